Background: an optimization exercise with open tools, aiming at small area, a short achievable clock period and few clock cycles per item. Do not read the settings as production practice. At most, simulation tests tie the RTL to the original design; equivalence was not proved. Runs are listed by start time; runs that overlapped did not see each other's results, and the first one shown may already differ from the original design. Not every run is shown, and edits may drop behaviour that the tests do not exercise. Only the layout flow was run in runs 2 to 5 and 8 to 12; the RTL was not checked for function there.

==> flow/design.v <==
module aes_sbox (
  input  wire [7:0] x,
  output reg  [7:0] y
);
  always @(*) begin
      case (x)
        8'h00: y = 8'h63;
        8'h01: y = 8'h7c;
        8'h02: y = 8'h77;
        8'h03: y = 8'h7b;
        8'h04: y = 8'hf2;
        8'h05: y = 8'h6b;
        8'h06: y = 8'h6f;
        8'h07: y = 8'hc5;
        8'h08: y = 8'h30;
        8'h09: y = 8'h01;
        8'h0a: y = 8'h67;
        8'h0b: y = 8'h2b;
        8'h0c: y = 8'hfe;
        8'h0d: y = 8'hd7;
        8'h0e: y = 8'hab;
        8'h0f: y = 8'h76;
        8'h10: y = 8'hca;
        8'h11: y = 8'h82;
        8'h12: y = 8'hc9;
        8'h13: y = 8'h7d;
        8'h14: y = 8'hfa;
        8'h15: y = 8'h59;
        8'h16: y = 8'h47;
        8'h17: y = 8'hf0;
        8'h18: y = 8'had;
        8'h19: y = 8'hd4;
        8'h1a: y = 8'ha2;
        8'h1b: y = 8'haf;
        8'h1c: y = 8'h9c;
        8'h1d: y = 8'ha4;
        8'h1e: y = 8'h72;
        8'h1f: y = 8'hc0;
        8'h20: y = 8'hb7;
        8'h21: y = 8'hfd;
        8'h22: y = 8'h93;
        8'h23: y = 8'h26;
        8'h24: y = 8'h36;
        8'h25: y = 8'h3f;
        8'h26: y = 8'hf7;
        8'h27: y = 8'hcc;
        8'h28: y = 8'h34;
        8'h29: y = 8'ha5;
        8'h2a: y = 8'he5;
        8'h2b: y = 8'hf1;
        8'h2c: y = 8'h71;
        8'h2d: y = 8'hd8;
        8'h2e: y = 8'h31;
        8'h2f: y = 8'h15;
        8'h30: y = 8'h04;
        8'h31: y = 8'hc7;
        8'h32: y = 8'h23;
        8'h33: y = 8'hc3;
        8'h34: y = 8'h18;
        8'h35: y = 8'h96;
        8'h36: y = 8'h05;
        8'h37: y = 8'h9a;
        8'h38: y = 8'h07;
        8'h39: y = 8'h12;
        8'h3a: y = 8'h80;
        8'h3b: y = 8'he2;
        8'h3c: y = 8'heb;
        8'h3d: y = 8'h27;
        8'h3e: y = 8'hb2;
        8'h3f: y = 8'h75;
        8'h40: y = 8'h09;
        8'h41: y = 8'h83;
        8'h42: y = 8'h2c;
        8'h43: y = 8'h1a;
        8'h44: y = 8'h1b;
        8'h45: y = 8'h6e;
        8'h46: y = 8'h5a;
        8'h47: y = 8'ha0;
        8'h48: y = 8'h52;
        8'h49: y = 8'h3b;
        8'h4a: y = 8'hd6;
        8'h4b: y = 8'hb3;
        8'h4c: y = 8'h29;
        8'h4d: y = 8'he3;
        8'h4e: y = 8'h2f;
        8'h4f: y = 8'h84;
        8'h50: y = 8'h53;
        8'h51: y = 8'hd1;
        8'h52: y = 8'h00;
        8'h53: y = 8'hed;
        8'h54: y = 8'h20;
        8'h55: y = 8'hfc;
        8'h56: y = 8'hb1;
        8'h57: y = 8'h5b;
        8'h58: y = 8'h6a;
        8'h59: y = 8'hcb;
        8'h5a: y = 8'hbe;
        8'h5b: y = 8'h39;
        8'h5c: y = 8'h4a;
        8'h5d: y = 8'h4c;
        8'h5e: y = 8'h58;
        8'h5f: y = 8'hcf;
        8'h60: y = 8'hd0;
        8'h61: y = 8'hef;
        8'h62: y = 8'haa;
        8'h63: y = 8'hfb;
        8'h64: y = 8'h43;
        8'h65: y = 8'h4d;
        8'h66: y = 8'h33;
        8'h67: y = 8'h85;
        8'h68: y = 8'h45;
        8'h69: y = 8'hf9;
        8'h6a: y = 8'h02;
        8'h6b: y = 8'h7f;
        8'h6c: y = 8'h50;
        8'h6d: y = 8'h3c;
        8'h6e: y = 8'h9f;
        8'h6f: y = 8'ha8;
        8'h70: y = 8'h51;
        8'h71: y = 8'ha3;
        8'h72: y = 8'h40;
        8'h73: y = 8'h8f;
        8'h74: y = 8'h92;
        8'h75: y = 8'h9d;
        8'h76: y = 8'h38;
        8'h77: y = 8'hf5;
        8'h78: y = 8'hbc;
        8'h79: y = 8'hb6;
        8'h7a: y = 8'hda;
        8'h7b: y = 8'h21;
        8'h7c: y = 8'h10;
        8'h7d: y = 8'hff;
        8'h7e: y = 8'hf3;
        8'h7f: y = 8'hd2;
        8'h80: y = 8'hcd;
        8'h81: y = 8'h0c;
        8'h82: y = 8'h13;
        8'h83: y = 8'hec;
        8'h84: y = 8'h5f;
        8'h85: y = 8'h97;
        8'h86: y = 8'h44;
        8'h87: y = 8'h17;
        8'h88: y = 8'hc4;
        8'h89: y = 8'ha7;
        8'h8a: y = 8'h7e;
        8'h8b: y = 8'h3d;
        8'h8c: y = 8'h64;
        8'h8d: y = 8'h5d;
        8'h8e: y = 8'h19;
        8'h8f: y = 8'h73;
        8'h90: y = 8'h60;
        8'h91: y = 8'h81;
        8'h92: y = 8'h4f;
        8'h93: y = 8'hdc;
        8'h94: y = 8'h22;
        8'h95: y = 8'h2a;
        8'h96: y = 8'h90;
        8'h97: y = 8'h88;
        8'h98: y = 8'h46;
        8'h99: y = 8'hee;
        8'h9a: y = 8'hb8;
        8'h9b: y = 8'h14;
        8'h9c: y = 8'hde;
        8'h9d: y = 8'h5e;
        8'h9e: y = 8'h0b;
        8'h9f: y = 8'hdb;
        8'ha0: y = 8'he0;
        8'ha1: y = 8'h32;
        8'ha2: y = 8'h3a;
        8'ha3: y = 8'h0a;
        8'ha4: y = 8'h49;
        8'ha5: y = 8'h06;
        8'ha6: y = 8'h24;
        8'ha7: y = 8'h5c;
        8'ha8: y = 8'hc2;
        8'ha9: y = 8'hd3;
        8'haa: y = 8'hac;
        8'hab: y = 8'h62;
        8'hac: y = 8'h91;
        8'had: y = 8'h95;
        8'hae: y = 8'he4;
        8'haf: y = 8'h79;
        8'hb0: y = 8'he7;
        8'hb1: y = 8'hc8;
        8'hb2: y = 8'h37;
        8'hb3: y = 8'h6d;
        8'hb4: y = 8'h8d;
        8'hb5: y = 8'hd5;
        8'hb6: y = 8'h4e;
        8'hb7: y = 8'ha9;
        8'hb8: y = 8'h6c;
        8'hb9: y = 8'h56;
        8'hba: y = 8'hf4;
        8'hbb: y = 8'hea;
        8'hbc: y = 8'h65;
        8'hbd: y = 8'h7a;
        8'hbe: y = 8'hae;
        8'hbf: y = 8'h08;
        8'hc0: y = 8'hba;
        8'hc1: y = 8'h78;
        8'hc2: y = 8'h25;
        8'hc3: y = 8'h2e;
        8'hc4: y = 8'h1c;
        8'hc5: y = 8'ha6;
        8'hc6: y = 8'hb4;
        8'hc7: y = 8'hc6;
        8'hc8: y = 8'he8;
        8'hc9: y = 8'hdd;
        8'hca: y = 8'h74;
        8'hcb: y = 8'h1f;
        8'hcc: y = 8'h4b;
        8'hcd: y = 8'hbd;
        8'hce: y = 8'h8b;
        8'hcf: y = 8'h8a;
        8'hd0: y = 8'h70;
        8'hd1: y = 8'h3e;
        8'hd2: y = 8'hb5;
        8'hd3: y = 8'h66;
        8'hd4: y = 8'h48;
        8'hd5: y = 8'h03;
        8'hd6: y = 8'hf6;
        8'hd7: y = 8'h0e;
        8'hd8: y = 8'h61;
        8'hd9: y = 8'h35;
        8'hda: y = 8'h57;
        8'hdb: y = 8'hb9;
        8'hdc: y = 8'h86;
        8'hdd: y = 8'hc1;
        8'hde: y = 8'h1d;
        8'hdf: y = 8'h9e;
        8'he0: y = 8'he1;
        8'he1: y = 8'hf8;
        8'he2: y = 8'h98;
        8'he3: y = 8'h11;
        8'he4: y = 8'h69;
        8'he5: y = 8'hd9;
        8'he6: y = 8'h8e;
        8'he7: y = 8'h94;
        8'he8: y = 8'h9b;
        8'he9: y = 8'h1e;
        8'hea: y = 8'h87;
        8'heb: y = 8'he9;
        8'hec: y = 8'hce;
        8'hed: y = 8'h55;
        8'hee: y = 8'h28;
        8'hef: y = 8'hdf;
        8'hf0: y = 8'h8c;
        8'hf1: y = 8'ha1;
        8'hf2: y = 8'h89;
        8'hf3: y = 8'h0d;
        8'hf4: y = 8'hbf;
        8'hf5: y = 8'he6;
        8'hf6: y = 8'h42;
        8'hf7: y = 8'h68;
        8'hf8: y = 8'h41;
        8'hf9: y = 8'h99;
        8'hfa: y = 8'h2d;
        8'hfb: y = 8'h0f;
        8'hfc: y = 8'hb0;
        8'hfd: y = 8'h54;
        8'hfe: y = 8'hbb;
        8'hff: y = 8'h16;
        default: y = 8'h00;
      endcase
  end
endmodule
module aes_inv_sbox (
  input  wire [7:0] x,
  output reg  [7:0] y
);
  always @(*) begin
      case (x)
        8'h00: y = 8'h52;
        8'h01: y = 8'h09;
        8'h02: y = 8'h6a;
        8'h03: y = 8'hd5;
        8'h04: y = 8'h30;
        8'h05: y = 8'h36;
        8'h06: y = 8'ha5;
        8'h07: y = 8'h38;
        8'h08: y = 8'hbf;
        8'h09: y = 8'h40;
        8'h0a: y = 8'ha3;
        8'h0b: y = 8'h9e;
        8'h0c: y = 8'h81;
        8'h0d: y = 8'hf3;
        8'h0e: y = 8'hd7;
        8'h0f: y = 8'hfb;
        8'h10: y = 8'h7c;
        8'h11: y = 8'he3;
        8'h12: y = 8'h39;
        8'h13: y = 8'h82;
        8'h14: y = 8'h9b;
        8'h15: y = 8'h2f;
        8'h16: y = 8'hff;
        8'h17: y = 8'h87;
        8'h18: y = 8'h34;
        8'h19: y = 8'h8e;
        8'h1a: y = 8'h43;
        8'h1b: y = 8'h44;
        8'h1c: y = 8'hc4;
        8'h1d: y = 8'hde;
        8'h1e: y = 8'he9;
        8'h1f: y = 8'hcb;
        8'h20: y = 8'h54;
        8'h21: y = 8'h7b;
        8'h22: y = 8'h94;
        8'h23: y = 8'h32;
        8'h24: y = 8'ha6;
        8'h25: y = 8'hc2;
        8'h26: y = 8'h23;
        8'h27: y = 8'h3d;
        8'h28: y = 8'hee;
        8'h29: y = 8'h4c;
        8'h2a: y = 8'h95;
        8'h2b: y = 8'h0b;
        8'h2c: y = 8'h42;
        8'h2d: y = 8'hfa;
        8'h2e: y = 8'hc3;
        8'h2f: y = 8'h4e;
        8'h30: y = 8'h08;
        8'h31: y = 8'h2e;
        8'h32: y = 8'ha1;
        8'h33: y = 8'h66;
        8'h34: y = 8'h28;
        8'h35: y = 8'hd9;
        8'h36: y = 8'h24;
        8'h37: y = 8'hb2;
        8'h38: y = 8'h76;
        8'h39: y = 8'h5b;
        8'h3a: y = 8'ha2;
        8'h3b: y = 8'h49;
        8'h3c: y = 8'h6d;
        8'h3d: y = 8'h8b;
        8'h3e: y = 8'hd1;
        8'h3f: y = 8'h25;
        8'h40: y = 8'h72;
        8'h41: y = 8'hf8;
        8'h42: y = 8'hf6;
        8'h43: y = 8'h64;
        8'h44: y = 8'h86;
        8'h45: y = 8'h68;
        8'h46: y = 8'h98;
        8'h47: y = 8'h16;
        8'h48: y = 8'hd4;
        8'h49: y = 8'ha4;
        8'h4a: y = 8'h5c;
        8'h4b: y = 8'hcc;
        8'h4c: y = 8'h5d;
        8'h4d: y = 8'h65;
        8'h4e: y = 8'hb6;
        8'h4f: y = 8'h92;
        8'h50: y = 8'h6c;
        8'h51: y = 8'h70;
        8'h52: y = 8'h48;
        8'h53: y = 8'h50;
        8'h54: y = 8'hfd;
        8'h55: y = 8'hed;
        8'h56: y = 8'hb9;
        8'h57: y = 8'hda;
        8'h58: y = 8'h5e;
        8'h59: y = 8'h15;
        8'h5a: y = 8'h46;
        8'h5b: y = 8'h57;
        8'h5c: y = 8'ha7;
        8'h5d: y = 8'h8d;
        8'h5e: y = 8'h9d;
        8'h5f: y = 8'h84;
        8'h60: y = 8'h90;
        8'h61: y = 8'hd8;
        8'h62: y = 8'hab;
        8'h63: y = 8'h00;
        8'h64: y = 8'h8c;
        8'h65: y = 8'hbc;
        8'h66: y = 8'hd3;
        8'h67: y = 8'h0a;
        8'h68: y = 8'hf7;
        8'h69: y = 8'he4;
        8'h6a: y = 8'h58;
        8'h6b: y = 8'h05;
        8'h6c: y = 8'hb8;
        8'h6d: y = 8'hb3;
        8'h6e: y = 8'h45;
        8'h6f: y = 8'h06;
        8'h70: y = 8'hd0;
        8'h71: y = 8'h2c;
        8'h72: y = 8'h1e;
        8'h73: y = 8'h8f;
        8'h74: y = 8'hca;
        8'h75: y = 8'h3f;
        8'h76: y = 8'h0f;
        8'h77: y = 8'h02;
        8'h78: y = 8'hc1;
        8'h79: y = 8'haf;
        8'h7a: y = 8'hbd;
        8'h7b: y = 8'h03;
        8'h7c: y = 8'h01;
        8'h7d: y = 8'h13;
        8'h7e: y = 8'h8a;
        8'h7f: y = 8'h6b;
        8'h80: y = 8'h3a;
        8'h81: y = 8'h91;
        8'h82: y = 8'h11;
        8'h83: y = 8'h41;
        8'h84: y = 8'h4f;
        8'h85: y = 8'h67;
        8'h86: y = 8'hdc;
        8'h87: y = 8'hea;
        8'h88: y = 8'h97;
        8'h89: y = 8'hf2;
        8'h8a: y = 8'hcf;
        8'h8b: y = 8'hce;
        8'h8c: y = 8'hf0;
        8'h8d: y = 8'hb4;
        8'h8e: y = 8'he6;
        8'h8f: y = 8'h73;
        8'h90: y = 8'h96;
        8'h91: y = 8'hac;
        8'h92: y = 8'h74;
        8'h93: y = 8'h22;
        8'h94: y = 8'he7;
        8'h95: y = 8'had;
        8'h96: y = 8'h35;
        8'h97: y = 8'h85;
        8'h98: y = 8'he2;
        8'h99: y = 8'hf9;
        8'h9a: y = 8'h37;
        8'h9b: y = 8'he8;
        8'h9c: y = 8'h1c;
        8'h9d: y = 8'h75;
        8'h9e: y = 8'hdf;
        8'h9f: y = 8'h6e;
        8'ha0: y = 8'h47;
        8'ha1: y = 8'hf1;
        8'ha2: y = 8'h1a;
        8'ha3: y = 8'h71;
        8'ha4: y = 8'h1d;
        8'ha5: y = 8'h29;
        8'ha6: y = 8'hc5;
        8'ha7: y = 8'h89;
        8'ha8: y = 8'h6f;
        8'ha9: y = 8'hb7;
        8'haa: y = 8'h62;
        8'hab: y = 8'h0e;
        8'hac: y = 8'haa;
        8'had: y = 8'h18;
        8'hae: y = 8'hbe;
        8'haf: y = 8'h1b;
        8'hb0: y = 8'hfc;
        8'hb1: y = 8'h56;
        8'hb2: y = 8'h3e;
        8'hb3: y = 8'h4b;
        8'hb4: y = 8'hc6;
        8'hb5: y = 8'hd2;
        8'hb6: y = 8'h79;
        8'hb7: y = 8'h20;
        8'hb8: y = 8'h9a;
        8'hb9: y = 8'hdb;
        8'hba: y = 8'hc0;
        8'hbb: y = 8'hfe;
        8'hbc: y = 8'h78;
        8'hbd: y = 8'hcd;
        8'hbe: y = 8'h5a;
        8'hbf: y = 8'hf4;
        8'hc0: y = 8'h1f;
        8'hc1: y = 8'hdd;
        8'hc2: y = 8'ha8;
        8'hc3: y = 8'h33;
        8'hc4: y = 8'h88;
        8'hc5: y = 8'h07;
        8'hc6: y = 8'hc7;
        8'hc7: y = 8'h31;
        8'hc8: y = 8'hb1;
        8'hc9: y = 8'h12;
        8'hca: y = 8'h10;
        8'hcb: y = 8'h59;
        8'hcc: y = 8'h27;
        8'hcd: y = 8'h80;
        8'hce: y = 8'hec;
        8'hcf: y = 8'h5f;
        8'hd0: y = 8'h60;
        8'hd1: y = 8'h51;
        8'hd2: y = 8'h7f;
        8'hd3: y = 8'ha9;
        8'hd4: y = 8'h19;
        8'hd5: y = 8'hb5;
        8'hd6: y = 8'h4a;
        8'hd7: y = 8'h0d;
        8'hd8: y = 8'h2d;
        8'hd9: y = 8'he5;
        8'hda: y = 8'h7a;
        8'hdb: y = 8'h9f;
        8'hdc: y = 8'h93;
        8'hdd: y = 8'hc9;
        8'hde: y = 8'h9c;
        8'hdf: y = 8'hef;
        8'he0: y = 8'ha0;
        8'he1: y = 8'he0;
        8'he2: y = 8'h3b;
        8'he3: y = 8'h4d;
        8'he4: y = 8'hae;
        8'he5: y = 8'h2a;
        8'he6: y = 8'hf5;
        8'he7: y = 8'hb0;
        8'he8: y = 8'hc8;
        8'he9: y = 8'heb;
        8'hea: y = 8'hbb;
        8'heb: y = 8'h3c;
        8'hec: y = 8'h83;
        8'hed: y = 8'h53;
        8'hee: y = 8'h99;
        8'hef: y = 8'h61;
        8'hf0: y = 8'h17;
        8'hf1: y = 8'h2b;
        8'hf2: y = 8'h04;
        8'hf3: y = 8'h7e;
        8'hf4: y = 8'hba;
        8'hf5: y = 8'h77;
        8'hf6: y = 8'hd6;
        8'hf7: y = 8'h26;
        8'hf8: y = 8'he1;
        8'hf9: y = 8'h69;
        8'hfa: y = 8'h14;
        8'hfb: y = 8'h63;
        8'hfc: y = 8'h55;
        8'hfd: y = 8'h21;
        8'hfe: y = 8'h0c;
        8'hff: y = 8'h7d;
        default: y = 8'h00;
      endcase
  end
endmodule
module aes_core (
  input  wire         clk,
  input  wire         rst,        
  input  wire         key_load,   
  input  wire         key_256,    
  input  wire [255:0] key,
  input  wire         start,      
  input  wire         dir,        
  input  wire [127:0] din,
  output wire         ready,
  output reg          done,
  output wire [127:0] dout
);
  function [7:0] xtime(input [7:0] a);
    xtime = {a[6:0], 1'b0} ^ (a[7] ? 8'h1b : 8'h00);
  endfunction
  function [7:0] gmul(input [7:0] a, input [3:0] b);
    reg [7:0] a2, a4, a8;
    begin
      a2 = xtime(a);
      a4 = xtime(a2);
      a8 = xtime(a4);
      gmul = (b[0] ? a : 8'h00) ^ (b[1] ? a2 : 8'h00) ^
             (b[2] ? a4 : 8'h00) ^ (b[3] ? a8 : 8'h00);
    end
  endfunction
  function [7:0] get_byte(input [127:0] s, input integer b);
    get_byte = s[127 - 8*b -: 8];
  endfunction
  function [127:0] shift_rows(input [127:0] s);
    integer r, c;
    begin
      for (c = 0; c < 4; c = c + 1)
        for (r = 0; r < 4; r = r + 1)
          shift_rows[127 - 8*(4*c + r) -: 8] = get_byte(s, 4*((c + r) % 4) + r);
    end
  endfunction
  function [127:0] inv_shift_rows(input [127:0] s);
    integer r, c;
    begin
      for (c = 0; c < 4; c = c + 1)
        for (r = 0; r < 4; r = r + 1)
          inv_shift_rows[127 - 8*(4*c + r) -: 8] = get_byte(s, 4*((c + 4 - r) % 4) + r);
    end
  endfunction
  function [31:0] mix_col(input [31:0] a);
    reg [7:0] a0, a1, a2, a3;
    begin
      {a0, a1, a2, a3} = a;
      mix_col = {gmul(a0,2) ^ gmul(a1,3) ^ a2          ^ a3,
                 a0          ^ gmul(a1,2) ^ gmul(a2,3) ^ a3,
                 a0          ^ a1          ^ gmul(a2,2) ^ gmul(a3,3),
                 gmul(a0,3) ^ a1          ^ a2          ^ gmul(a3,2)};
    end
  endfunction
  function [31:0] inv_mix_col(input [31:0] a);
    reg [7:0] a0, a1, a2, a3;
    begin
      {a0, a1, a2, a3} = a;
      inv_mix_col = {gmul(a0,14) ^ gmul(a1,11) ^ gmul(a2,13) ^ gmul(a3,9),
                     gmul(a0,9)  ^ gmul(a1,14) ^ gmul(a2,11) ^ gmul(a3,13),
                     gmul(a0,13) ^ gmul(a1,9)  ^ gmul(a2,14) ^ gmul(a3,11),
                     gmul(a0,11) ^ gmul(a1,13) ^ gmul(a2,9)  ^ gmul(a3,14)};
    end
  endfunction
  function [127:0] mix_columns(input [127:0] s);
    mix_columns = {mix_col(s[127:96]), mix_col(s[95:64]),
                   mix_col(s[63:32]),  mix_col(s[31:0])};
  endfunction
  function [127:0] inv_mix_columns(input [127:0] s);
    inv_mix_columns = {inv_mix_col(s[127:96]), inv_mix_col(s[95:64]),
                       inv_mix_col(s[63:32]),  inv_mix_col(s[31:0])};
  endfunction
  reg          aes256;         
  reg          expanding;      
  reg  [3:0]   kidx;           
  reg  [7:0]   rcon;
  reg  [255:0] kw;             
  reg  [1919:0] rk;            
  wire [3:0]   nr = aes256 ? 4'd14 : 4'd10;
  wire [31:0]  klast  = kw[31:0];
  wire [127:0] kold   = aes256 ? kw[255:128] : kw[127:0];
  wire         krot   = !aes256 || !kidx[0];
  wire [31:0]  ksub_in = krot ? {klast[23:0], klast[31:24]} : klast;
  wire [31:0]  ksub_out;
  genvar g;
  generate
    for (g = 0; g < 4; g = g + 1) begin : g_ksbox
      aes_sbox u_sbox (.x(ksub_in[8*g +: 8]), .y(ksub_out[8*g +: 8]));
    end
  endgenerate
  wire [31:0]  kt  = ksub_out ^ (krot ? {rcon, 24'h0} : 32'h0);
  wire [31:0]  kn0 = kold[127:96] ^ kt;
  wire [31:0]  kn1 = kold[95:64]  ^ kn0;
  wire [31:0]  kn2 = kold[63:32]  ^ kn1;
  wire [31:0]  kn3 = kold[31:0]   ^ kn2;
  wire [127:0] knew = {kn0, kn1, kn2, kn3};
  reg          busy;
  reg          dir_r;
  reg  [3:0]   rnd;            
  reg  [127:0] state;
  wire [3:0]   rd_idx = busy ? (dir_r ? nr - rnd : rnd)
                             : (dir ? nr : 4'd0);
  wire [127:0] rkey   = rk[128*rd_idx +: 128];
  wire         last   = (rnd == nr);
  wire [127:0] enc_sub;
  wire [127:0] dec_sub;
  wire [127:0] dec_shift = inv_shift_rows(state);
  generate
    for (g = 0; g < 16; g = g + 1) begin : g_sbox
      aes_sbox     u_sbox  (.x(state[8*g +: 8]),     .y(enc_sub[8*g +: 8]));
      aes_inv_sbox u_isbox (.x(dec_shift[8*g +: 8]), .y(dec_sub[8*g +: 8]));
    end
  endgenerate
  wire [127:0] enc_shift = shift_rows(enc_sub);
  wire [127:0] enc_next  = (last ? enc_shift : mix_columns(enc_shift)) ^ rkey;
  wire [127:0] dec_ark   = dec_sub ^ rkey;
  wire [127:0] dec_next  = last ? dec_ark : inv_mix_columns(dec_ark);
  assign ready = !busy && !expanding;
  assign dout  = state;
  always @(posedge clk) begin
    if (rst) begin
      busy      <= 1'b0;
      expanding <= 1'b0;
      done      <= 1'b0;
      aes256    <= 1'b0;
      kidx      <= 4'd0;
      rcon      <= 8'h01;
      rnd       <= 4'd0;
      dir_r     <= 1'b0;
    end else begin
      done <= 1'b0;
      if (ready && key_load) begin
        aes256    <= key_256;
        expanding <= 1'b1;
        rcon      <= 8'h01;
        rk[127:0] <= key[255:128];
        if (key_256) begin
          kw            <= key;
          rk[255:128]   <= key[127:0];
          kidx          <= 4'd2;
        end else begin
          kw[127:0]     <= key[255:128];
          kidx          <= 4'd1;
        end
      end else if (expanding) begin
        rk[128*kidx +: 128] <= knew;
        if (aes256)
          kw <= {kw[127:0], knew};
        else
          kw[127:0] <= knew;
        if (krot)
          rcon <= xtime(rcon);
        kidx <= kidx + 4'd1;
        if (kidx == nr)
          expanding <= 1'b0;
      end else if (ready && start) begin
        busy  <= 1'b1;
        dir_r <= dir;
        rnd   <= 4'd1;
        state <= din ^ rkey;
      end else if (busy) begin
        state <= dir_r ? dec_next : enc_next;
        rnd   <= rnd + 4'd1;
        if (last) begin
          busy <= 1'b0;
          done <= 1'b1;
        end
      end
    end
  end
endmodule
==> flow/run.sh <==
#!/bin/bash
# synth_recipe.tcl (not shown) runs the flow's synth.tcl, then flattens the netlist and writes it again
# the make line also repeats each setting of config.mk as NAME=value (left out here)
make -C /OpenROAD-flow-scripts/flow DESIGN_CONFIG=/design/flow/config.mk WORK_HOME=/design/flow/orfs CLKGATE_MAP_FILE= SYNTH_SCRIPT=/design/flow/synth_recipe.tcl finish
==> flow/config.mk <==
export PLATFORM = sky130hd
export DESIGN_NAME = aes_core
export DESIGN_NICKNAME = aes_core
export VERILOG_FILES = /design/flow/design.v
export SDC_FILE = /design/flow/constraint.sdc
export NUM_CORES = 8
export LEC_CHECK = 0
export CAP_MARGIN = 20
export CORE_MARGIN = 2
export CORE_UTILIZATION = 30
export PLACE_DENSITY = 0.45
export SLEW_MARGIN = 20
==> flow/constraint.sdc <==
create_clock -name core_clock -period 12.0 [get_ports {clk}]
set_input_delay 2.4000 -clock core_clock [delete_from_list [all_inputs] [get_ports {clk}]]
set_output_delay 2.4000 -clock core_clock [all_outputs]
set_load 0.01 [all_outputs]
==> flow_results.org, run 1 <==
** Outcome
- Result of the run :: timing/DRC/antenna clean

** Logic synthesis
- Seq/Total Area, Yosys :: 29.3%
- Number of unique standard cell types used by synthesis :: 146
- The synthesized design contains 2304 enable-type register cells.
- Yosys printed 3 warnings.
- The number of nets in the synthesized netlist is approximately 33000.
- Flip-flop and latch count after synthesis :: 2581
- A synthesized cell averages 7.81 um^2.
- Post-synthesis instance total :: 32628
- Top cell type's share of synthesized area :: 27.2%
- Yosys attributes the largest share of cell area to edfxtp_1 27%, o21ai_0 7.6%, nand2_1 7.5%, a21oi_1 5.2%, xnor2_1 3.6%.
- Cell taking the most area after synthesis :: edfxtp_1
- Of all flip-flops after synthesis, the portion carrying an async set or reset was 0%.
- Most used DFF post-synth :: edfxtp_1
- Cell Area, Synth :: 255000 um^2

** Worst setup path
- Slowest stage delay, CP :: 0.86 ns
- CP Data Arrival Time :: approximately 12 ns
- Data required time at the worst endpoint :: 12.83 ns
- STA classifies the critical path endpoint as a register.
- Critical R2R Launch :: busy
- The signal on the critical path passes through buf_8 > nand3b_1 > o211a_4 > buf_12 > nor3_4 > buf_4 > a32o_1 > a31o_2 > xor2_1 > xnor3_1 > xor2_1 > xnor3_1 > xnor2_1 > o21a_2 > buf_12 > buf_4 > a311oi_1 > o31ai_1 > a22oi_1 > nor4_1.
- The critical path starts at dir.
- The worst setup path is launched from an input pin.
- Worst setup path class :: in -> reg
- Slowest stage cell, crit path :: o31ai_1
- Along the worst path, the maximum fanout reaches 52.
- Setup slack on the worst reg-to-reg path comes out at 0.54 ns.

** Finish
- The library cells used most frequently in the layout, excluding fill and tap cells, are 5041 x nand2_1, 3875 x o21ai_0, 2634 x a21oi_1.
- Filler cells :: 90233
- Leading cell type in the layout, fill and taps excluded :: nand2_1
- Core Util, Final :: 34.5%
- Of the cells placed in the final design, the portion with a size suffix greater than 1 is 11.7%.
- From synthesis to final layout, the design area changed by 14.6%.
- The net count of the finished layout is 33091.

** Worst hold path
- Hold/Removal Path Class :: reg -> reg
- Hold Path Origin :: kw[113]

** Place
- The HPWL after detailed placement is 1460 mm.
- The count of buffers added on input and output ports is 519.
- At the end of routability-driven placement, the weighted congestion stood at 1.07.

** CTS
- After clock tree synthesis, the setup repair step added 0 buffers.
- Counting the buffers created by CTS gives 342.
- Clock-pin slew was measured on the worst setup and hold paths at ~0.060 ns.
- In this run the number of H-tree levels came out at 5.
- TritonCTS built the clock tree.
- Clock latency on the worst-skew pair, taken at its later pin, is 1.13 ns.
- Cts repair resizes :: 0
- CTS Hold Bufs :: 0
- In this run the clock root is driven by a clkbuf_16.
- # clock sinks :: 2581
- The longest clock path from root to sink contains 4 buffers.

** Drt
- The count of nets left with antenna violations once routing finished came out at 0.
- The first TritonRoute pass finished after 10 iterations.
- The routed layout has 304301 vias.
- Vias per std cell :: slightly below 7
- Summed over all layers, the routed wires come to ~2000 mm.
- Iter 0 DRT Violations :: 54039
- Number of design rule violations left after detail routing :: 0
- Dividing the detail-routed wire length by the instance count gives 45.4 um.

** Floorplan
- In this run the count of I/O pins placed on the die edge is 520.
- The die covers 856000 um^2.
- The initial utilization of the core area, before any placement, comes to 30.1%.
- Measured along the x axis, the die boundary spans roughly 930 um.
- Site Rows :: 338
- Die span in y :: approximately 930 um
- The core region is about 850000 um^2.

** Timing
- Worst setup skew after layout :: 0.148 ns
- Final count of hold timing violations :: 0
- At the pin with the least slew margin, the transition time is 1.32 ns.
- Headroom to the max-slew limit came out at ~11%.
- Final max-slew violation count :: 0
- The tightest hold path in the finished design has a slack of just under 0.5 ns.
- Minimum period implied by the final worst setup slack :: approximately 11 ns
- After layout, the worst path uses 95.5% of the clock period.
- Setup violations remaining at the end of the flow were counted as 0.
- F_max :: 87.3 MHz
- Setup repair after global routing missed its margin :: no

** Global routing
- The number of antenna violations at the first check in global routing was 250.
- GRT overflow :: 0
- In the global route stage, overall resource usage came out at a little over two fifths.
- The number of global-route vias before repair is 276696.
- Entering global routing, the biggest net connects about 180 pins.
- Wire length of the first global-routing pass :: 2640 mm

** Job
- Across the run, the number of max-cap violations was 0.
## cells in the mapped netlist (83+ instances only)
library cell,instances
and2_1,149
buf_4,185
nand3_1,1076
nand2_1,5068
nor3_1,909
nand4_1,117
o221ai_1,286
nand2b_1,127
and3_1,193
a21oi_1,2653
a311oi_1,437
o311ai_0,307
inv_1,145
dfxtp_1,277
nor2b_1,196
o2111ai_1,136
o22ai_1,343
a22oi_1,131
o32ai_1,113
buf_1,275
mux2i_1,748
mux2_2,228
a221o_1,83
a31oi_1,651
nor2_1,2388
o31ai_1,162
xnor2_1,1041
xnor3_1,200
buf_6,87
a211o_1,103
a32oi_1,159
clkbuf_1,1895
xor2_1,378
ha_1,426
o21ai_0,3888
a2111oi_0,113
buf_2,945
a211oi_1,717
o211ai_1,575
a221oi_1,386
or3_1,165
a21o_1,130
o21a_1,108
edfxtp_1,2304
nor4_1,129
## area by class of cell
type	instances	area (um^2)	share of cell area, %
multi-input cells	26467	167000	57.3
flip-flops and latches	2581	74700	25.6
repair buffers	2698	23500	8.06
well taps	11220	14000	4.81
clock buffers	433	8970	3.07
clock inverters	191	2280	0.782
inverters	185	721	0.247
diodes	131	328	0.112
## sequential cells by signal, summed over array words and instances, names as in the netlist
register and cells:
rk 1920, rnd 4, dir_r 1, aes256 1, busy 1, kidx 4, kw 256, state 128
done 1, g_sbox.u_sbox.y 128, g_sbox.u_isbox.y 128, expanding 1, rcon 8
## worst max-delay path, delay by kind of cell
family,cells,cell delay [ns]
buf+inv,5,1.69
simple gates,3,1.41
xor+xnor,5,3.14
compound gates,7,3.39
## cell families after synthesis
family                     synth area share (%)
AOI/OAI and AO/OA                          31.5
and+or+nand+nor                            18.5
buffers and inverters                      6.30
DFF                                        29.3
xor gates and xnor gates                   7.73
muxes                                      4.58
adders and majority gates                  2.09
## metal layers
metal / share of wire (%) / track usage (%) / vias up
met3: 12 / 13.1 / 4707
met2: 40 / 61.1 / 24275
met5: 0.032 / 0 / -
met4: 7.9 / 27.8 / 88
met1: 40 / 59.0 / 152734
li1: - / - / 122497
## metrics by stage
step / setup WS, ns / TNS (ns) / area, um^2 / cells
floorplan: -15.51 / - / 255000 / 32628
global placement: -0.0207 / -0.0207 / 280000 / 43132
detailed placement: 0.261 / 0 / 280000 / 43143
CTS: 1.26 / 0 / 291000 / 43767
global route: 0.550 / 0 / 292000 / 43839
finish: 0.539 / 0 / 292000 / 43906
## worst paths after layout
kind | endpoint | cells after the start
worst max-delay path | g_sbox[4].u_sbox.y[6] | 20
worst min-delay path | kw[241] | 2
worst max register to register | g_sbox[4].u_sbox.y[6] | 20
worst min register to register | kw[241] | 2
Testbench counts, summed over its fixed seeds: cycles 17,220, blocks 1,239.
Power of run 1 is left out: the tool's default activity adds up to more than one toggle a clock period on the data nets, which glitch-free logic cannot reach.
==> run 2, diff against run 1 <==
==> flow/design.v (replaced) <==
module aes_sbox (
  input  wire [7:0] x,
  output wire [7:0] y
);
  wire U0, U1, U2, U3, U4, U5, U6, U7;
  wire T1, T2, T3, T4, T5, T6, T7, T8, T9, T10, T11, T12;
  wire T13, T14, T15, T16, T17, T18, T19, T20, T21, T22, T23, T24;
  wire T25, T26, T27, M1, M2, M3, M4, M5, M6, M7, M8, M9;
  wire M10, M11, M12, M13, M14, M15, M16, M17, M18, M19, M20, M21;
  wire M22, M23, M24, M25, M26, M27, M28, M29, M30, M31, M32, M33;
  wire M34, M35, M36, M37, M38, M39, M40, M41, M42, M43, M44, M45;
  wire M46, M47, M48, M49, M50, M51, M52, M53, M54, M55, M56, M57;
  wire M58, M59, M60, M61, M62, M63, L0, L1, L2, L3, L4, L5;
  wire L6, L7, L8, L9, L10, L11, L12, L13, L14, L15, L16, L17;
  wire L18, L19, L20, L21, L22, L23, L24, L25, L26, L27, L28, L29;
  wire S0, S1, S2, S3, S4, S5, S6, S7;
  assign {U0, U1, U2, U3, U4, U5, U6, U7} = x;
  assign T1 = U0 ^ U3;
  assign T2 = U0 ^ U5;
  assign T3 = U0 ^ U6;
  assign T4 = U3 ^ U5;
  assign T5 = U4 ^ U6;
  assign T6 = T1 ^ T5;
  assign T7 = U1 ^ U2;
  assign T8 = U7 ^ T6;
  assign T9 = U7 ^ T7;
  assign T10 = T6 ^ T7;
  assign T11 = U1 ^ U5;
  assign T12 = U2 ^ U5;
  assign T13 = T3 ^ T4;
  assign T14 = T6 ^ T11;
  assign T15 = T5 ^ T11;
  assign T16 = T5 ^ T12;
  assign T17 = T9 ^ T16;
  assign T18 = U3 ^ U7;
  assign T19 = T7 ^ T18;
  assign T20 = T1 ^ T19;
  assign T21 = U6 ^ U7;
  assign T22 = T7 ^ T21;
  assign T23 = T2 ^ T22;
  assign T24 = T2 ^ T10;
  assign T25 = T20 ^ T17;
  assign T26 = T3 ^ T16;
  assign T27 = T1 ^ T12;
  assign M1 = T13 & T6;
  assign M2 = T23 & T8;
  assign M3 = T14 ^ M1;
  assign M4 = T19 & U7;
  assign M5 = M4 ^ M1;
  assign M6 = T3 & T16;
  assign M7 = T22 & T9;
  assign M8 = T26 ^ M6;
  assign M9 = T20 & T17;
  assign M10 = M9 ^ M6;
  assign M11 = T1 & T15;
  assign M12 = T4 & T27;
  assign M13 = M12 ^ M11;
  assign M14 = T2 & T10;
  assign M15 = M14 ^ M11;
  assign M16 = M3 ^ M2;
  assign M17 = M5 ^ T24;
  assign M18 = M8 ^ M7;
  assign M19 = M10 ^ M15;
  assign M20 = M16 ^ M13;
  assign M21 = M17 ^ M15;
  assign M22 = M18 ^ M13;
  assign M23 = M19 ^ T25;
  assign M24 = M22 ^ M23;
  assign M25 = M22 & M20;
  assign M26 = M21 ^ M25;
  assign M27 = M20 ^ M21;
  assign M28 = M23 ^ M25;
  assign M29 = M28 & M27;
  assign M30 = M26 & M24;
  assign M31 = M20 & M23;
  assign M32 = M27 & M31;
  assign M33 = M27 ^ M25;
  assign M34 = M21 & M22;
  assign M35 = M24 & M34;
  assign M36 = M24 ^ M25;
  assign M37 = M21 ^ M29;
  assign M38 = M32 ^ M33;
  assign M39 = M23 ^ M30;
  assign M40 = M35 ^ M36;
  assign M41 = M38 ^ M40;
  assign M42 = M37 ^ M39;
  assign M43 = M37 ^ M38;
  assign M44 = M39 ^ M40;
  assign M45 = M42 ^ M41;
  assign M46 = M44 & T6;
  assign M47 = M40 & T8;
  assign M48 = M39 & U7;
  assign M49 = M43 & T16;
  assign M50 = M38 & T9;
  assign M51 = M37 & T17;
  assign M52 = M42 & T15;
  assign M53 = M45 & T27;
  assign M54 = M41 & T10;
  assign M55 = M44 & T13;
  assign M56 = M40 & T23;
  assign M57 = M39 & T19;
  assign M58 = M43 & T3;
  assign M59 = M38 & T22;
  assign M60 = M37 & T20;
  assign M61 = M42 & T1;
  assign M62 = M45 & T4;
  assign M63 = M41 & T2;
  assign L0 = M61 ^ M62;
  assign L1 = M50 ^ M56;
  assign L2 = M46 ^ M48;
  assign L3 = M47 ^ M55;
  assign L4 = M54 ^ M58;
  assign L5 = M49 ^ M61;
  assign L6 = M62 ^ L5;
  assign L7 = M46 ^ L3;
  assign L8 = M51 ^ M59;
  assign L9 = M52 ^ M53;
  assign L10 = M53 ^ L4;
  assign L11 = M60 ^ L2;
  assign L12 = M48 ^ M51;
  assign L13 = M50 ^ L0;
  assign L14 = M52 ^ M61;
  assign L15 = M55 ^ L1;
  assign L16 = M56 ^ L0;
  assign L17 = M57 ^ L1;
  assign L18 = M58 ^ L8;
  assign L19 = M63 ^ L4;
  assign L20 = L0 ^ L1;
  assign L21 = L1 ^ L7;
  assign L22 = L3 ^ L12;
  assign L23 = L18 ^ L2;
  assign L24 = L15 ^ L9;
  assign L25 = L6 ^ L10;
  assign L26 = L7 ^ L9;
  assign L27 = L8 ^ L10;
  assign L28 = L11 ^ L14;
  assign L29 = L11 ^ L17;
  assign S0 = L6 ^ L24;
  assign S1 = ~(L16 ^ L26);
  assign S2 = ~(L19 ^ L28);
  assign S3 = L6 ^ L21;
  assign S4 = L20 ^ L22;
  assign S5 = L25 ^ L29;
  assign S6 = ~(L13 ^ L27);
  assign S7 = ~(L6 ^ L23);
  assign y = {S0, S1, S2, S3, S4, S5, S6, S7};
endmodule
module aes_sbox_ed (
  input  wire [7:0] x,
  input  wire       dec,
  output wire [7:0] y
);
  function [7:0] binv(input [7:0] b);
    integer i;
    begin
      for (i = 0; i < 8; i = i + 1)
        binv[i] = b[(i + 2) % 8] ^ b[(i + 5) % 8] ^ b[(i + 7) % 8];
      binv = binv ^ 8'h05;
    end
  endfunction
  wire [7:0] si = dec ? binv(x) : x;
  wire [7:0] so;
  aes_sbox u_s (.x(si), .y(so));
  assign y = dec ? binv(so) : so;
endmodule
module aes_core (
  input  wire         clk,
  input  wire         rst,        
  input  wire         key_load,   
  input  wire         key_256,    
  input  wire [255:0] key,
  input  wire         start,      
  input  wire         dir,        
  input  wire [127:0] din,
  output wire         ready,
  output reg          done,
  output wire [127:0] dout
);
  function [7:0] xtime(input [7:0] a);
    xtime = {a[6:0], 1'b0} ^ (a[7] ? 8'h1b : 8'h00);
  endfunction
  function [7:0] xinv(input [7:0] a);
    xinv = a[0] ? (({1'b0, a[7:1]} ^ 8'h8d)) : {1'b0, a[7:1]};
  endfunction
  function [127:0] shift_rows(input [127:0] s);
    integer r, c;
    begin
      for (c = 0; c < 4; c = c + 1)
        for (r = 0; r < 4; r = r + 1)
          shift_rows[127 - 8*(4*c + r) -: 8] = s[127 - 8*(4*((c + r) % 4) + r) -: 8];
    end
  endfunction
  function [127:0] inv_shift_rows(input [127:0] s);
    integer r, c;
    begin
      for (c = 0; c < 4; c = c + 1)
        for (r = 0; r < 4; r = r + 1)
          inv_shift_rows[127 - 8*(4*c + r) -: 8] = s[127 - 8*(4*((c + 4 - r) % 4) + r) -: 8];
    end
  endfunction
  function [31:0] mix_col(input [31:0] a);
    reg [7:0] a0, a1, a2, a3, t;
    begin
      {a0, a1, a2, a3} = a;
      t = a0 ^ a1 ^ a2 ^ a3;
      mix_col = {a0 ^ t ^ xtime(a0 ^ a1),
                 a1 ^ t ^ xtime(a1 ^ a2),
                 a2 ^ t ^ xtime(a2 ^ a3),
                 a3 ^ t ^ xtime(a3 ^ a0)};
    end
  endfunction
  function [31:0] p_col(input [31:0] a);
    reg [7:0] a0, a1, a2, a3, u, v;
    begin
      {a0, a1, a2, a3} = a;
      u = xtime(xtime(a0 ^ a2));
      v = xtime(xtime(a1 ^ a3));
      p_col = {a0 ^ u, a1 ^ v, a2 ^ u, a3 ^ v};
    end
  endfunction
  function [127:0] mix_columns(input [127:0] s);
    mix_columns = {mix_col(s[127:96]), mix_col(s[95:64]),
                   mix_col(s[63:32]),  mix_col(s[31:0])};
  endfunction
  function [127:0] p_columns(input [127:0] s);
    p_columns = {p_col(s[127:96]), p_col(s[95:64]),
                 p_col(s[63:32]),  p_col(s[31:0])};
  endfunction
  reg  [127:0] q;           
  reg          qv, qdir;
  reg  [255:0] s;           
  reg          s256, sdec, sraw;
  reg  [255:0] w;           
  reg          wend;        
  reg  [7:0]   rcon;
  reg          krot, kfwd, k256, kfirst;
  reg          conv;        
  reg  [3:0]   ccnt;
  reg  [127:0] r2, r1;      
  reg          pbusy, pdir, p256, yv, klp;
  reg  [4:0]   cnt;         
  wire [127:0] w_hi = w[255:128];
  wire [127:0] w_lo = w[127:0];
  wire [4:0] nr2   = p256 ? 5'd28 : 5'd20;            
  wire [4:0] plast = yv ? nr2 - 5'd1 : nr2 - 5'd2;    
  wire       pend  = pbusy && (cnt == plast);
  wire       free  = (!pbusy || pend) && !conv;
  wire       wnow  = pbusy ? !klp : wend;
  wire issue_x = qv && free && (qdir == sdec);
  wire issue_y = qv && pbusy && (cnt == 5'd0) && (qdir == pdir);
  wire swap_s  = qv && free && (qdir != sdec) && wnow;
  wire conv_s  = qv && free && (qdir != sdec) && !wnow;
  wire issue   = issue_x || issue_y;
  assign ready = (!qv || issue) && !(pbusy && klp && !pend);
  wire take_key   = ready && key_load;
  wire take_start = ready && start;
  wire step_en = conv ||
                 (pbusy && ((cnt == 5'd0 && kfirst) ||
                            (cnt[0] && cnt <= nr2 - 5'd3)));
  wire [127:0] ka = w_hi;
  wire [127:0] kb = w_lo;
  wire [127:0] kbase = (k256 || kfirst) ? ka : kb;
  wire [31:0]  ksin  = kfirst ? ka[31:0] :
                       (!kfwd && !k256) ? (kb[31:0] ^ kb[63:32]) : kb[31:0];
  wire [31:0]  ksub_in = krot ? {ksin[23:0], ksin[31:24]} : ksin;
  wire [31:0]  ksub;
  genvar g;
  generate
    for (g = 0; g < 4; g = g + 1) begin : g_ksbox
      aes_sbox u_sbox (.x(ksub_in[8*g +: 8]), .y(ksub[8*g +: 8]));
    end
  endgenerate
  wire [31:0]  kt  = ksub ^ (krot ? {rcon, 24'h0} : 32'h0);
  wire [31:0]  kw0 = kbase[127:96] ^ kt;
  wire [31:0]  kn1 = kbase[95:64] ^ kw0;
  wire [31:0]  kn2 = kbase[63:32] ^ kn1;
  wire [31:0]  kn3 = kbase[31:0]  ^ kn2;
  wire [31:0]  kp1 = kbase[95:64] ^ kbase[127:96];
  wire [31:0]  kp2 = kbase[63:32] ^ kbase[95:64];
  wire [31:0]  kp3 = kbase[31:0]  ^ kbase[63:32];
  wire [127:0] knew = kfwd ? {kw0, kn1, kn2, kn3} : {kw0, kp1, kp2, kp3};
  wire [127:0] sb;
  generate
    for (g = 0; g < 16; g = g + 1) begin : g_sbox
      aes_sbox_ed u_sbox (.x(r2[8*g +: 8]), .dec(pdir), .y(sb[8*g +: 8]));
    end
  endgenerate
  wire         g1  = pdir || (cnt >= nr2 - 5'd2);
  wire [127:0] st1 = sb ^ (g1 ? w_lo : 128'h0);
  wire [127:0] mcin = pdir ? p_columns(r1) : r1;
  wire [127:0] k2   = cnt[0] ? w_lo : w_hi;
  wire [127:0] st2  = mix_columns(mcin) ^ (pdir ? 128'h0 : k2);
  wire [127:0] ld   = issue ? (q ^ s[255:128]) : st2;
  wire         shd  = issue ? qdir : pdir;
  wire [127:0] r2n  = shd ? inv_shift_rows(ld) : shift_rows(ld);
  assign dout = r1;
  always @(posedge clk) begin
    r1 <= st1;
    r2 <= r2n;
    if (take_start)
      q <= din;
  end
  always @(posedge clk) begin
    if (take_key)
      s <= key;
    else if (swap_s)
      s <= {w_lo, w_hi};
    if (issue_x || conv_s)
      w <= s;
    else if (step_en)
      w <= {w_lo, knew};
  end
  always @(posedge clk) begin
    if (rst) begin
      qv    <= 1'b0;
      qdir  <= 1'b0;
      s256  <= 1'b0;
      sdec  <= 1'b0;
      sraw  <= 1'b0;
      wend  <= 1'b0;
      rcon  <= 8'h01;
      krot  <= 1'b1;
      kfwd  <= 1'b1;
      k256  <= 1'b0;
      kfirst <= 1'b0;
      conv  <= 1'b0;
      ccnt  <= 4'd0;
      pbusy <= 1'b0;
      pdir  <= 1'b0;
      p256  <= 1'b0;
      yv    <= 1'b0;
      klp   <= 1'b0;
      cnt   <= 5'd0;
      done  <= 1'b0;
    end else begin
      done <= pbusy && ((cnt == nr2 - 5'd2) || (yv && cnt == nr2 - 5'd1));
      if (take_start) begin
        qv   <= 1'b1;
        qdir <= dir;
      end else if (issue) begin
        qv   <= 1'b0;
      end
      if (take_key) begin
        s256 <= key_256;
        sdec <= 1'b0;
        sraw <= !key_256;
      end else if (swap_s) begin
        sdec <= !sdec;
        sraw <= 1'b0;
      end
      if (issue_x || conv_s) begin
        kfwd   <= !sdec;
        k256   <= s256;
        kfirst <= sraw;
        krot   <= 1'b1;
        rcon   <= s256 ? (sdec ? 8'h40 : 8'h01)
                       : (sdec ? 8'h1b : (sraw ? 8'h01 : 8'h02));
      end else if (step_en) begin
        kfirst <= 1'b0;
        if (krot)
          rcon <= kfwd ? xtime(rcon) : xinv(rcon);
        krot <= k256 ? !krot : 1'b1;
      end
      if (conv_s) begin
        conv <= 1'b1;
        ccnt <= (s256 ? 4'd12 : 4'd8) + {3'd0, sraw};
      end else if (conv) begin
        if (ccnt == 4'd0)
          conv <= 1'b0;
        else
          ccnt <= ccnt - 4'd1;
      end
      if (take_key || issue_x || conv_s || swap_s)
        wend <= 1'b0;
      else if (conv && ccnt == 4'd0)
        wend <= 1'b1;
      else if (pend)
        wend <= !klp;
      if (issue_x) begin
        pbusy <= 1'b1;
        cnt   <= 5'd0;
        pdir  <= qdir;
        p256  <= s256;
        yv    <= 1'b0;
        klp   <= take_key;
      end else if (pbusy) begin
        if (issue_y)
          yv <= 1'b1;
        if (pend) begin
          pbusy <= 1'b0;
          klp   <= 1'b0;
        end else begin
          cnt <= cnt + 5'd1;
          if (take_key)
            klp <= 1'b1;
        end
      end
    end
  end
endmodule
==> flow_results.org, run 2 <==
** CTS
- After clock tree synthesis, the setup repair step added 0 buffers.
- Number of CTS-inserted buffers :: 119
- The longest clock path from root to sink contains 4 buffers.
- In this run, post-CTS repair resized a total of 0 instances.
- Counting every sink on the clock net gives 930.
- After clock tree synthesis, the flow added hold-fix buffers numbering 0.
- Clock latency reported for the late side of the worst-skew pair :: 0.95 ns
- Buffer cell driving the clock tree root :: clkbuf_16
- The clock tree synthesis step divided the H-tree into 3 levels.
- TritonCTS built the clock tree.
- Clock-pin slew was measured on the worst setup and hold paths at 0.07 ns.

** Worst setup path
- Reg-to-Reg End :: w[26]
- In this run the worst setup path begins at kfirst.
- Worst setup path class :: reg -> reg
- The slowest stage of the critical path belongs to the cell dfxtp_2.
- Type of element launching the critical path :: register
- For the worst setup path, the data arrival time is 9.57 ns.
- R2R depth :: 21
- Critical R2R Launch :: kfirst
- Kind of capture point of the worst setup path :: register
- Slowest stage delay, CP :: roughly 1.1 ns
- Cell-by-cell listing of the critical path :: buf_4 > nor2_1 > mux2i_1 > a22oi_1 > nor3_1 > a211oi_2 > nor2_1 > xor2_1 > inv_1 > ha_1 > xnor3_1 > xnor2_1 > nor2_1 > a211o_1 > a31oi_1 > xnor2_1 > xnor3_1 > xnor2_2 > xnor2_1 > a211o_1 > nand3_1
- Critical Path Fanout Max :: 55
- For the worst setup path, the data required time is around 13 ns.
- FF-to-FF setup slack :: 3.17 ns

** Floorplan
- Measured along the y axis, the die boundary spans 581 um.
- Die W :: approximately 580 um
- Floorplan die area :: 338000 um^2
- After floorplanning, the core was sized to cover between 300000 and 400000 um^2.
- After floorplanning, the core was divided into 212 placement rows.
- Once the floorplan was initialized, standard cells occupied about 30% of the core.
- During I/O placement, the number of pins put on the boundary was 520.

** Timing
- Final Hold Slack :: 0.452 ns
- In the finished design, the share of the clock period the worst path needs comes to 73.6%.
- Setup violations remaining at the end of the flow were counted as 0.
- Slew at the pin with the worst max-slew slack :: about 1.4 ns
- Setup repair after global routing left no endpoint under its margin.
- The final-report hold violation count was 0.
- Total negative slack :: 0 ns
- Headroom to the max-slew limit came out at 6.95%.
- Subtracting the final worst setup slack from the clock period gives 8.83 ns.
- Based on the critical path, the design can be clocked at up to ~110 MHz.
- Clock skew on the completed layout was measured at 0.146 ns.
- Final max-slew violation count :: 0

** Drt
- Number of detailed-route iterations in the first pass :: 8
- Routed wirelength normalized by instance count :: 30.4 um
- Total length of routed wires :: 493 mm
- Number of design rule violations left after detail routing :: 0
- The detail route stage leaves a number of antenna-violating nets equal to 0.
- Detailed routing inserted a total of around 90000 vias.
- Iter 0 DRT Violations :: 10891
- Vias per std cell :: between 5 and 6

** Logic synthesis
- Number of unique standard cell types used by synthesis :: 146
- Count of yosys warnings during synthesis :: 2
- Counting flops with an async set or reset pin after synthesis yields a share of 0%.
- Flip-flop and latch count after synthesis :: 930
- Mean cell area of the mapped netlist :: 8.70 um^2
- Most used DFF post-synth :: edfxtp_1
- Top cell type's share of synthesized area :: 19.2%
- After synthesis, the cell types taking the most area are edfxtp_1 19%, xnor2_1 16%, nand2_1 7.8%, xor2_1 7.5%, dfxtp_1 5.8%.
- Among all cell types in the netlist, the one instantiated most often is nand2_1.
- Sequential cells were found to cover 25.0% of the synthesized design area.
- Cell taking the most area after synthesis :: edfxtp_1
- Summing every instance area after synthesis gives around 100000 um^2.
- Net count of the mapped netlist :: 11938
- Synthesis produced a netlist whose cell count is 11502.
- Number of enable-type register cells in the synthesized netlist :: 640
- Most numerous cell types in the synthesized netlist :: 2072 x nand2_1, 1793 x xnor2_1, 885 x nor2_1

** Place
- At the end of routability-driven placement, the weighted congestion stood at 1.01.
- The count of buffers added on input and output ports is 519.
- Summed over all nets, the half-perimeter wirelength after detailed placement is 395 mm.

** Finish
- In the final design database the tool counted 12080 nets.
- Multi-input combinational cell area :: around 72000 um^2
- Cells with a size suffix above 1 make up under 10% of the layout.
- The top cell types in the final layout, fill and taps aside, are 2069 x nand2_1, 1785 x xnor2_1, 882 x nor2_1.
- Across the whole layout, storage elements account for 25000 um^2.
- The largest registers in the layout are s (256), w (256).
- From synthesis to final layout, the design area changed by 13.6%.
- The layout has 34621 filler cells.
- Leading cell type in the layout, fill and taps excluded :: nand2_1

** Job
- Maxcap violations :: 0

** Worst hold path
- Endpoint, Worst Hold :: w[47]
- The startpoint identified for the worst hold timing path is s[47].
- The tightest min-delay check is of the reg -> reg type.
- Counting instances, the worst hold path has a depth of 2.

** Global routing
- Largest net degree at the start of global routing :: 146
- Via count of the first global-routing pass :: approximately 84000
- Global routing consumed, over all layers together, ~28% of the routing resources.
- GRT overflow :: 0
- The first global-routing pass estimated 675 mm of wire.
- The number of antenna violations at the first check in global routing came to 63.

** Outcome
- Result of the run :: timing/DRC/antenna clean
-- run 2: changes by cell type in the layout (fill, tap and decap cells not counted), moves of 847 or more --
cell      before   now
nand3_1     1072   195
buf_4       2015   208
nor2_1      2351   882
xnor2_1      938  1785
edfxtp_1    2304   640
nand2_1     5041  2069
a21oi_1     2634   580
o21ai_0     3875   410
-- run 2: worst max-delay path by stage --
stage	slack (ns)	end
floorplan	2.26	s[0]
global placement	3.49	w[26]
detailed placement	3.45	w[90]
CTS	3.35	w[26]
global route	2.68	w[20]
finish	3.17	w[26]
-- run 2: cells by family (layout without fill, tap and decap cells) --
group | Yosys count | in the layout | share of synthesized area (%)
AND/OR/NAND/NOR | 3914 | 3914 | 17.0
XOR/XNOR | 3117 | 3117 | 33.2
adder cells (fa/ha/maj) | 72 | 72 | 0.839
multiplexers | 616 | 616 | 6.79
AO/OA/AOI/OAI | 2037 | 2037 | 13.6
other | 0 | 86 | 0
flip-flops | 930 | 930 | 25.0
buffers and inverters | 816 | 1058 | 3.56
-- run 2: final cells by class --
type                    instances  share of cell area (%)
inverters                     103                   0.349
multi-input cells            9756                    63.0
flip-flops and latches        930                    22.0
repair buffers                734                    6.07
diodes                         86                   0.189
clock buffers                 153                    2.84
clock inverters                68                   0.675
well taps                    4387                    4.83
-- run 2: critical path: cells and delay by family (launching register included) --
family	cells	cell delay, ns
AO/OA/AOI/OAI	5	1.18
XOR/XNOR	7	3.44
adder cells (fa/ha/maj)	1	0.32
buffers and inverters	2	0.69
flip-flops	1	1.05
multiplexers	1	0.22
AND/OR/NAND/NOR	5	1.69
-- run 2: metrics by stage --
| stage | worst slack [ns] | instance area (um^2) | cells | utilization (%) |
|---|---|---|---|---|
| 5_1_grt | 2.68 | 114000 | 16207 | 34.2 |
| 3_3_place_gp | 3.49 | 109000 | 15909 | 32.9 |
| 3_5_place_dp | 3.45 | 109000 | 15910 | 32.9 |
| 4_1_cts | 3.35 | 113000 | 16131 | 34.1 |
| 6_report | 3.17 | 114000 | 16217 | 34.2 |
| 2_1_floorplan | 2.26 | 100000 | 11502 | - |
-- run 2: routing by layer --
| metal | routed length [um] | vias to the layer above | GRT usage (%) |
|---|---|---|---|
| met4 | 27100 | 4 | 13.3 |
| met2 | 207000 | 3983 | 41.3 |
| li1 | - | 39999 | - |
| met1 | 220000 | 44291 | 39.6 |
| met5 | 22 | - | 0 |
| met3 | 38500 | 615 | 4.56 |
Power of run 2 is left out for the same reason.
==> run 3, diff against run 2 <==
--- a/flow/design.v
+++ b/flow/design.v
@@ -147,19 +147,12 @@
 endmodule
-module aes_sbox_ed (
+module aes_binv (
   input  wire [7:0] x,
-  input  wire       dec,
   output wire [7:0] y
 );
-  function [7:0] binv(input [7:0] b);
-    integer i;
-    begin
-      for (i = 0; i < 8; i = i + 1)
-        binv[i] = b[(i + 2) % 8] ^ b[(i + 5) % 8] ^ b[(i + 7) % 8];
-      binv = binv ^ 8'h05;
+  genvar i;
+  generate
+    for (i = 0; i < 8; i = i + 1) begin : g_bit
+      assign y[i] = x[(i + 2) % 8] ^ x[(i + 5) % 8] ^ x[(i + 7) % 8] ^ ((8'h05 >> i) & 1'b1);
     end
-  endfunction
-  wire [7:0] si = dec ? binv(x) : x;
-  wire [7:0] so;
-  aes_sbox u_s (.x(si), .y(so));
-  assign y = dec ? binv(so) : so;
+  endgenerate
 endmodule
@@ -182,3 +175,3 @@
   function [7:0] xinv(input [7:0] a);
-    xinv = a[0] ? (({1'b0, a[7:1]} ^ 8'h8d)) : {1'b0, a[7:1]};
+    xinv = a[0] ? ({1'b0, a[7:1]} ^ 8'h8d) : {1'b0, a[7:1]};
   endfunction
@@ -234,6 +227,7 @@
   reg          wend;        
+  reg  [31:0]  t_r;         
   reg  [7:0]   rcon;
   reg          krot, kfwd, k256, kfirst;
-  reg          conv;        
-  reg  [3:0]   ccnt;
+  reg          kb, kph, kconv;    
+  reg  [3:0]   kcnt;
   reg  [127:0] r2, r1;      
@@ -241,2 +235,3 @@
   reg  [4:0]   cnt;         
+  reg          ready_r;
   wire [127:0] w_hi = w[255:128];
@@ -246,20 +241,45 @@
   wire       pend  = pbusy && (cnt == plast);
-  wire       free  = (!pbusy || pend) && !conv;
+  wire       free  = (!pbusy || pend) && !kb;
+  wire       need_conv = (qdir != sdec);
+  wire       need_init = !qdir && !sdec && sraw;
   wire       wnow  = pbusy ? !klp : wend;
-  wire issue_x = qv && free && (qdir == sdec);
+  wire issue_x = qv && free && !need_conv && !need_init;
   wire issue_y = qv && pbusy && (cnt == 5'd0) && (qdir == pdir);
-  wire swap_s  = qv && free && (qdir != sdec) && wnow;
-  wire conv_s  = qv && free && (qdir != sdec) && !wnow;
+  wire swap_s  = qv && free && need_conv && wnow;
+  wire job_s   = qv && free && ((need_conv && !wnow) || need_init);
   wire issue   = issue_x || issue_y;
-  assign ready = (!qv || issue) && !(pbusy && klp && !pend);
-  wire take_key   = ready && key_load;
-  wire take_start = ready && start;
-  wire step_en = conv ||
-                 (pbusy && ((cnt == 5'd0 && kfirst) ||
-                            (cnt[0] && cnt <= nr2 - 5'd3)));
-  wire [127:0] ka = w_hi;
-  wire [127:0] kb = w_lo;
-  wire [127:0] kbase = (k256 || kfirst) ? ka : kb;
-  wire [31:0]  ksin  = kfirst ? ka[31:0] :
-                       (!kfwd && !k256) ? (kb[31:0] ^ kb[63:32]) : kb[31:0];
+  wire kwb     = kb && !kph && (kcnt == 4'd0);        
+  wire step_en = (pbusy && cnt[0] && (cnt <= nr2 - 5'd3)) || (kb && kph);
+  assign ready = ready_r;
+  wire take_key   = ready_r && key_load;
+  wire take_start = ready_r && start;
+  wire       c_pbusy = issue_x || (pbusy && !pend);
+  wire [4:0] c_cnt   = issue_x ? 5'd0 : cnt + 5'd1;
+  wire       c_yv    = issue_x ? 1'b0 : (yv || issue_y);
+  wire       c_p256  = issue_x ? s256 : p256;
+  wire       c_pdir  = issue_x ? qdir : pdir;
+  wire       c_kb    = job_s || (kb && !kwb);
+  wire [4:0] c_nr2   = c_p256 ? 5'd28 : 5'd20;
+  wire [4:0] c_plast = c_yv ? c_nr2 - 5'd1 : c_nr2 - 5'd2;
+  wire       c_pend  = c_pbusy && (c_cnt == c_plast);
+  wire       c_free  = (!c_pbusy || c_pend) && !c_kb;
+  wire       c_flip  = swap_s || (kwb && kconv);
+  wire       c_sdec  = c_flip ? !sdec : sdec;
+  wire       c_sraw  = (swap_s || kwb) ? 1'b0 : sraw;
+  wire       c_klp   = !issue_x && pbusy && !pend && klp;
+  wire       c_qv    = qv && !issue;
+  wire       c_ok    = !(c_pbusy && c_klp && !c_pend);
+  wire       c_ix_e  = c_free && !c_sdec && !c_sraw;    
+  wire       c_ix_d  = c_free && c_sdec;                
+  wire       rdy_c = c_ok && (!c_qv ||
+                     (qdir ? (c_ix_d || (c_pbusy && c_cnt == 5'd0 && c_pdir))
+                           : (c_ix_e || (c_pbusy && c_cnt == 5'd0 && !c_pdir))));
+  wire       rdy_a0 = c_ok && (c_ix_e || (issue_x && !qdir));
+  wire       rdy_a1 = c_ok && (c_ix_d || (issue_x && qdir));
+  wire       rdy_b = !(c_pbusy && !c_pend);
+  wire       ready_n = take_start ? (dir ? rdy_a1 : rdy_a0) :
+                       take_key   ? rdy_b : rdy_c;
+  wire [127:0] kbase = (k256 || kfirst) ? w_hi : w_lo;
+  wire [31:0]  ksin  = kfirst ? w_hi[31:0] :
+                       (!kfwd && !k256) ? (w_lo[31:0] ^ w_lo[63:32]) : w_lo[31:0];
   wire [31:0]  ksub_in = krot ? {ksin[23:0], ksin[31:24]} : ksin;
@@ -272,15 +292,18 @@
   endgenerate
-  wire [31:0]  kt  = ksub ^ (krot ? {rcon, 24'h0} : 32'h0);
-  wire [31:0]  kw0 = kbase[127:96] ^ kt;
-  wire [31:0]  kn1 = kbase[95:64] ^ kw0;
-  wire [31:0]  kn2 = kbase[63:32] ^ kn1;
-  wire [31:0]  kn3 = kbase[31:0]  ^ kn2;
-  wire [31:0]  kp1 = kbase[95:64] ^ kbase[127:96];
-  wire [31:0]  kp2 = kbase[63:32] ^ kbase[95:64];
-  wire [31:0]  kp3 = kbase[31:0]  ^ kbase[63:32];
-  wire [127:0] knew = kfwd ? {kw0, kn1, kn2, kn3} : {kw0, kp1, kp2, kp3};
-  wire [127:0] sb;
+  wire [31:0]  tsub = ksub ^ (krot ? {rcon, 24'h0} : 32'h0);
+  wire [31:0]  kb0 = kbase[127:96];
+  wire [31:0]  kb1 = kbase[95:64];
+  wire [31:0]  kb2 = kbase[63:32];
+  wire [31:0]  kb3 = kbase[31:0];
+  wire [31:0]  kw0 = kb0 ^ t_r;
+  wire [31:0]  kn1 = (kb0 ^ kb1) ^ t_r;
+  wire [31:0]  kn2 = (kb0 ^ kb1 ^ kb2) ^ t_r;
+  wire [31:0]  kn3 = (kb0 ^ kb1 ^ kb2 ^ kb3) ^ t_r;
+  wire [127:0] knew = kfwd ? {kw0, kn1, kn2, kn3}
+                           : {kw0, kb1 ^ kb0, kb2 ^ kb1, kb3 ^ kb2};
+  wire [127:0] so, sob;
   generate
     for (g = 0; g < 16; g = g + 1) begin : g_sbox
-      aes_sbox_ed u_sbox (.x(r2[8*g +: 8]), .dec(pdir), .y(sb[8*g +: 8]));
+      aes_sbox u_sbox (.x(r2[8*g +: 8]), .y(so[8*g +: 8]));
+      aes_binv u_bo   (.x(so[8*g +: 8]), .y(sob[8*g +: 8]));
     end
@@ -288,3 +311,3 @@
   wire         g1  = pdir || (cnt >= nr2 - 5'd2);
-  wire [127:0] st1 = sb ^ (g1 ? w_lo : 128'h0);
+  wire [127:0] st1 = (pdir ? sob : so) ^ (g1 ? w_lo : 128'h0);
   wire [127:0] mcin = pdir ? p_columns(r1) : r1;
@@ -294,8 +317,16 @@
   wire         shd  = issue ? qdir : pdir;
-  wire [127:0] r2n  = shd ? inv_shift_rows(ld) : shift_rows(ld);
+  wire [127:0] sh   = shd ? inv_shift_rows(ld) : shift_rows(ld);
+  wire [127:0] shb;
+  generate
+    for (g = 0; g < 16; g = g + 1) begin : g_bin
+      aes_binv u_bi (.x(sh[8*g +: 8]), .y(shb[8*g +: 8]));
+    end
+  endgenerate
+  wire [127:0] r2n = shd ? shb : sh;
   assign dout = r1;
   always @(posedge clk) begin
-    r1 <= st1;
-    r2 <= r2n;
-    if (take_start)
+    r1  <= st1;
+    r2  <= r2n;
+    t_r <= tsub;
+    if (ready_r)
       q <= din;
@@ -305,5 +336,7 @@
       s <= key;
-    else if (swap_s)
+    else if (swap_s || (kwb && kconv))
       s <= {w_lo, w_hi};
-    if (issue_x || conv_s)
+    else if (kwb)
+      s[127:0] <= w_hi;
+    if (issue_x || job_s)
       w <= s;
@@ -314,2 +347,3 @@
     if (rst) begin
+      ready_r <= 1'b1;
       qv    <= 1'b0;
@@ -325,4 +359,6 @@
       kfirst <= 1'b0;
-      conv  <= 1'b0;
-      ccnt  <= 4'd0;
+      kb    <= 1'b0;
+      kph   <= 1'b0;
+      kconv <= 1'b0;
+      kcnt  <= 4'd0;
       pbusy <= 1'b0;
@@ -335,9 +371,7 @@
     end else begin
+      ready_r <= ready_n;
       done <= pbusy && ((cnt == nr2 - 5'd2) || (yv && cnt == nr2 - 5'd1));
-      if (take_start) begin
-        qv   <= 1'b1;
+      qv <= take_start || (qv && !issue);
+      if (ready_r)
         qdir <= dir;
-      end else if (issue) begin
-        qv   <= 1'b0;
-      end
       if (take_key) begin
@@ -346,7 +380,13 @@
         sraw <= !key_256;
-      end else if (swap_s) begin
-        sdec <= !sdec;
-        sraw <= 1'b0;
+      end else begin
+        if (swap_s || (kwb && kconv))
+          sdec <= !sdec;
+        if (swap_s || kwb)
+          sraw <= 1'b0;
       end
-      if (issue_x || conv_s) begin
+      if (take_key || issue_x || job_s || swap_s)
+        wend <= 1'b0;
+      else if (pend)
+        wend <= !klp;
+      if (issue_x || job_s) begin
         kfwd   <= !sdec;
@@ -363,17 +403,14 @@
       end
-      if (conv_s) begin
-        conv <= 1'b1;
-        ccnt <= (s256 ? 4'd12 : 4'd8) + {3'd0, sraw};
-      end else if (conv) begin
-        if (ccnt == 4'd0)
-          conv <= 1'b0;
-        else
-          ccnt <= ccnt - 4'd1;
+      if (job_s) begin
+        kb    <= 1'b1;
+        kph   <= 1'b0;
+        kconv <= need_conv;
+        kcnt  <= need_conv ? ((s256 ? 4'd13 : 4'd9) + {3'd0, sraw}) : 4'd2;
+      end else if (kb) begin
+        kph <= !kph;
+        if (kph)
+          kcnt <= kcnt - 4'd1;
+        if (kwb)
+          kb <= 1'b0;
       end
-      if (take_key || issue_x || conv_s || swap_s)
-        wend <= 1'b0;
-      else if (conv && ccnt == 4'd0)
-        wend <= 1'b1;
-      else if (pend)
-        wend <= !klp;
       if (issue_x) begin
@@ -399,2 +436,3 @@
   end
+  wire ready_c = (!qv || issue) && !(pbusy && klp && !pend);
 endmodule
--- a/flow/config.mk
+++ b/flow/config.mk
@@ -11,2 +11,3 @@
 export PLACE_DENSITY = 0.45
+export SETUP_SLACK_MARGIN = 5
 export SLEW_MARGIN = 20
==> flow_results.org, run 3 <==
** Outcome
- The run finished with no timing, DRC or antenna violations.

** Timing
- The final-report hold violation count is 0.
- F_max :: 146 MHz
- Setup violations remaining at the end of the flow were counted as 0.
- Worst setup skew after layout :: 0.0636 ns
- For the pin with the worst max-slew slack, the measured transition is between 1 and 1.5 ns.
- The clock period could shrink to 6.86 ns.
- Relative max-transition margin :: 16.6%
- After layout, the worst path uses between 50% and 60% of the clock period.
- Setup repair after global routing missed its margin :: yes
- Setup total negative slack on the finished layout was measured at 0 ns.
- Final max-slew violation count :: 0

** Global routing
- Global routing used a little under 30% of the available tracks.
- Wire length of the first global-routing pass :: 669 mm
- Entering global routing, the biggest net connects 165 pins.
- Summed over all layers, the global routing overflow is 0.
- Antenna violations before repair :: 56
- The number of global-route vias before repair came to 83690.

** Logic synthesis
- Seq/Total Area, Yosys :: between 20% and 30%
- The synthesized design devotes to its leading area cell type 20.2% of total area.
- The cell count after synthesis came out at 11711.
- edfxtp_1 takes more of the synthesized area than any other cell.
- Count of yosys warnings during synthesis :: 1
- Flip-flop and latch count after synthesis :: 965
- Cell Area, Synth :: 95000 um^2
- For this run, asynchronously set or reset flops after synthesis account for 0%.
- The synthesized design contains between 600 and 700 enable-type register cells.
- Most numerous cell types in the synthesized netlist :: 2282 x nand2_1, 1836 x xnor2_1, 989 x xor2_1
- Most used DFF post-synth :: edfxtp_1
- The number of nets in the synthesized netlist is between 10000 and 15000.
- Area contributors post-synth :: edfxtp_1 20%, xnor2_1 17%, xor2_1 9.1%, nand2_1 9.0%, dfxtp_1 6.8%
- Number of unique standard cell types used by synthesis :: 125
- Most frequently used cell type in the post-synthesis netlist :: nand2_1
- Averaged over all synthesized cells, the footprint is about 8.1 um^2.

** Worst setup path
- Reg-to-Reg End :: t_r[4]
- Critical R2R Launch :: kfwd
- Worst setup path startpoint :: kfwd
- In this run the register-to-register setup slack is 5.14 ns.
- The worst register-to-register path has a depth of 20.
- Critical Path Fanout Max :: 57
- Worst setup path class :: reg -> reg
- STA classifies the critical path endpoint as a register.
- In this run the worst setup path terminates at t_r[4].
- STA classifies the critical path startpoint as a register.
- For the worst setup path, the data required time is 12.71 ns.
- STA puts the critical path data arrival time at 7.57 ns.

** CTS
- Clock H-tree levels :: 3
- Reg clk slew, reported paths :: 0.06 ns
- CTS Hold Bufs :: 0
- CTS tree :: done
- # clock sinks :: roughly 970
- Buffer cell driving the clock tree root :: clkbuf_16
- The later pin in the worst-skew pair is clocked with a latency of ~0.83 ns.
- Clock tree buffer depth :: 3
- Clock tree synthesis inserted a total of 119 buffers.

** Drt
- Iter 0 DRT Violations :: 11205
- In the routed design, unresolved DRC markers number 0.
- In the routed layout, each cell is associated on average with a via count of 5.57.
- Via count :: between 80000 and 90000
- Number of nets still failing antenna checks after routing :: 0
- After detailed routing, the average wire length per cell comes to 30.4 um.
- Number of detailed-route iterations in the first pass :: 10
- Wires add up to 489 mm.

** Floorplan
- From bottom edge to top edge, the die measures 567 um.
- Initial cell density of the core :: 30.2%
- The core region is 315000 um^2.
- The die covers 321000 um^2.
- 520 I/O pins were placed.
- The floorplan step set the die width to 567 um.
- Site Rows :: approximately 200

** Finish
- The library cells used most frequently in the layout, excluding fill and tap cells, are 2278 x nand2_1, 1818 x xnor2_1, 976 x xor2_1.
- P&R area growth vs syn :: 14.5%
- Final net count :: 12274
- Filler cells :: 32944
- Cells with a size suffix above 1 make up 6.47% of the layout.
- Leaving out fill and tap cells, the most frequent cell in the layout is nand2_1.
- The largest registers in the layout are s (256), w (256).

** Place
- Detailed Place HPWL :: 391 mm
- Routability congestion estimate :: between 0.9 and 1
- During placement, the flow inserted port buffers numbering 519.

** Job
- Across the run, the number of max-cap violations was 0.

** Worst hold path
- The path class of the tightest hold or removal check is reg -> reg.
## run 3: cell types whose count changed after synthesis, moves of 54 or more
cell and change:
mux2i_1 -125, xor3_1 -88, xnor3_1 -88, xor2_1 +137
clkbuf_1 +61, a21oi_1 +62, o21ai_0 +267, nand2_1 +210
nor3_1 +73, nor2_1 +54
## run 3: worst min path at each step
| stage | from | depth (start not counted) | to | slack [ns] |
|---|---|---|---|---|
| 3_3_place_gp | p256 | 2 | p256 | 0.45 |
| 5_1_grt | p256 | 2 | p256 | 0.50 |
| 3_5_place_dp | p256 | 2 | p256 | 0.46 |
| 2_1_floorplan | p256 | 2 | p256 | 0.44 |
| 4_1_cts | p256 | 2 | p256 | 0.47 |
| 6_report | p256 | 2 | p256 | 0.47 |
## run 3: cell families (layout without fill, tap and decap cells)
group	count (synthesis)	count (layout)	share of synthesized area, %
XOR/XNOR	3014	3015	30.2
AND/OR/NAND/NOR	4025	4025	17.8
adder cells (fa/ha/maj)	63	63	0.790
multiplexers	425	425	4.68
AO/OA/AOI/OAI	2344	2344	15.7
flip-flops	965	965	27.1
buffers and inverters	875	1106	3.80
other	0	11	0
## run 3: routing by layer
metal  GRT usage [%]  up-vias  wire (um)
met5               0        -         40
met3            4.52      617      41300
met2            43.6     4217     208000
li1                -    40452          -
met4            12.7        6      24900
met1            41.0    44533     215000
## run 3: timing repair
| action | 4_1_cts | 5_1_grt |
|---|---|---|
| resized for setup | 5 | 24 |
| gates cloned | 1 | 0 |
| endpoints found under the hold margin | 0 | 0 |
| pin swaps | 1 | 2 |
| endpoints found under the setup margin | 8 | 52 |
| setup buffers | 0 | 8 |
## run 3: critical path, cell delays in order, from the launching register on
cell      delay [ns]
dfxtp_4         0.59
buf_6           0.44
nor3b_1         0.13
xor2_1          0.32
mux2i_4         0.17
xnor2_1         0.17
o21ai_1         0.71
xor2_2          0.38
xnor2_1         0.53
inv_1           0.14
ha_1            0.33
xor2_1          0.17
xnor2_2         0.36
xnor2_2         0.25
buf_4           0.29
nor2_1          0.50
o32ai_1         0.17
a211oi_2        0.29
xor2_1          0.31
xor2_1          0.28
xor2_1          0.19
## run 3: final cells by class
| class | count | area, um^2 | area share (%) |
|---|---|---|---|
| diodes | 11 | 27.5 | 0.0253 |
| multi-input cells | 9872 | 66200 | 60.8 |
| clock buffers | 176 | 3500 | 3.21 |
| repair buffers | 778 | 7270 | 6.68 |
| flip-flops and latches | 965 | 25700 | 23.7 |
| well taps | 4160 | 5200 | 4.78 |
| clock inverters | 52 | 483 | 0.444 |
| inverters | 100 | 378 | 0.347 |
## run 3: stage by stage
step / cells / setup slack, ns / hold WS (ns) / area [um^2] / util, %
after floorplan: 11711 / 5.62 / 0.436 / 95000 / -
after global placement: 15865 / 4.58 / 0.453 / 104000 / 33.2
after detailed placement: 15865 / 4.61 / 0.464 / 104000 / 33.2
after CTS: 16094 / 5.02 / 0.471 / 108000 / 34.4
after global routing: 16103 / 4.82 / 0.499 / 109000 / 34.5
final: 16114 / 5.14 / 0.471 / 109000 / 34.5
Power of run 3 is left out for the same reason.
==> run 4, diff against run 3 <==
--- a/flow/config.mk
+++ b/flow/config.mk
@@ -7,2 +7,3 @@
 export LEC_CHECK = 0
+export ABC_AREA = 1
 export CAP_MARGIN = 20
==> flow_results.org, run 4 <==
** Logic synthesis
- Area contributors post-synth :: nand2_1 25%, edfxtp_1 20%, xor2_1 8.7%, nand3_1 8.1%, xnor2_1 6.8%
- The synthesized design contains 640 enable-type register cells.
- Flip-flop and latch count after synthesis :: 965
- Synthesis handed over a netlist of between 15000 and 20000 instances.
- Mean cell area of the mapped netlist :: approximately 6.3 um^2
- Most numerous cell types in the synthesized netlist :: 6516 x nand2_1, 1564 x nand3_1, 1198 x inv_1
- For this run, the number of Yosys warnings is 1.
- Synthesis produced a netlist with a net count of roughly 16000.
- Most used DFF post-synth :: edfxtp_1
- Most frequently used cell type in the post-synthesis netlist :: nand2_1
- The biggest area contributor in the post-synthesis netlist is nand2_1.
- Async set-or-reset flop fraction in the synthesized netlist :: 0%
- Number of unique standard cell types used by synthesis :: between 60 and 70
- Of the post-synthesis cell area, the dominant cell type holds 25.4%.
- Cell Area, Synth :: approximately 96000 um^2
- Sequential cells were found to cover about 27% of the synthesized design area.

** CTS
- Clock tree synthesis selected as its root buffer the cell clkbuf_16.
- CTS Hold Bufs :: 0
- The clock net in this run drives a total of 965 sinks.
- Clock tree buffer depth :: 4
- Number of CTS-inserted buffers :: 139
- Clock latency reported for the late side of the worst-skew pair :: 0.88 ns
- Clock H-tree levels :: 4
- Reg clk slew, reported paths :: 0.06 ns
- In this run the post-CTS setup repair buffer count came out at 0.
- TritonCTS built the clock tree.
- Cts repair resizes :: 0

** Finish
- For this run, the share of the core covered by cells in the final layout is 34.6%.
- The net count of the finished layout is about 16000.
- The largest registers in the layout are s (256), w (256).
- Share of post-route cells with drive strength above 1 :: 6.60%
- The library cell used most frequently in the layout, excluding fill and tap cells, is nand2_1.
- P&R area growth vs syn :: 14.6%
- Most used cells in the layout excluding fill and tap cells :: 6514 x nand2_1, 1563 x nand3_1, 1194 x inv_1

** Worst hold path
- The worst hold path begins at kconv.
- The worst hold path belongs to the class reg -> reg.

** Timing
- The number of pins exceeding their max-slew limit in the final report is 0.
- For the final database, setup skew stands at 0.0944 ns.
- F_max :: 171 MHz
- Setup violations remaining at the end of the flow were counted as 0.
- Slew at the pin with the worst max-slew slack :: roughly 1.3 ns
- Minimum period implied by the final worst setup slack :: 5.86 ns
- Final count of hold timing violations :: 0
- Hold is met by 0.481 ns.
- Final clock period utilization by the worst path :: 48.9%
- Summed over all failing endpoints, the final setup total negative slack is 0 ns.
- Setup repair after global routing missed its margin :: no
- Relative max-transition margin :: a little over an eighth
- After layout, the worst setup slack is 6.14 ns.

** Worst setup path
- Along the worst path, the maximum fanout reaches 94.
- At the worst endpoint, the required time is 12.67 ns.
- CP Data Arrival Time :: between 6 and 7 ns
- Critical R2R Launch :: cnt[0]
- Worst setup path class :: reg -> reg
- The most critical setup path has its startpoint at cnt[0].
- The largest single stage delay on the critical path is 0.84 ns.
- The slowest stage of the critical path belongs to the cell buf_4.
- Kind of capture point of the worst setup path :: register
- Type of element launching the critical path :: register
- Cell-by-cell listing of the critical path :: inv_2 > a21oi_1 > nand2_1 > nand2_1 > nand3_1 > nor3_2 > inv_2 > nor2_1 > inv_1 > o21ai_4 > buf_4 > buf_4 > o21ai_0 > xor2_1 > inv_1 > o21ai_0 > a21oi_1

** Place
- Port buffering added ~520 buffers.
- Detailed placement ended at an HPWL of ~380 mm.
- Setup Slack @ Placement :: 6.23 ns
- Routability-driven placement finished with a final weighted congestion of 0.974.

** Drt
- For this block, the routed nets add up to 465 mm of wire.
- The detailed router finished its first iteration with 10761 violations.
- The first detailed-routing pass took 5 iterations.
- The detailed router placed 99506 vias in this run.
- The count of nets left with antenna violations once routing finished came out at 0.
- Number of design rule violations left after detail routing :: 0
- Dividing the detail-routed wire length by the instance count gives 23.4 um.
- Using the TritonRoute via totals, the vias-per-cell ratio works out to 5.02.

** Global routing
- Entering global routing, the biggest net connects 209 pins.
- Across every metal layer, demand over resource in global routing totals 27.6%.
- Via count of the first global-routing pass :: 89375
- GRT overflow :: 0
- The first global-routing pass estimated around 650 mm of wire.
- The number of antenna violations at the first check in global routing came to 40.

** Floorplan
- From bottom edge to top edge, the die measures approximately 570 um.
- In this run the horizontal extent of the chip is 570 um.
- The floorplan has a little over 200 rows.
- In this run the count of I/O pins placed on the die edge is 520.
- Initial cell density of the core :: 30.2%
- The die covers 325000 um^2.
- The total area inside the core boundary comes to 319000 um^2.

** Outcome
- Result of the run :: timing/DRC/antenna clean

** Job
- Maxcap violations :: 0
-- run 4: cell count changes in the layout (fill, tap and decap cells not counted), moves of 384 or more --
cell	before	now
nand3_1	147	1563
nor2_1	930	472
inv_1	98	1194
xnor2_1	1818	740
nand2_1	2278	6514
a21oi_1	637	253
-- run 4: metal layers --
metal	up-vias	GRT usage [%]	routed length [um]
met4	16	11.4	21900
met3	491	4.03	33900
met1	46545	39.2	214000
met5	-	0	107
li1	49008	-	-
met2	3446	41.4	195000
-- run 4: area by class of cell --
cell class | instances | area [um^2]
Fill cell | 34702 | 208000
Multi-Input combinational cell | 12516 | 63800
Sequential cell | 965 | 25700
Timing Repair Buffer | 587 | 5770
Tap cell | 4180 | 5230
Inverter | 1327 | 5030
Clock buffer | 188 | 3940
Clock inverter | 58 | 668
Antenna cell | 8 | 20.0
-- run 4: final timing paths --
path	end	slack, ns	cells past startpoint
worst max-delay path	r2[100]	6.14	17
worst min-delay path	kconv	0.48	2
worst max register to register	r2[100]	6.14	17
worst min register to register	kconv	0.48	2
-- run 4: critical path: cells and delay by family, from the launching register on --
kind	cells	cell delay [ns]
AND/OR/NAND/NOR	5	1.12
buffers and inverters	6	2.39
flip-flops	1	0.65
XOR/XNOR	1	0.33
AO/OA/AOI/OAI	5	1.09
-- run 4: cell families (layout without fill, tap and decap cells) --
logic type / Yosys count / in the layout / share of synthesized area [%]
and+or+nand+nor: 9198 / 9198 / 40.1
xor gates and xnor gates: 1793 / 1793 / 17.3
AOI/OAI and AO/OA: 1450 / 1450 / 7.89
DFF: 965 / 965 / 26.8
buffers and inverters: 1726 / 2160 / 7.02
muxes: 27 / 27 / 0.282
other: 0 / 8 / 0
adders and majority gates: 48 / 48 / 0.625
-- run 4: per-stage QoR --
step | area, um^2 | std cells
after floorplan | 96200 | 15207
after global routing | 110000 | 19823
final | 110000 | 19829
after detailed placement | 106000 | 19575
after global placement | 106000 | 19575
after CTS | 110000 | 19821
Power of run 4 is left out for the same reason.
==> run 5, diff against run 4 <==
--- a/flow/design.v
+++ b/flow/design.v
@@ -236,2 +236,3 @@
   reg          ready_r;
+  reg          tsel;        
   wire [127:0] w_hi = w[255:128];
@@ -251,3 +252,5 @@
   wire kwb     = kb && !kph && (kcnt == 4'd0);        
-  wire step_en = (pbusy && cnt[0] && (cnt <= nr2 - 5'd3)) || (kb && kph);
+  wire step_en = (pbusy && !pdir && !cnt[0] && (cnt <= nr2 - 5'd4)) ||
+                 (pbusy &&  pdir &&  cnt[0] && (cnt <= nr2 - 5'd3)) ||
+                 (kb && kph);
   assign ready = ready_r;
@@ -284,3 +287,5 @@
                        (!kfwd && !k256) ? (w_lo[31:0] ^ w_lo[63:32]) : w_lo[31:0];
-  wire [31:0]  ksub_in = krot ? {ksin[23:0], ksin[31:24]} : ksin;
+  wire [31:0]  ksin_s  = s[31:0];
+  wire [31:0]  ksub_in = tsel ? {ksin_s[23:0], ksin_s[31:24]} :
+                         krot ? {ksin[23:0], ksin[31:24]} : ksin;
   wire [31:0]  ksub;
@@ -292,3 +297,4 @@
   endgenerate
-  wire [31:0]  tsub = ksub ^ (krot ? {rcon, 24'h0} : 32'h0);
+  wire [7:0]   rcx  = tsel ? (s256 ? 8'h01 : 8'h02) : (krot ? rcon : 8'h00);
+  wire [31:0]  tsub = ksub ^ {rcx, 24'h0};
   wire [31:0]  kb0 = kbase[127:96];
@@ -313,4 +319,3 @@
   wire [127:0] mcin = pdir ? p_columns(r1) : r1;
-  wire [127:0] k2   = cnt[0] ? w_lo : w_hi;
-  wire [127:0] st2  = mix_columns(mcin) ^ (pdir ? 128'h0 : k2);
+  wire [127:0] st2  = mix_columns(mcin) ^ (pdir ? 128'h0 : w_hi);
   wire [127:0] ld   = issue ? (q ^ s[255:128]) : st2;
@@ -348,2 +353,3 @@
       ready_r <= 1'b1;
+      tsel  <= 1'b1;
       qv    <= 1'b0;
@@ -372,2 +378,3 @@
       ready_r <= ready_n;
+      tsel  <= c_free;
       done <= pbusy && ((cnt == nr2 - 5'd2) || (yv && cnt == nr2 - 5'd1));
==> flow/flow/run.sh (new file) <==
#!/bin/bash
# Standard ORFS layout, with repair_timing aiming at a setup margin well
# beyond the clock period's slack (the SDC is the standard flow's, unchanged).
set -euo pipefail
bash standard.sh SETUP_SLACK_MARGIN=8 finish > standard_flow.log 2>&1
==> flow/standard.sh (new file) <==
#!/bin/bash
# synth_recipe.tcl (not shown) runs the flow's synth.tcl, then flattens the netlist and writes it again
# the make line also repeats each setting of config.mk as NAME=value (left out here)
make -C /OpenROAD-flow-scripts/flow DESIGN_CONFIG=/design/flow/config.mk WORK_HOME=/design/flow/orfs CLKGATE_MAP_FILE= SYNTH_SCRIPT=/design/flow/synth_recipe.tcl "${@:-finish}"
--- a/flow/config.mk
+++ b/flow/config.mk
@@ -12,3 +12,2 @@
 export PLACE_DENSITY = 0.45
-export SETUP_SLACK_MARGIN = 5
 export SLEW_MARGIN = 20
removed: flow/run.sh
==> flow_results.org, run 5 <==
** Floorplan
- The die covers 316000 um^2.
- Die span in y :: 562 um
- I/O pin count :: 520
- Floorplan Core Area :: 309000 um^2
- After floorplanning, the core was divided into around 200 placement rows.
- Die W :: 562 um
- For this configuration, the core starts out at a cell density of 30.2%.

** Place
- After legalization and detailed placement, the total HPWL measured 376 mm.
- Buffers placed on the I/O ports in this run total slightly above 500.
- In this run, placement finished with an instance count of 19117.
- Routability congestion estimate :: between 0.9 and 1

** Timing
- Final Hold Slack :: 0.477 ns
- Final clock period utilization by the worst path :: between 30% and 40%
- The number of pins exceeding their max-slew limit in the final report is 0.
- Final setup violation count :: 0
- Total negative slack :: 0 ns
- At the pin with the least slew margin, the transition time is roughly 1.3 ns.
- Setup repair after global routing missed its margin :: yes
- Minimum period implied by the final worst setup slack :: 4.48 ns
- The final-report hold violation count is 0.
- On the final layout, the worst clock skew is 0.0789 ns.
- F_max :: between 200 and 250 MHz
- Relative max-transition margin :: 14.7%

** CTS
- Buffer cell driving the clock tree root :: clkbuf_16
- After clock tree synthesis, the clock-pin slew on the worst setup and hold paths is roughly 0.06 ns.
- Clock latency reported for the late side of the worst-skew pair :: 0.87 ns
- Clock H-tree levels :: 4
- No sink is reached through more buffers than the 4 on the longest clock path.
- For this design, the sink count on the clock tree is 966.
- TritonCTS built the clock tree.
- Clock tree synthesis inserted a total of 134 buffers.
- CTS Hold Bufs :: 0

** Logic synthesis
- The synthesized design contains 640 enable-type register cells.
- The synthesized design devotes to its leading area cell type a little over a quarter of total area.
- Mean cell area of the mapped netlist :: 6.33 um^2
- Most frequently used cell type in the post-synthesis netlist :: nand2_1
- When the netlist entered floorplanning its net count stood at 15193.
- Most numerous cell types in the synthesized netlist :: 6626 x nand2_1, 1478 x nand3_1, 1271 x inv_1
- Seq/Total Area, Yosys :: 27.6%
- The most used flip-flop cell after synthesis is edfxtp_1.
- Async set-or-reset flop fraction in the synthesized netlist :: 0%
- Area contributors post-synth :: nand2_1 27%, edfxtp_1 21%, xor2_1 9.7%, nand3_1 7.9%, dfxtp_1 7.0%
- Synthesis handed over a netlist of 14755 instances.
- Number of unique standard cell types used by synthesis :: 69
- Cell Area, Synth :: 93400 um^2
- Count of yosys warnings during synthesis :: 1
- The largest total area in the synthesized netlist belongs to nand2_1.
- The synthesized design contains 966 register bits.

** Worst setup path
- STA classifies the critical path endpoint as a register.
- Counting stages on the worst path, the most repeated cell is nand2_2.
- The largest single stage delay on the critical path is 0.36 ns.
- By startpoint and endpoint, the worst setup path is classified as reg -> reg.
- The worst setup path is launched from a register.
- Slowest stage cell, crit path :: dfxtp_4
- Critical Path Fanout Max :: 8
- Data required time at the worst endpoint :: 12.79 ns
- CP Data Arrival Time :: 5.27 ns
- Broken down by cell family, the worst path's largest delay share belongs to simple AND/OR/NAND/NOR gates.
- Buf/Inv on CP :: 5

** Finish
- In the final layout, the multi-input gates occupy about 84000 um^2.
- For this run, the share of the core covered by cells in the final layout is 46.1%.
- In the final layout, flip-flops and latches occupy 26500 um^2.
- Top Registers :: s (256), w (256)
- The finished layout holds 20592 standard cells, fillers aside.
- Filler cells :: 30869
- Leading cell type in the layout, fill and taps excluded :: nand2_1
- Most used cells in the layout excluding fill and tap cells :: 4524 x nand2_1, 1502 x nand2_2, 1003 x inv_1
- The area growth from synthesis to layout is 52.8%.
- The post-route netlist has 37.2% of its cells at a drive strength greater than 1.
- Final net count :: 16786

** Drt
- Iter 0 DRT Violations :: 10704
- Via count :: 105589
- The first detailed-routing pass took 8 iterations.
- For this block, the routed nets add up to 502 mm of wire.
- Dividing the detail-routed via count by the number of cells gives 5.13.
- Dividing the detail-routed wire length by the instance count gives 24.4 um.
- Number of nets still failing antenna checks after routing :: 0
- For this run, design rule violations remaining after detail routing come to 0.

** Global routing
- The number of global-route vias before repair was approximately 94000.
- GRT overflow :: 0
- Antenna violations before repair :: 42
- Entering global routing, the biggest net connects 261 pins.
- The first global-routing pass estimated roughly 670 mm of wire.
- Overall track demand over capacity in global routing :: 29.4%

** Worst hold path
- Hold/Removal Path Class :: reg -> reg

** Outcome
- The flow ran to the end and the layout has no timing, DRC or antenna violations.

** Job
- The tool flagged a number of max-cap violations equal to 0.
run 5: changes by cell type after synthesis, sizes merged, moves of 23 or more:
cell | before | now
or2 | 36 | 59
xnor2 | 798 | 742
nor2 | 532 | 450
nand2 | 6851 | 6802
nand3 | 1617 | 1505
a21oi | 254 | 132
buf | 135 | 97
o21ai | 1119 | 971
xor2 | 995 | 1083
run 5: cell families after synthesis:
kind of cell	after synthesis	share of synthesized area, %
simple gates	8993	39.8
xor+xnor	1825	18.0
buf+inv	1706	7.04
compound gates	1189	6.62
flops	966	27.6
fa+ha+maj	48	0.643
mux	28	0.300
run 5: final timing paths:
check,slack [ns],endpoint,from,depth (start not counted)
hold / removal,0.48,kconv,kconv,2
setup reg to reg,7.52,t_r[8],k256,31
setup / recovery,7.52,t_r[8],k256,31
hold reg to reg,0.48,kconv,kconv,2
run 5: what timing repair did:
action | in CTS | in global routing
hold endpoints to repair | 0 | 0
resized for setup | 2976 | 3413
setup buffers | 615 | 558
cloned | 30 | 12
setup endpoints to repair | 1128 | 722
pin swaps | 825 | 1626
run 5: per-layer routing:
metal	GRT usage (%)	routed length, um	vias up
li1	-	-	49865
met1	39.9	211000	51020
met2	45.1	221000	3905
met3	5.01	40300	789
met4	14.0	29300	10
met5	0	73	-
run 5: cell type report:
class | count | area share, %
Multi-Input combinational cell | 12087 | 58.7
Sequential cell | 966 | 18.6
Timing Repair Buffer | 1800 | 12.0
Inverter | 1351 | 3.87
Tap cell | 4120 | 3.61
Clock buffer | 167 | 2.58
Clock inverter | 74 | 0.555
Timing Repair inverter | 8 | 0.0684
Antenna cell | 19 | 0.0333
run 5: stage by stage:
stage          setup slack, ns  area, um^2
5_1_grt                   7.32      143000
3_3_place_gp              6.09      103000
3_5_place_dp              6.01      103000
4_1_cts                   7.62      124000
2_1_floorplan             5.99       93600
6_report                  7.52      143000
run 5: worst reg2reg max path, delay by kind of cell, from the launching register on:
family                     cells  cell delay [ns]
buffers and inverters          5             0.65
xor gates and xnor gates       3             0.56
and+or+nand+nor               21             2.44
adders and majority gates      1             0.31
AOI/OAI and AO/OA              1             0.10
DFF                            1             0.36
Power of run 5 is left out for the same reason.
==> run 6, diff against run 5 <==
--- a/flow/design.v
+++ b/flow/design.v
@@ -239,18 +239,26 @@
   wire [127:0] w_lo = w[127:0];
+  reg  ix, iy, sw, jb, st, pe, g1r;    
   wire [4:0] nr2   = p256 ? 5'd28 : 5'd20;            
   wire [4:0] plast = yv ? nr2 - 5'd1 : nr2 - 5'd2;    
-  wire       pend  = pbusy && (cnt == plast);
-  wire       free  = (!pbusy || pend) && !kb;
-  wire       need_conv = (qdir != sdec);
-  wire       need_init = !qdir && !sdec && sraw;
-  wire       wnow  = pbusy ? !klp : wend;
-  wire issue_x = qv && free && !need_conv && !need_init;
-  wire issue_y = qv && pbusy && (cnt == 5'd0) && (qdir == pdir);
-  wire swap_s  = qv && free && need_conv && wnow;
-  wire job_s   = qv && free && ((need_conv && !wnow) || need_init);
-  wire issue   = issue_x || issue_y;
+  wire       pend_c  = pbusy && (cnt == plast);
+  wire       free_c  = (!pbusy || pend_c) && !kb;
+  wire       wnow_c  = pbusy ? !klp : wend;
+  wire       ndc_c   = (qdir != sdec);
+  wire       nin_c   = !qdir && !sdec && sraw;
+  wire       ix_c = qv && free_c && !ndc_c && !nin_c;
+  wire       iy_c = qv && pbusy && (cnt == 5'd0) && (qdir == pdir);
+  wire       sw_c = qv && free_c && ndc_c && wnow_c;
+  wire       jb_c = qv && free_c && ((ndc_c && !wnow_c) || nin_c);
+  wire       st_c = (pbusy && !pdir && !cnt[0] && (cnt <= nr2 - 5'd4)) ||
+                    (pbusy &&  pdir &&  cnt[0] && (cnt <= nr2 - 5'd3)) ||
+                    (kb && kph);
+  wire       g1_c = pdir || (cnt >= nr2 - 5'd2);
+  wire issue_x = ix;
+  wire issue_y = iy;
+  wire swap_s  = sw;
+  wire job_s   = jb;
+  wire pend    = pe;
+  wire step_en = st;
+  wire issue   = ix || iy;
   wire kwb     = kb && !kph && (kcnt == 4'd0);        
-  wire step_en = (pbusy && !pdir && !cnt[0] && (cnt <= nr2 - 5'd4)) ||
-                 (pbusy &&  pdir &&  cnt[0] && (cnt <= nr2 - 5'd3)) ||
-                 (kb && kph);
   assign ready = ready_r;
@@ -258,8 +266,9 @@
   wire take_start = ready_r && start;
-  wire       c_pbusy = issue_x || (pbusy && !pend);
-  wire [4:0] c_cnt   = issue_x ? 5'd0 : cnt + 5'd1;
-  wire       c_yv    = issue_x ? 1'b0 : (yv || issue_y);
-  wire       c_p256  = issue_x ? s256 : p256;
-  wire       c_pdir  = issue_x ? qdir : pdir;
-  wire       c_kb    = job_s || (kb && !kwb);
+  wire       c_pbusy = ix || (pbusy && !pe);
+  wire [4:0] c_cnt   = ix ? 5'd0 : cnt + 5'd1;
+  wire       c_yv    = ix ? 1'b0 : (yv || iy);
+  wire       c_p256  = ix ? s256 : p256;
+  wire       c_pdir  = ix ? qdir : pdir;
+  wire       c_kb    = jb || (kb && !kwb);
+  wire       c_kph   = jb ? 1'b0 : (kb ? !kph : kph);
   wire [4:0] c_nr2   = c_p256 ? 5'd28 : 5'd20;
@@ -268,6 +277,7 @@
   wire       c_free  = (!c_pbusy || c_pend) && !c_kb;
-  wire       c_flip  = swap_s || (kwb && kconv);
+  wire       c_flip  = sw || (kwb && kconv);
   wire       c_sdec  = c_flip ? !sdec : sdec;
-  wire       c_sraw  = (swap_s || kwb) ? 1'b0 : sraw;
-  wire       c_klp   = !issue_x && pbusy && !pend && klp;
+  wire       c_sraw  = (sw || kwb) ? 1'b0 : sraw;
+  wire       c_klp   = !ix && pbusy && !pe && klp;
+  wire       c_wend  = (ix || jb || sw) ? 1'b0 : (pe ? !klp : wend);
   wire       c_qv    = qv && !issue;
@@ -276,7 +286,8 @@
   wire       c_ix_d  = c_free && c_sdec;                
+  wire       c_iy0   = c_pbusy && (c_cnt == 5'd0);      
   wire       rdy_c = c_ok && (!c_qv ||
-                     (qdir ? (c_ix_d || (c_pbusy && c_cnt == 5'd0 && c_pdir))
-                           : (c_ix_e || (c_pbusy && c_cnt == 5'd0 && !c_pdir))));
-  wire       rdy_a0 = c_ok && (c_ix_e || (issue_x && !qdir));
-  wire       rdy_a1 = c_ok && (c_ix_d || (issue_x && qdir));
+                     (qdir ? (c_ix_d || (c_iy0 && c_pdir))
+                           : (c_ix_e || (c_iy0 && !c_pdir))));
+  wire       rdy_a0 = c_ok && (c_ix_e || (ix && !qdir));
+  wire       rdy_a1 = c_ok && (c_ix_d || (ix && qdir));
   wire       rdy_b = !(c_pbusy && !c_pend);
@@ -284,8 +295,26 @@
                        take_key   ? rdy_b : rdy_c;
+  wire       n_qv   = take_start || c_qv;
+  wire       n_qdir = ready_r ? dir : qdir;
+  wire       n_ndc  = (n_qdir != c_sdec);
+  wire       n_nin  = !n_qdir && !c_sdec && c_sraw;
+  wire       n_wnow = c_pbusy ? !c_klp : c_wend;
+  wire       ix_n = n_qv && c_free && !n_ndc && !n_nin;
+  wire       iy_n = n_qv && c_iy0 && (n_qdir == c_pdir);
+  wire       sw_n = n_qv && c_free && n_ndc && n_wnow;
+  wire       jb_n = n_qv && c_free && ((n_ndc && !n_wnow) || n_nin);
+  wire       st_n = (c_pbusy && !c_pdir && !c_cnt[0] && (c_cnt <= c_nr2 - 5'd4)) ||
+                    (c_pbusy &&  c_pdir &&  c_cnt[0] && (c_cnt <= c_nr2 - 5'd3)) ||
+                    (c_kb && c_kph);
+  wire       g1_n = c_pdir || (c_cnt >= c_nr2 - 5'd2);
   wire [127:0] kbase = (k256 || kfirst) ? w_hi : w_lo;
-  wire [31:0]  ksin  = kfirst ? w_hi[31:0] :
-                       (!kfwd && !k256) ? (w_lo[31:0] ^ w_lo[63:32]) : w_lo[31:0];
-  wire [31:0]  ksin_s  = s[31:0];
-  wire [31:0]  ksub_in = tsel ? {ksin_s[23:0], ksin_s[31:24]} :
-                         krot ? {ksin[23:0], ksin[31:24]} : ksin;
+  reg          ks_s, ks_a, ks_x, ks_br, ks_bn;
+  reg  [7:0]   rcx;
+  function [31:0] rotw(input [31:0] a);
+    rotw = {a[23:0], a[31:24]};
+  endfunction
+  wire [31:0]  ksub_in = (rotw(s[31:0]) & {32{ks_s}}) |
+                         (rotw(w_hi[31:0]) & {32{ks_a}}) |
+                         (rotw(w_lo[31:0] ^ w_lo[63:32]) & {32{ks_x}}) |
+                         (rotw(w_lo[31:0]) & {32{ks_br}}) |
+                         (w_lo[31:0] & {32{ks_bn}});
   wire [31:0]  ksub;
@@ -297,4 +326,14 @@
   endgenerate
-  wire [7:0]   rcx  = tsel ? (s256 ? 8'h01 : 8'h02) : (krot ? rcon : 8'h00);
   wire [31:0]  tsub = ksub ^ {rcx, 24'h0};
+  wire         kld    = ix || jb;
+  wire         n_kfwd   = kld ? !sdec : kfwd;
+  wire         n_k256   = kld ? s256 : k256;
+  wire         n_kfirst = kld ? sraw : (st ? 1'b0 : kfirst);
+  wire         n_krot   = kld ? 1'b1 : (st ? (k256 ? !krot : 1'b1) : krot);
+  wire [7:0]   rcon_i   = s256 ? (sdec ? 8'h40 : 8'h01)
+                               : (sdec ? 8'h1b : (sraw ? 8'h01 : 8'h02));
+  wire [7:0]   n_rcon   = kld ? rcon_i :
+                          (st && krot) ? (kfwd ? xtime(rcon) : xinv(rcon)) : rcon;
+  wire         n_inv128 = !n_kfwd && !n_k256;
+  wire         n_kbs    = !c_free && !n_kfirst && !n_inv128;
   wire [31:0]  kb0 = kbase[127:96];
@@ -316,4 +355,3 @@
   endgenerate
-  wire         g1  = pdir || (cnt >= nr2 - 5'd2);
-  wire [127:0] st1 = (pdir ? sob : so) ^ (g1 ? w_lo : 128'h0);
+  wire [127:0] st1 = (pdir ? sob : so) ^ (g1r ? w_lo : 128'h0);
   wire [127:0] mcin = pdir ? p_columns(r1) : r1;
@@ -354,2 +392,15 @@
       tsel  <= 1'b1;
+      ks_s  <= 1'b1;
+      ks_a  <= 1'b0;
+      ks_x  <= 1'b0;
+      ks_br <= 1'b0;
+      ks_bn <= 1'b0;
+      rcx   <= 8'h00;
+      ix    <= 1'b0;
+      iy    <= 1'b0;
+      sw    <= 1'b0;
+      jb    <= 1'b0;
+      st    <= 1'b0;
+      pe    <= 1'b0;
+      g1r   <= 1'b0;
       qv    <= 1'b0;
@@ -379,2 +430,9 @@
       tsel  <= c_free;
+      ix    <= ix_n;
+      iy    <= iy_n;
+      sw    <= sw_n;
+      jb    <= jb_n;
+      st    <= st_n;
+      pe    <= c_pend;
+      g1r   <= g1_n;
       done <= pbusy && ((cnt == nr2 - 5'd2) || (yv && cnt == nr2 - 5'd1));
@@ -397,15 +455,13 @@
         wend <= !klp;
-      if (issue_x || job_s) begin
-        kfwd   <= !sdec;
-        k256   <= s256;
-        kfirst <= sraw;
-        krot   <= 1'b1;
-        rcon   <= s256 ? (sdec ? 8'h40 : 8'h01)
-                       : (sdec ? 8'h1b : (sraw ? 8'h01 : 8'h02));
-      end else if (step_en) begin
-        kfirst <= 1'b0;
-        if (krot)
-          rcon <= kfwd ? xtime(rcon) : xinv(rcon);
-        krot <= k256 ? !krot : 1'b1;
-      end
+      kfwd   <= n_kfwd;
+      k256   <= n_k256;
+      kfirst <= n_kfirst;
+      krot   <= n_krot;
+      rcon   <= n_rcon;
+      ks_s   <= c_free;
+      ks_a   <= !c_free && n_kfirst;
+      ks_x   <= !c_free && !n_kfirst && n_inv128;
+      ks_br  <= n_kbs && n_krot;
+      ks_bn  <= n_kbs && !n_krot;
+      rcx    <= c_free ? (s256 ? 8'h01 : 8'h02) : (n_krot ? n_rcon : 8'h00);
       if (job_s) begin
@@ -413,4 +469,4 @@
         kph   <= 1'b0;
-        kconv <= need_conv;
-        kcnt  <= need_conv ? ((s256 ? 4'd13 : 4'd9) + {3'd0, sraw}) : 4'd2;
+        kconv <= ndc_c;
+        kcnt  <= ndc_c ? ((s256 ? 4'd13 : 4'd9) + {3'd0, sraw}) : 4'd2;
       end else if (kb) begin
@@ -443,3 +499,5 @@
   end
-  wire ready_c = (!qv || issue) && !(pbusy && klp && !pend);
+  wire ready_c = (!qv || ix_c || iy_c) && !(pbusy && klp && !pend_c);
+  wire dec_ok  = (ix == ix_c) && (iy == iy_c) && (sw == sw_c) && (jb == jb_c) &&
+                 (st == st_c) && (pe == pend_c) && (g1r == g1_c) && (tsel == free_c);
 endmodule
--- a/flow/flow/run.sh
+++ b/flow/flow/run.sh
@@ -4,2 +4,2 @@
 set -euo pipefail
-bash standard.sh SETUP_SLACK_MARGIN=8 finish > standard_flow.log 2>&1
+bash standard.sh SETUP_SLACK_MARGIN=6 finish > standard_flow.log 2>&1
==> flow_results.org, run 6 <==
** Finish
- Multi-input combinational cell area :: 64300 um^2
- Top Registers :: s (256), w (256)
- Across the whole layout, storage elements account for between 20000 and 30000 um^2.
- The filler cells instantiated in the layout total 35846.
- Leading cell type in the layout, fill and taps excluded :: nand2_1
- Final net count :: 16666
- P&R area growth vs syn :: 14.3%
- Most used cells in the layout excluding fill and tap cells :: 7485 x nand2_1, 1668 x nand3_1, 1245 x inv_1
- Cells with a size suffix above 1 make up approximately 6.1% of the layout.

** Drt
- The detailed router placed about 100k vias in this run.
- In the routed layout, each cell is associated on average with a via count of 4.99.
- Dividing the detail-routed wire length by the instance count gives 22.9 um.
- In the routed design, unresolved DRC markers number 0.
- After the first detailed-routing iteration, the DRC count stood at 10661.
- Total length of routed wires :: 473 mm
- The detail route stage leaves a number of antenna-violating nets equal to 0.
- The first detailed-routing pass took 8 iterations.

** Logic synthesis
- Area contributors post-synth :: nand2_1 29%, edfxtp_1 20%, nand3_1 8.6%, xor2_1 7.5%, dfxtp_1 7.1%
- Most frequently used cell type in the post-synthesis netlist :: nand2_1
- The number of nets handed over by synthesis was approximately 16000.
- Cell taking the most area after synthesis :: nand2_1
- Most numerous cell types in the synthesized netlist :: 7487 x nand2_1, 1669 x nand3_1, 1250 x inv_1
- Top cell type's share of synthesized area :: around 29%
- Flip-flop and latch count after synthesis :: 985
- In this run the cell area of the synthesized design comes to 97500 um^2.
- For this run, the number of Yosys warnings is 1.
- Number of unique standard cell types used by synthesis :: 74
- Sequential cells were found to cover 26.8% of the synthesized design area.
- A synthesized cell averages between 6 and 7 um^2.
- Post-synthesis instance total :: 15877
- Number of enable-type register cells in the synthesized netlist :: between 600 and 700
- The most used flip-flop cell after synthesis is edfxtp_1.
- After synthesis, the share of flip-flops with an asynchronous set or reset is 0%.

** Place
- Detailed Place HPWL :: 393 mm
- Routability-driven placement finished with a final weighted congestion of 1.01.
- Port buffering added roughly 520 buffers.

** Floorplan
- I/O pin count :: 520
- Floorplan Core Area :: 324000 um^2
- The die is 574 um wide.
- For this configuration, the core starts out at a cell density of 30.1%.
- Die span in y :: 574 um
- Floorplan die area :: 329000 um^2
- After floorplanning, the core was divided into 209 placement rows.

** Timing
- Total negative slack :: 0 ns
- Setup repair after global routing missed its margin :: no
- The worst pin sits at a relative slew slack of 14.9%.
- The worst path uses 44.4% of the clock period.
- The final-report hold violation count was 0.
- The clock arrives with 0.0934 ns of skew.
- Setup violations remaining at the end of the flow were counted as 0.
- After layout, the minimum clock period comes to 5.33 ns.
- F_max :: around 190 MHz
- Slew at the pin with the worst max-slew slack :: roughly 1.3 ns
- The number of pins exceeding their max-slew limit in the final report was 0.

** CTS
- In this run the post-CTS setup repair buffer count came out at 0.
- After clock tree synthesis, the clock-pin slew on the worst setup and hold paths is 0.06 ns.
- The H-tree was split into 4 levels.
- # clock sinks :: 985
- Buffer cell driving the clock tree root :: clkbuf_16
- Clock tree buffer depth :: 4
- For the worst-skew pair, the clock arrives at the later sink with an insertion delay of 0.85 ns.
- In this run, CTS created clock tree buffers numbering 140.
- In this run, post-CTS repair resized a total of 0 instances.
- TritonCTS built the clock tree.
- CTS Hold Bufs :: 0

** Worst hold path
- In this run the worst hold path is classified as reg -> reg.
- The worst hold path passes through 2 cells.

** Job
- Maxcap violations :: 0

** Worst setup path
- R2R depth :: 29
- Worst setup path class :: reg -> reg
- For the worst setup path, the data required time is 12.71 ns.
- On the worst path, the slowest cell contributes a delay of 0.77 ns.
- The slowest stage of the critical path is the dfxtp_1 cell.
- Kind of capture point of the worst setup path :: register
- By instance count, the cell type seen most on the critical path is nand2_1.
- CP Data Arrival Time :: 6.05 ns
- Critical Path Fanout Max :: 20
- Type of element launching the critical path :: register

** Global routing
- Via count of the first global-routing pass :: 92521
- The first global-routing pass estimated 663 mm of wire.
- Global routing consumed, over all layers together, 27.5% of the routing resources.
- Global routing finished with a remaining overflow of 0.
- Largest net degree at the start of global routing :: 221
- The number of antenna violations at the first check in global routing is 35.

** Outcome
- The run finished with no timing, DRC or antenna violations.
-- run 6: cell types whose count changed in the layout (fill, tap and decap cells not counted), sizes merged, moves of 39 or more --
cell | previous run | this run
inv | 1343 | 1400
clkdlybuf4s50 | 389 | 519
o21ai | 971 | 859
xor2 | 1083 | 860
nor2 | 450 | 564
nand3 | 1505 | 1725
clkdlybuf4s15 | 39 | 0
a31oi | 11 | 74
buf | 1277 | 63
xnor2 | 742 | 683
nand2 | 6806 | 7783
nand3b | 97 | 53
dlygate4sd2 | 75 | 0
-- run 6: final timing paths --
path                            startpoint       to  slack [ns]
worst min register to register       kconv    kconv        0.48
worst min-delay path                 kconv    kconv        0.48
worst max-delay path                  ks_a  t_r[13]        6.67
worst max register to register        ks_a  t_r[13]        6.67
-- run 6: kinds of logic after synthesis --
kind of cell	after synthesis	share of synthesized area, %
AO/OA/AOI/OAI	1191	6.58
XOR/XNOR	1543	14.4
adder cells (fa/ha/maj)	48	0.616
buffers and inverters	1774	7.35
flip-flops	985	26.8
multiplexers	26	0.286
AND/OR/NAND/NOR	10310	44.0
-- run 6: critical path, delay by kind of cell, from the launching register on --
family,cells,cell delay [ns]
flip-flops,1,0.77
adder cells (fa/ha/maj),1,0.28
buffers and inverters,7,0.93
XOR/XNOR,5,0.93
AND/OR/NAND/NOR,15,2.02
AO/OA/AOI/OAI,1,0.27
-- run 6: through the flow --
step	cell area [um^2]	cells	hold slack [ns]	utilization (%)	setup WS, ns
3_3_place_gp	107000	20411	0.462	33.0	6.59
4_1_cts	111000	20656	0.475	34.4	6.78
2_1_floorplan	97500	15877	0.442	-	6.37
5_1_grt	111000	20658	0.499	34.4	6.19
6_report	111000	20667	0.481	34.4	6.67
3_5_place_dp	107000	20411	0.466	33.0	6.56
-- run 6: area by class of cell --
type,instances,share of cell area [%]
antenna,11,0.0247
clock buffer,182,3.56
clock inverter,63,0.488
inverter,1401,4.78
multi-input combinational,13118,57.7
sequential,985,23.5
tap,4325,4.86
timing repair buffer,582,5.12
-- run 6: layer usage --
metal | GRT usage, % | share of wire [%] | vias to the layer above
li1 | - | - | 51019
met1 | 38.7 | 46 | 48065
met2 | 41.9 | 42 | 3509
met3 | 3.99 | 7.3 | 526
met4 | 11.3 | 4.6 | 18
met5 | 0 | 0.026 | -
Testbench counts for the RTL of run 6, summed over its fixed seeds: cycles 16,679, blocks 1,239.
Power of run 6 is left out for the same reason.
==> run 7, diff against run 6 <==
--- a/flow/flow/run.sh
+++ b/flow/flow/run.sh
@@ -4,2 +4,2 @@
 set -euo pipefail
-bash standard.sh SETUP_SLACK_MARGIN=6 finish > standard_flow.log 2>&1
+bash standard.sh SETUP_SLACK_MARGIN=7 finish > standard_flow.log 2>&1
==> flow_results.org, run 7 <==
** Outcome
- Result of the run :: timing/DRC/antenna clean

** Place
- The congestion estimate from routability-driven global placement came to approximately 0.99.
- Inst Count DP :: 20413
- Buffers placed on the I/O ports in this run total 519.
- Detailed placement ended at an HPWL of 392 mm.

** Timing
- Final max-slew violation count :: 0
- Slew at the pin with the worst max-slew slack :: 1.19 ns
- Setup violations remaining at the end of the flow were counted as 0.
- Derived from the worst setup path, the maximum achievable clock frequency is 207 MHz.
- Setup repair after global routing could not meet its margin everywhere.
- In the finished design, the share of the clock period the worst path needs comes to 40.3%.
- For the final routed database, the setup TNS stands at 0 ns.
- Minimum period implied by the final worst setup slack :: 4.84 ns
- Measured against its own limit, the worst slew margin works out to about 20%.
- Worst setup skew after layout :: approximately 0.084 ns
- The final-report hold violation count is 0.

** Logic synthesis
- Summing the areas of all fa, ha and maj instances in the mapped netlist gives 0.616% of the synthesized area.
- Largest family of logic cells by synthesized area :: simple AND/OR/NAND/NOR gates
- Async set-or-reset flop fraction in the synthesized netlist :: 0%
- For this run, the number of Yosys warnings is 1.
- For this run, the register share of the synthesized area comes to 26.8%.
- Post-synthesis instance total :: 15877
- Measured against the total synthesized area, the mux share comes to 0.286%.
- Of the total synthesized cell area, the portion taken by XOR and XNOR cells is about 14%.
- The synthesized netlist contains 74 unique library cells.
- Synthesis inferred 985 register bits.
- A synthesized cell averages 6.14 um^2.
- Most used DFF post-synth :: edfxtp_1
- The synthesized design contains 640 enable-type register cells.
- Sorting the synthesized cells by how often they occur yields 7487 x nand2_1, 1669 x nand3_1, 1250 x inv_1.
- Area contributors post-synth :: nand2_1 29%, edfxtp_1 20%, nand3_1 8.6%, xor2_1 7.5%, dfxtp_1 7.1%
- In the post-synthesis netlist, the cell with the most instances is nand2_1.
- The synthesized netlist devotes 6.58% of its cell area to compound gates.
- Fraction of the mapped netlist area in simple logic gates :: 44.0%
- The number of nets in the synthesized netlist is 16315.
- Top cell type's share of synthesized area :: 28.8%
- Cell taking the most area after synthesis :: nand2_1
- Cell Area, Synth :: 97500 um^2

** Global routing
- Via count of the first global-routing pass :: 92440
- GRT overflow :: 0
- The first global-routing pass estimated 661 mm of wire.
- Overall track demand over capacity in global routing :: 27.5%
- Antenna violations before repair :: 32
- Largest net degree at the start of global routing :: 177

** Worst setup path
- Of all nets on the critical path, the largest fanout is between 100 and 150.
- FF-to-FF setup slack :: between 7 and 8 ns
- At the worst endpoint, the required time is 12.52 ns.
- The worst setup path is launched from an input pin.
- Kind of capture point of the worst setup path :: register
- Worst setup path class :: in -> reg
- STA puts the critical path data arrival time at 5.36 ns.

** Drt
- The routed design has about 470 mm of wire.
- Length of routed met3 wiring :: 34.1 mm
- For this run, design rule violations remaining after detail routing come to 0.
- Dividing the detail-routed wire length by the instance count gives between 20 and 25 um.
- Number of detailed-route iterations in the first pass :: 6
- Via count :: approximately 100k
- Number of nets still failing antenna checks after routing :: 0
- Signal routing reaches up to met5.
- Vias per std cell :: approximately 5.0
- Iter 0 DRT Violations :: 10715
- Wire segments on met2 add up to 201 mm in the final route.
- Routed metal-1 wire length :: 215 mm

** Finish
- Relative to the synthesized area, the layout overhead comes to 15.8%.
- Leaving out fill and tap cells, the most frequent cell in the layout is nand2_1.
- Filler cells :: approximately 36000
- In the final layout, the registers with the most flip-flops are s (256), w (256).
- Once layout is complete, the cells apart from fillers number 20712.
- Core Util, Final :: 34.9%
- Cells with a size suffix above 1 make up 7.64% of the layout.
- At the end of the flow, the number of nets in the layout was 16715.
- Most used cells in the layout excluding fill and tap cells :: 7445 x nand2_1, 1658 x nand3_1, 1225 x inv_1

** CTS
- TritonCTS built the clock tree.
- Clock latency on the worst-skew pair, taken at its later pin, is 0.86 ns.
- Reg clk slew, reported paths :: 0.05 ns
- The H-tree was split into 4 levels.
- CTS Hold Bufs :: 0
- Clock tree buffer depth :: 4
- # clock sinks :: 985
- Buffer cell driving the clock tree root :: clkbuf_16
- TritonCTS created ~140 clock buffers.

** Floorplan
- 520 I/O pins were placed.
- Initial cell density of the core :: 30.1%
- Site Rows :: 209
- Floorplan Core Area :: 324000 um^2
- The die is 574 um tall.
- The floorplan step defined a die boundary enclosing ~330000 um^2.
- The floorplan step set the die width to 574 um.

** Job
- Maxcap violations :: 0

** Worst hold path
- The tightest min-delay check is of the reg -> reg type.
[run 7: cell counts after synthesis]
Identical to the previous run, type by type.
[run 7: layout make-up]
type / count / area, um^2 / share of cell area [%]
multi-input combinational: 13118 / 65100 / 57.6
timing repair buffer: 631 / 6150 / 5.45
sequential: 985 / 26300 / 23.3
clock inverter: 59 / 621 / 0.550
tap: 4325 / 5410 / 4.79
antenna: 9 / 22.5 / 0.0199
timing repair inverter: 1 / 8.76 / 0.00776
clock buffer: 183 / 3930 / 3.48
inverter: 1401 / 5400 / 4.78
[run 7: repair_timing]
| item | in CTS | in global routing |
|---|---|---|
| pin swaps | 0 | 17 |
| gates cloned | 1 | 0 |
| gates resized for setup | 19 | 267 |
| setup endpoints to repair | 213 | 244 |
| setup buffers | 3 | 44 |
[run 7: worst max-delay path, cell delays in order]
cell and delay, ns:
clkdlybuf4s50_1 0.50, nand2_4 0.51, clkinv_16 0.47, buf_8 0.52, buf_8 0.55, o21ai_0 0.16
[run 7: final timing paths]
kind,from,to,cells past startpoint
min,kconv,kconv,2
max reg2reg,pdir,r2[37],16
min reg2reg,kconv,kconv,2
max,key_load,s[143],6
[run 7: kinds of logic after synthesis]
family,count (synthesis)
fa+ha+maj,48
simple gates,10310
buf+inv,1774
xor+xnor,1543
mux,26
compound gates,1191
flops,985
[run 7: routing by layer]
metal  up-vias  global-route usage, %
li1      51083                      -
met1     48206                   38.5
met2      3579                   41.9
met3       543                   3.74
met4         6                   12.2
met5         -                      0
[run 7: stage by stage]
| stage | hold WS, ns | cell area (um^2) | setup WS, ns |
|---|---|---|---|
| after CTS | 0.477 | 112000 | 7.01 |
| after detailed placement | 0.468 | 107000 | 5.15 |
| after floorplan | 0.442 | 97500 | 6.82 |
| final | 0.479 | 113000 | 7.16 |
| after global placement | 0.470 | 107000 | 5.25 |
| after global routing | 0.486 | 113000 | 6.96 |
Power of run 7 is left out for the same reason.
==> run 8, diff against run 7 <==
--- a/flow/design.v
+++ b/flow/design.v
@@ -147,2 +147,151 @@
 endmodule
+module aes_sbox2 (
+  input  wire [7:0] x,
+  output wire [7:0] y,
+  output wire [7:0] z
+);
+  wire U0, U1, U2, U3, U4, U5, U6, U7;
+  wire T1, T2, T3, T4, T5, T6, T7, T8, T9, T10, T11, T12;
+  wire T13, T14, T15, T16, T17, T18, T19, T20, T21, T22, T23, T24;
+  wire T25, T26, T27, M1, M2, M3, M4, M5, M6, M7, M8, M9;
+  wire M10, M11, M12, M13, M14, M15, M16, M17, M18, M19, M20, M21;
+  wire M22, M23, M24, M25, M26, M27, M28, M29, M30, M31, M32, M33;
+  wire M34, M35, M36, M37, M38, M39, M40, M41, M42, M43, M44, M45;
+  wire M46, M47, M48, M49, M50, M51, M52, M53, M54, M55, M56, M57;
+  wire M58, M59, M60, M61, M62, M63, L0, L1, L2, L3, L4, L5;
+  wire L6, L7, L8, L9, L10, L11, L12, L13, L14, L15, L16, L17;
+  wire L18, L19, L20, L21, L22, L23, L24, L25, L26, L27, L28, L29;
+  wire S0, S1, S2, S3, S4, S5, S6, S7;
+  assign {U0, U1, U2, U3, U4, U5, U6, U7} = x;
+  assign T1 = U0 ^ U3;
+  assign T2 = U0 ^ U5;
+  assign T3 = U0 ^ U6;
+  assign T4 = U3 ^ U5;
+  assign T5 = U4 ^ U6;
+  assign T6 = T1 ^ T5;
+  assign T7 = U1 ^ U2;
+  assign T8 = U7 ^ T6;
+  assign T9 = U7 ^ T7;
+  assign T10 = T6 ^ T7;
+  assign T11 = U1 ^ U5;
+  assign T12 = U2 ^ U5;
+  assign T13 = T3 ^ T4;
+  assign T14 = T6 ^ T11;
+  assign T15 = T5 ^ T11;
+  assign T16 = T5 ^ T12;
+  assign T17 = T9 ^ T16;
+  assign T18 = U3 ^ U7;
+  assign T19 = T7 ^ T18;
+  assign T20 = T1 ^ T19;
+  assign T21 = U6 ^ U7;
+  assign T22 = T7 ^ T21;
+  assign T23 = T2 ^ T22;
+  assign T24 = T2 ^ T10;
+  assign T25 = T20 ^ T17;
+  assign T26 = T3 ^ T16;
+  assign T27 = T1 ^ T12;
+  assign M1 = T13 & T6;
+  assign M2 = T23 & T8;
+  assign M3 = T14 ^ M1;
+  assign M4 = T19 & U7;
+  assign M5 = M4 ^ M1;
+  assign M6 = T3 & T16;
+  assign M7 = T22 & T9;
+  assign M8 = T26 ^ M6;
+  assign M9 = T20 & T17;
+  assign M10 = M9 ^ M6;
+  assign M11 = T1 & T15;
+  assign M12 = T4 & T27;
+  assign M13 = M12 ^ M11;
+  assign M14 = T2 & T10;
+  assign M15 = M14 ^ M11;
+  assign M16 = M3 ^ M2;
+  assign M17 = M5 ^ T24;
+  assign M18 = M8 ^ M7;
+  assign M19 = M10 ^ M15;
+  assign M20 = M16 ^ M13;
+  assign M21 = M17 ^ M15;
+  assign M22 = M18 ^ M13;
+  assign M23 = M19 ^ T25;
+  assign M24 = M22 ^ M23;
+  assign M25 = M22 & M20;
+  assign M26 = M21 ^ M25;
+  assign M27 = M20 ^ M21;
+  assign M28 = M23 ^ M25;
+  assign M29 = M28 & M27;
+  assign M30 = M26 & M24;
+  assign M31 = M20 & M23;
+  assign M32 = M27 & M31;
+  assign M33 = M27 ^ M25;
+  assign M34 = M21 & M22;
+  assign M35 = M24 & M34;
+  assign M36 = M24 ^ M25;
+  assign M37 = M21 ^ M29;
+  assign M38 = M32 ^ M33;
+  assign M39 = M23 ^ M30;
+  assign M40 = M35 ^ M36;
+  assign M41 = M38 ^ M40;
+  assign M42 = M37 ^ M39;
+  assign M43 = M37 ^ M38;
+  assign M44 = M39 ^ M40;
+  assign M45 = M42 ^ M41;
+  assign M46 = M44 & T6;
+  assign M47 = M40 & T8;
+  assign M48 = M39 & U7;
+  assign M49 = M43 & T16;
+  assign M50 = M38 & T9;
+  assign M51 = M37 & T17;
+  assign M52 = M42 & T15;
+  assign M53 = M45 & T27;
+  assign M54 = M41 & T10;
+  assign M55 = M44 & T13;
+  assign M56 = M40 & T23;
+  assign M57 = M39 & T19;
+  assign M58 = M43 & T3;
+  assign M59 = M38 & T22;
+  assign M60 = M37 & T20;
+  assign M61 = M42 & T1;
+  assign M62 = M45 & T4;
+  assign M63 = M41 & T2;
+  assign L0 = M61 ^ M62;
+  assign L1 = M50 ^ M56;
+  assign L2 = M46 ^ M48;
+  assign L3 = M47 ^ M55;
+  assign L4 = M54 ^ M58;
+  assign L5 = M49 ^ M61;
+  assign L6 = M62 ^ L5;
+  assign L7 = M46 ^ L3;
+  assign L8 = M51 ^ M59;
+  assign L9 = M52 ^ M53;
+  assign L10 = M53 ^ L4;
+  assign L11 = M60 ^ L2;
+  assign L12 = M48 ^ M51;
+  assign L13 = M50 ^ L0;
+  assign L14 = M52 ^ M61;
+  assign L15 = M55 ^ L1;
+  assign L16 = M56 ^ L0;
+  assign L17 = M57 ^ L1;
+  assign L18 = M58 ^ L8;
+  assign L19 = M63 ^ L4;
+  assign L20 = L0 ^ L1;
+  assign L21 = L1 ^ L7;
+  assign L22 = L3 ^ L12;
+  assign L23 = L18 ^ L2;
+  assign L24 = L15 ^ L9;
+  assign L25 = L6 ^ L10;
+  assign L26 = L7 ^ L9;
+  assign L27 = L8 ^ L10;
+  assign L28 = L11 ^ L14;
+  assign L29 = L11 ^ L17;
+  assign S0 = L6 ^ L24;
+  assign S1 = ~(L16 ^ L26);
+  assign S2 = ~(L19 ^ L28);
+  assign S3 = L6 ^ L21;
+  assign S4 = L20 ^ L22;
+  assign S5 = L25 ^ L29;
+  assign S6 = ~(L13 ^ L27);
+  assign S7 = ~(L6 ^ L23);
+  assign y = {S0, S1, S2, S3, S4, S5, S6, S7};
+  assign z = {(M49 ^ M51 ^ M52 ^ M54 ^ M58 ^ M59 ^ M61 ^ M62), (M47 ^ M48 ^ M49 ^ M50 ^ M52 ^ M54 ^ M55 ^ M56 ^ M59 ^ M60 ^ M61 ^ M63), (M47 ^ M48 ^ M49 ^ M50 ^ M52 ^ M54 ^ M56 ^ M57 ^ M58 ^ M60 ^ M61 ^ M62), (M46 ^ M48 ^ M52 ^ M54 ^ M58 ^ M59 ^ M61 ^ M62), (M46 ^ M48 ^ M50 ^ M51 ^ M52 ^ M53 ^ M56 ^ M57 ^ M58 ^ M59 ^ M61 ^ M63), (M46 ^ M47 ^ M50 ^ M51 ^ M52 ^ M54 ^ M58 ^ M59 ^ M61 ^ M62), (M49 ^ M50 ^ M52 ^ M53 ^ M58 ^ M59 ^ M61 ^ M62), (M55 ^ M57 ^ M61 ^ M63)};
+endmodule
 module aes_binv (
@@ -351,4 +500,3 @@
     for (g = 0; g < 16; g = g + 1) begin : g_sbox
-      aes_sbox u_sbox (.x(r2[8*g +: 8]), .y(so[8*g +: 8]));
-      aes_binv u_bo   (.x(so[8*g +: 8]), .y(sob[8*g +: 8]));
+      aes_sbox2 u_sbox (.x(r2[8*g +: 8]), .y(so[8*g +: 8]), .z(sob[8*g +: 8]));
     end
==> flow_results.org, run 8 <==
** Logic synthesis
- After synthesis, the share of flip-flops with an asynchronous set or reset is 0%.
- Number of unique standard cell types used by synthesis :: 67
- Count of yosys warnings during synthesis :: 1
- Most frequently used cell type in the post-synthesis netlist :: nand2_1
- Of the post-synthesis cell area, the dominant cell type holds between 20% and 30%.
- Number of enable-type register cells in the synthesized netlist :: 640
- Mean cell area of the mapped netlist :: 6.26 um^2
- Net count of the mapped netlist :: 16185
- Seq/Total Area, Yosys :: 26.5%
- The commonest cells after synthesis are 7157 x nand2_1, 1552 x nand3_1, 1298 x inv_1.
- Cell taking the most area after synthesis :: nand2_1
- Area contributors post-synth :: nand2_1 27%, edfxtp_1 19%, xor2_1 9.9%, nand3_1 7.9%, xnor2_1 7.2%
- Most used DFF post-synth :: edfxtp_1
- In the synthesized netlist, the number of instances is 15747.
- After synthesis the netlist holds a flip-flop and latch count of 985.
- The synthesized netlist occupies a cell area of between 90000 and 100000 um^2.

** CTS
- Buffer cell driving the clock tree root :: clkbuf_16
- # clock sinks :: approximately 990
- The H-tree was split into 4 levels.
- Counting the buffers created by CTS gives approximately 140.
- Clock latency reported for the late side of the worst-skew pair :: 0.86 ns
- CTS tree :: done
- Reg clk slew, reported paths :: 0.07 ns
- The clock passes through at most 4 buffers.

** Timing
- Relative max-transition margin :: 16.9%
- Setup violations remaining at the end of the flow were counted as 0.
- Worst setup skew after layout :: 0.0706 ns
- Setup repair after global routing missed its margin :: yes
- Final max-slew violation count :: 0
- The worst path meets setup with 7.15 ns of slack.
- Total negative slack :: 0 ns
- F_max :: 206 MHz
- The smallest clock period supported by the final layout is computed as between 4 and 5 ns.
- Final Hold Slack :: between 0.4 and 0.5 ns
- Dividing the final minimum period by the clock period gives about two fifths.
- For the pin with the worst max-slew slack, the measured transition is approximately 1.2 ns.
- Final count of hold timing violations :: 0

** Job
- Maxcap violations :: 0

** Drt
- The detail route stage leaves a number of antenna-violating nets equal to 0.
- In the routed design, unresolved DRC markers number 0.
- Number of detailed-route iterations in the first pass :: 6
- The routed design has approximately 500 mm of wire.
- Routed wirelength normalized by instance count :: 24.2 um
- Across all layers, the routed design uses 103932 vias.
- Iter 0 DRT Violations :: 11818
- Using the TritonRoute via totals, the vias-per-cell ratio works out to 5.03.

** Worst setup path
- Cell-by-cell listing of the critical path :: inv_8 > buf_6 > a21oi_1 > o21ai_0 > xor2_1 > xor2_1 > xnor2_1 > xor2_1 > nand2_1 > o21ai_0 > inv_1 > nor2_1 > o21ai_0 > nor2_1 > a21oi_1
- Data required time at the worst endpoint :: 12.64 ns
- CP Data Arrival Time :: ~5.5 ns
- Worst setup path class :: reg -> reg
- The largest individual stage delay along the critical path comes from the cell a21oi_1.
- Critical R2R Launch :: pdir
- The worst setup path is captured at a register.
- Along the worst path, the maximum fanout reaches 83.
- Worst setup path startpoint :: pdir
- Type of element launching the critical path :: register
- Slowest stage delay, CP :: around 0.55 ns

** Floorplan
- In this run the horizontal extent of the chip is 577 um.
- Floorplan die area :: 333000 um^2
- For this configuration, the core starts out at a cell density of between 30 and 40%.
- Site Rows :: 210
- I/O pin count :: 520
- Die span in y :: 577 um
- Floorplan Core Area :: 327000 um^2

** Finish
- The library cell used most frequently in the layout, excluding fill and tap cells, is nand2_1.
- Register Area :: approximately 26000 um^2
- From synthesis to final layout, the design area changed by 16.2%.
- Multi-input combinational cell area :: 66500 um^2
- Once layout is complete, the utilization of the core stands at 35.0%.
- In the final layout, the share of cells above drive strength 1 is 6.28%.
- The final layout contains 16628 nets.
- Filler cells :: 35904
- Most used cells in the layout excluding fill and tap cells :: 7123 x nand2_1, 1542 x nand3_1, 1259 x inv_1
- The largest registers in the layout are s (256), w (256).

** Place
- Detailed Place HPWL :: approximately 410 mm
- Routability congestion estimate :: ~1
- At the placement stage, the worst setup path has a slack of 6.48 ns.
- During placement, the flow inserted port buffers numbering just over 500.

** Global routing
- met2 is the most crowded layer.
- For this run the aggregate overflow at the end of global routing stands at 0.
- The first global-routing pass estimated 692 mm of wire.
- Met1 GRT Util :: 41.6%
- The number of antenna violations at the first check in global routing was 38.
- Via count of the first global-routing pass :: 92215
- Global routing consumed, on the met3 layer, 4.69% of the routing resources.
- Entering global routing, the biggest net connects 202 pins.
- In the global route stage, met2 resource usage came out at 42.0%.
- For this run, the total global-route usage over all layers was measured as approximately 29%.

** Worst hold path
- Hold Path Origin :: kconv
- Hold/Removal Path Class :: reg -> reg

** Outcome
- The run finished with no timing, DRC or antenna violations.
[run 8: area by class of cell]
class	count	share of cell area, %
timing repair buffer	673	5.68
inverter	1352	4.53
multi-input combinational	13040	58.1
tap	4346	4.75
sequential	985	22.9
clock buffer	171	3.28
clock inverter	76	0.746
antenna	15	0.0328
[run 8: final timing paths]
kind                            endpoint  slack (ns)  depth (start not counted)
worst min-delay path               kconv        0.46                          2
worst max register to register    r2[48]        7.15                         15
worst max-delay path              r2[48]        7.15                         15
worst min register to register     kconv        0.46                          2
[run 8: critical path: cells and delay by family, from the launching register on]
kind / cells / cell delay [ns]
AOI/OAI and AO/OA: 5 / 1.43
and+or+nand+nor: 3 / 0.22
buffers and inverters: 3 / 1.13
xor gates and xnor gates: 4 / 1.20
DFF: 1 / 0.45
[run 8: metrics by stage]
step / cell area, um^2 / instances
2_1_floorplan: 98600 / 15747
3_3_place_gp: 108000 / 20311
3_5_place_dp: 108000 / 20311
4_1_cts: 113000 / 20568
5_1_grt: 114000 / 20647
6_report: 115000 / 20658
[run 8: kinds of logic after synthesis]
logic type,Yosys count,synth area share [%]
adder cells (fa/ha/maj),48,0.609
AO/OA/AOI/OAI,1140,6.13
flip-flops,985,26.5
XOR/XNOR,1988,18.2
buffers and inverters,1722,6.81
multiplexers,35,0.383
AND/OR/NAND/NOR,9829,41.4
[run 8: per-layer routing]
metal / part of all wire, % / wire length, um
met4: 5.1 / 25700
met5: 0.011 / 55
met3: 8.5 / 42500
met2: 41 / 203000
met1: 46 / 228000
[run 8: repair_timing]
action,CTS,global route
setup endpoints to repair,62,178
gates resized for setup,26,225
hold buffers,0,0
pin swaps,1,19
setup buffers,10,74
Power of run 8 is left out for the same reason.
==> run 9, diff against run 8 <==
--- a/flow/design.v
+++ b/flow/design.v
@@ -402,3 +402,3 @@
                     (pbusy &&  pdir &&  cnt[0] && (cnt <= nr2 - 5'd3)) ||
-                    (kb && kph);
+                    (kb && kph && (kcnt != 4'd0));
   wire       g1_c = pdir || (cnt >= nr2 - 5'd2);
@@ -411,3 +411,3 @@
   wire issue   = ix || iy;
-  wire kwb     = kb && !kph && (kcnt == 4'd0);        
+  wire kwb     = kb && kph && (kcnt == 4'd0);         
   assign ready = ready_r;
@@ -421,3 +421,6 @@
   wire       c_kb    = jb || (kb && !kwb);
-  wire       c_kph   = jb ? 1'b0 : (kb ? !kph : kph);
+  wire       c_kph   = jb ? 1'b0 : (kb ? 1'b1 : kph);
+  wire [3:0] kcnt_i  = ndc_c ? ((s256 ? 4'd13 : 4'd9) + {3'd0, sraw}) : 4'd2;
+  wire [3:0] c_kcnt  = jb ? kcnt_i : ((kb && kph && (kcnt != 4'd0)) ? kcnt - 4'd1 : kcnt);
+  wire       c_kstep = c_kb && c_kph && (c_kcnt != 4'd0);    
   wire [4:0] c_nr2   = c_p256 ? 5'd28 : 5'd20;
@@ -455,6 +458,7 @@
                     (c_pbusy &&  c_pdir &&  c_cnt[0] && (c_cnt <= c_nr2 - 5'd3)) ||
-                    (c_kb && c_kph);
+                    c_kstep;
   wire       g1_n = c_pdir || (c_cnt >= c_nr2 - 5'd2);
   wire [127:0] kbase = (k256 || kfirst) ? w_hi : w_lo;
-  reg          ks_s, ks_a, ks_x, ks_br, ks_bn;
+  reg          ks_s, ks_a, ks_x, ks_br, ks_bn, ks_nr, ks_nn;
+  wire [31:0]  ksin_nx;
   reg  [7:0]   rcx;
@@ -467,3 +471,5 @@
                          (rotw(w_lo[31:0]) & {32{ks_br}}) |
-                         (w_lo[31:0] & {32{ks_bn}});
+                         (w_lo[31:0] & {32{ks_bn}}) |
+                         (rotw(ksin_nx) & {32{ks_nr}}) |
+                         (ksin_nx & {32{ks_nn}});
   wire [31:0]  ksub;
@@ -486,3 +492,5 @@
   wire         n_inv128 = !n_kfwd && !n_k256;
-  wire         n_kbs    = !c_free && !n_kfirst && !n_inv128;
+  wire         n_kbs    = !c_free && !c_kstep && !n_kfirst && !n_inv128;
+  wire         nn_krot  = n_k256 ? !n_krot : 1'b1;
+  wire [7:0]   nn_rcon  = n_krot ? (n_kfwd ? xtime(n_rcon) : xinv(n_rcon)) : n_rcon;
   wire [31:0]  kb0 = kbase[127:96];
@@ -495,2 +503,3 @@
   wire [31:0]  kn3 = (kb0 ^ kb1 ^ kb2 ^ kb3) ^ t_r;
+  assign       ksin_nx = kfwd ? kn3 : k256 ? (kb3 ^ kb2) : (w_lo[31:0] ^ w_lo[95:64]);
   wire [127:0] knew = kfwd ? {kw0, kn1, kn2, kn3}
@@ -545,2 +554,4 @@
       ks_bn <= 1'b0;
+      ks_nr <= 1'b0;
+      ks_nn <= 1'b0;
       rcx   <= 8'h00;
@@ -609,7 +620,10 @@
       ks_s   <= c_free;
-      ks_a   <= !c_free && n_kfirst;
-      ks_x   <= !c_free && !n_kfirst && n_inv128;
+      ks_a   <= !c_free && !c_kstep && n_kfirst;
+      ks_x   <= !c_free && !c_kstep && !n_kfirst && n_inv128;
       ks_br  <= n_kbs && n_krot;
       ks_bn  <= n_kbs && !n_krot;
-      rcx    <= c_free ? (s256 ? 8'h01 : 8'h02) : (n_krot ? n_rcon : 8'h00);
+      ks_nr  <= !c_free && c_kstep && nn_krot;
+      ks_nn  <= !c_free && c_kstep && !nn_krot;
+      rcx    <= c_free ? (s256 ? 8'h01 : 8'h02) :
+                c_kstep ? (nn_krot ? nn_rcon : 8'h00) : (n_krot ? n_rcon : 8'h00);
       if (job_s) begin
@@ -618,6 +632,6 @@
         kconv <= ndc_c;
-        kcnt  <= ndc_c ? ((s256 ? 4'd13 : 4'd9) + {3'd0, sraw}) : 4'd2;
+        kcnt  <= kcnt_i;
       end else if (kb) begin
-        kph <= !kph;
-        if (kph)
+        kph <= 1'b1;
+        if (kph && kcnt != 4'd0)
           kcnt <= kcnt - 4'd1;
--- a/flow/flow/run.sh
+++ b/flow/flow/run.sh
@@ -4,2 +4,2 @@
 set -euo pipefail
-bash standard.sh SETUP_SLACK_MARGIN=7 finish > standard_flow.log 2>&1
+bash standard.sh SETUP_SLACK_MARGIN=7.5 finish > standard_flow.log 2>&1
==> flow_results.org, run 9 <==
** Logic synthesis
- Count of yosys warnings during synthesis :: 1
- Of the post-synthesis cell area, the dominant cell type holds 21.6%.
- Counting flops and latches in the post-synthesis netlist gives 987.
- Counting instances in the post-synthesis netlist gives the leading cell types as 3893 x nand2_1, 1642 x xor2_1, 1201 x xnor2_1.
- Cell Area, Synth :: just under 90000 um^2
- In the synthesized netlist, the number of instances is 12222.
- Number of unique standard cell types used by synthesis :: 69
- Most used DFF post-synth :: edfxtp_1
- After synthesis, the share of flip-flops with an asynchronous set or reset is 0%.
- After synthesis, flip-flops and latches occupy approximately 30% of the total area.
- nand2_1 is the most common cell in the netlist.
- A synthesized cell averages 7.27 um^2.
- Number of enable-type register cells in the synthesized netlist :: 640
- Area contributors post-synth :: edfxtp_1 22%, nand2_1 16%, xor2_1 16%, xnor2_1 12%, dfxtp_1 7.8%
- The biggest area contributor in the post-synthesis netlist is edfxtp_1.
- Net count of the mapped netlist :: 12658

** Global routing
- The number of antenna violations at the first check in global routing is 40.
- GRT overflow :: 0
- For this run, the total global-route usage over all layers was measured as 30.7%.
- The first global-routing pass estimated 648 mm of wire.
- Entering global routing, the biggest net connects between 150 and 200 pins.
- The number of global-route vias before repair was about 81000.

** Floorplan
- 520 I/O pins were placed.
- The die is 548 um tall.
- The die covers between 300000 and 400000 um^2.
- The initialized floorplan defines roughly 200 standard-cell rows.
- The initial utilization of the core area, before any placement, comes to 30.2%.
- Floorplan Core Area :: ~300000 um^2
- Die W :: 548 um

** Timing
- Setup repair after global routing could not meet its margin everywhere.
- Setup violations remaining at the end of the flow were counted as 0.
- Total negative slack :: 0 ns
- The worst path needs 5.29 ns of the cycle, external delays included.
- Relative max-transition margin :: 8.58%
- The number of pins exceeding their max-slew limit in the final report is 0.
- F_max :: between 150 and 200 MHz
- Setup slack after layout :: 6.71 ns
- The final-report hold violation count was 0.
- Slew at the pin with the worst max-slew slack :: approximately 1.4 ns
- Final clock period utilization by the worst path :: 44.1%
- Worst setup skew after layout :: a little over 0.1 ns

** Worst hold path
- The worst hold path begins at kconv.
- Depth of the worst hold-timing path :: 2
- The path class of the tightest hold or removal check is reg -> reg.
- For hold timing, the worst endpoint is kconv.

** Finish
- Compared with the post-synthesis result, the final layout area differs by 34.7%.
- Top Registers :: s (256), w (256)
- The library cells used most frequently in the layout, excluding fill and tap cells, are 3415 x nand2_1, 1362 x xor2_1, 961 x xnor2_1.
- Final net count :: 13677
- The layout has 30453 filler cells.
- The multi-input combinational cells in the finished layout cover a total of 68200 um^2.
- The library cell used most frequently in the layout, excluding fill and tap cells, is nand2_1.
- Across the whole layout, storage elements account for 26400 um^2.
- Share of post-route cells with drive strength above 1 :: 21.8%

** Drt
- For this block, the initial DRC count from the detailed router was 9974.
- Vias per std cell :: 5.18
- Dividing the detail-routed wire length by the instance count gives around 28 um.
- The detailed router placed around 89000 vias in this run.
- After detailed routing, the total wire length is 488 mm.
- In this run the remaining antenna-violating nets after routing total 0.
- The pre-antenna-repair detailed-routing pass consisted of 6 iterations.
- After detailed routing, the number of remaining DRC violations is 0.

** Worst setup path
- Critical R2R Launch :: w[36]
- R2R depth :: 25
- Data required time at the worst endpoint :: 12.78 ns
- The worst setup path is launched from a register.
- In this run the worst path has a maximum fanout of 5.
- The critical path in this run is classified as reg -> reg.
- The worst register-to-register path ends at t_r[14].
- FF-to-FF setup slack :: between 6 and 7 ns
- At the worst endpoint, the arrival time is 6.07 ns.
- STA classifies the critical path endpoint as a register.

** CTS
- The H-tree was split into 4 levels.
- The number of clock buffers added by TritonCTS is 136.
- Buffer cell driving the clock tree root :: clkbuf_16
- CTS tree :: done
- Clock latency reported for the late side of the worst-skew pair :: around 0.92 ns
- Counting along the longest clock path gives a buffer depth of 4.
- # clock sinks :: 987
- Clock-pin slew was measured on the worst setup and hold paths at ~0.060 ns.

** Outcome
- Result of the run :: timing/DRC/antenna clean

** Job
- Maxcap violations :: 0

** Place
- Routability congestion estimate :: 1.02
- Setup Slack @ Placement :: 5.27 ns
- The count of buffers added on input and output ports is 519.
- Detailed Place HPWL :: 380 mm
==> run 9: how the worst max path moves through the flow <==
stage | end | slack (ns) | start | depth (start not counted)
2_1_floorplan | t_r[10] | 7.47 | k256 | 40
3_3_place_gp | t_r[2] | 5.29 | k256 | 39
3_5_place_dp | t_r[25] | 5.27 | k256 | 41
4_1_cts | t_r[12] | 6.66 | k256 | 37
5_1_grt | t_r[8] | 6.53 | k256 | 38
6_report | t_r[14] | 6.71 | w[36] | 25
==> run 9: area by class of cell <==
class,count,area share [%]
tap,3919,4.10
timing repair buffer,1244,9.97
clock inverter,63,0.529
antenna,12,0.0251
sequential,987,22.1
clock buffer,181,3.19
timing repair inverter,2,0.0167
multi-input combinational,9921,57.0
inverter,949,3.10
==> run 9: cell families after synthesis <==
logic type	Yosys count	synth area share (%)
AO/OA/AOI/OAI	1644	10.1
AND/OR/NAND/NOR	5299	24.4
buffers and inverters	1320	5.88
adder cells (fa/ha/maj)	46	0.647
XOR/XNOR	2914	29.4
flip-flops	987	29.4
multiplexers	12	0.135
==> run 9: worst max-delay path, cell delays in order, from the launching register on <==
cell	delay [ns]
edfxtp_1	0.63
inv_1	0.20
o21ai_0	0.36
o221ai_1	0.23
a221oi_1	0.66
nand3_4	0.21
xor2_2	0.23
or2_1	0.26
nand2_2	0.11
xor2_2	0.19
inv_2	0.07
ha_4	0.24
xor2_2	0.18
xnor2_2	0.15
xor2_2	0.18
buf_6	0.14
nand2_1	0.08
nand2_2	0.09
nand2_1	0.09
nand2_2	0.10
nor2_4	0.23
inv_4	0.08
xor2_4	0.19
nand2_1	0.08
nand2_2	0.06
xor2_2	0.18
==> run 9: timing repair <==
action | in CTS | in global routing
hold buffers | 0 | 0
gates resized for setup | 888 | 1462
gates cloned | 27 | 4
endpoints found under the setup margin | 584 | 230
pin swaps | 136 | 545
setup buffers | 203 | 400
==> run 9: metrics by stage <==
| step | std cells | hold WS, ns | utilization [%] | area [um^2] |
|---|---|---|---|---|
| final | 17278 | 0.498 | 40.7 | 120000 |
| after global routing | 17269 | 0.539 | 40.7 | 120000 |
| after CTS | 16858 | 0.485 | 37.1 | 109000 |
| after detailed placement | 16384 | 0.476 | 33.4 | 98300 |
| after global placement | 16384 | 0.470 | 33.4 | 98300 |
| after floorplan | 12222 | 0.442 | - | 89000 |
==> run 9: layer usage <==
layer / global-route usage, % / up-vias / part of all wire, %
li1: - / 40898 / -
met1: 41.4 / 43477 / 42
met2: 45.4 / 4165 / 42
met3: 6.97 / 884 / 9.8
met4: 16.3 / 12 / 6.5
met5: 0 / - / 0.017
Power of run 9 is left out for the same reason.
==> run 10, diff against run 9 <==
==> flow/flow/run.sh (replaced) <==
#!/bin/bash
# Standard ORFS layout (the standard flow's SDC and config, unchanged), with
#  - repair_timing aiming at a setup margin beyond the clock period's slack,
#  - the port buffers made with buf_1 (every port still gets its buffer).
set -euo pipefail
bash standard.sh SETUP_SLACK_MARGIN=7 "BUFFER_PORTS_ARGS=-buffer_cell sky130_fd_sc_hd__buf_1" finish > standard_flow.log 2>&1
==> flow_results.org, run 10 <==
** Outcome
- The flow ran to the end and the layout has no timing, DRC or antenna violations.

** Finish
- In the final layout, the registers with the most flip-flops are s (256), w (256).
- After the flow finishes, the layout carries non-filler instances totaling between 15000 and 20000.
- Leaving out fill and tap cells, the most frequent cell in the layout is nand2_1.
- Share of post-route cells with drive strength above 1 :: approximately 14%
- The final layout contains about 13000 nets.
- P&R area growth vs syn :: 21.6%
- Area of all placed cells without fillers :: 108000 um^2
- Most used cells in the layout excluding fill and tap cells :: 3619 x nand2_1, 1517 x xor2_1, 1104 x xnor2_1

** Global routing
- For this run, the total global-route usage over all layers was measured as roughly 30%.
- The first global-routing pass estimated 639 mm of wire.
- Antenna violations before repair :: 54
- The number of global-route vias before repair was 80028.
- GRT overflow :: 0
- Entering global routing, the biggest net connects 140 pins.

** CTS
- TritonCTS built the clock tree.
- The H-tree was split into 4 levels.
- Buffers inserted during clock tree synthesis total 136.
- Reg clk slew, reported paths :: 0.06 ns
- Buffer cell driving the clock tree root :: clkbuf_16
- For this design, the sink count on the clock tree is 987.
- Counting along the longest clock path gives a buffer depth of 4.
- The clock reaches the later pin of the worst-skew pair after 0.89 ns.

** Place
- Including well taps, the total number of placed cells is roughly 16000.
- Routability congestion estimate :: 1.04
- Once placement finished, the instance area stood at roughly 95000 um^2.
- Summed over all nets, the half-perimeter wirelength after detailed placement is 379 mm.
- Count of input and output buffers :: 519

** Logic synthesis
- Net count of the mapped netlist :: 12658
- Cell taking the most area after synthesis :: edfxtp_1
- After synthesis, flip-flops and latches occupy 29.4% of the total area.
- Of all flip-flops after synthesis, the portion carrying an async set or reset was 0%.
- Averaged over all synthesized cells, the footprint is 7.27 um^2.
- The cell count after synthesis came out at 12222.
- The synthesized design contains 640 enable-type register cells.
- Flip-flop and latch count after synthesis :: around 990
- Cell Area, Synth :: around 90000 um^2
- Summed over its instances, the top area cell type makes up 21.6% of the synthesized netlist area.
- For this run, the number of Yosys warnings is 1.
- In the post-synthesis netlist, the biggest area contributors are edfxtp_1 22%, nand2_1 16%, xor2_1 16%, xnor2_1 12%, dfxtp_1 7.8%.
- By instance count, the leading cell after synthesis is nand2_1.
- Number of unique standard cell types used by synthesis :: 69
- Most used DFF post-synth :: edfxtp_1
- In the synthesized netlist, the cells that appear most often are 3893 x nand2_1, 1642 x xor2_1, 1201 x xnor2_1.

** Timing
- Across all hold checks on the routed design, the worst slack comes to 0.484 ns.
- At the pin with the least slew margin, the transition time is 1.21 ns.
- The final-report hold violation count is 0.
- Adding up every negative setup slack in the final design gives 0 ns.
- Final setup violation count :: 0
- Timing would allow up to about 190 MHz.
- Worst setup skew after layout :: 0.114 ns
- Setup repair after global routing could not meet its margin everywhere.
- Headroom to the max-slew limit came out at 18.9%.
- Final clock period utilization by the worst path :: 44.6%
- The number of pins exceeding their max-slew limit in the final report is 0.
- Minimum period implied by the final worst setup slack :: around 5.4 ns

** Drt
- The count of nets left with antenna violations once routing finished came out at 0.
- Total length of routed wires :: approximately 480 mm
- Number of design rule violations left after detail routing :: 0
- Routed wirelength normalized by instance count :: 28.1 um
- Iter 0 DRT Violations :: between 10000 and 15000
- Dividing the detail-routed via count by the number of cells gives 5.15.
- Summing over every cut layer, the via total after detailed routing is slightly below 90000.
- Number of detailed-route iterations in the first pass :: 8

** Floorplan
- Floorplan Core Area :: 294000 um^2
- Die span in y :: between 500 and 600 um
- Initial cell density of the core :: 30.2%
- During I/O placement, the number of pins put on the boundary was between 500 and 600.
- The die covers 301000 um^2.
- Die W :: approximately 550 um
- Row generation in the floorplan step produced 199 rows.

** Worst setup path
- STA puts the critical path data required time at around 13 ns.
- Endpoint of the most critical setup path :: t_r[23]
- The worst setup path is captured at a register.
- The setup path with the least slack is of type reg -> reg.
- FF-to-FF setup slack :: approximately 6.6 ns
- In this run the worst setup path begins at w[8].
- Type of element launching the critical path :: register
- Critical Path Fanout Max :: 6
- The worst register-to-register path has a depth of 27.
- In this run the critical register-to-register path is captured at t_r[23].
- Critical R2R Launch :: w[8]
- Data on the critical path arrives at its endpoint at 6.09 ns.

** Worst hold path
- Hold/Removal Path Class :: reg -> reg

** Job
- Maxcap violations :: 0
run 10: worst min-delay path by stage:
stage / slack [ns] / depth (start not counted) / end / startpoint
global placement: 0.46 / 2 / kconv / kconv
CTS: 0.48 / 2 / kconv / kconv
floorplan: 0.44 / 2 / kconv / kconv
global route: 0.50 / 2 / kconv / kconv
finish: 0.48 / 2 / kconv / kconv
detailed placement: 0.47 / 2 / kconv / kconv
run 10: metal layers:
layer,track usage (%),part of all wire (%)
met1,41.3,43
met2,44.6,42
met3,5.64,8.9
met4,17.2,6.9
met5,0,0.029
run 10: per-stage QoR:
step | setup slack (ns) | utilization, %
2_1_floorplan | 6.40 | -
3_5_place_dp | 5.11 | 32.3
5_1_grt | 6.43 | 36.7
6_report | 6.65 | 36.7
3_3_place_gp | 5.11 | 32.3
4_1_cts | 6.73 | 35.1
run 10: critical path, cell delays in order, from the launching register on:
cell and delay (ns):
edfxtp_1 0.59, inv_1 0.29, o21ai_0 0.62, o221ai_1 0.27, a221oi_1 0.44, o211ai_4 0.16, buf_12 0.17, xor2_2 0.16
inv_1 0.05, nand2_1 0.06, nand2_2 0.08, xor2_2 0.23, ha_4 0.25, xnor2_4 0.20, xor2_1 0.17, nand2_1 0.10
nand2_4 0.10, nand3_1 0.08, nand3_1 0.12, nand4_1 0.31, nand2_2 0.22, nand2_2 0.11, inv_2 0.08, o21ai_2 0.07
nand2_1 0.09, nand2_1 0.06, nand3_1 0.09, nand2_1 0.05
run 10: final cells by class:
type / count / area [um^2]
repair buffers: 918 / 5900
flip-flops and latches: 987 / 26200
diodes: 13 / 32.5
clock inverters: 67 / 768
inverters: 949 / 3660
fillers: 31653 / 186000
multi-input cells: 9919 / 63000
well taps: 3919 / 4900
clock buffers: 176 / 3710
run 10: logic make-up after synthesis:
family | share of synthesized area [%]
AND/OR/NAND/NOR | 24.4
XOR/XNOR | 29.4
AO/OA/AOI/OAI | 10.1
buffers and inverters | 5.88
flip-flops | 29.4
adder cells (fa/ha/maj) | 0.647
multiplexers | 0.135
run 10: repair_timing:
action | CTS | global route
endpoints found under the hold margin | 0 | 0
pin swaps | 85 | 237
setup endpoints to repair | 148 | 186
hold buffers | 0 | 0
cloned | 20 | 10
gates resized for setup | 534 | 655
setup buffers | 101 | 170
Power of run 10 is left out for the same reason.
==> run 11, diff against run 10 <==
--- a/flow/design.v
+++ b/flow/design.v
@@ -461,4 +461,4 @@
   wire [127:0] kbase = (k256 || kfirst) ? w_hi : w_lo;
-  reg          ks_s, ks_a, ks_x, ks_br, ks_bn, ks_nr, ks_nn;
-  wire [31:0]  ksin_nx;
+  reg  [31:0]  kin_r;
+  reg          ks_k, ks_nr, ks_nn;
   reg  [7:0]   rcx;
@@ -467,7 +467,4 @@
   endfunction
-  wire [31:0]  ksub_in = (rotw(s[31:0]) & {32{ks_s}}) |
-                         (rotw(w_hi[31:0]) & {32{ks_a}}) |
-                         (rotw(w_lo[31:0] ^ w_lo[63:32]) & {32{ks_x}}) |
-                         (rotw(w_lo[31:0]) & {32{ks_br}}) |
-                         (w_lo[31:0] & {32{ks_bn}}) |
+  wire [31:0]  ksin_nx;
+  wire [31:0]  ksub_in = (kin_r & {32{ks_k}}) |
                          (rotw(ksin_nx) & {32{ks_nr}}) |
@@ -492,3 +489,2 @@
   wire         n_inv128 = !n_kfwd && !n_k256;
-  wire         n_kbs    = !c_free && !c_kstep && !n_kfirst && !n_inv128;
   wire         nn_krot  = n_k256 ? !n_krot : 1'b1;
@@ -503,3 +499,11 @@
   wire [31:0]  kn3 = (kb0 ^ kb1 ^ kb2 ^ kb3) ^ t_r;
-  assign       ksin_nx = kfwd ? kn3 : k256 ? (kb3 ^ kb2) : (w_lo[31:0] ^ w_lo[95:64]);
+  wire [31:0]  nx_pre  = kfwd ? (kb0 ^ kb1 ^ kb2 ^ kb3) :
+                         k256 ? (kb3 ^ kb2) : (w_lo[31:0] ^ w_lo[95:64]);
+  assign       ksin_nx = nx_pre ^ (t_r & {32{kfwd}});
+  wire [31:0]  n_slo3 = take_key ? key[31:0] : ((sw || kwb) ? w_hi[31:0] : s[31:0]);
+  wire [255:0] n_w    = (ix || jb) ? s : (st ? {w_lo, knew} : w);
+  wire [31:0]  kin_n  = c_free   ? rotw(n_slo3) :
+                        n_kfirst ? rotw(n_w[159:128]) :
+                        n_inv128 ? rotw(n_w[31:0] ^ n_w[63:32]) :
+                        n_krot   ? rotw(n_w[31:0]) : n_w[31:0];
   wire [127:0] knew = kfwd ? {kw0, kn1, kn2, kn3}
@@ -549,7 +553,3 @@
       tsel  <= 1'b1;
-      ks_s  <= 1'b1;
-      ks_a  <= 1'b0;
-      ks_x  <= 1'b0;
-      ks_br <= 1'b0;
-      ks_bn <= 1'b0;
+      ks_k  <= 1'b1;
       ks_nr <= 1'b0;
@@ -619,7 +619,4 @@
       rcon   <= n_rcon;
-      ks_s   <= c_free;
-      ks_a   <= !c_free && !c_kstep && n_kfirst;
-      ks_x   <= !c_free && !c_kstep && !n_kfirst && n_inv128;
-      ks_br  <= n_kbs && n_krot;
-      ks_bn  <= n_kbs && !n_krot;
+      kin_r  <= kin_n;
+      ks_k   <= c_free || !c_kstep;
       ks_nr  <= !c_free && c_kstep && nn_krot;
==> flow_results.org, run 11 <==
** Outcome
- Result of the run :: timing/DRC/antenna clean

** Finish
- The filler cells instantiated in the layout total 32008.
- Multi-input combinational cell area :: around 66000 um^2
- Relative to the synthesized area, the layout overhead comes to 24.9%.
- Leading cell type in the layout, fill and taps excluded :: nand2_1
- Top Registers :: s (256), w (256)
- The library cells used most frequently in the layout, excluding fill and tap cells, are 3478 x nand2_1, 1509 x xor2_1, 1015 x xnor2_1.
- Registers take about 26000 um^2.
- Cells with a size suffix above 1 make up 16.7% of the layout.
- The net count of the finished layout is roughly 14000.

** Floorplan
- In this run the horizontal extent of the chip is 556 um.
- The floorplan has a little over 200 rows.
- I/O pin count :: 520
- The initial utilization of the core area, before any placement, comes to 30.1%.
- The floorplan step defined a die boundary enclosing 309000 um^2.
- Floorplan Core Area :: a little over 300000 um^2
- Die span in y :: 556 um

** Logic synthesis
- Post-synthesis instance total :: 12763
- Synthesis inferred 1015 register bits.
- The biggest area contributor in the post-synthesis netlist is edfxtp_1.
- For this run, asynchronously set or reset flops after synthesis account for 0%.
- The number of different library cells used by synthesis comes to 62.
- Top cell type's share of synthesized area :: a little under a fifth
- Summing the sequential cell areas from Yosys gives ~29% of the chip area.
- Most frequently used cell type in the post-synthesis netlist :: nand2_1
- Ranked by total cell area, the synthesized netlist is headed by edfxtp_1 19%, nand2_1 16%, xor2_1 16%, xnor2_1 11%, dfxtp_1 9.6%.
- Counting instances in the post-synthesis netlist gives the leading cell types as 3934 x nand2_1, 1619 x xor2_1, 1104 x xnor2_1.
- Mean cell area of the mapped netlist :: just over 7 um^2
- Net count of the mapped netlist :: between 10000 and 15000
- Cell Area, Synth :: around 91000 um^2
- For this run, the leading register cell type out of synthesis is edfxtp_1.
- Number of enable-type register cells in the synthesized netlist :: 576
- Count of yosys warnings during synthesis :: 1

** Global routing
- The number of antenna violations at the first check in global routing is 38.
- The number of global-route vias before repair came to between 80000 and 90000.
- The first global-routing pass estimated 655 mm of wire.
- Largest net degree at the start of global routing :: approximately 130
- GRT overflow :: 0
- Overall track demand over capacity in global routing :: between 30% and 40%

** Timing
- For this run, the top clock speed supported by timing is around 170 MHz.
- The final-report hold violation count came to 0.
- At the pin with the least slew margin, the transition time is ~1.2 ns.
- Setup repair after global routing could not meet its margin everywhere.
- Final max-slew violation count :: 0
- Headroom to the max-slew limit came out at 19.6%.
- After layout, the minimum clock period comes to 5.78 ns.
- After layout, the worst path uses about half of the clock period.
- Total negative slack :: 0 ns
- Setup violations remaining at the end of the flow were counted as 0.
- Worst setup skew after layout :: 0.0735 ns

** Drt
- Vias per std cell :: 5.20
- The routed layout has about 90000 vias.
- Number of detailed-route iterations in the first pass :: 9
- In this run the remaining antenna-violating nets after routing total 0.
- Iter 0 DRT Violations :: 10530
- For this run, design rule violations remaining after detail routing come to 0.
- Total length of routed wires :: ~490 mm
- Dividing the detail-routed wire length by the instance count gives 27.9 um.

** Place
- After legalization and detailed placement, the total HPWL measured 388 mm.
- Routability congestion estimate :: 1.02
- In this run the tool buffered the top-level ports with between 500 and 600 buffer cells.

** Worst setup path
- CP Data Arrival Time :: between 6 and 7 ns
- Data required time at the worst endpoint :: about 13 ns
- The worst setup path is captured at a register.
- Most frequent cell on the critical path :: nand2_4
- The critical path is of the reg -> reg type.
- Among all stages on the critical path, the largest delay is contributed by dfxtp_1.
- FF-to-FF setup slack :: about 6.2 ns
- The worst setup path is launched from a register.
- Critical Path Fanout Max :: 6
- Slowest stage delay, CP :: 1.01 ns

** CTS
- Buffer cell driving the clock tree root :: clkbuf_16
- No sink is reached through more buffers than the 4 on the longest clock path.
- The H-tree was split into 4 levels.
- CTS tree :: done
- Clock latency reported for the late side of the worst-skew pair :: around 0.9 ns
- Counting every sink on the clock net gives 1015.
- Buffers inserted to repair hold after CTS numbered 0.
- Reg clk slew, reported paths :: 0.06 ns
- Clock tree synthesis inserted a total of about 140 buffers.

** Job
- Maxcap violations :: 0

** Worst hold path
- Hold/Removal Path Class :: reg -> reg
[run 11: cell types whose count changed after synthesis, moves of 53 or more]
cell      before   now
dfxtp_1      347   439
edfxtp_1     640   576
inv_1        895  1029
inv_2         47   100
nand3_1      521   639
nor2_1       520   462
o211ai_1      38   106
o21ai_0      949  1064
xnor2_1     1201  1104
[run 11: worst max-delay path: cells and delay by family, from the launching register on]
family | cells | cell delay, ns
DFF | 1 | 1.01
adders and majority gates | 1 | 0.28
and+or+nand+nor | 19 | 1.95
buffers and inverters | 5 | 0.86
xor gates and xnor gates | 6 | 1.37
AOI/OAI and AO/OA | 1 | 0.08
[run 11: logic make-up after synthesis]
kind of cell	after synthesis	synth area share (%)
buf+inv	1547	6.63
xor+xnor	2813	27.8
fa+ha+maj	46	0.631
flops	1015	28.6
mux	10	0.110
simple gates	5388	24.4
compound gates	1944	11.9
[run 11: layer usage]
metal	vias to the layer above	GRT usage (%)	part of all wire, %
met2	4403	45.6	43
met3	1152	5.62	8.5
met1	43666	39.2	41
met5	-	0	0.021
li1	42434	-	-
met4	18	19.1	7.8
[run 11: per-stage QoR]
step	hold WS (ns)	utilization [%]	instance area, um^2	instances	setup WS (ns)
floorplan	0.442	-	91300	12763	6.75
global placement	0.460	32.2	97400	16955	4.70
detailed placement	0.469	32.2	97400	16956	4.72
CTS	0.478	35.0	106000	17344	6.67
global route	0.487	37.6	114000	17617	6.23
finish	0.480	37.7	114000	17642	6.22
[run 11: cell type report]
type | count | share of cell area [%]
Antenna cell | 27 | 0.0593
Clock buffer | 187 | 3.45
Clock inverter | 70 | 0.660
Inverter | 1138 | 3.85
Multi-Input combinational cell | 10202 | 58.2
Sequential cell | 1015 | 22.9
Tap cell | 3978 | 4.37
Timing Repair Buffer | 1025 | 6.50
[run 11: worst paths after layout]
check,startpoint,end,cells past startpoint
setup / recovery,t_r[30],t_r[6],32
hold / removal,kconv,kconv,2
setup reg to reg,t_r[30],t_r[6],32
hold reg to reg,kconv,kconv,2
[run 11: repair_timing]
item / in CTS / in global routing
cloned: 22 / 16
pin swaps: 117 / 392
resized for setup: 473 / 1210
setup buffers: 109 / 254
setup endpoints to repair: 204 / 220
Power of run 11 is left out for the same reason.
==> run 12, diff against run 11 <==
--- a/flow/flow/run.sh
+++ b/flow/flow/run.sh
@@ -5,2 +5,2 @@
 set -euo pipefail
-bash standard.sh SETUP_SLACK_MARGIN=7 "BUFFER_PORTS_ARGS=-buffer_cell sky130_fd_sc_hd__buf_1" finish > standard_flow.log 2>&1
+bash standard.sh SETUP_SLACK_MARGIN=7.5 "BUFFER_PORTS_ARGS=-buffer_cell sky130_fd_sc_hd__buf_1" finish > standard_flow.log 2>&1
==> flow_results.org, run 12 <==
** Timing
- The final-report hold violation count came to 0.
- Setup repair after global routing missed its margin :: yes
- Relative max-transition margin :: 15.2%
- Setup violations remaining at the end of the flow were counted as 0.
- Worst setup skew after layout :: 0.123 ns
- Timing would allow up to 185 MHz.
- The number of pins exceeding their max-slew limit in the final report was 0.
- Minimum period implied by the final worst setup slack :: 5.39 ns
- Total negative slack :: 0 ns
- Slew at the pin with the worst max-slew slack :: 1.26 ns
- The worst path uses 44.9% of the clock period.

** Logic synthesis
- Among all cell types in the netlist, the one instantiated most often is nand2_1.
- Most used DFF post-synth :: edfxtp_1
- The mapped netlist covers 91300 um^2.
- Count of yosys warnings during synthesis :: 1
- The synthesized design spends more area on one cell type than any other, namely edfxtp_1.
- In this run, synthesis produced a sequential element count of 1015.
- After technology mapping, the gate count stands at 12763.
- Async set-or-reset flop fraction in the synthesized netlist :: 0%
- Summed over its instances, the top area cell type makes up 19.0% of the synthesized netlist area.
- Seq/Total Area, Yosys :: 28.6%
- A synthesized cell averages a little over 7 um^2.
- The synthesized design contains 576 enable-type register cells.
- Yosys mapped the design onto 62 distinct sky130hd cell types.
- Area contributors post-synth :: edfxtp_1 19%, nand2_1 16%, xor2_1 16%, xnor2_1 11%, dfxtp_1 9.6%
- Net count of the mapped netlist :: 13199
- Most numerous cell types in the synthesized netlist :: 3934 x nand2_1, 1619 x xor2_1, 1104 x xnor2_1

** Finish
- Leaving out fill and tap cells, the most frequent cell in the layout is nand2_1.
- The layout has 31839 filler cells.
- Of the cells placed in the final design, the portion with a size suffix greater than 1 is 21.8%.
- Top Registers :: s (256), w (256)
- At the end of the flow, the number of nets in the layout was 14217.
- Most used cells in the layout excluding fill and tap cells :: 3389 x nand2_1, 1357 x xor2_1, 977 x inv_1
- Final Instance Count excl. Fillers :: 17896
- P&R area growth vs syn :: 31.3%
- Core Util, Final :: 39.6%

** Drt
- Via count :: between 90000 and 100k
- Vias per std cell :: 5.23
- Total length of routed wires :: between 400 and 500 mm
- Number of nets still failing antenna checks after routing :: 0
- After detailed routing, the number of remaining DRC violations is 0.
- Routed wirelength normalized by instance count :: 27.8 um
- Before antenna repair, the detailed router went through 7 iterations.
- Iter 0 DRT Violations :: 10271

** CTS
- Buffer cell driving the clock tree root :: clkbuf_16
- In this run the number of H-tree levels came out at 4.
- CTS saw 1015 sinks.
- Reg clk slew, reported paths :: 0.06 ns
- Number of CTS-inserted buffers :: 140
- CTS tree :: done
- Clock latency on the worst-skew pair, taken at its later pin, is 0.92 ns.
- No sink is reached through more buffers than the 4 on the longest clock path.

** Global routing
- Wire length of the first global-routing pass :: between 600 and 700 mm
- GRT overflow :: 0
- The number of antenna violations at the first check in global routing was 41.
- The number of global-route vias before repair came to 84768.
- Largest net degree at the start of global routing :: 112
- Global routing used a little under a third of the available tracks.

** Floorplan
- Site Rows :: around 200
- The core region is 303000 um^2.
- The die covers 309000 um^2.
- I/O pin count :: 520
- For this configuration, the core starts out at a cell density of 30.1%.
- Die span in y :: 556 um
- The floorplan step set the die width to 556 um.

** Place
- The congestion estimate from routability-driven global placement came to slightly above 1.
- Including well taps, the total number of placed cells is ~17000.
- Detailed Place HPWL :: 387 mm
- Count of input and output buffers :: 519

** Worst setup path
- In this design, the stage delay of the slowest critical-path cell is 0.37 ns.
- CP Data Arrival Time :: 6.13 ns
- The worst setup path is captured at a register.
- The worst setup path is launched from a register.
- Most frequent cell on the critical path :: nand2_1
- Data required time at the worst endpoint :: 12.74 ns
- The largest individual stage delay along the critical path comes from the cell dfxtp_4.
- The critical path is of the reg -> reg type.
- In this run the worst path has a maximum fanout of 8.

** Outcome
- The flow ran to the end and the layout has no timing, DRC or antenna violations.

** Job
- Maxcap violations :: 0

** Worst hold path
- The min-delay analysis places its worst path in the category reg -> reg.
run 12: metal layers:
metal	wire (um)	global-route usage, %	vias up
li1	-	-	42825
met1	203000	39.8	45209
met2	216000	46.7	4390
met3	40700	5.21	1108
met4	38300	18.9	14
met5	103	0	-
run 12: final timing paths:
path,from,end,slack (ns),cells after the start
max,k256,t_r[22],6.61,38
min,kconv,kconv,0.48,2
max reg2reg,k256,t_r[22],6.61,38
min reg2reg,kconv,kconv,0.48,2
run 12: logic make-up (layout without fill, tap and decap cells):
| logic type | count (synthesis) | after routing | synth area share, % |
|---|---|---|---|
| adder cells (fa/ha/maj) | 46 | 46 | 0.631 |
| XOR/XNOR | 2813 | 2813 | 27.8 |
| other | 0 | 24 | 0 |
| flip-flops | 1015 | 1015 | 28.6 |
| buffers and inverters | 1547 | 2675 | 6.63 |
| AND/OR/NAND/NOR | 5388 | 5391 | 24.4 |
| AO/OA/AOI/OAI | 1944 | 1944 | 11.9 |
| multiplexers | 10 | 10 | 0.110 |
run 12: timing repair:
item / 4_1_cts / 5_1_grt
endpoints found under the setup margin: 650 / 240
setup buffers: 254 / 381
cloned: 30 / 2
pin swaps: 203 / 617
hold buffers: 0 / 0
resized for setup: 975 / 1457
run 12: area by class of cell:
class | instances | area, um^2 | area share (%)
repair buffers | 1279 | 9340 | 7.79
inverters | 1138 | 4400 | 3.67
well taps | 3978 | 4980 | 4.15
multi-input cells | 10204 | 70000 | 58.4
diodes | 24 | 60.1 | 0.0501
repair inverters | 3 | 22.5 | 0.0188
flip-flops and latches | 1015 | 26300 | 22.0
clock inverters | 66 | 747 | 0.623
clock buffers | 189 | 3960 | 3.30
run 12: worst max-delay path, delay by kind of cell, from the launching register on:
kind	cells	cell delay, ns
AOI/OAI and AO/OA	1	0.26
xor gates and xnor gates	4	0.75
adders and majority gates	1	0.29
buffers and inverters	14	1.85
DFF	1	0.37
and+or+nand+nor	18	1.68
run 12: metrics by stage:
step                instance area [um^2]  setup WS, ns  hold slack, ns
global placement                   97400          4.95           0.463
floorplan                          91300          6.75           0.442
global route                      120000          6.41           0.502
detailed placement                 97400          4.88           0.463
CTS                               110000          6.60           0.474
finish                            120000          6.61           0.480
Power of run 12 is left out for the same reason.
==> run 13, diff against run 12 <==
--- a/flow/design.v
+++ b/flow/design.v
@@ -402,3 +402,3 @@
                     (pbusy &&  pdir &&  cnt[0] && (cnt <= nr2 - 5'd3)) ||
-                    (kb && kph && (kcnt != 4'd0));
+                    (kb && kph);
   wire       g1_c = pdir || (cnt >= nr2 - 5'd2);
@@ -411,3 +411,3 @@
   wire issue   = ix || iy;
-  wire kwb     = kb && kph && (kcnt == 4'd0);         
+  wire kwb     = kb && !kph && (kcnt == 4'd0);        
   assign ready = ready_r;
@@ -421,6 +421,4 @@
   wire       c_kb    = jb || (kb && !kwb);
-  wire       c_kph   = jb ? 1'b0 : (kb ? 1'b1 : kph);
+  wire       c_kph   = jb ? 1'b0 : (kb ? !kph : kph);
   wire [3:0] kcnt_i  = ndc_c ? ((s256 ? 4'd13 : 4'd9) + {3'd0, sraw}) : 4'd2;
-  wire [3:0] c_kcnt  = jb ? kcnt_i : ((kb && kph && (kcnt != 4'd0)) ? kcnt - 4'd1 : kcnt);
-  wire       c_kstep = c_kb && c_kph && (c_kcnt != 4'd0);    
   wire [4:0] c_nr2   = c_p256 ? 5'd28 : 5'd20;
@@ -458,3 +456,3 @@
                     (c_pbusy &&  c_pdir &&  c_cnt[0] && (c_cnt <= c_nr2 - 5'd3)) ||
-                    c_kstep;
+                    (c_kb && c_kph);
   wire       g1_n = c_pdir || (c_cnt >= c_nr2 - 5'd2);
@@ -462,3 +460,2 @@
   reg  [31:0]  kin_r;
-  reg          ks_k, ks_nr, ks_nn;
   reg  [7:0]   rcx;
@@ -467,6 +464,3 @@
   endfunction
-  wire [31:0]  ksin_nx;
-  wire [31:0]  ksub_in = (kin_r & {32{ks_k}}) |
-                         (rotw(ksin_nx) & {32{ks_nr}}) |
-                         (ksin_nx & {32{ks_nn}});
+  wire [31:0]  ksub_in = kin_r;
   wire [31:0]  ksub;
@@ -489,4 +483,2 @@
   wire         n_inv128 = !n_kfwd && !n_k256;
-  wire         nn_krot  = n_k256 ? !n_krot : 1'b1;
-  wire [7:0]   nn_rcon  = n_krot ? (n_kfwd ? xtime(n_rcon) : xinv(n_rcon)) : n_rcon;
   wire [31:0]  kb0 = kbase[127:96];
@@ -499,5 +491,2 @@
   wire [31:0]  kn3 = (kb0 ^ kb1 ^ kb2 ^ kb3) ^ t_r;
-  wire [31:0]  nx_pre  = kfwd ? (kb0 ^ kb1 ^ kb2 ^ kb3) :
-                         k256 ? (kb3 ^ kb2) : (w_lo[31:0] ^ w_lo[95:64]);
-  assign       ksin_nx = nx_pre ^ (t_r & {32{kfwd}});
   wire [31:0]  n_slo3 = take_key ? key[31:0] : ((sw || kwb) ? w_hi[31:0] : s[31:0]);
@@ -553,5 +542,2 @@
       tsel  <= 1'b1;
-      ks_k  <= 1'b1;
-      ks_nr <= 1'b0;
-      ks_nn <= 1'b0;
       rcx   <= 8'h00;
@@ -620,7 +606,3 @@
       kin_r  <= kin_n;
-      ks_k   <= c_free || !c_kstep;
-      ks_nr  <= !c_free && c_kstep && nn_krot;
-      ks_nn  <= !c_free && c_kstep && !nn_krot;
-      rcx    <= c_free ? (s256 ? 8'h01 : 8'h02) :
-                c_kstep ? (nn_krot ? nn_rcon : 8'h00) : (n_krot ? n_rcon : 8'h00);
+      rcx    <= c_free ? (s256 ? 8'h01 : 8'h02) : (n_krot ? n_rcon : 8'h00);
       if (job_s) begin
@@ -631,4 +613,4 @@
       end else if (kb) begin
-        kph <= 1'b1;
-        if (kph && kcnt != 4'd0)
+        kph <= !kph;
+        if (kph)
           kcnt <= kcnt - 4'd1;
--- a/flow/flow/run.sh
+++ b/flow/flow/run.sh
@@ -5,2 +5,2 @@
 set -euo pipefail
-bash standard.sh SETUP_SLACK_MARGIN=7.5 "BUFFER_PORTS_ARGS=-buffer_cell sky130_fd_sc_hd__buf_1" finish > standard_flow.log 2>&1
+bash standard.sh SETUP_SLACK_MARGIN=7 "BUFFER_PORTS_ARGS=-buffer_cell sky130_fd_sc_hd__buf_1" finish > standard_flow.log 2>&1
==> flow_results.org, run 13 <==
** Logic synthesis
- Net count of the mapped netlist :: 15850
- Cell taking the most area after synthesis :: nand2_1
- Mean cell area of the mapped netlist :: 6.45 um^2
- The synthesized design contains 576 enable-type register cells.
- nand2_1 is the most common cell in the netlist.
- The netlist uses 65 different library cells.
- After synthesis the netlist holds a flip-flop and latch count of 1012.
- After synthesis, the share of flip-flops with an asynchronous set or reset is 0%.
- Most numerous cell types in the synthesized netlist :: 6121 x nand2_1, 1417 x inv_1, 1303 x xor2_1
- Seq/Total Area, Yosys :: 26.2%
- Area contributors post-synth :: nand2_1 23%, edfxtp_1 17%, xor2_1 11%, dfxtp_1 8.8%, xnor2_1 7.1%
- Cell Area, Synth :: 99400 um^2
- The most used flip-flop cell after synthesis is edfxtp_1.
- Count of yosys warnings during synthesis :: 1
- Top cell type's share of synthesized area :: 23.1%
- The cell count after synthesis came out at 15412.

** Floorplan
- I/O pin count :: 520
- The die covers between 300000 and 400000 um^2.
- The floorplan step set the die height to 580 um.
- The core region is 330000 um^2.
- The floorplan has 211 rows.
- Die W :: between 500 and 600 um
- Initial cell density of the core :: 30.1%

** CTS
- CTS tree :: done
- Clock H-tree levels :: 4
- Counting along the longest clock path gives a buffer depth of 4.
- # clock sinks :: between 1000 and 1500
- Reg clk slew, reported paths :: 0.06 ns
- The number of clock buffers added by TritonCTS is around 140.
- Clock latency on the worst-skew pair, taken at its later pin, is 0.91 ns.
- CTS Hold Bufs :: 0
- Buffer cell driving the clock tree root :: clkbuf_16

** Worst setup path
- Worst setup path class :: reg -> reg
- Most frequent cell on the critical path :: o21ai_0
- CP Data Arrival Time :: roughly 5.5 ns
- Reg-to-Reg End :: kin_r[24]
- The worst setup path is captured at a register.
- The worst setup path is launched from a register.
- FF-to-FF setup slack :: 7.16 ns
- Critical R2R Launch :: kfirst
- Critical Path Fanout Max :: 85
- For the worst setup path, the data required time is 12.62 ns.
- The number of cells on the worst reg-to-reg path is 16.
- Slowest stage delay, CP :: 0.82 ns
- Slowest stage cell, crit path :: o21ai_0
- Cell-by-cell listing of the critical path :: nor2_4 > buf_6 > buf_12 > o21ai_0 > xor2_1 > xor2_1 > or2_2 > nand3_1 > a31oi_1 > o21ai_0 > o21ai_0 > nand2_1 > o21ai_0 > nor2_1 > a211oi_1 > o21ai_1

** Global routing
- Summed over all layers, the global routing overflow is 0.
- Global routing used 27.4% of the available tracks across all layers.
- Wire length of the first global-routing pass :: 665 mm
- Entering global routing, the biggest net connects 97 pins.
- Via count of the first global-routing pass :: 91373
- The number of antenna violations at the first check in global routing is 37.

** Place
- Once detailed placement completed, the half-perimeter wirelength came to 390 mm.
- Routability congestion estimate :: 0.998
- Inst Count DP :: 19988
- The count of buffers added on input and output ports is 519.

** Job
- Maxcap violations :: 0

** Drt
- After detailed routing, the number of vias per cell comes to 5.02.
- Number of design rule violations left after detail routing :: 0
- For this block, the routed nets add up to 479 mm of wire.
- Once detail routing completed, the nets flagged for antenna violations numbered 0.
- Via count :: 101820
- Number of detailed-route iterations in the first pass :: 7
- Dividing the detail-routed wire length by the instance count gives 23.6 um.
- Iter 0 DRT Violations :: 10640

** Finish
- Filler cells :: 36420
- Final Instance Count excl. Fillers :: 20269
- The largest registers in the layout are s (256), w (256).
- At the end of the flow, the number of nets in the layout was 16210.
- Leading cell type in the layout, fill and taps excluded :: nand2_1
- Most used cells in the layout excluding fill and tap cells :: 6116 x nand2_1, 1409 x inv_1, 1300 x nand3_1
- P&R area growth vs syn :: 11.7%
- In the final layout, the share of cells above drive strength 1 is between 5 and 6%.

** Timing
- Total negative slack :: 0 ns
- The worst pin sits at a relative slew slack of 9.77%.
- Slew at the pin with the worst max-slew slack :: approximately 1.3 ns
- Final setup violation count :: 0
- Minimum period implied by the final worst setup slack :: roughly 4.8 ns
- Final clock period utilization by the worst path :: 40.3%
- Derived from the worst setup path, the maximum achievable clock frequency is around 210 MHz.
- Final max-slew violation count :: 0
- Setup repair after global routing left no endpoint under its margin.
- Worst setup skew after layout :: ~0.096 ns
- The final-report hold violation count is 0.

** Outcome
- The flow ran to the end and the layout has no timing, DRC or antenna violations.

** Worst hold path
- The path with the worst hold slack has its endpoint at kconv.
- Hold Path Origin :: kconv
- Counting instances, the worst hold path has a depth of 2.
- Hold/Removal Path Class :: reg -> reg
[run 13: area by class of cell]
class | instances | area [um^2] | share of cell area (%)
clock buffer | 199 | 4070 | 3.66
clock inverter | 58 | 513 | 0.462
antenna | 18 | 45.0 | 0.0406
inverter | 1508 | 5720 | 5.16
timing repair inverter | 1 | 7.51 | 0.00676
tap | 4366 | 5460 | 4.92
sequential | 1012 | 26100 | 23.5
multi-input combinational | 12470 | 66200 | 59.6
timing repair buffer | 637 | 2910 | 2.62
[run 13: how the worst max path moves through the flow]
stage,from,end,cells after the start
final,kfirst,kin_r[24],16
after global routing,r2[41],r1[46],27
after CTS,pdir,r2[11],16
after detailed placement,key_load,s[92],6
after global placement,key_load,s[92],6
after floorplan,key_load,s[0],5
[run 13: stage by stage]
step	hold WS (ns)	area [um^2]	util (%)	setup WS (ns)
after global placement	0.457	106000	32.1	5.36
final	0.474	111000	33.6	7.16
after global routing	0.525	111000	33.6	7.00
after floorplan	0.442	99400	-	6.73
after detailed placement	0.458	106000	32.1	5.32
after CTS	0.466	111000	33.5	7.00
[run 13: repair_timing]
item	CTS	global route
endpoints found under the hold margin	0	0
pin swaps	1	1
endpoints found under the setup margin	151	159
setup buffers	2	1
gates cloned	2	1
resized for setup	9	60
[run 13: logic make-up after synthesis]
family                   synth area share (%)
XOR/XNOR                                 20.6
adder cells (fa/ha/maj)                 0.604
buffers and inverters                    7.53
flip-flops                               26.2
multiplexers                            0.151
AO/OA/AOI/OAI                            8.52
AND/OR/NAND/NOR                          36.4
[run 13: routing by layer]
| metal | track usage (%) | share of wire (%) | vias up | wire [um] |
|---|---|---|---|---|
| li1 | - | - | 49599 | - |
| met1 | 38.7 | 45 | 47635 | 216000 |
| met2 | 41.1 | 42 | 4012 | 201000 |
| met3 | 4.10 | 8.0 | 562 | 38100 |
| met4 | 11.9 | 5.0 | 12 | 24100 |
| met5 | 0 | 0.015 | - | 72 |
[run 13: worst max-delay path, delay by kind of cell (launching register included)]
kind | cells | cell delay (ns)
xor gates and xnor gates | 2 | 0.65
and+or+nand+nor | 5 | 0.44
AOI/OAI and AO/OA | 7 | 2.54
buffers and inverters | 2 | 0.47
DFF | 1 | 0.40
Power of run 13 is left out for the same reason.
==> run 14, diff against run 13 <==
--- a/flow/config.mk
+++ b/flow/config.mk
@@ -10,4 +10,4 @@
 export CORE_MARGIN = 2
-export CORE_UTILIZATION = 30
-export PLACE_DENSITY = 0.45
+export CORE_UTILIZATION = 45
+export PLACE_DENSITY = 0.6
 export SLEW_MARGIN = 20
==> flow_results.org, run 14 <==
** Floorplan
- The floorplan step defined a die boundary enclosing between 200000 and 250000 um^2.
- Floorplan Core Area :: 220000 um^2
- Site Rows :: 172
- Pin placement for this block handled 520 I/O pins.
- From left edge to right edge, the die measures roughly 470 um.
- In this run the vertical extent of the chip is 474 um.
- Initial cell density of the core :: 45.3%

** CTS
- Clock tree buffer depth :: 3
- TritonCTS built the clock tree.
- The clock net in this run drives a total of a little over 1000 sinks.
- Hold repair after CTS inserted 0 buffers.
- Total setup buffers inserted after CTS :: 0
- Buffers inserted during clock tree synthesis total 120.
- The root buffer cell chosen for the clock tree is clkbuf_16.
- Clock H-tree levels :: 3
- Reg clk slew, reported paths :: around 0.060 ns
- Clock latency reported for the late side of the worst-skew pair :: 0.85 ns

** Worst setup path
- Slowest stage cell, crit path :: buf_4
- Data required time at the worst endpoint :: around 13 ns
- Critical Path Fanout Max :: 44
- Buf/Inv on CP :: 2
- By instance count, the cell type seen most on the critical path is xor2_1.
- In this design, the stage delay of the slowest critical-path cell is 0.67 ns.
- In this run the number of cells on the critical path is 12.
- By startpoint and endpoint, the worst setup path is classified as reg -> reg.
- Family with the most delay on the worst path :: XOR/XNOR gates
- STA classifies the critical path endpoint as a register.
- For the worst flop-to-flop path, the logic depth is 12.
- Type of element launching the critical path :: register
- In this run the register-to-register setup slack is 7.07 ns.
- The critical path goes through buf_4 > buf_4 > nand2_1 > xor2_1 > xnor2_1 > xor2_1 > xor2_1 > xor2_1 > o21ai_0 > xnor2_1 > xor2_1 > o21ai_0.
- Data on the critical path arrives at its endpoint at about 5.6 ns.

** Finish
- Leading cell type in the layout, fill and taps excluded :: nand2_1
- Share of post-route cells with drive strength above 1 :: 5.48%
- After the last flow step, the layout net total stands at ~16000.
- The largest registers in the layout are s (256), w (256).
- P&R area growth vs syn :: 8.92%
- Filler cells :: 22987
- In the layout the commonest cells are 6115 x nand2_1, 1410 x inv_1, 1299 x nand3_1.

** Timing
- Based on the critical path, the design can be clocked at up to 203 MHz.
- The routed design could run at a clock period as short as 4.93 ns.
- Measured against its own limit, the worst slew margin works out to 18.4%.
- Setup violations remaining at the end of the flow were counted as 0.
- Final max-slew violation count :: 0
- After layout, the worst path uses approximately two fifths of the clock period.
- At the pin with the least slew margin, the transition time is roughly 1.2 ns.
- Final count of hold timing violations :: 0
- Setup repair after global routing could not meet its margin everywhere.
- Final Hold Slack :: 0.474 ns
- Clock skew on the completed layout was measured at 0.0842 ns.
- Setup slack on the critical path of the routed design comes to 7.07 ns.
- Adding up every negative setup slack in the final design gives 0 ns.

** Drt
- In the routed layout, each cell is associated on average with a via count of 5.46.
- The count of nets left with antenna violations once routing finished came out at 0.
- Total length of routed wires :: 430 mm
- For this run, design rule violations remaining after detail routing come to 0.
- Number of detailed-route iterations in the first pass :: 6
- After detailed routing, the average wire length per cell comes to 23.0 um.
- Via count :: 102150
- For this block, the initial DRC count from the detailed router was ~12000.

** Place
- Detailed placement finished with a half-perimeter wire length of between 300 and 400 mm.
- Count of input and output buffers :: 519
- The congestion estimate from routability-driven global placement came to 1.08.
- Setup Slack @ Placement :: between 6 and 7 ns

** Global routing
- Largest net degree at the start of global routing :: between 150 and 200
- Via count of the first global-routing pass :: roughly 90000
- The number of antenna violations at the first check in global routing came to 25.
- GRT overflow :: 0
- Wire length of the first global-routing pass :: roughly 600 mm
- Overall track demand over capacity in global routing :: 36.7%

** Logic synthesis
- Yosys attributes the largest share of cell area to nand2_1 23%, edfxtp_1 17%, xor2_1 11%, dfxtp_1 8.8%, xnor2_1 7.1%.
- After synthesis, the largest area contributor takes up 23.1% of total cell area.
- After synthesis the cells add up to 99400 um^2.
- After synthesis, the netlist uses 65 different library cells.
- Synthesis produced a netlist with a net count of 15850.
- For this run, the number of Yosys warnings is 1.
- Post-synthesis instance total :: 15412
- Synthesis inferred 1012 register bits.
- nand2_1 is the most common cell in the netlist.
- Number of enable-type register cells in the synthesized netlist :: 576
- Mean cell area of the mapped netlist :: 6.45 um^2
- Summed over all instances, the cell type with the most area after synthesis is nand2_1.
- Async set-or-reset flop fraction in the synthesized netlist :: 0%
- For this run, the leading register cell type out of synthesis is edfxtp_1.
- After synthesis, flip-flops and latches occupy 26.2% of the total area.
- Most numerous cell types in the synthesized netlist :: 6121 x nand2_1, 1417 x inv_1, 1303 x xor2_1

** Worst hold path
- The worst hold path was traced through 2 stages.
- The worst hold path belongs to the class reg -> reg.

** Outcome
- Result of the run :: timing/DRC/antenna clean

** Job
- The tool flagged a number of max-cap violations equal to 0.
==> run 14: cell counts after synthesis <==
Identical to the previous run, type by type.
==> run 14: repair_timing <==
| action | in CTS | in global routing |
|---|---|---|
| setup endpoints to repair | 107 | 184 |
| pin swaps | 0 | 1 |
| resized for setup | 2 | 41 |
| cloned | 1 | 2 |
==> run 14: path summary, 6_finish.rpt <==
path | startpoint | end
hold / removal | kconv | kconv
hold reg to reg | kconv | kconv
setup reg to reg | pdir | r2[76]
setup / recovery | pdir | r2[76]
==> run 14: cells by family after synthesis <==
group           count (synthesis)  synth area share, %
mux                            15                0.151
fa+ha+maj                      48                0.604
compound gates               1537                 8.52
simple gates                 8646                 36.4
xor+xnor                     2222                 20.6
flops                        1012                 26.2
buf+inv                      1932                 7.53
==> run 14: area by class of cell <==
cell class	instances	area (um^2)	area share [%]
inverter	1508	5700	5.27
sequential	1012	26100	24.1
clock buffer	162	3420	3.16
timing repair inverter	1	5.00	0.00462
tap	2871	3590	3.32
timing repair buffer	590	2550	2.36
clock inverter	66	752	0.695
multi-input combinational	12469	66100	61.1
antenna	14	35.0	0.0324
==> run 14: per-stage QoR <==
step                      instance area, um^2  instances  util [%]
after global placement                 104000      18446      47.3
after detailed placement               104000      18447      47.3
after global routing                   108000      18683      49.3
after floorplan                         99400      15412         -
final                                  108000      18693      49.3
after CTS                              108000      18676      49.2
==> run 14: worst register-to-register path, cell delays in order (launching register included) <==
cell     delay, ns
dfxtp_4       0.66
buf_4         0.63
buf_4         0.68
nand2_1       0.25
xor2_1        0.21
xnor2_1       0.31
xor2_1        0.34
xor2_1        0.20
xor2_1        0.11
o21ai_0       0.65
xnor2_1       0.22
xor2_1        0.18
o21ai_0       0.36
==> run 14: per-layer routing <==
layer	GRT usage (%)	share of wire, %	up-vias
met1	49.9	42	47253
met3	6.14	9.8	769
met5	0	0.030	-
li1	-	-	49455
met4	20.2	6.5	20
met2	55.2	42	4653
Power of run 14 is left out for the same reason.
==> run 15, diff against run 14 <==
--- a/flow/flow/run.sh
+++ b/flow/flow/run.sh
@@ -5,2 +5,2 @@
 set -euo pipefail
-bash standard.sh SETUP_SLACK_MARGIN=7 "BUFFER_PORTS_ARGS=-buffer_cell sky130_fd_sc_hd__buf_1" finish > standard_flow.log 2>&1
+bash standard.sh SETUP_SLACK_MARGIN=7.5 "BUFFER_PORTS_ARGS=-buffer_cell sky130_fd_sc_hd__buf_1" finish > standard_flow.log 2>&1
--- a/flow/config.mk
+++ b/flow/config.mk
@@ -10,4 +10,4 @@
 export CORE_MARGIN = 2
-export CORE_UTILIZATION = 45
-export PLACE_DENSITY = 0.6
+export CORE_UTILIZATION = 30
+export PLACE_DENSITY = 0.45
 export SLEW_MARGIN = 20
==> flow_results.org, run 15 <==
** Logic synthesis
- Cell Area, Synth :: 99400 um^2
- Most numerous cell types in the synthesized netlist :: 6121 x nand2_1, 1417 x inv_1, 1303 x xor2_1
- The share of the Yosys chip area taken by registers is 26.2%.
- Post-synthesis instance total :: 15412
- By area the synthesized netlist is led by nand2_1 23%, edfxtp_1 17%, xor2_1 11%, dfxtp_1 8.8%, xnor2_1 7.1%.
- Counting flops with an async set or reset pin after synthesis yields a share of 0%.
- Yosys mapped a number of flops with a built-in enable equal to 576.
- When the netlist entered floorplanning its net count stood at 15850.
- Top cell type's share of synthesized area :: 23.1%
- The synthesized design spends more area on one cell type than any other, namely nand2_1.
- Number of unique standard cell types used by synthesis :: 65
- Count of yosys warnings during synthesis :: 1
- nand2_1 is the most common cell in the netlist.
- Each instance of the synthesized netlist takes up on average 6.45 um^2.
- Flip-flop and latch count after synthesis :: 1012
- The most used flip-flop cell after synthesis is edfxtp_1.

** Timing
- The clock arrives with 0.107 ns of skew.
- The worst pin sits at a relative slew slack of under 10%.
- The number of pins exceeding their max-slew limit in the final report came to 0.
- Summed over all failing endpoints, the final setup total negative slack is 0 ns.
- Setup repair after global routing missed its margin :: yes
- Final count of hold timing violations :: 0
- F_max :: approximately 220 MHz
- Final Hold Slack :: 0.471 ns
- Minimum period implied by the final worst setup slack :: 4.51 ns
- Final clock period utilization by the worst path :: 37.5%
- For the pin with the worst max-slew slack, the measured transition is 1.41 ns.
- Final setup violation count :: 0

** Drt
- Dividing the detail-routed wire length by the instance count gives 23.6 um.
- Total length of routed wires :: just under 500 mm
- Before antenna repair, the detailed router went through 8 iterations.
- Iter 0 DRT Violations :: between 10000 and 15000
- Number of nets still failing antenna checks after routing :: 0
- Summing over every cut layer, the via total after detailed routing is 102191.
- After detailed routing, the number of vias per cell comes to 5.02.
- Number of design rule violations left after detail routing :: 0

** Floorplan
- The die is roughly 580 um wide.
- In this run the standard cell core region covers roughly 330000 um^2.
- During I/O placement, the number of pins put on the boundary was 520.
- The initial utilization of the core area, before any placement, comes to 30.1%.
- In this run the core area contains 211 standard-cell rows.
- The die covers 336000 um^2.
- The floorplan step set the die height to 580 um.

** Worst setup path
- Family with the most delay on the worst path :: XOR/XNOR gates
- The worst setup path is of the reg -> reg kind.
- For this design, the slowest cell found on the critical path is buf_8.
- Of all nets on the critical path, the largest fanout is 58.
- At the worst endpoint, the required time is 12.72 ns.
- STA classifies the critical path startpoint as a register.
- Kind of capture point of the worst setup path :: register
- Buf/Inv on CP :: 3
- On the worst path, the slowest cell contributes a delay of 0.40 ns.
- Data arrives at the worst endpoint at 5.23 ns.
- Cell-by-cell listing of the critical path :: buf_4 > inv_16 > buf_8 > a21oi_1 > o21ai_0 > xor2_2 > xnor2_4 > xor2_1 > xor2_1 > xor2_1 > nand2_1 > nand2_1 > nand2_1 > nand2_1 > xor2_1 > xnor2_1 > o21a_1

** Global routing
- Wire length of the first global-routing pass :: 666 mm
- Via count of the first global-routing pass :: 91468
- Entering global routing, the biggest net connects 97 pins.
- Antenna violations before repair :: 35
- Overall track demand over capacity in global routing :: a little over a quarter
- GRT overflow :: 0

** Finish
- In the layout the commonest cells are 6052 x nand2_1, 1398 x inv_1, 1282 x nand3_1.
- Leaving out fill and tap cells, the most frequent cell in the layout is nand2_1.
- After routing the design area is 114000 um^2.
- Final Instance Count excl. Fillers :: 20343
- In the final design database the tool counted 16279 nets.
- Compared with the post-synthesis result, the final layout area differs by 14.4%.
- Share of post-route cells with drive strength above 1 :: 8.40%
- Top Registers :: s (256), w (256)

** CTS
- For the worst-skew pair, the clock arrives at the later sink with an insertion delay of 0.92 ns.
- CTS Hold Bufs :: 0
- CTS built an H-tree with a depth of 4.
- Counting the buffers created by CTS gives 142.
- # clock sinks :: between 1000 and 1500
- Buffer cell driving the clock tree root :: clkbuf_16
- Clock tree buffer depth :: 4
- CTS tree :: done
- Reg clk slew, reported paths :: 0.06 ns

** Outcome
- Result of the run :: timing/DRC/antenna clean

** Job
- The tool flagged a number of max-cap violations equal to 0.

** Place
- Once placement finished, the instance area stood at 106000 um^2.
- Routability congestion estimate :: 0.998
- During placement, the flow inserted port buffers numbering around 520.
- Detailed placement ended at an HPWL of approximately 400 mm.
- In this run, placement finished with an instance count of 19988.

** Worst hold path
- Hold/Removal Path Class :: reg -> reg
==> run 15: cell counts after synthesis <==
Identical to the previous run, type by type.
==> run 15: timing repair <==
item	in CTS	in global routing
gates resized for setup	97	455
cloned	3	1
endpoints found under the setup margin	393	268
pin swaps	3	49
setup buffers	3	68
==> run 15: metal layers <==
metal,global-route usage (%),routed length (um)
met5,0,75
met4,12.2,24500
met3,4.16,39800
met2,41.2,202000
met1,38.7,215000
==> run 15: worst paths after layout <==
| path | endpoint | startpoint | slack (ns) | cells past startpoint |
|---|---|---|---|---|
| setup / recovery | r2[36] | pdir | 7.49 | 17 |
| hold / removal | kconv | kconv | 0.47 | 2 |
| setup reg to reg | r2[36] | pdir | 7.49 | 17 |
| hold reg to reg | kconv | kconv | 0.47 | 2 |
==> run 15: cells by family (layout without fill, tap and decap cells) <==
kind of cell	count (synthesis)	in the layout	synth area share, %
AO/OA/AOI/OAI	1537	1537	8.52
XOR/XNOR	2222	2222	20.6
AND/OR/NAND/NOR	8646	8648	36.4
adder cells (fa/ha/maj)	48	48	0.604
multiplexers	15	15	0.151
buffers and inverters	1932	2472	7.53
other	0	23	0
flip-flops	1012	1012	26.2
==> run 15: per-stage QoR <==
stage / worst slack [ns] / utilization [%]
2_1_floorplan: 6.73 / -
3_3_place_gp: 5.36 / 32.1
3_5_place_dp: 5.32 / 32.1
4_1_cts: 7.50 / 33.6
5_1_grt: 7.32 / 34.4
6_report: 7.49 / 34.4
==> run 15: final cells by class <==
| cell class | instances | area (um^2) |
|---|---|---|
| multi-input combinational | 12470 | 68100 |
| timing repair inverter | 1 | 7.51 |
| antenna | 23 | 57.6 |
| fill | 36269 | 216000 |
| clock buffer | 199 | 4070 |
| timing repair buffer | 706 | 3540 |
| clock inverter | 58 | 513 |
| tap | 4366 | 5460 |
| inverter | 1508 | 5730 |
| sequential | 1012 | 26200 |
==> run 15: worst reg2reg max path: stages (launching register included) <==
cell     delay (ns)
dfxtp_4        0.38
buf_4          0.19
inv_16         0.26
buf_8          0.50
a21oi_1        0.09
o21ai_0        0.26
xor2_2         0.30
xnor2_4        0.38
xor2_1         0.21
xor2_1         0.18
xor2_1         0.28
nand2_1        0.11
nand2_1        0.37
nand2_1        0.14
nand2_1        0.11
xor2_1         0.26
xnor2_1        0.10
o21a_1         0.19
Power of run 15 is left out for the same reason.

-- what the ideal ports hide --
In the flow no input, the clock included, has a driving cell. The finished layouts below were timed again as built, in two steps. Step 1, drivers: a clkbuf_16 drives clk and a buf_2 each remaining input, both assumed. Step 2 also shifts input and output timing later by t, the mid clock arrival at the registers, as if the neighbouring blocks saw the same clock. Three values: ideal, step 1, step 2; two values: the first two.
| run | t (ns) | setup WS [ns] | hold slack, ns | cell pins on the clock port's net |
|---|---|---|---|---|
| run 1 | 1.191 | 0.539 / 0.544 / -0.567 | 0.496 / 0.496 / 0.496 | 1 |
| run 2 | 0.989 | 3.174 / 3.174 / 3.174 | 0.452 / 0.452 / 0.452 | 1 |
| run 3 | 0.905 | 5.141 / 5.141 / 5.141 | 0.471 / 0.471 / 0.471 | 1 |
| run 4 | 0.936 | 6.138 / 6.138 / 6.138 | 0.481 / 0.481 / 0.481 | 1 |
| run 5 | 0.944 | 7.524 / 7.524 / 7.247 | 0.477 / 0.477 / 0.477 | 1 |
| run 6 | 0.907 | 6.667 / 6.667 / 6.522 | 0.481 / 0.481 / 0.481 | 1 |
| run 7 | 0.924 | 7.161 / 7.145 / 6.314 | 0.479 / 0.479 / 0.479 | 1 |
| run 8 | 0.932 | 7.146 / 7.059 / 6.367 | 0.463 / 0.463 / 0.463 | 1 |
| run 9 | 0.962 | 6.710 / 6.710 / 6.658 | 0.498 / 0.498 / 0.498 | 1 |
| run 10 | 0.936 | 6.647 / 6.647 / 6.265 | 0.484 / 0.484 / 0.484 | 1 |
| run 11 | 0.953 | 6.223 / 6.223 / 6.164 | 0.480 / 0.480 / 0.480 | 1 |
| run 12 | 0.973 | 6.609 / 6.609 / 6.609 | 0.480 / 0.480 / 0.480 | 1 |
| run 13 | 0.967 | 7.163 / 7.163 / 6.446 | 0.474 / 0.474 / 0.474 | 1 |
| run 14 | 0.901 | 7.071 / 7.071 / 6.436 | 0.474 / 0.474 / 0.474 | 1 |
| run 15 | 0.969 | 7.494 / 7.494 / 6.745 | 0.471 / 0.471 / 0.471 | 1 |
With both steps, setup timing fails in run 1, where it was met with ideal ports. For run 1, which loses most, drivers alone change the setup slack by +0.005 ns; drivers and shift together by -1.106 ns.
